Context: an optimization exercise on an open-source flow, tuned for small area, a short achievable clock period and few clock cycles. The choices shown serve that exercise and are no tape-out recipe. Where RTL was checked, it was by simulation tests only, not by an equivalence proof against the original. Order is by start time. A run may have started before the one above it ended, and the first run may already hold edits. Not every run is shown, and edits may drop behaviour that the tests do not exercise. The RTL of runs 1 to 3 was laid out without a check of its function. Power is estimated from default activity; no workload was simulated.

--- design/flow/design.v ---
module chk_unit (
    input  wire        clk,
    input  wire        rst,
    input  wire        job_valid,
    output wire        job_ready,
    input  wire [31:0] job_cmd,
    input  wire [23:0] job_len,
    input  wire        in_valid,
    output wire        in_ready,
    input  wire [63:0] in_data,
    output reg         res_valid,
    output reg         res_refused,
    output reg  [2:0]  res_refuse_code,
    output reg  [31:0] res_result,
    output reg  [3:0]  res_code,
    output reg  [15:0] res_acount,
    output reg         res_copy,
    output reg  [47:0] res_tail,
    output reg  [2:0]  res_tail_len,
    input  wire        reg_wr,
    input  wire        reg_rd,
    input  wire [15:0] reg_addr,
    input  wire [31:0] reg_wdata,
    output reg  [31:0] reg_rdata
);
    localparam OP_COMPUTE = 3'd0;
    localparam OP_APPEND  = 3'd1;
    localparam OP_CHECK   = 3'd2;
    localparam CODE_DONE     = 4'd2;
    localparam CODE_MISMATCH = 4'd3;
    localparam CODE_REPEAT   = 4'd4;
    localparam CODE_JUMP     = 4'd5;
    localparam S_IDLE   = 2'd0;
    localparam S_DATA   = 2'd1;
    localparam S_FINISH = 2'd2;
    function [31:0] crc_init;
        input [1:0] poly;
        case (poly)
            2'd0, 2'd1: crc_init = 32'hFFFF_FFFF;
            2'd2:       crc_init = 32'h0000_FFFF;
            default:    crc_init = 32'h0000_00FF;
        endcase
    endfunction
    function [31:0] crc_final;
        input [1:0]  poly;
        input [31:0] s;
        case (poly)
            2'd0, 2'd1: crc_final = s ^ 32'hFFFF_FFFF;
            2'd2:       crc_final = {16'd0, s[15:0]};
            default:    crc_final = {24'd0, s[7:0] ^ 8'hFF};
        endcase
    endfunction
    function [2:0] crc_width;
        input [1:0] poly;
        case (poly)
            2'd0, 2'd1: crc_width = 3'd4;
            2'd2:       crc_width = 3'd2;
            default:    crc_width = 3'd1;
        endcase
    endfunction
    function [31:0] crc_byte;
        input [1:0]  poly;
        input [31:0] s_in;
        input [7:0]  b;
        reg   [31:0] s;
        integer k;
        begin
            s = s_in;
            case (poly)
                2'd0: begin  
                    s = s ^ {24'd0, b};
                    for (k = 0; k < 8; k = k + 1)
                        s = s[0] ? ((s >> 1) ^ 32'h82F6_3B78) : (s >> 1);
                end
                2'd1: begin  
                    s = s ^ {24'd0, b};
                    for (k = 0; k < 8; k = k + 1)
                        s = s[0] ? ((s >> 1) ^ 32'hEDB8_8320) : (s >> 1);
                end
                2'd2: begin  
                    s = {16'd0, s[15:0] ^ {b, 8'd0}};
                    for (k = 0; k < 8; k = k + 1)
                        s = s[15] ? ({16'd0, s[14:0], 1'b0} ^ 32'h0000_1021)
                                  : {16'd0, s[14:0], 1'b0};
                end
                default: begin  
                    s = {24'd0, s[7:0] ^ b};
                    for (k = 0; k < 8; k = k + 1)
                        s = s[7] ? ({24'd0, s[6:0], 1'b0} ^ 32'h0000_002F)
                                 : {24'd0, s[6:0], 1'b0};
                end
            endcase
            crc_byte = s;
        end
    endfunction
    reg [1:0]  state;
    reg [2:0]  j_op;
    reg [1:0]  j_poly;
    reg        j_alive;
    reg        j_save;
    reg [3:0]  j_ctx;
    reg [3:0]  j_achan;
    reg [23:0] j_len;
    reg        j_refused;
    reg [2:0]  j_refuse_code;
    reg [23:0] j_pos;       
    reg [31:0] j_crc;       
    reg [7:0]  j_tail [0:5];
    reg [31:0] ctx_state [0:15];
    reg [1:0]  ctx_poly  [0:15];
    reg        ctx_valid [0:15];
    reg [15:0] ach_tx    [0:15];
    reg [7:0]  ach_win   [0:15];
    reg [15:0] ach_rx    [0:15];
    reg        ach_rxv   [0:15];
    reg [31:0] cnt_jobs, cnt_mismatch, cnt_alive_err, cnt_refused;
    assign job_ready = (state == S_IDLE) && !rst;
    assign in_ready  = (state == S_DATA);
    wire [2:0]  sub_op     = job_cmd[2:0];
    wire [1:0]  sub_poly   = job_cmd[4:3];
    wire        sub_alive  = job_cmd[5];
    wire        sub_resume = job_cmd[6];
    wire        sub_save   = job_cmd[7];
    wire [3:0]  sub_ctx    = job_cmd[11:8];
    wire [3:0]  sub_achan  = job_cmd[15:12];
    wire [2:0]  sub_w      = crc_width(sub_poly);
    wire [4:0]  sub_minlen = {2'd0, sub_w} + (sub_alive ? 5'd2 : 5'd0) + 5'd1;
    reg [2:0] sub_refuse;
    always @(*) begin
        if (sub_op > OP_CHECK || job_cmd[31:21] != 11'd0 || job_cmd[19:16] != 4'd0)
            sub_refuse = 3'd1;
        else if (sub_save && sub_op != OP_COMPUTE)
            sub_refuse = 3'd2;
        else if (sub_resume && (!ctx_valid[sub_ctx] || ctx_poly[sub_ctx] != sub_poly))
            sub_refuse = 3'd3;
        else if (sub_op == OP_CHECK && job_len < {19'd0, sub_minlen})
            sub_refuse = 3'd4;
        else
            sub_refuse = 3'd0;
    end
    wire [2:0]  j_w       = crc_width(j_poly);
    wire [23:0] crc_len   = (j_op == OP_CHECK) ? (j_len - {21'd0, j_w}) : j_len;
    wire [23:0] tail_from = j_len - {21'd0, j_w} - (j_alive ? 24'd2 : 24'd0);
    reg [31:0] beat_crc;
    reg [7:0]  beat_tail [0:5];
    reg [23:0] p;
    reg [23:0] ti;
    integer i;
    always @(*) begin
        beat_crc = j_crc;
        p        = 24'd0;
        ti       = 24'd0;
        for (i = 0; i < 6; i = i + 1)
            beat_tail[i] = j_tail[i];
        for (i = 0; i < 8; i = i + 1) begin
            p = j_pos + i[23:0];
            if (p < crc_len)
                beat_crc = crc_byte(j_poly, beat_crc, in_data[8*i +: 8]);
            if (j_op == OP_CHECK && p >= tail_from && p < j_len) begin
                ti = p - tail_from;
                beat_tail[ti[2:0]] = in_data[8*i +: 8];
            end
        end
    end
    wire last_beat = ({1'b0, j_pos} + 25'd8 >= {1'b0, j_len});
    wire [15:0] ch_tx   = ach_tx[j_achan];
    wire [15:0] ch_rx   = ach_rx[j_achan];
    wire        ch_rxv  = ach_rxv[j_achan];
    wire [7:0]  ch_win  = (ach_win[j_achan] == 8'd0) ? 8'd1 : ach_win[j_achan];
    wire [31:0] app_crc1 = crc_byte(j_poly, j_crc, ch_tx[7:0]);
    wire [31:0] app_crc2 = crc_byte(j_poly, app_crc1, ch_tx[15:8]);
    wire [31:0] fin_state = (j_op == OP_APPEND && j_alive) ? app_crc2 : j_crc;
    wire [31:0] fin_crc   = crc_final(j_poly, fin_state);
    wire [15:0] rx_count = {j_tail[1], j_tail[0]};
    reg  [31:0] rx_crc;
    always @(*) begin
        if (j_alive)
            rx_crc = {j_tail[5], j_tail[4], j_tail[3], j_tail[2]};
        else
            rx_crc = {j_tail[3], j_tail[2], j_tail[1], j_tail[0]};
        case (j_poly)
            2'd2:    rx_crc = {16'd0, rx_crc[15:0]};
            2'd3:    rx_crc = {24'd0, rx_crc[7:0]};
            default: rx_crc = rx_crc;
        endcase
    end
    wire        crc_ok = (rx_crc == fin_crc);
    wire [15:0] rx_dist   = rx_count - ch_rx;
    reg [3:0]  fin_code;
    reg        fin_copy;
    reg        fin_rx_update;
    reg [47:0] fin_tail;
    reg [2:0]  fin_tail_len;
    reg [15:0] fin_acount;
    always @(*) begin
        fin_code      = CODE_DONE;
        fin_copy      = 1'b0;
        fin_rx_update = 1'b0;
        fin_tail      = 48'd0;
        fin_tail_len  = 3'd0;
        fin_acount    = 16'd0;
        case (j_op)
            OP_APPEND: begin
                fin_copy = 1'b1;
                if (j_alive) begin
                    fin_acount   = ch_tx;
                    fin_tail     = {fin_crc, ch_tx};
                    fin_tail_len = j_w + 3'd2;
                end else begin
                    fin_tail     = {16'd0, fin_crc};
                    fin_tail_len = j_w;
                end
            end
            OP_CHECK: begin
                if (j_alive)
                    fin_acount = rx_count;
                if (!crc_ok) begin
                    fin_code = CODE_MISMATCH;
                end else if (!j_alive || !ch_rxv) begin
                    fin_copy      = 1'b1;
                    fin_rx_update = j_alive;
                end else if (rx_dist == 16'd0) begin
                    fin_code = CODE_REPEAT;
                end else if (rx_dist <= {8'd0, ch_win}) begin
                    fin_copy      = 1'b1;
                    fin_rx_update = 1'b1;
                end else begin
                    fin_code      = CODE_JUMP;
                    fin_copy      = 1'b1;
                    fin_rx_update = 1'b1;
                end
            end
            default: ;
        endcase
    end
    wire       reg_ach  = (reg_addr[15:7] == 9'b1000_0000_0);
    wire [3:0] reg_chan = reg_addr[6:3];
    wire       reg_ctx  = (reg_addr >= 16'h1040) && (reg_addr < 16'h10C0);
    wire [4:0] reg_slot5 = reg_addr[7:3] - 5'd8;
    wire [3:0] reg_slot  = reg_slot5[3:0];
    integer n;
    always @(posedge clk) begin
        if (rst) begin
            state           <= S_IDLE;
            res_valid       <= 1'b0;
            res_refused     <= 1'b0;
            res_refuse_code <= 3'd0;
            res_result      <= 32'd0;
            res_code        <= 4'd0;
            res_acount      <= 16'd0;
            res_copy        <= 1'b0;
            res_tail        <= 48'd0;
            res_tail_len    <= 3'd0;
            j_op            <= 3'd0;
            j_poly          <= 2'd0;
            j_alive         <= 1'b0;
            j_save          <= 1'b0;
            j_ctx           <= 4'd0;
            j_achan         <= 4'd0;
            j_len           <= 24'd0;
            j_refused       <= 1'b0;
            j_refuse_code   <= 3'd0;
            j_pos           <= 24'd0;
            j_crc           <= 32'd0;
            for (n = 0; n < 6; n = n + 1)
                j_tail[n] <= 8'd0;
            for (n = 0; n < 16; n = n + 1) begin
                ctx_state[n] <= 32'd0;
                ctx_poly[n]  <= 2'd0;
                ctx_valid[n] <= 1'b0;
            end
            for (n = 0; n < 16; n = n + 1) begin
                ach_tx[n]  <= 16'd0;
                ach_win[n] <= 8'd8;
                ach_rx[n]  <= 16'd0;
                ach_rxv[n] <= 1'b0;
            end
            cnt_jobs      <= 32'd0;
            cnt_mismatch  <= 32'd0;
            cnt_alive_err <= 32'd0;
            cnt_refused   <= 32'd0;
        end else begin
            res_valid <= 1'b0;
            case (state)
                S_IDLE: begin
                    if (job_valid) begin
                        j_op          <= sub_op;
                        j_poly        <= sub_poly;
                        j_alive       <= sub_alive;
                        j_save        <= sub_save;
                        j_ctx         <= sub_ctx;
                        j_achan       <= sub_achan;
                        j_len         <= job_len;
                        j_refused     <= (sub_refuse != 3'd0);
                        j_refuse_code <= sub_refuse;
                        j_pos         <= 24'd0;
                        j_crc         <= sub_resume ? ctx_state[sub_ctx] : crc_init(sub_poly);
                        for (n = 0; n < 6; n = n + 1)
                            j_tail[n] <= 8'd0;
                        state <= S_DATA;
                    end
                end
                S_DATA: begin
                    if (in_valid) begin
                        j_pos <= j_pos + 24'd8;
                        j_crc <= beat_crc;
                        for (n = 0; n < 6; n = n + 1)
                            j_tail[n] <= beat_tail[n];
                        if (last_beat)
                            state <= S_FINISH;
                    end
                end
                S_FINISH: begin
                    state     <= S_IDLE;
                    res_valid <= 1'b1;
                    if (j_refused) begin
                        res_refused     <= 1'b1;
                        res_refuse_code <= j_refuse_code;
                        res_result      <= 32'd0;
                        res_code        <= 4'd0;
                        res_acount      <= 16'd0;
                        res_copy        <= 1'b0;
                        res_tail        <= 48'd0;
                        res_tail_len    <= 3'd0;
                        if (cnt_refused[30:0] != 31'h7FFF_FFFF)
                            cnt_refused <= cnt_refused + 32'd1;
                        else
                            cnt_refused[31] <= 1'b1;
                    end else begin
                        res_refused     <= 1'b0;
                        res_refuse_code <= 3'd0;
                        res_result      <= j_save ? j_crc : fin_crc;
                        res_code        <= fin_code;
                        res_acount      <= fin_acount;
                        res_copy        <= fin_copy;
                        res_tail        <= fin_tail;
                        res_tail_len    <= fin_tail_len;
                        if (j_save) begin
                            ctx_state[j_ctx] <= j_crc;
                            ctx_poly[j_ctx]  <= j_poly;
                            ctx_valid[j_ctx] <= 1'b1;
                        end
                        if (j_op == OP_APPEND && j_alive)
                            ach_tx[j_achan] <= ch_tx + 16'd1;
                        if (fin_rx_update) begin
                            ach_rx[j_achan]  <= rx_count;
                            ach_rxv[j_achan] <= 1'b1;
                        end
                        if (cnt_jobs[30:0] != 31'h7FFF_FFFF)
                            cnt_jobs <= cnt_jobs + 32'd1;
                        else
                            cnt_jobs[31] <= 1'b1;
                        if (fin_code == CODE_MISMATCH) begin
                            if (cnt_mismatch[30:0] != 31'h7FFF_FFFF)
                                cnt_mismatch <= cnt_mismatch + 32'd1;
                            else
                                cnt_mismatch[31] <= 1'b1;
                        end
                        if (fin_code == CODE_REPEAT || fin_code == CODE_JUMP) begin
                            if (cnt_alive_err[30:0] != 31'h7FFF_FFFF)
                                cnt_alive_err <= cnt_alive_err + 32'd1;
                            else
                                cnt_alive_err[31] <= 1'b1;
                        end
                    end
                end
                default: state <= S_IDLE;
            endcase
            if (reg_wr && reg_ach && !reg_addr[2]) begin
                ach_tx[reg_chan]  <= reg_wdata[15:0];
                ach_win[reg_chan] <= reg_wdata[23:16];
            end
            if (reg_wr && reg_ach && reg_addr[2]) begin
                ach_rx[reg_chan]  <= reg_wdata[15:0];
                ach_rxv[reg_chan] <= reg_wdata[16];
            end
        end
    end
    reg [31:0] rd_val;
    always @(*) begin
        rd_val = 32'd0;
        if (reg_ach) begin
            if (!reg_addr[2]) begin
                rd_val[15:0]  = ach_tx[reg_chan];
                rd_val[23:16] = (ach_win[reg_chan] == 8'd0) ? 8'd1 : ach_win[reg_chan];
            end else begin
                rd_val[15:0]  = ach_rx[reg_chan];
                rd_val[16]    = ach_rxv[reg_chan];
            end
        end else if (reg_ctx) begin
            if (!reg_addr[2]) begin
                rd_val = ctx_state[reg_slot];
            end else begin
                rd_val[1:0] = ctx_poly[reg_slot];
                rd_val[8]   = ctx_valid[reg_slot];
            end
        end else begin
            case (reg_addr[15:2])
                14'h0400: rd_val[8] = (state != S_IDLE);
                14'h0402: rd_val = cnt_jobs;
                14'h0403: rd_val = cnt_mismatch;
                14'h0404: rd_val = cnt_alive_err;
                14'h0405: rd_val = cnt_refused;
                default:  rd_val = 32'd0;
            endcase
        end
    end
    always @(posedge clk) begin
        if (rst)
            reg_rdata <= 32'd0;
        else if (reg_rd)
            reg_rdata <= rd_val;
    end
endmodule
--- design/flow/run.sh ---
#!/bin/bash
# synth_recipe.tcl (not shown) runs the flow's synth.tcl, then flattens the netlist and writes it again
# the make line also repeats each setting of config.mk as NAME=value (left out here)
make -C /OpenROAD-flow-scripts/flow DESIGN_CONFIG=/design/flow/config.mk WORK_HOME=/design/flow/orfs CLKGATE_MAP_FILE= SYNTH_SCRIPT=/design/flow/synth_recipe.tcl finish
--- design/flow/config.mk ---
export PLATFORM = sky130hd
export DESIGN_NAME = chk_unit
export DESIGN_NICKNAME = chk_unit
export VERILOG_FILES = /design/flow/design.v
export SDC_FILE = /design/flow/constraint.sdc
export NUM_CORES = 4
export LEC_CHECK = 0
export CAP_MARGIN = 20
export CORE_MARGIN = 2
export CORE_UTILIZATION = 35
export SLEW_MARGIN = 20
--- design/flow/constraint.sdc ---
create_clock -name core_clock -period 20.0 [get_ports {clk}]
set_input_delay 4.0000 -clock core_clock [delete_from_list [all_inputs] [get_ports {clk}]]
set_output_delay 4.0000 -clock core_clock [all_outputs]
set_load 0.01 [all_outputs]
==> impl_metrics.tcl, run 1 <==
set metrics [dict create \
    outcome "finished clean" \
    coreArea_um2 363000 \
    whs_ps 454 \
    syn_area_um2 128000 \
    vias 105000 \
    synth_top_area_share_pct 27.8 \
    clk_pin_slew_ps 60 \
    postRouteWirelength_um 528000 \
    htree_levels 4 \
    fin_skew_ps 87.4 \
    die_area_um2 370000 \
    clockBufferDepth 4 \
    postRouteAntennaNets 0 \
    antenna_found_initial 45 \
    firstDrtPassIters 8 \
    setup_tns_ps 0 \
    fin_crit_ps 19270 \
    hold_buffers 0 \
    min_path_type "flip-flop to flip-flop" \
    yosysSeqAreaShare_pct 34.8 \
    drc_errors 0 \
    syn_avg_cell_area_um2 10.2 \
    hold_viol_final 0 \
    slew_headroom_pct 16.7 \
    required_ps 20750 \
    setup_violations 0 \
    synth_cell_types 128 \
    drv_slew 0 \
    async_flop_share_pct 0 \
    cp_slowest_stage_delay_ps 790 \
    endpoint_kind "flip-flop" \
    synth_seq_cells 1634 \
    yosys.area.top_type "edfxtp_1" \
    cts.repair.resized 0 \
    drive_above_1_share_pct 16.2 \
    clock_sinks 1634 \
    grt_overflow_total 0 \
    worst_path_max_delay_cell "a31oi_1" \
    synth_common_cells "nand2_1, edfxtp_1, xnor2_1" \
    synth_area_leaders "edfxtp_1, mux4_2, xnor2_1" \
    grt_use_total_pct 27.6 \
    synthToLayoutAreaGrowth_pct 12.5 \
    start_util_pct 35.2 \
    crit_fanout 11 \
    viasPerCell 6.02 \
    grt_pass1_vias 99900 \
    cp-start-kind "primary input" \
    max_freq_mhz 51.9 \
    cts_tree "built" \
    min_path_cells 2 \
    worstSkewPairLatency_ps 900 \
    synth-edff-count 1184 \
    drt_iter0_drc 14500 \
    grt_pass1_wl_um 747000 \
    die_height_um 609 \
    rows 221 \
    cts-root-buf "clkbuf_16" \
    numPortBuffers 304 \
    pin_count 317 \
    yosysWarnings 3 \
    place.detailed.hpwl_um 380000 \
    syn_inst 12500 \
    arrival_ps 20020 \
    die_w_um 609 \
    grt_max_degree 107 \
    period_share_pct 96.4 \
    synth_most_common_cell "nand2_1" \
    post_cts_buffers 0 \
    gp_congestion 1.02 \
    cap_violations 0 \
    worst_pin_slew_ps 1250 \
    avgRoutedWirePerCell_um 30.3 \
    critPathKind "primary input to flip-flop" \
    synth_ff_type "edfxtp_1" \
    fillCellCount 34900 \
    rsz0062_at_grt "no" \
    reg2reg_depth 61 \
    nets 12900 \
    crit_path_frequent_cell "xnor3_1" \
    cts_buffers 190 \
]
## stage by stage
stage	util, %	instance area, um^2	std cells	worst slack [ps]
6_report	39.7	144000	17400	728
2_1_floorplan	-	128000	12500	51.5
5_1_grt	39.6	144000	17400	124
3_5_place_dp	37.9	138000	17100	158
4_1_cts	39.6	144000	17400	1050
3_3_place_gp	37.9	138000	17100	159
## routing by layer
layer | global-route usage [%] | up-vias | share of wire, %
met5 | 0 | - | 0.025
met4 | 16.1 | 24 | 7.0
met3 | 5.16 | 1195 | 10
met2 | 43.6 | 6040 | 45
met1 | 35.2 | 51900 | 38
li1 | - | 45800 | -
## registers in the layout, indices dropped and copies added, names as in the netlist, 48 cells and up, named ones only
register and cells:
ach_tx 256, j_tail 48, ctx_state 512, ach_win 128, res_tail 48, ach_rx 256
## cell usage in the layout, fill, tap and decap left out, types with 40 or more instances in the layout
| cell type | count |
|---|---|
| nand2_1 | 1397 |
| edfxtp_1 | 1184 |
| xnor2_1 | 1057 |
| o21ai_0 | 919 |
| mux4_2 | 763 |
| nor2_1 | 763 |
| a21oi_1 | 665 |
| and2_1 | 622 |
| buf_4 | 568 |
| xor2_1 | 480 |
| dfxtp_1 | 440 |
| mux2i_1 | 294 |
| clkdlybuf4s50_1 | 291 |
| ha_1 | 256 |
| clkbuf_16 | 196 |
| nor3_1 | 189 |
| xnor3_1 | 166 |
| nand3_1 | 132 |
| a21o_1 | 118 |
| or3_1 | 108 |
| inv_1 | 100 |
| o211ai_1 | 87 |
| nand4_1 | 83 |
| and3_1 | 77 |
| a22oi_1 | 74 |
| nor2b_1 | 73 |
| a211oi_1 | 67 |
| or2_2 | 65 |
| nand2b_1 | 63 |
| a221oi_1 | 62 |
| a22o_1 | 58 |
| xnor2_2 | 56 |
| o22ai_1 | 55 |
| a31oi_1 | 49 |
| nor4_1 | 48 |
| a222oi_1 | 47 |
| clkbuf_1 | 41 |
| clkinv_1 | 40 |
| o221ai_1 | 40 |
## cells by family after synthesis
logic type,after synthesis,synth area share (%)
AND/OR/NAND/NOR,3783,14.0
buffers and inverters,1253,3.82
AO/OA/AOI/OAI,2678,13.4
adder cells (fa/ha/maj),261,2.56
XOR/XNOR,1834,15.5
flip-flops,1634,34.8
multiplexers,1077,15.9
other,2,0.00587
## final timing paths
check                                   start                           to  slack (ps)
hold reg to reg   res_result[26]$_SDFFE_PP0P_  res_result[26]$_SDFFE_PP0P_         450
setup reg to reg       j_poly[1]$_SDFFE_PP0P_       j_crc[15]$_SDFFE_PP0P_         820
setup / recovery                   in_data[6]       j_crc[15]$_SDFFE_PP0P_         730
hold / removal    res_result[26]$_SDFFE_PP0P_  res_result[26]$_SDFFE_PP0P_         450
## cell type report
cell class,count,area (um^2),share of cell area [%]
Multi-Input combinational cell,9636,79300,55.1
Sequential cell,1634,44600,31.0
Timing Repair Buffer,884,7570,5.26
Tap cell,4794,6000,4.17
Clock buffer,256,5310,3.69
Clock inverter,81,706,0.490
Inverter,114,435,0.302
Antenna cell,29,72.6,0.0504
## worst max-delay path, delay by kind of cell
family          cells  cell delay (ps)
buf+inv             6             1940
compound gates     17             5040
xor+xnor           23             8220
mux                 2              770
Power of run 1 is not shown: default switching activity piles up to over one toggle a cycle in this logic, so the estimate is an artifact.
==> run 2: changes to the inputs <==
==> design/flow/design.v (replaced) <==
module chk_unit (
    input  wire        clk,
    input  wire        rst,
    input  wire        job_valid,
    output wire        job_ready,
    input  wire [31:0] job_cmd,
    input  wire [23:0] job_len,
    input  wire        in_valid,
    output wire        in_ready,
    input  wire [63:0] in_data,
    output reg         res_valid,
    output reg         res_refused,
    output reg  [2:0]  res_refuse_code,
    output reg  [31:0] res_result,
    output reg  [3:0]  res_code,
    output reg  [15:0] res_acount,
    output reg         res_copy,
    output reg  [47:0] res_tail,
    output reg  [2:0]  res_tail_len,
    input  wire        reg_wr,
    input  wire        reg_rd,
    input  wire [15:0] reg_addr,
    input  wire [31:0] reg_wdata,
    output reg  [31:0] reg_rdata
);
    localparam OP_COMPUTE = 2'd0;
    localparam OP_APPEND  = 2'd1;
    localparam OP_CHECK   = 2'd2;
    localparam CODE_DONE     = 4'd2;
    localparam CODE_MISMATCH = 4'd3;
    localparam CODE_REPEAT   = 4'd4;
    localparam CODE_JUMP     = 4'd5;
    integer n;
    reg [31:0] ctx_state [0:15];
    reg [1:0]  ctx_poly  [0:15];
    reg [15:0] ctx_valid;
    reg [15:0] ach_tx  [0:15];
    reg [7:0]  ach_win [0:15];
    reg [15:0] ach_rx  [0:15];
    reg [15:0] ach_rxv;
    reg [15:0] txd, wnd, rxd;
    reg [31:0] cnt_jobs, cnt_mismatch, cnt_alive_err, cnt_refused;
    function [31:0] sat_inc;
        input [31:0] c;
        sat_inc = (c[30:0] == 31'h7FFF_FFFF) ? {1'b1, c[30:0]} : c + 32'd1;
    endfunction
    reg        rdy;
    assign job_ready = rdy;
    assign in_ready  = rdy;
    wire take = job_valid & rdy;
    reg [1:0]  j_op;        
    reg        j_opbad;     
    reg [1:0]  j_poly;
    reg        j_alive, j_resume, j_save;
    reg [3:0]  j_ctx, j_achan;
    reg [23:0] rin;         
    reg        first_pend;  
    reg        take_d;      
    reg [1:0]  nfl;         
    reg [1:0]  c_op;
    reg [1:0]  c_poly;
    reg        c_alive, c_save;
    reg [3:0]  c_ctx, c_achan;
    reg [2:0]  c_rc;
    reg [15:0] c_cnt;
    reg        c_fwd;       
    wire [2:0] j_w = (j_poly[1] == 1'b0) ? 3'd4 : (j_poly[0] ? 3'd1 : 3'd2);
    wire fwd = c_fwd && (c_ctx == j_ctx);
    wire       busy = (nfl != 2'd0);
    wire [3:0] reg_slot = {~reg_addr[6], reg_addr[5:3]};
    wire [3:0] reg_chan = reg_addr[6:3];
    wire [3:0] ix_ctx   = busy ? j_ctx  : reg_slot;
    wire [3:0] ix_tx    = busy ? j_achan : reg_chan;
    wire [3:0] ix_rx    = busy ? c_achan : reg_chan;
    wire [31:0] rd_ctx_state = ctx_state[ix_ctx];
    wire [1:0]  rd_ctx_poly  = ctx_poly[ix_ctx];
    wire        rd_ctx_valid = ctx_valid[ix_ctx];
    wire [15:0] rd_tx   = txd[ix_tx] ? ach_tx[ix_tx] : 16'd0;
    wire [7:0]  rd_win0 = wnd[ix_rx] ? ach_win[ix_rx] : 8'd8;
    wire [7:0]  rd_win  = (rd_win0 == 8'd0) ? 8'd1 : rd_win0;
    wire [15:0] rd_rx   = rxd[ix_rx] ? ach_rx[ix_rx] : 16'd0;
    wire        rd_rxv  = rxd[ix_rx] & ach_rxv[ix_rx];
    wire       slot_ok = fwd ? (c_poly == j_poly)
                             : (rd_ctx_valid && rd_ctx_poly == j_poly);
    wire [4:0] minlen  = {2'd0, j_w} + (j_alive ? 5'd3 : 5'd1);
    wire       too_short = (rin[23:5] == 19'd0) && (rin[4:0] < minlen);
    wire [2:0] rc = j_opbad                       ? 3'd1 :
                    (j_save && j_op != OP_COMPUTE) ? 3'd2 :
                    (j_resume && !slot_ok)         ? 3'd3 :
                    (j_op == OP_CHECK && too_short) ? 3'd4 : 3'd0;
    wire       app_alive = (j_op == OP_APPEND) && j_alive;
    wire [2:0] lm = rin[2:0];                  
    wire [2:0] l_lo = (j_op == OP_CHECK) ? (lm - j_w) :
                      app_alive          ? (lm + 3'd2) : lm;
    wire [2:0] k_job = 3'd0 - l_lo;
    wire [3:0] m_last = (lm == 3'd0) ? 4'd8 : {1'b0, lm};
    wire dm1 = (j_op == OP_CHECK) && (m_last <= {1'b0, j_w});
    wire dp1 = app_alive && (m_last >= 4'd7);
    wire lastin = (rin[23:4] == 20'd0) && (!rin[3] || rin[2:0] == 3'd0);   
    wire second = !lastin && (rin[23:5] == 19'd0) && (!rin[4] || rin[3:0] == 4'd0);  
    reg [63:0] d_r;         
    reg [63:8] prev;        
    reg        p_v, p_first, p_lastin, p_crc, p_lastcrc, p_ovr, p_rx;
    reg [2:0]  e_k;
    reg [3:0]  e_psel;      
    reg [15:0] e_cnt;       
    reg        e_fcrc, e_frx;
    reg [31:0] e_ss;        
    reg [2:0]  e_rc;        
    reg [31:0] s;           
    reg [15:0] cap_cnt;     
    reg [31:0] cap_rx;      
    wire [127:0] cat = {d_r, prev, 8'd0};
    wire [63:0]  fw  = cat[(7'd64 - {1'b0, e_k, 3'd0}) +: 64];
    wire [7:0]   pad = p_first ? (8'hFF << e_k) : 8'hFF;
    reg  [63:0]  wa;
    always @(*) begin
        for (n = 0; n < 8; n = n + 1)
            wa[8*n +: 8] = pad[n] ? fw[8*n +: 8] : 8'd0;
        if (p_ovr)
            wa[63:48] = e_cnt;
    end
    wire [95:0]  sp   = {64'd0, e_ss} << {e_k, 3'd0};
    wire [63:0]  sx   = p_first ? sp[63:0] : {32'd0, s};
    wire [31:0]  sr   = p_first ? sp[95:64] : 32'd0;
    wire [63:0]  w    = wa ^ sx;
    wire [3:0]   psel = e_psel;
    wire [31:0]  t;
    assign t[0] =
        ((w[24] ^ w[25] ^ w[45] ^ w[49] ^ w[50] ^ w[61]) & (psel[3])) ^
        ((w[12] ^ w[15] ^ w[26] ^ w[44]) & (psel[2])) ^
        ((w[7] ^ w[51] ^ w[63]) & (psel[2] | psel[3])) ^
        ((w[6]) & (psel[1])) ^
        ((w[3] ^ w[9] ^ w[20] ^ w[32]) & (psel[1] | psel[3])) ^
        ((w[1] ^ w[4] ^ w[40] ^ w[54]) & (psel[1] | psel[2])) ^
        ((w[14] ^ w[30] ^ w[35]) & (psel[1] | psel[2] | psel[3])) ^
        ((w[41] ^ w[57] ^ w[60]) & (psel[0])) ^
        ((w[13] ^ w[18] ^ w[22] ^ w[28] ^ w[29] ^ w[56]) & (psel[0] | psel[3])) ^
        ((w[0] ^ w[37] ^ w[43]) & (psel[0] | psel[2])) ^
        ((w[2] ^ w[5] ^ w[21] ^ w[46] ^ w[47] ^ w[59]) & (psel[0] | psel[2] | psel[3])) ^
        ((w[34] ^ w[58]) & (psel[0] | psel[1])) ^
        ((w[27] ^ w[38]) & (psel[0] | psel[1] | psel[3])) ^
        ((w[16] ^ w[17] ^ w[19] ^ w[36]) & (psel[0] | psel[1] | psel[2])) ^
        (w[10] ^ w[11] ^ w[33] ^ w[39] ^ w[48] ^ w[52] ^ w[55]);
    assign t[1] =
        ((w[9] ^ w[26] ^ w[62] ^ w[63]) & (psel[3])) ^
        ((w[24] ^ w[32] ^ w[52]) & (psel[2])) ^
        ((w[13] ^ w[27] ^ w[45]) & (psel[2] | psel[3])) ^
        ((w[10] ^ w[21] ^ w[33]) & (psel[1])) ^
        ((w[4] ^ w[7]) & (psel[1] | psel[3])) ^
        ((w[41]) & (psel[1] | psel[2])) ^
        ((w[2] ^ w[5] ^ w[15] ^ w[31] ^ w[36] ^ w[55]) & (psel[1] | psel[2] | psel[3])) ^
        ((w[14] ^ w[29] ^ w[30] ^ w[42] ^ w[58]) & (psel[0])) ^
        ((w[19] ^ w[23] ^ w[57] ^ w[61]) & (psel[0] | psel[3])) ^
        ((w[1] ^ w[3] ^ w[22] ^ w[44] ^ w[47] ^ w[48]) & (psel[0] | psel[2])) ^
        ((w[6] ^ w[38] ^ w[60]) & (psel[0] | psel[2] | psel[3])) ^
        ((w[28] ^ w[39]) & (psel[0] | psel[1])) ^
        ((w[35] ^ w[56] ^ w[59]) & (psel[0] | psel[1] | psel[3])) ^
        ((w[0] ^ w[11] ^ w[17] ^ w[37] ^ w[49]) & (psel[0] | psel[1] | psel[2])) ^
        (w[12] ^ w[18] ^ w[20] ^ w[34] ^ w[40] ^ w[53]);
    assign t[2] =
        ((w[9] ^ w[47] ^ w[51] ^ w[52] ^ w[55]) & (psel[3])) ^
        ((w[14] ^ w[28] ^ w[46] ^ w[53]) & (psel[2])) ^
        ((w[25] ^ w[33]) & (psel[2] | psel[3])) ^
        ((w[5] ^ w[34]) & (psel[1])) ^
        ((w[8] ^ w[11] ^ w[22] ^ w[56]) & (psel[1] | psel[3])) ^
        ((w[3] ^ w[42]) & (psel[1] | psel[2])) ^
        ((w[6] ^ w[16] ^ w[32] ^ w[37]) & (psel[1] | psel[2] | psel[3])) ^
        ((w[15] ^ w[20] ^ w[31] ^ w[43] ^ w[48]) & (psel[0])) ^
        ((w[24] ^ w[30] ^ w[58] ^ w[59] ^ w[62]) & (psel[0] | psel[3])) ^
        ((w[4] ^ w[7] ^ w[23] ^ w[39] ^ w[61]) & (psel[0] | psel[2])) ^
        ((w[2] ^ w[45] ^ w[49]) & (psel[0] | psel[2] | psel[3])) ^
        ((w[29] ^ w[36] ^ w[57] ^ w[60]) & (psel[0] | psel[1] | psel[3])) ^
        ((w[1] ^ w[12] ^ w[13] ^ w[21] ^ w[35]) & (psel[0] | psel[1] | psel[2])) ^
        (w[0] ^ w[18] ^ w[19] ^ w[38] ^ w[40] ^ w[41] ^ w[50] ^ w[54]);
    assign t[3] =
        ((w[11] ^ w[18] ^ w[27] ^ w[28] ^ w[45] ^ w[48] ^ w[53] ^ w[56]) & (psel[3])) ^
        ((w[15] ^ w[54]) & (psel[2])) ^
        ((w[26] ^ w[29] ^ w[34] ^ w[47]) & (psel[2] | psel[3])) ^
        ((w[0] ^ w[6] ^ w[9]) & (psel[1])) ^
        ((w[12] ^ w[23] ^ w[35] ^ w[57]) & (psel[1] | psel[3])) ^
        ((w[4] ^ w[7] ^ w[33] ^ w[38] ^ w[43]) & (psel[1] | psel[2])) ^
        ((w[17]) & (psel[1] | psel[2] | psel[3])) ^
        ((w[16] ^ w[25] ^ w[32] ^ w[44] ^ w[59] ^ w[63]) & (psel[0])) ^
        ((w[21] ^ w[31] ^ w[40] ^ w[49] ^ w[60]) & (psel[0] | psel[3])) ^
        ((w[3] ^ w[8] ^ w[46] ^ w[50] ^ w[62]) & (psel[0] | psel[2])) ^
        ((w[5] ^ w[24]) & (psel[0] | psel[2] | psel[3])) ^
        ((w[30] ^ w[61]) & (psel[0] | psel[1])) ^
        ((w[37] ^ w[58]) & (psel[0] | psel[1] | psel[3])) ^
        ((w[20] ^ w[36] ^ w[39] ^ w[51] ^ w[55]) & (psel[0] | psel[1] | psel[2])) ^
        (w[1] ^ w[2] ^ w[13] ^ w[14] ^ w[19] ^ w[22] ^ w[41] ^ w[42]);
    assign t[4] =
        ((w[22] ^ w[35] ^ w[41] ^ w[49] ^ w[54]) & (psel[3])) ^
        ((w[47] ^ w[60]) & (psel[2])) ^
        ((w[12] ^ w[30]) & (psel[2] | psel[3])) ^
        ((w[0] ^ w[1] ^ w[24] ^ w[44] ^ w[52]) & (psel[1])) ^
        ((w[2] ^ w[38] ^ w[43] ^ w[59]) & (psel[1] | psel[3])) ^
        ((w[7] ^ w[21] ^ w[37] ^ w[56]) & (psel[1] | psel[2])) ^
        ((w[8]) & (psel[1] | psel[2] | psel[3])) ^
        ((w[9] ^ w[26] ^ w[45] ^ w[51]) & (psel[0])) ^
        ((w[16] ^ w[19] ^ w[25] ^ w[27] ^ w[28] ^ w[29] ^ w[50] ^ w[57] ^ w[61]) & (psel[0] | psel[3])) ^
        ((w[4] ^ w[11] ^ w[48] ^ w[55] ^ w[63]) & (psel[0] | psel[2])) ^
        ((w[6] ^ w[32] ^ w[46]) & (psel[0] | psel[2] | psel[3])) ^
        ((w[10] ^ w[31] ^ w[34] ^ w[62]) & (psel[0] | psel[1])) ^
        ((w[13] ^ w[15] ^ w[18] ^ w[58]) & (psel[0] | psel[1] | psel[3])) ^
        ((w[5] ^ w[39] ^ w[40]) & (psel[0] | psel[1] | psel[2])) ^
        (w[3] ^ w[14] ^ w[20] ^ w[23] ^ w[36] ^ w[42]);
    assign t[5] =
        ((w[10] ^ w[17] ^ w[23] ^ w[27] ^ w[42] ^ w[46] ^ w[52] ^ w[56] ^ w[58]) & (psel[3])) ^
        ((w[33] ^ w[47]) & (psel[2])) ^
        ((w[5] ^ w[31] ^ w[61]) & (psel[2] | psel[3])) ^
        ((w[1] ^ w[3] ^ w[16] ^ w[53] ^ w[59]) & (psel[1])) ^
        ((w[11] ^ w[19] ^ w[25] ^ w[44] ^ w[45]) & (psel[1] | psel[3])) ^
        ((w[9] ^ w[21] ^ w[41]) & (psel[1] | psel[2])) ^
        ((w[8] ^ w[37] ^ w[43]) & (psel[1] | psel[2] | psel[3])) ^
        ((w[20] ^ w[30] ^ w[34] ^ w[51] ^ w[55]) & (psel[0])) ^
        ((w[0] ^ w[18] ^ w[26] ^ w[36] ^ w[62]) & (psel[0] | psel[3])) ^
        ((w[7] ^ w[12] ^ w[13]) & (psel[0] | psel[2])) ^
        ((w[48] ^ w[49]) & (psel[0] | psel[2] | psel[3])) ^
        ((w[14] ^ w[39]) & (psel[0] | psel[1])) ^
        ((w[2] ^ w[35] ^ w[60] ^ w[63]) & (psel[0] | psel[1] | psel[3])) ^
        ((w[6] ^ w[40] ^ w[57]) & (psel[0] | psel[1] | psel[2])) ^
        (w[4] ^ w[15] ^ w[22] ^ w[24] ^ w[32] ^ w[38]);
    assign t[6] =
        ((w[20] ^ w[36] ^ w[37] ^ w[53]) & (psel[3])) ^
        ((w[13] ^ w[58]) & (psel[2])) ^
        ((w[0] ^ w[9] ^ w[16] ^ w[33] ^ w[39] ^ w[62]) & (psel[2] | psel[3])) ^
        ((w[30] ^ w[52]) & (psel[1])) ^
        ((w[12] ^ w[19] ^ w[26] ^ w[27] ^ w[45]) & (psel[1] | psel[3])) ^
        ((w[32] ^ w[41] ^ w[42]) & (psel[1] | psel[2])) ^
        ((w[5] ^ w[6] ^ w[44]) & (psel[1] | psel[2] | psel[3])) ^
        ((w[17] ^ w[29] ^ w[31] ^ w[40]) & (psel[0])) ^
        ((w[3] ^ w[8] ^ w[18] ^ w[28] ^ w[43] ^ w[47] ^ w[57] ^ w[59] ^ w[63]) & (psel[0] | psel[3])) ^
        ((w[10]) & (psel[0] | psel[2])) ^
        ((w[38] ^ w[49] ^ w[50]) & (psel[0] | psel[2] | psel[3])) ^
        ((w[2] ^ w[15] ^ w[35] ^ w[55] ^ w[60]) & (psel[0] | psel[1])) ^
        ((w[1] ^ w[11] ^ w[46] ^ w[48] ^ w[61]) & (psel[0] | psel[1] | psel[3])) ^
        ((w[7] ^ w[14] ^ w[22] ^ w[34]) & (psel[0] | psel[1] | psel[2])) ^
        (w[23] ^ w[25]);
    assign t[7] =
        ((w[19] ^ w[29] ^ w[48] ^ w[54] ^ w[58] ^ w[60]) & (psel[3])) ^
        ((w[11] ^ w[14]) & (psel[2])) ^
        ((w[1] ^ w[39] ^ w[63]) & (psel[2] | psel[3])) ^
        ((w[0] ^ w[16] ^ w[31] ^ w[36] ^ w[53] ^ w[56]) & (psel[1])) ^
        ((w[2] ^ w[20] ^ w[47]) & (psel[1] | psel[3])) ^
        ((w[42]) & (psel[1] | psel[2])) ^
        ((w[6] ^ w[7] ^ w[45]) & (psel[1] | psel[2] | psel[3])) ^
        ((w[5] ^ w[22] ^ w[30] ^ w[52] ^ w[55] ^ w[57]) & (psel[0])) ^
        ((w[4] ^ w[9] ^ w[21] ^ w[32] ^ w[37] ^ w[38] ^ w[44]) & (psel[0] | psel[3])) ^
        ((w[59]) & (psel[0] | psel[2])) ^
        ((w[10] ^ w[17] ^ w[34] ^ w[50] ^ w[51]) & (psel[0] | psel[2] | psel[3])) ^
        ((w[3] ^ w[61]) & (psel[0] | psel[1])) ^
        ((w[12] ^ w[13] ^ w[27] ^ w[28] ^ w[46] ^ w[49] ^ w[62]) & (psel[0] | psel[1] | psel[3])) ^
        ((w[15] ^ w[23] ^ w[33] ^ w[35] ^ w[43]) & (psel[0] | psel[1] | psel[2])) ^
        (w[8] ^ w[24] ^ w[26]);
    assign t[8] =
        ((w[2] ^ w[12] ^ w[15]) & (psel[2])) ^
        ((w[1] ^ w[3] ^ w[17] ^ w[21] ^ w[32] ^ w[37] ^ w[54] ^ w[57]) & (psel[1])) ^
        ((w[7] ^ w[8] ^ w[43] ^ w[46] ^ w[48]) & (psel[1] | psel[2])) ^
        ((w[5] ^ w[6] ^ w[10] ^ w[22] ^ w[23] ^ w[31] ^ w[33] ^ w[38] ^ w[39] ^ w[45] ^ w[53] ^ w[58]) & (psel[0])) ^
        ((w[0] ^ w[11] ^ w[18] ^ w[35] ^ w[51] ^ w[52] ^ w[56] ^ w[60]) & (psel[0] | psel[2])) ^
        ((w[4] ^ w[13] ^ w[14] ^ w[16] ^ w[28] ^ w[29] ^ w[47] ^ w[50] ^ w[62] ^ w[63]) & (psel[0] | psel[1])) ^
        ((w[9] ^ w[24] ^ w[25] ^ w[27] ^ w[34] ^ w[36] ^ w[44]) & (psel[0] | psel[1] | psel[2]));
    assign t[9] =
        ((w[0] ^ w[9] ^ w[10] ^ w[57]) & (psel[2])) ^
        ((w[5] ^ w[8] ^ w[11] ^ w[20] ^ w[29] ^ w[34] ^ w[39]) & (psel[1])) ^
        ((w[3] ^ w[19] ^ w[28] ^ w[36] ^ w[37] ^ w[44] ^ w[49] ^ w[52]) & (psel[1] | psel[2])) ^
        ((w[7] ^ w[14] ^ w[21] ^ w[23] ^ w[24] ^ w[30] ^ w[33] ^ w[38] ^ w[41] ^ w[43] ^ w[55] ^ w[56] ^ w[58] ^ w[60]) & (psel[0])) ^
        ((w[12] ^ w[13] ^ w[35] ^ w[53] ^ w[61]) & (psel[0] | psel[2])) ^
        ((w[2] ^ w[6] ^ w[15] ^ w[16] ^ w[18] ^ w[22] ^ w[27] ^ w[32] ^ w[40] ^ w[51] ^ w[54] ^ w[63]) & (psel[0] | psel[1])) ^
        ((w[1] ^ w[25] ^ w[26] ^ w[45] ^ w[47]) & (psel[0] | psel[1] | psel[2]));
    assign t[10] =
        ((w[4] ^ w[13] ^ w[20] ^ w[27]) & (psel[2])) ^
        ((w[12] ^ w[28] ^ w[34] ^ w[39] ^ w[41]) & (psel[1])) ^
        ((w[1] ^ w[2] ^ w[32] ^ w[36] ^ w[45] ^ w[46] ^ w[50] ^ w[53]) & (psel[1] | psel[2])) ^
        ((w[0] ^ w[3] ^ w[5] ^ w[8] ^ w[15] ^ w[18] ^ w[24] ^ w[25] ^ w[31] ^ w[42] ^ w[43] ^ w[44] ^ w[47] ^ w[60] ^ w[61]) & (psel[0])) ^
        ((w[38] ^ w[62]) & (psel[0] | psel[2])) ^
        ((w[7] ^ w[21] ^ w[23]) & (psel[0] | psel[1])) ^
        ((w[10] ^ w[11] ^ w[14] ^ w[26] ^ w[29] ^ w[37] ^ w[54] ^ w[58]) & (psel[0] | psel[1] | psel[2]));
    assign t[11] =
        ((w[5] ^ w[14] ^ w[21] ^ w[28]) & (psel[2])) ^
        ((w[13] ^ w[29] ^ w[35] ^ w[40] ^ w[42]) & (psel[1])) ^
        ((w[2] ^ w[3] ^ w[33] ^ w[37] ^ w[46] ^ w[47] ^ w[51] ^ w[54]) & (psel[1] | psel[2])) ^
        ((w[0] ^ w[1] ^ w[4] ^ w[6] ^ w[9] ^ w[16] ^ w[19] ^ w[25] ^ w[26] ^ w[32] ^ w[43] ^ w[44] ^ w[45] ^ w[48] ^ w[61] ^ w[62]) & (psel[0])) ^
        ((w[39] ^ w[63]) & (psel[0] | psel[2])) ^
        ((w[8] ^ w[22] ^ w[24]) & (psel[0] | psel[1])) ^
        ((w[11] ^ w[12] ^ w[15] ^ w[27] ^ w[30] ^ w[38] ^ w[55] ^ w[59]) & (psel[0] | psel[1] | psel[2]));
    assign t[12] =
        ((w[6] ^ w[15] ^ w[24] ^ w[32]) & (psel[2])) ^
        ((w[14] ^ w[16] ^ w[30] ^ w[56]) & (psel[1])) ^
        ((w[3] ^ w[4] ^ w[13] ^ w[28] ^ w[39] ^ w[60]) & (psel[1] | psel[2])) ^
        ((w[1] ^ w[7] ^ w[11] ^ w[18] ^ w[19] ^ w[20] ^ w[21] ^ w[26] ^ w[37] ^ w[44] ^ w[45] ^ w[49] ^ w[57] ^ w[58] ^ w[59] ^ w[62] ^ w[63]) & (psel[0])) ^
        ((w[0] ^ w[22] ^ w[29] ^ w[40]) & (psel[0] | psel[2])) ^
        ((w[9] ^ w[23] ^ w[25] ^ w[36] ^ w[41] ^ w[43]) & (psel[0] | psel[1])) ^
        ((w[12] ^ w[31] ^ w[34] ^ w[38] ^ w[47] ^ w[48] ^ w[52] ^ w[55]) & (psel[0] | psel[1] | psel[2]));
    assign t[13] =
        ((w[2] ^ w[9] ^ w[27] ^ w[41] ^ w[46] ^ w[51] ^ w[60]) & (psel[2])) ^
        ((w[10] ^ w[31] ^ w[37]) & (psel[1])) ^
        ((w[4] ^ w[13] ^ w[14] ^ w[15] ^ w[39] ^ w[40] ^ w[48] ^ w[56] ^ w[61]) & (psel[1] | psel[2])) ^
        ((w[0] ^ w[20] ^ w[28] ^ w[45] ^ w[47] ^ w[50] ^ w[55] ^ w[63]) & (psel[0])) ^
        ((w[1] ^ w[8] ^ w[11] ^ w[12] ^ w[16] ^ w[18] ^ w[23] ^ w[30] ^ w[33] ^ w[34] ^ w[36] ^ w[43] ^ w[52]) & (psel[0] | psel[2])) ^
        ((w[17] ^ w[24] ^ w[26] ^ w[35] ^ w[42] ^ w[57]) & (psel[0] | psel[1])) ^
        ((w[5] ^ w[29] ^ w[32] ^ w[44] ^ w[49] ^ w[53]) & (psel[0] | psel[1] | psel[2]));
    assign t[14] =
        ((w[2] ^ w[3] ^ w[8] ^ w[13] ^ w[17] ^ w[19] ^ w[34] ^ w[37] ^ w[42] ^ w[61]) & (psel[2])) ^
        ((w[18] ^ w[27] ^ w[32] ^ w[36] ^ w[40] ^ w[43] ^ w[58]) & (psel[1])) ^
        ((w[14] ^ w[15] ^ w[33] ^ w[49] ^ w[62]) & (psel[1] | psel[2])) ^
        ((w[1] ^ w[22] ^ w[39] ^ w[51] ^ w[55] ^ w[59] ^ w[60]) & (psel[0])) ^
        ((w[0] ^ w[9] ^ w[10] ^ w[12] ^ w[24] ^ w[28] ^ w[31] ^ w[35] ^ w[44] ^ w[47] ^ w[52] ^ w[53]) & (psel[0] | psel[2])) ^
        ((w[11] ^ w[16] ^ w[25] ^ w[38]) & (psel[0] | psel[1])) ^
        ((w[5] ^ w[6] ^ w[30] ^ w[41] ^ w[45] ^ w[50] ^ w[54] ^ w[57]) & (psel[0] | psel[1] | psel[2]));
    assign t[15] =
        ((w[0] ^ w[3] ^ w[4] ^ w[9] ^ w[14] ^ w[18] ^ w[20] ^ w[35] ^ w[38] ^ w[43] ^ w[62]) & (psel[2])) ^
        ((w[19] ^ w[28] ^ w[33] ^ w[37] ^ w[41] ^ w[44] ^ w[59]) & (psel[1])) ^
        ((w[15] ^ w[16] ^ w[34] ^ w[50] ^ w[63]) & (psel[1] | psel[2])) ^
        ((w[2] ^ w[23] ^ w[40] ^ w[48] ^ w[52] ^ w[56] ^ w[60] ^ w[61]) & (psel[0])) ^
        ((w[1] ^ w[10] ^ w[11] ^ w[13] ^ w[25] ^ w[29] ^ w[32] ^ w[36] ^ w[45] ^ w[53] ^ w[54]) & (psel[0] | psel[2])) ^
        ((w[12] ^ w[17] ^ w[26] ^ w[39]) & (psel[0] | psel[1])) ^
        ((w[6] ^ w[7] ^ w[31] ^ w[42] ^ w[46] ^ w[51] ^ w[55] ^ w[58]) & (psel[0] | psel[1] | psel[2]));
    assign t[16] =
        ((w[1] ^ w[4] ^ w[6] ^ w[9] ^ w[10] ^ w[19] ^ w[29] ^ w[36] ^ w[39] ^ w[42] ^ w[45] ^ w[48] ^ w[51] ^ w[58] ^ w[60]) & (psel[1])) ^
        ((w[2] ^ w[12] ^ w[24] ^ w[26] ^ w[27] ^ w[32] ^ w[37] ^ w[40] ^ w[41] ^ w[46] ^ w[49] ^ w[52] ^ w[53] ^ w[57] ^ w[61] ^ w[62]) & (psel[0])) ^
        ((w[3] ^ w[7] ^ w[8] ^ w[11] ^ w[13] ^ w[14] ^ w[18] ^ w[30] ^ w[33] ^ w[43] ^ w[47] ^ w[54] ^ w[55] ^ w[56] ^ w[59]) & (psel[0] | psel[1]));
    assign t[17] =
        ((w[0] ^ w[2] ^ w[5] ^ w[7] ^ w[10] ^ w[11] ^ w[20] ^ w[30] ^ w[37] ^ w[40] ^ w[43] ^ w[46] ^ w[49] ^ w[52] ^ w[59] ^ w[61]) & (psel[1])) ^
        ((w[3] ^ w[13] ^ w[25] ^ w[27] ^ w[28] ^ w[33] ^ w[38] ^ w[41] ^ w[42] ^ w[47] ^ w[50] ^ w[53] ^ w[54] ^ w[58] ^ w[62] ^ w[63]) & (psel[0])) ^
        ((w[4] ^ w[8] ^ w[9] ^ w[12] ^ w[14] ^ w[15] ^ w[19] ^ w[31] ^ w[34] ^ w[44] ^ w[48] ^ w[55] ^ w[56] ^ w[57] ^ w[60]) & (psel[0] | psel[1]));
    assign t[18] =
        ((w[1] ^ w[3] ^ w[5] ^ w[6] ^ w[8] ^ w[10] ^ w[12] ^ w[13] ^ w[16] ^ w[31] ^ w[44] ^ w[50] ^ w[53] ^ w[56] ^ w[57] ^ w[58] ^ w[62]) & (psel[1])) ^
        ((w[0] ^ w[2] ^ w[4] ^ w[14] ^ w[17] ^ w[18] ^ w[19] ^ w[22] ^ w[26] ^ w[27] ^ w[33] ^ w[36] ^ w[37] ^ w[42] ^ w[46] ^ w[51] ^ w[52] ^ w[54] ^ w[63]) & (psel[0])) ^
        ((w[9] ^ w[11] ^ w[15] ^ w[20] ^ w[21] ^ w[32] ^ w[35] ^ w[38] ^ w[41] ^ w[45] ^ w[47] ^ w[49] ^ w[60] ^ w[61]) & (psel[0] | psel[1]));
    assign t[19] =
        ((w[4] ^ w[6] ^ w[7] ^ w[9] ^ w[10] ^ w[14] ^ w[16] ^ w[21] ^ w[22] ^ w[32] ^ w[33] ^ w[36] ^ w[39] ^ w[45] ^ w[46] ^ w[48] ^ w[51] ^ w[54] ^ w[63]) & (psel[1])) ^
        ((w[1] ^ w[3] ^ w[15] ^ w[20] ^ w[23] ^ w[29] ^ w[41] ^ w[53] ^ w[56] ^ w[60]) & (psel[0])) ^
        ((w[0] ^ w[2] ^ w[11] ^ w[12] ^ w[13] ^ w[17] ^ w[42] ^ w[50] ^ w[57] ^ w[58] ^ w[59] ^ w[61] ^ w[62]) & (psel[0] | psel[1]));
    assign t[20] =
        ((w[5] ^ w[6] ^ w[7] ^ w[8] ^ w[9] ^ w[15] ^ w[19] ^ w[20] ^ w[22] ^ w[23] ^ w[27] ^ w[32] ^ w[35] ^ w[36] ^ w[37] ^ w[38] ^ w[39] ^ w[46] ^ w[47] ^ w[48] ^ w[49]) & (psel[1])) ^
        ((w[0] ^ w[1] ^ w[2] ^ w[3] ^ w[14] ^ w[21] ^ w[24] ^ w[42] ^ w[57] ^ w[58] ^ w[61]) & (psel[0])) ^
        ((w[4] ^ w[12] ^ w[13] ^ w[16] ^ w[18] ^ w[30] ^ w[43] ^ w[51] ^ w[54] ^ w[59] ^ w[60] ^ w[62] ^ w[63]) & (psel[0] | psel[1]));
    assign t[21] =
        ((w[5] ^ w[7] ^ w[8] ^ w[13] ^ w[23] ^ w[24] ^ w[30] ^ w[32] ^ w[35] ^ w[49] ^ w[50] ^ w[54] ^ w[58] ^ w[60]) & (psel[1])) ^
        ((w[10] ^ w[14] ^ w[15] ^ w[16] ^ w[18] ^ w[25] ^ w[29] ^ w[33] ^ w[36] ^ w[38] ^ w[39] ^ w[41] ^ w[46] ^ w[48] ^ w[56] ^ w[57] ^ w[62]) & (psel[0])) ^
        ((w[0] ^ w[1] ^ w[3] ^ w[4] ^ w[11] ^ w[21] ^ w[27] ^ w[28] ^ w[31] ^ w[34] ^ w[37] ^ w[44] ^ w[47] ^ w[61] ^ w[63]) & (psel[0] | psel[1]));
    assign t[22] =
        ((w[2] ^ w[3] ^ w[5] ^ w[8] ^ w[11] ^ w[16] ^ w[17] ^ w[19] ^ w[20] ^ w[22] ^ w[24] ^ w[25] ^ w[28] ^ w[29] ^ w[31] ^ w[34] ^ w[39] ^ w[50] ^ w[51] ^ w[54] ^ w[58] ^ w[61]) & (psel[1])) ^
        ((w[1] ^ w[4] ^ w[13] ^ w[15] ^ w[18] ^ w[21] ^ w[26] ^ w[32] ^ w[33] ^ w[35] ^ w[36] ^ w[41] ^ w[42] ^ w[43] ^ w[46] ^ w[49] ^ w[55] ^ w[56] ^ w[60] ^ w[63]) & (psel[0])) ^
        ((w[10] ^ w[12] ^ w[27] ^ w[30] ^ w[40] ^ w[45] ^ w[52] ^ w[59] ^ w[62]) & (psel[0] | psel[1]));
    assign t[23] =
        ((w[0] ^ w[3] ^ w[4] ^ w[6] ^ w[9] ^ w[11] ^ w[12] ^ w[13] ^ w[20] ^ w[23] ^ w[25] ^ w[26] ^ w[28] ^ w[30] ^ w[32] ^ w[35] ^ w[40] ^ w[41] ^ w[46] ^ w[51] ^ w[60] ^ w[62]) & (psel[1])) ^
        ((w[10] ^ w[14] ^ w[38] ^ w[39] ^ w[42] ^ w[44] ^ w[48] ^ w[50] ^ w[58] ^ w[61]) & (psel[0])) ^
        ((w[17] ^ w[18] ^ w[21] ^ w[29] ^ w[31] ^ w[52] ^ w[53] ^ w[55] ^ w[59] ^ w[63]) & (psel[0] | psel[1]));
    assign t[24] =
        ((w[3] ^ w[6] ^ w[7] ^ w[9] ^ w[11] ^ w[12] ^ w[18] ^ w[20] ^ w[22] ^ w[24] ^ w[26] ^ w[31] ^ w[35] ^ w[39] ^ w[42] ^ w[56] ^ w[60] ^ w[61] ^ w[63]) & (psel[1])) ^
        ((w[0] ^ w[2] ^ w[10] ^ w[15] ^ w[27] ^ w[28] ^ w[30] ^ w[32] ^ w[33] ^ w[36] ^ w[37] ^ w[45] ^ w[46] ^ w[49] ^ w[51] ^ w[52] ^ w[54] ^ w[57] ^ w[62]) & (psel[0])) ^
        ((w[5] ^ w[13] ^ w[16] ^ w[17] ^ w[21] ^ w[29] ^ w[34] ^ w[38] ^ w[40] ^ w[41] ^ w[47] ^ w[48] ^ w[53] ^ w[55] ^ w[58]) & (psel[0] | psel[1]));
    assign t[25] =
        ((w[7] ^ w[8] ^ w[9] ^ w[12] ^ w[13] ^ w[20] ^ w[21] ^ w[23] ^ w[25] ^ w[43] ^ w[57] ^ w[61] ^ w[62]) & (psel[1])) ^
        ((w[6] ^ w[14] ^ w[17] ^ w[28] ^ w[29] ^ w[30] ^ w[31] ^ w[35] ^ w[37] ^ w[39] ^ w[46] ^ w[47] ^ w[48] ^ w[50] ^ w[53] ^ w[54] ^ w[63]) & (psel[0])) ^
        ((w[1] ^ w[3] ^ w[11] ^ w[16] ^ w[18] ^ w[22] ^ w[33] ^ w[34] ^ w[38] ^ w[41] ^ w[42] ^ w[49] ^ w[52] ^ w[55] ^ w[56] ^ w[58] ^ w[59]) & (psel[0] | psel[1]));
    assign t[26] =
        ((w[0] ^ w[2] ^ w[8] ^ w[9] ^ w[14] ^ w[17] ^ w[19] ^ w[24] ^ w[26] ^ w[34] ^ w[39] ^ w[43] ^ w[44] ^ w[56] ^ w[57] ^ w[59] ^ w[60] ^ w[62] ^ w[63]) & (psel[1])) ^
        ((w[5] ^ w[7] ^ w[11] ^ w[15] ^ w[16] ^ w[27] ^ w[28] ^ w[30] ^ w[31] ^ w[32] ^ w[33] ^ w[37] ^ w[40] ^ w[41] ^ w[46] ^ w[49] ^ w[51] ^ w[52] ^ w[54]) & (psel[0])) ^
        ((w[4] ^ w[10] ^ w[12] ^ w[13] ^ w[21] ^ w[22] ^ w[23] ^ w[35] ^ w[42] ^ w[50] ^ w[53] ^ w[58]) & (psel[0] | psel[1]));
    assign t[27] =
        ((w[4] ^ w[15] ^ w[18] ^ w[19] ^ w[25] ^ w[30] ^ w[39] ^ w[44] ^ w[45] ^ w[48] ^ w[57] ^ w[60] ^ w[61] ^ w[63]) & (psel[1])) ^
        ((w[8] ^ w[11] ^ w[12] ^ w[14] ^ w[28] ^ w[29] ^ w[31] ^ w[36] ^ w[41] ^ w[42] ^ w[47] ^ w[50] ^ w[53] ^ w[54]) & (psel[0])) ^
        ((w[0] ^ w[5] ^ w[6] ^ w[13] ^ w[16] ^ w[17] ^ w[22] ^ w[23] ^ w[24] ^ w[32] ^ w[33] ^ w[34] ^ w[38] ^ w[43] ^ w[51] ^ w[52] ^ w[55] ^ w[59]) & (psel[0] | psel[1]));
    assign t[28] =
        ((w[3] ^ w[4] ^ w[5] ^ w[10] ^ w[11] ^ w[26] ^ w[27] ^ w[31] ^ w[36] ^ w[38] ^ w[45] ^ w[46] ^ w[49] ^ w[61] ^ w[62]) & (psel[1])) ^
        ((w[1] ^ w[6] ^ w[12] ^ w[13] ^ w[14] ^ w[15] ^ w[17] ^ w[29] ^ w[33] ^ w[34] ^ w[35] ^ w[37] ^ w[39] ^ w[42] ^ w[43] ^ w[51] ^ w[52]) & (psel[0])) ^
        ((w[7] ^ w[9] ^ w[18] ^ w[23] ^ w[24] ^ w[25] ^ w[30] ^ w[32] ^ w[44] ^ w[48] ^ w[53] ^ w[54] ^ w[55] ^ w[56] ^ w[60]) & (psel[0] | psel[1]));
    assign t[29] =
        ((w[4] ^ w[5] ^ w[6] ^ w[11] ^ w[12] ^ w[27] ^ w[28] ^ w[32] ^ w[37] ^ w[39] ^ w[46] ^ w[47] ^ w[50] ^ w[62] ^ w[63]) & (psel[1])) ^
        ((w[2] ^ w[7] ^ w[13] ^ w[14] ^ w[15] ^ w[16] ^ w[18] ^ w[30] ^ w[34] ^ w[35] ^ w[36] ^ w[38] ^ w[40] ^ w[43] ^ w[44] ^ w[52] ^ w[53]) & (psel[0])) ^
        ((w[8] ^ w[10] ^ w[19] ^ w[24] ^ w[25] ^ w[26] ^ w[31] ^ w[33] ^ w[45] ^ w[49] ^ w[54] ^ w[55] ^ w[56] ^ w[57] ^ w[61]) & (psel[0] | psel[1]));
    assign t[30] =
        ((w[1] ^ w[4] ^ w[5] ^ w[7] ^ w[10] ^ w[12] ^ w[13] ^ w[28] ^ w[29] ^ w[30] ^ w[47] ^ w[51] ^ w[52] ^ w[63]) & (psel[1])) ^
        ((w[8] ^ w[9] ^ w[11] ^ w[15] ^ w[20] ^ w[27] ^ w[31] ^ w[32] ^ w[34] ^ w[37] ^ w[41] ^ w[44] ^ w[45] ^ w[53] ^ w[55] ^ w[58]) & (psel[0])) ^
        ((w[0] ^ w[3] ^ w[14] ^ w[16] ^ w[17] ^ w[19] ^ w[25] ^ w[26] ^ w[35] ^ w[36] ^ w[39] ^ w[46] ^ w[50] ^ w[54] ^ w[56] ^ w[57] ^ w[62]) & (psel[0] | psel[1]));
    assign t[31] =
        ((w[0] ^ w[2] ^ w[3] ^ w[5] ^ w[8] ^ w[13] ^ w[19] ^ w[29] ^ w[31] ^ w[34] ^ w[39] ^ w[53]) & (psel[1])) ^
        ((w[1] ^ w[4] ^ w[12] ^ w[17] ^ w[20] ^ w[21] ^ w[27] ^ w[28] ^ w[36] ^ w[40] ^ w[42] ^ w[45] ^ w[46] ^ w[55] ^ w[56] ^ w[58] ^ w[59]) & (psel[0])) ^
        ((w[9] ^ w[10] ^ w[15] ^ w[16] ^ w[18] ^ w[26] ^ w[32] ^ w[33] ^ w[35] ^ w[37] ^ w[38] ^ w[47] ^ w[51] ^ w[54] ^ w[57] ^ w[63]) & (psel[0] | psel[1]));
    wire [31:0]  s_next = t ^ sr;
    wire [31:0] slot_int = (j_poly == 2'd2) ? {16'd0, rd_ctx_state[7:0], rd_ctx_state[15:8]}
                                            : rd_ctx_state;
    wire [31:0] init_int = (j_poly == 2'd3) ? 32'h0000_00FF :
                           (j_poly == 2'd2) ? 32'h0000_FFFF : 32'hFFFF_FFFF;
    wire [31:0] ss_job   = !j_resume ? init_int : (fwd ? s : slot_int);
    reg e0, e1;    
    reg [15:0] cr_rx;    
    reg        cr_rxv;
    reg [7:0]  cr_win;
    reg        inc_pend;   
    wire [31:0] s_ext   = (c_poly == 2'd2) ? {16'd0, s[7:0], s[15:8]} : s;
    wire [31:0] fin_crc = (c_poly == 2'd3) ? {24'd0, s_ext[7:0] ^ 8'hFF} :
                          (c_poly == 2'd2) ? s_ext : ~s_ext;
    wire [2:0]  c_w     = (c_poly[1] == 1'b0) ? 3'd4 : (c_poly[0] ? 3'd1 : 3'd2);
    wire [31:0] rx_crc  = (c_poly[1] == 1'b0) ? cap_rx :
                          (c_poly[0] ? {24'd0, cap_rx[7:0]} : {16'd0, cap_rx[15:0]});
    wire        crc_ok  = (rx_crc == fin_crc);
    wire [15:0] rx_dist = cap_cnt - cr_rx;
    wire        c_ref   = (c_rc != 3'd0);
    reg [3:0]  f_code;
    reg        f_copy, f_rxupd;
    reg [47:0] f_tail;
    reg [2:0]  f_tail_len;
    reg [15:0] f_acount;
    always @(*) begin
        f_code     = CODE_DONE;
        f_copy     = 1'b0;
        f_rxupd    = 1'b0;
        f_tail     = 48'd0;
        f_tail_len = 3'd0;
        f_acount   = 16'd0;
        case (c_op)
            OP_APPEND: begin
                f_copy = 1'b1;
                if (c_alive) begin
                    f_acount   = c_cnt;
                    f_tail     = {fin_crc, c_cnt};
                    f_tail_len = c_w + 3'd2;
                end else begin
                    f_tail     = {16'd0, fin_crc};
                    f_tail_len = c_w;
                end
            end
            OP_CHECK: begin
                if (c_alive)
                    f_acount = cap_cnt;
                if (!crc_ok) begin
                    f_code = CODE_MISMATCH;
                end else if (!c_alive || !cr_rxv) begin
                    f_copy  = 1'b1;
                    f_rxupd = c_alive;
                end else if (rx_dist == 16'd0) begin
                    f_code = CODE_REPEAT;
                end else if (rx_dist <= {8'd0, cr_win}) begin
                    f_copy  = 1'b1;
                    f_rxupd = 1'b1;
                end else begin
                    f_code  = CODE_JUMP;
                    f_copy  = 1'b1;
                    f_rxupd = 1'b1;
                end
            end
            default: ;
        endcase
    end
    wire reg_ach = (reg_addr[15:7] == 9'b1000_0000_0);
    always @(posedge clk) begin
        d_r <= in_data;
        if (p_v)
            prev <= d_r[63:8];
        if (take) begin
            j_op     <= job_cmd[1:0];
            j_opbad  <= job_cmd[2] || job_cmd[1:0] == 2'd3 ||
                        job_cmd[31:21] != 11'd0 || job_cmd[19:16] != 4'd0;
            j_poly   <= job_cmd[4:3];
            j_alive  <= job_cmd[5];
            j_resume <= job_cmd[6];
            j_save   <= job_cmd[7];
            j_ctx    <= job_cmd[11:8];
            j_achan  <= job_cmd[15:12];
            rin      <= job_len;
        end else if (in_valid) begin
            rin[23:3] <= rin[23:3] - 21'd1;
        end
        if (take_d) begin
            e_k    <= k_job;
            e_psel <= 4'b0001 << j_poly;
            e_cnt  <= rd_tx;
            e_fcrc <= dp1;
            e_frx  <= (j_op == OP_CHECK) && !dm1;
            e_ss   <= ss_job;
            e_rc   <= rc;
        end
        if (in_valid) begin
            p_first   <= first_pend;
            p_lastin  <= lastin;
            p_crc     <= !(dm1 && lastin);
            p_lastcrc <= dm1 ? second : (!dp1 && lastin);
            p_ovr     <= app_alive && !dp1 && lastin;
            p_rx      <= dm1 && lastin;
        end else begin
            p_first   <= 1'b0;
            p_lastin  <= 1'b0;
            p_crc     <= e_fcrc;
            p_lastcrc <= e_fcrc;
            p_ovr     <= e_fcrc;
            p_rx      <= e_frx;
        end
        if (p_v && p_crc)
            s <= s_next;
        if (p_v && p_lastcrc)
            cap_cnt <= wa[63:48];
        if (p_v && p_rx)
            cap_rx <= wa[31:0];
        if (p_v && p_lastin) begin
            c_op    <= j_op;
            c_poly  <= j_poly;
            c_alive <= j_alive;
            c_save  <= j_save;
            c_ctx   <= j_ctx;
            c_achan <= j_achan;
            c_rc    <= e_rc;
            c_cnt   <= e_cnt;
        end
        if (e0) begin
            cr_rx  <= rd_rx;
            cr_rxv <= rd_rxv;
            cr_win <= rd_win;
        end
        res_refused     <= c_ref;
        res_refuse_code <= c_rc;
        res_result      <= c_ref ? 32'd0 : (c_save ? s_ext : fin_crc);
        res_code        <= c_ref ? 4'd0 : f_code;
        res_acount      <= c_ref ? 16'd0 : f_acount;
        res_copy        <= !c_ref && f_copy;
        res_tail        <= c_ref ? 48'd0 : f_tail;
        res_tail_len    <= c_ref ? 3'd0 : f_tail_len;
        if (e1 && !c_ref) begin
            if (c_save) begin
                ctx_state[c_ctx] <= s_ext;
                ctx_poly[c_ctx]  <= c_poly;
            end
            if (f_rxupd) begin
                ach_rx[c_achan] <= cap_cnt;
                ach_rxv[c_achan] <= 1'b1;
            end
        end
        if (inc_pend)
            ach_tx[j_achan] <= e_cnt + 16'd1;
        if (reg_wr && reg_ach && !reg_addr[2]) begin
            ach_tx[reg_chan]  <= reg_wdata[15:0];
            ach_win[reg_chan] <= reg_wdata[23:16];
        end
        if (reg_wr && reg_ach && reg_addr[2]) begin
            ach_rx[reg_chan]  <= reg_wdata[15:0];
            ach_rxv[reg_chan] <= reg_wdata[16];
        end
        if (rst) begin
            rdy        <= 1'b0;
            take_d     <= 1'b0;
            inc_pend   <= 1'b0;
            first_pend <= 1'b0;
            nfl        <= 2'd0;
            p_v        <= 1'b0;
            e0         <= 1'b0;
            e1         <= 1'b0;
            res_valid  <= 1'b0;
            c_fwd      <= 1'b0;
            ctx_valid  <= 16'd0;
            txd        <= 16'd0;
            wnd        <= 16'd0;
            rxd        <= 16'd0;
            cnt_jobs      <= 32'd0;
            cnt_mismatch  <= 32'd0;
            cnt_alive_err <= 32'd0;
            cnt_refused   <= 32'd0;
        end else begin
            rdy    <= 1'b1;
            take_d <= take;
            if (take)
                first_pend <= 1'b1;
            else if (in_valid)
                first_pend <= 1'b0;
            nfl <= nfl + {1'b0, take} - {1'b0, e1};
            p_v <= in_valid || (p_v && p_lastin && (e_fcrc || e_frx));
            e0  <= p_v && p_lastin;
            e1  <= e0;
            res_valid <= e1;
            if (p_v && p_lastin)
                c_fwd <= j_save && (e_rc == 3'd0);
            if (e1) begin
                if (c_ref) begin
                    cnt_refused <= sat_inc(cnt_refused);
                end else begin
                    cnt_jobs <= sat_inc(cnt_jobs);
                    if (f_code == CODE_MISMATCH)
                        cnt_mismatch <= sat_inc(cnt_mismatch);
                    if (f_code == CODE_REPEAT || f_code == CODE_JUMP)
                        cnt_alive_err <= sat_inc(cnt_alive_err);
                    if (c_save)
                        ctx_valid[c_ctx] <= 1'b1;
                    if (f_rxupd)
                        rxd[c_achan] <= 1'b1;
                end
            end
            inc_pend <= take_d && app_alive && (rc == 3'd0);
            if (inc_pend)
                txd[j_achan] <= 1'b1;
            if (reg_wr && reg_ach && !reg_addr[2]) begin
                txd[reg_chan] <= 1'b1;
                wnd[reg_chan] <= 1'b1;
            end
            if (reg_wr && reg_ach && reg_addr[2])
                rxd[reg_chan] <= 1'b1;
        end
    end
    wire reg_ctx = (reg_addr[15:6] == 10'h041) ||
                   (reg_addr[15:6] == 10'h042);    
    reg [31:0] rd_val;
    always @(*) begin
        rd_val = 32'd0;
        if (reg_ach) begin
            if (!reg_addr[2])
                rd_val = {8'd0, rd_win, rd_tx};
            else
                rd_val = {15'd0, rd_rxv, rd_rx};
        end else if (reg_ctx) begin
            if (!reg_addr[2])
                rd_val = rd_ctx_valid ? rd_ctx_state : 32'd0;
            else
                rd_val = {23'd0, rd_ctx_valid, 6'd0, rd_ctx_valid ? rd_ctx_poly : 2'd0};
        end else begin
            case (reg_addr[15:2])
                14'h0400: rd_val[8] = busy;
                14'h0402: rd_val = cnt_jobs;
                14'h0403: rd_val = cnt_mismatch;
                14'h0404: rd_val = cnt_alive_err;
                14'h0405: rd_val = cnt_refused;
                default:  rd_val = 32'd0;
            endcase
        end
    end
    always @(posedge clk)
        reg_rdata <= rd_val;
endmodule
==> run 2 against run 1 <==
Effect of this change: still clean on timing, DRC and antenna; fmax grew 110%; die area is 19% lower; critical path depth decreased by 31; sequential cell count grew 272; final area is 18% lower; utilization is 0.72 points higher; hold slack got worse by 55 ps; clock-buffer cell count is 1 lower; register-to-register slack improved by 11000 ps; global-route usage is 1.4 points lower; critical endpoint is now reg_rdata[16]$_DFF_P_.
==> impl_metrics.tcl, run 2 <==
set metrics [dict create \
    outcome "finished clean" \
    synth-edff-count 1478 \
    clock_sinks 1906 \
    min_path_type "flip-flop to flip-flop" \
    synthToLayoutAreaGrowth_pct 14.9 \
    yosysSeqAreaShare_pct 51.4 \
    max_freq_mhz 110 \
    firstDrtPassIters 6 \
    syn_area_um2 103000 \
    worstSkewPairLatency_ps 940 \
    grt_overflow_total 0 \
    rows 199 \
    gr-usage-met3_pct 4.61 \
    synth_top_area_share_pct 43.1 \
    synth_common_cells "edfxtp_1, nand2_1, nor2_1" \
    cp_top_family "buffers and inverters" \
    coreArea_um2 293000 \
    worst_pin_slew_ps 1320 \
    period_share_pct 45.4 \
    place.detailed.hpwl_um 281000 \
    cp_slowest_stage_delay_ps 650 \
    largest_reg_flops 512 \
    globalRouteMet2Util_pct 41.4 \
    cap_violations 0 \
    r2r-end "s[21]$_DFFE_PP_" \
    slew_headroom_pct 11.6 \
    grt_pass1_wl_um 562000 \
    critPathKind "primary input to flip-flop" \
    reg_top3 "ctx_state: 512 flops, ach_rx: 256 flops, ach_tx: 256 flops" \
    syn_avg_cell_area_um2 11.3 \
    arrival_ps 9930 \
    async_flop_share_pct 0 \
    setup_violations 0 \
    min_from "c_rc[1]$_DFFE_PP_" \
    regMostFlops "ctx_state" \
    die_area_um2 299000 \
    grt_pass1_vias 73600 \
    multi_input_area_um2 47700 \
    drt_iter0_drc 8956 \
    min_path_cells 0 \
    htree_levels 4 \
    antenna_found_initial 33 \
    setup_tns_ps 0 \
    clockBufferDepth 4 \
    p_per_area_nw_per_um2 162 \
    cts_buffers 209 \
    final_cell_mix "edfxtp_1, nand2_1, nor2_1, xnor2_1, a21oi_1" \
    drive_above_1_share_pct 14.6 \
    startpoint "reg_addr[3]" \
    post_cts_buffers 0 \
    synth_most_common_cell "edfxtp_1" \
    fin_skew_ps 87.4 \
    die_height_um 546 \
    syn_inst 9075 \
    hold_buffers 0 \
    p_total_uw 19200 \
    numPortBuffers 303 \
    avgRoutedWirePerCell_um 30.2 \
    die_w_um 546 \
    start_util_pct 35.1 \
    reg2reg_depth 17 \
    rrSetupSlack_ps 11880 \
    nets 9514 \
    cp-start-kind "primary input" \
    cts_tree "built" \
    hold_viol_final 0 \
    ir_worst_vdd_uv 300 \
    final_common_cell "edfxtp_1" \
    drc_errors 0 \
    yosys.area.top_type "edfxtp_1" \
    clk_pin_slew_ps 70 \
    rsz0062_at_grt "no" \
    postRouteAntennaNets 0 \
    pin_count 317 \
    synth_cell_types 113 \
    cts.repair.resized 0 \
    crit_fanout 33 \
    required_ps 20860 \
    cp_num_buf_inv 6 \
    min_to "res_refuse_code[1]$_DFF_P_" \
    path_cells "clkdlybuf4s50_1 -> buf_4 -> clkinv_1 -> nor2_1 -> buf_4 -> a21oi_4 -> buf_4 -> buf_4 -> mux4_2 -> and2_1 -> a211oi_1 -> a31oi_1 -> or4_1 -> nor4_1 -> o21a_1 -> nand2_1 -> o211ai_1" \
    grt-busiest-layer "met2" \
    r2r_start "e_k[0]$_DFFE_PP_" \
    grt_use_total_pct 26.2 \
    gp_congestion 0.994 \
    vias 76600 \
    drv_slew 0 \
    fin_crit_ps 9070 \
    endpoint_kind "flip-flop" \
    globalRouteMet1Util_pct 32.5 \
    postRouteWirelength_um 403000 \
    synth_area_leaders "edfxtp_1, dfxtp_1, xnor2_1" \
    power_leakage_uw 0.0408 \
    crit_path_frequent_cell "buf_4" \
    grt_max_degree 144 \
    synth_ff_type "edfxtp_1" \
    yosysWarnings 1 \
    regArea_um2 53000 \
    fillCellCount 28100 \
    viasPerCell 5.73 \
    worst_path_max_delay_cell "or4_1" \
    synth_seq_cells 1906 \
    cts-root-buf "clkbuf_16" \
]
## run 2: cell types whose count changed in the layout (fill, tap and decap cells not counted), moves of 190 or more
| cell | change |
|---|---|
| ha_1 | -190 |
| mux4_2 | -538 |
| buf_4 | -247 |
| nand2_1 | -355 |
| xnor2_1 | -270 |
| and2_1 | -500 |
| edfxtp_1 | +294 |
| o21ai_0 | -721 |
| mux2_2 | +269 |
## run 2: worst register-to-register path: cells and delay by family (launching register included)
kind                     cells  cell delay, ps
adder cells (fa/ha/maj)      1             980
flip-flops                   1             490
buffers and inverters        3            1610
AO/OA/AOI/OAI                4            1200
XOR/XNOR                     5            1760
AND/OR/NAND/NOR              3            1170
multiplexers                 1             640
## run 2: cells by family after synthesis
family                     after synthesis  share of synthesized area [%]
and+or+nand+nor                       2722                           11.8
DFF                                   1906                           51.4
AOI/OAI and AO/OA                     1470                           9.31
xor gates and xnor gates              1311                           12.3
muxes                                  841                           11.3
buffers and inverters                  754                           3.14
adders and majority gates               70                          0.865
other                                    1                        0.00364
## run 2: cell type report
type                            instances  share of cell area (%)
Sequential cell                      1906                    44.7
Multi-Input combinational cell       6415                    40.3
Timing Repair Buffer                  635                    4.74
Clock buffer                          255                    4.74
Tap cell                             3919                    4.14
Clock inverter                        124                   0.997
Inverter                              103                   0.327
Antenna cell                           10                  0.0211
## run 2: metal layers
| layer | part of all wire, % | vias to the layer above |
|---|---|---|
| met5 | 0.011 | - |
| met4 | 8.3 | 8 |
| met3 | 8.2 | 1001 |
| met2 | 46 | 3885 |
| met1 | 38 | 38400 |
| li1 | - | 33300 |
## run 2: how the worst max path moves through the flow
stage / depth (start not counted) / to
CTS: 17 / reg_rdata[16]$_DFF_P_
floorplan: 15 / e_ss[22]$_DFFE_PP_
detailed placement: 17 / reg_rdata[16]$_DFF_P_
finish: 17 / reg_rdata[16]$_DFF_P_
global placement: 17 / reg_rdata[16]$_DFF_P_
global route: 17 / reg_rdata[16]$_DFF_P_
## run 2: stage by stage
step	utilization [%]	hold slack (ps)	instance area (um^2)	setup slack [ps]	std cells
2_1_floorplan	-	349	103000	12300	9075
3_3_place_gp	38.0	384	111000	10160	13000
3_5_place_dp	38.0	388	111000	10130	13000
4_1_cts	40.3	400	118000	11090	13400
5_1_grt	40.4	405	118000	10790	13400
6_report	40.4	398	118000	10930	13400
## run 2: where the power goes
group / internal (uW) / switching (uW)
Clock: 2200 / 1680
Sequential: 4640 / 139
Combinational: 4310 / 6220
Total: 11100 / 8040
==> run 3: changes to the inputs <==
--- a/design/flow/design.v
+++ b/design/flow/design.v
@@ -111,3 +111,3 @@
     reg [15:0] cap_cnt;     
-    reg [31:0] cap_rx;      
+    reg        cap_ok;      
     wire [127:0] cat = {d_r, prev, 8'd0};
@@ -384,2 +384,5 @@
     wire [31:0]  s_next = t ^ sr;
+    wire rx_match = e_psel[3] ? (wa[7:0] == ~s[7:0]) :
+                    e_psel[2] ? ({wa[7:0], wa[15:8]} == s[15:0]) :
+                                (wa[31:0] == ~s);
     wire [31:0] slot_int = (j_poly == 2'd2) ? {16'd0, rd_ctx_state[7:0], rd_ctx_state[15:8]}
@@ -398,5 +401,3 @@
     wire [2:0]  c_w     = (c_poly[1] == 1'b0) ? 3'd4 : (c_poly[0] ? 3'd1 : 3'd2);
-    wire [31:0] rx_crc  = (c_poly[1] == 1'b0) ? cap_rx :
-                          (c_poly[0] ? {24'd0, cap_rx[7:0]} : {16'd0, cap_rx[15:0]});
-    wire        crc_ok  = (rx_crc == fin_crc);
+    wire        crc_ok  = cap_ok;
     wire [15:0] rx_dist = cap_cnt - cr_rx;
@@ -450,2 +451,12 @@
     wire reg_ach = (reg_addr[15:7] == 9'b1000_0000_0);
+    wire        rx_upd = e1 && !c_ref && f_rxupd;
+    wire        ctx_we = e1 && !c_ref && c_save;
+    wire        win_we = reg_wr && reg_ach && !reg_addr[2];
+    wire        tx_we  = win_we || inc_pend;
+    wire [3:0]  tx_wa  = inc_pend ? j_achan : reg_chan;
+    wire [15:0] tx_wd  = inc_pend ? e_cnt + 16'd1 : reg_wdata[15:0];
+    wire        rx_we  = (reg_wr && reg_ach && reg_addr[2]) || rx_upd;
+    wire [3:0]  rx_wa  = rx_upd ? c_achan : reg_chan;
+    wire [15:0] rx_wd  = rx_upd ? cap_cnt : reg_wdata[15:0];
+    wire        rxv_wd = rx_upd ? 1'b1 : reg_wdata[16];
     always @(posedge clk) begin
@@ -497,3 +508,3 @@
         if (p_v && p_rx)
-            cap_rx <= wa[31:0];
+            cap_ok <= rx_match;
         if (p_v && p_lastin) begin
@@ -521,22 +532,16 @@
         res_tail_len    <= c_ref ? 3'd0 : f_tail_len;
-        if (e1 && !c_ref) begin
-            if (c_save) begin
-                ctx_state[c_ctx] <= s_ext;
-                ctx_poly[c_ctx]  <= c_poly;
+        for (n = 0; n < 16; n = n + 1) begin
+            if (ctx_we && c_ctx == n) begin
+                ctx_state[n] <= s_ext;
+                ctx_poly[n]  <= c_poly;
             end
-            if (f_rxupd) begin
-                ach_rx[c_achan] <= cap_cnt;
-                ach_rxv[c_achan] <= 1'b1;
+            if (tx_we && tx_wa == n)
+                ach_tx[n] <= tx_wd;
+            if (win_we && reg_chan == n)
+                ach_win[n] <= reg_wdata[23:16];
+            if (rx_we && rx_wa == n) begin
+                ach_rx[n]  <= rx_wd;
+                ach_rxv[n] <= rxv_wd;
             end
         end
-        if (inc_pend)
-            ach_tx[j_achan] <= e_cnt + 16'd1;
-        if (reg_wr && reg_ach && !reg_addr[2]) begin
-            ach_tx[reg_chan]  <= reg_wdata[15:0];
-            ach_win[reg_chan] <= reg_wdata[23:16];
-        end
-        if (reg_wr && reg_ach && reg_addr[2]) begin
-            ach_rx[reg_chan]  <= reg_wdata[15:0];
-            ach_rxv[reg_chan] <= reg_wdata[16];
-        end
         if (rst) begin
@@ -583,6 +588,2 @@
                         cnt_alive_err <= sat_inc(cnt_alive_err);
-                    if (c_save)
-                        ctx_valid[c_ctx] <= 1'b1;
-                    if (f_rxupd)
-                        rxd[c_achan] <= 1'b1;
                 end
@@ -590,10 +591,12 @@
             inc_pend <= take_d && app_alive && (rc == 3'd0);
-            if (inc_pend)
-                txd[j_achan] <= 1'b1;
-            if (reg_wr && reg_ach && !reg_addr[2]) begin
-                txd[reg_chan] <= 1'b1;
-                wnd[reg_chan] <= 1'b1;
+            for (n = 0; n < 16; n = n + 1) begin
+                if (ctx_we && c_ctx == n)
+                    ctx_valid[n] <= 1'b1;
+                if (tx_we && tx_wa == n)
+                    txd[n] <= 1'b1;
+                if (win_we && reg_chan == n)
+                    wnd[n] <= 1'b1;
+                if (rx_we && rx_wa == n)
+                    rxd[n] <= 1'b1;
             end
-            if (reg_wr && reg_ach && reg_addr[2])
-                rxd[reg_chan] <= 1'b1;
         end
==> design/flow/flow/run.sh (new file) <==
#!/bin/bash
# The standard synthesis, unchanged, then the standard flow's own layout steps with
# repair_timing asked for more setup slack than the 20 ns clock needs, so
# that the layout is optimised towards a shorter period.  Each step's full
# output goes to a log file of its own in this folder.
set -euo pipefail
MARGIN=$(cat flow/margin.txt)
bash standard.sh synth > synth.log 2>&1
bash standard.sh SETUP_SLACK_MARGIN="$MARGIN" finish > layout.log 2>&1
==> design/flow/flow/margin.txt (new file) <==
14
==> design/flow/standard.sh (new file) <==
#!/bin/bash
# synth_recipe.tcl (not shown) runs the flow's synth.tcl, then flattens the netlist and writes it again
# the make line also repeats each setting of config.mk as NAME=value (left out here)
make -C /OpenROAD-flow-scripts/flow DESIGN_CONFIG=/design/flow/config.mk WORK_HOME=/design/flow/orfs CLKGATE_MAP_FILE= SYNTH_SCRIPT=/design/flow/synth_recipe.tcl "${@:-finish}"
removed: design/flow/run.sh
==> run 3 against run 2 <==
Effect of this change: global-route usage is 2.5 points higher; largest power group unchanged; final area is 3.1% lower; sequential power is 1% lower; critical endpoint is now reg_rdata[8]$_DFF_P_; still clean; clock power is 4% lower; non-clock buffer count is 206 higher; critical path type unchanged; highest routed layer unchanged.
==> impl_metrics.tcl, run 3 <==
set metrics [dict create \
    clock_sinks 1875 \
    hold_buffers 0 \
    firstDrtPassIters 8 \
    worst_path_max_delay_cell "mux2i_2" \
    largest_reg_flops 512 \
    numPortBuffers 303 \
    grt_max_degree 95 \
    coreArea_um2 266000 \
    p_per_area_nw_per_um2 167 \
    setup_tns_ps 0 \
    synth_ff_type "edfxtp_1" \
    start_util_pct 35.2 \
    worst_pin_slew_ps 1210 \
    antenna_found_initial 24 \
    arrival_ps 6950 \
    clk_pin_slew_ps 60 \
    cp-start-kind "primary input" \
    viasPerCell 5.98 \
    slew_headroom_pct 18.7 \
    nets 8414 \
    ir_worst_vdd_uv 171 \
    cts_buffers 198 \
    grt_pass1_vias 66700 \
    place.detailed.hpwl_um 273000 \
    async_flop_share_pct 0 \
    postRouteAntennaNets 0 \
    rows 189 \
    grt_pass1_wl_um 547000 \
    syn_inst 7605 \
    period_share_pct 31.0 \
    crit_path_frequent_cell "buf_4" \
    yosysSeqAreaShare_pct 55.8 \
    max_freq_mhz 161 \
    fin_crit_ps 6190 \
    cp_slowest_stage_delay_ps 350 \
    final_cell_mix "edfxtp_1, xnor2_1, nor2_1, nand2_1, a22oi_1" \
    endpoint_kind "flip-flop" \
    synth_common_cells "edfxtp_1, nor2_1, xnor2_1" \
    required_ps 20760 \
    final_common_cell "edfxtp_1" \
    outcome "finished clean" \
    fin_skew_ps 93.0 \
    grt_overflow_total 0 \
    rsz0062_at_grt "yes" \
    cts_tree "built" \
    pin_count 317 \
    synth_area_leaders "edfxtp_1, dfxtp_1, xnor2_1" \
    grt_use_total_pct 28.7 \
    gr-usage-met3_pct 7.51 \
    drt_iter0_drc 11200 \
    min_path_type "flip-flop to flip-flop" \
    power_leakage_uw 0.0399 \
    drc_errors 0 \
    globalRouteMet2Util_pct 42.4 \
    cap_violations 0 \
    grt-busiest-layer "met2" \
    die_w_um 521 \
    syn_avg_cell_area_um2 12.3 \
    critPathKind "primary input to flip-flop" \
    crit_fanout 5 \
    hold_viol_final 0 \
    syn_area_um2 93500 \
    yosysWarnings 6 \
    synth_cell_types 121 \
    clockBufferDepth 3 \
    postRouteWirelength_um 403000 \
    gp_congestion 0.989 \
    rrSetupSlack_ps 13960 \
    avgRoutedWirePerCell_um 33.8 \
    synthToLayoutAreaGrowth_pct 22.7 \
    synth_most_common_cell "edfxtp_1" \
    worstSkewPairLatency_ps 900 \
    htree_levels 4 \
    p_total_uw 19200 \
    fin_util_pct 43.2 \
    synth_seq_cells 1875 \
    yosys.area.top_type "edfxtp_1" \
    synth_top_area_share_pct 47.0 \
    drv_slew 0 \
    vias 71200 \
    cts-root-buf "clkbuf_16" \
    synth-edff-count 1463 \
    drive_above_1_share_pct 18.8 \
    die_area_um2 271000 \
    globalRouteMet1Util_pct 37.3 \
    path_cells "buf_8 -> buf_12 -> nor4bb_4 -> buf_6 -> buf_4 -> buf_12 -> a31oi_4 -> buf_4 -> nor2_2 -> buf_4 -> a22o_1 -> a221oi_2 -> nand3_1 -> o22ai_2 -> nor2_2 -> mux2i_2 -> o211ai_1" \
    setup_violations 0 \
    regMostFlops "ctx_state" \
    reg_top3 "ctx_state: 512 flops, ach_rx: 256 flops, ach_tx: 256 flops" \
    die_height_um 521 \
]
run 3: cell types whose count changed in the layout (fill, tap and decap cells not counted), sizes merged, moves of 101 or more:
cell	before	now
a22oi	58	445
a311oi	108	6
mux2i	329	178
mux2	287	53
nor2	835	730
buf	335	530
nand2	1046	561
mux4	225	78
xnor3	38	139
xnor2	837	696
a21oi	505	276
run 3: logic make-up (layout without fill, tap and decap cells):
kind of cell	count (synthesis)	count (layout)	share of synthesized area (%)
flops	1875	1875	55.8
fa+ha+maj	48	48	0.658
compound gates	1564	1564	11.9
mux	309	309	4.43
xor+xnor	1237	1237	14.7
buf+inv	558	1315	2.74
other cells	1	12	0.00401
simple gates	2013	2013	9.85
run 3: where the power goes:
part	switching [uW]	leakage, uW	internal [uW]
Clock	1640	0.00323	2090
Combinational	6030	0.0200	4730
Sequential	129	0.0166	4570
run 3: area by class of cell:
class                   count  area [um^2]
diodes                     11         27.5
clock buffers             262         5410
clock inverters           108         1170
fillers                 24100       151000
inverters                 104          400
multi-input cells        5172        42200
flip-flops and latches   1875        52200
well taps                3533         4420
repair buffers            841         8940
run 3: per-stage QoR:
| step | setup WS [ps] | hold WS (ps) | std cells | area, um^2 |
|---|---|---|---|---|
| final | 13810 | 397 | 11900 | 115000 |
| after global placement | 10870 | 385 | 11200 | 102000 |
| after CTS | 13940 | 397 | 11800 | 113000 |
| after detailed placement | 10810 | 382 | 11200 | 102000 |
| after floorplan | 13780 | 349 | 7605 | 94600 |
| after global routing | 13790 | 411 | 11900 | 115000 |
run 3: metal layers:
layer | vias up | wire length [um] | share of wire, %
met5 | - | 56 | 0.014
li1 | 29600 | - | -
met3 | 982 | 46500 | 12
met4 | 8 | 31200 | 7.8
met2 | 4794 | 172000 | 43
met1 | 35800 | 153000 | 38
run 3: repair_timing:
action,CTS,global route
setup buffers,200,64
cloned,10,4
pin swaps,102,93
setup endpoints to repair,807,755
gates resized for setup,463,172
run 3: path summary, 6_finish.rpt:
path | start | endpoint | cells past startpoint
setup / recovery | reg_addr[3] | reg_rdata[8]$_DFF_P_ | 17
hold / removal | c_rc[2]$_DFFE_PP_ | res_refuse_code[2]$_DFF_P_ | 0
setup reg to reg | e_k[1]$_DFFE_PP_ | s[23]$_DFFE_PP_ | 18
hold reg to reg | c_rc[2]$_DFFE_PP_ | res_refuse_code[2]$_DFF_P_ | 0
run 3: critical path: cells and delay by family:
| kind | cells | cell delay (ps) |
|---|---|---|
| simple gates | 4 | 510 |
| compound gates | 5 | 1060 |
| buf+inv | 7 | 1030 |
| mux | 1 | 350 |
==> run 4: changes to the inputs <==
--- a/design/flow/design.v
+++ b/design/flow/design.v
@@ -77,2 +77,4 @@
     wire        rd_ctx_valid = ctx_valid[ix_ctx];
+    wire [1:0]  j_ctx_poly   = ctx_poly[j_ctx];
+    wire        j_ctx_valid  = ctx_valid[j_ctx];
     wire [15:0] rd_tx   = txd[ix_tx] ? ach_tx[ix_tx] : 16'd0;
@@ -83,3 +85,3 @@
     wire       slot_ok = fwd ? (c_poly == j_poly)
-                             : (rd_ctx_valid && rd_ctx_poly == j_poly);
+                             : (j_ctx_valid && j_ctx_poly == j_poly);
     wire [4:0] minlen  = {2'd0, j_w} + (j_alive ? 5'd3 : 5'd1);
==> run 4 against run 3 <==
Effect of this change: power fell by 3.6%; utilization rose by 0.27 points; non-clock buffer count rose by 3; final cell count rose by 1.1%; global-route usage rose by 0.95 points; clock skew fell by 21 ps; synthesized cell count rose by 1.7%; die area fell by 1.3%; largest power group unchanged.
==> impl_metrics.tcl, run 4 <==
set metrics [dict create \
    synth_seq_cells 1875 \
    endpoint "e_ss[8]$_DFFE_PP_" \
    syn_area_um2 92300 \
    drt_iter0_drc 11000 \
    fin_skew_ps 72.3 \
    cts_tree "built" \
    gp_congestion 1.04 \
    yosysSeqAreaShare_pct 56.5 \
    power_leakage_uw 0.0386 \
    grt_pass1_wl_um 556000 \
    place.detailed.hpwl_um 281000 \
    drive_above_1_share_pct 18.6 \
    drc_errors 0 \
    crit_fanout 5 \
    layout.cells.non_filler 12000 \
    yosysWarnings 6 \
    synth_cell_types 112 \
    clk_pin_slew_ps 60 \
    fillCellCount 23900 \
    worst_pin_slew_ps 1180 \
    synth_ff_type "edfxtp_1" \
    htree_levels 4 \
    postRouteWirelength_um 416000 \
    slew_headroom_pct 20.5 \
    start_util_pct 35.2 \
    endpoint_kind "flip-flop" \
    synth-edff-count 1463 \
    postRouteAntennaNets 0 \
    die_height_um 518 \
    grt_use_total_pct 29.7 \
    yosys.area.top_type "edfxtp_1" \
    placed_cells 11400 \
    worstSkewPairLatency_ps 910 \
    numPortBuffers 303 \
    synth_top_area_share_pct 47.6 \
    grt_max_degree 86 \
    wl_met1_um 161000 \
    outcome "finished clean" \
    largest_reg_flops 512 \
    final_cell_mix "edfxtp_1, xnor2_1, nor2_1, nand2_1, xor2_1" \
    min_path_type "flip-flop to flip-flop" \
    firstDrtPassIters 8 \
    hold_buffers 0 \
    reg_top3 "ctx_state: 512 flops, ach_rx: 256 flops, ach_tx: 256 flops" \
    critPathKind "primary input to flip-flop" \
    hold_viol_final 0 \
    grt_pass1_vias 66500 \
    r2r-end "s[3]$_DFFE_PP_" \
    cts-root-buf "clkbuf_16" \
    ir_worst_vdd_uv 149 \
    synth_most_common_cell "edfxtp_1" \
    syn_avg_cell_area_um2 11.9 \
    die_area_um2 268000 \
    setup_violations 0 \
    async_flop_share_pct 0 \
    wl_met2_um 175000 \
    wl_met3_um 44400 \
    arrival_ps 6830 \
    setup_tns_ps 0 \
    synth_area_leaders "edfxtp_1, dfxtp_1, xnor2_1" \
    avgRoutedWirePerCell_um 34.5 \
    clockBufferDepth 3 \
    rrSetupSlack_ps 13920 \
    regMostFlops "ctx_state" \
    pin_count 317 \
    nets 8548 \
    cap_violations 0 \
    viasPerCell 5.94 \
    drv_slew 0 \
    die_w_um 518 \
    startpoint "reg_addr[5]" \
    maxUsedRoutingLayer "met5" \
    rsz0062_at_grt "yes" \
    vias 71600 \
    cp-start-kind "primary input" \
    reg2reg_depth 17 \
    grt_overflow_total 0 \
    max_freq_mhz 161 \
    synthToLayoutAreaGrowth_pct 23.6 \
    syn_inst 7737 \
    r2r_start "e_k[0]$_DFFE_PP_" \
    rows 188 \
    synth_common_cells "edfxtp_1, xnor2_1, nor2_1" \
    required_ps 20620 \
    p_per_area_nw_per_um2 162 \
    cts_buffers 198 \
    fin_crit_ps 6220 \
    antenna_found_initial 37 \
    clock_sinks 1875 \
    period_share_pct 31.1 \
    final_common_cell "edfxtp_1" \
    coreArea_um2 262000 \
]
-- run 4: changes by cell type after synthesis, moves of 19 or more --
cell      before  now
xnor3_1      137   34
a22o_1        57   81
mux4_2        78   59
xor2_1       357  412
a221oi_1      77  117
mux2_2        50   78
mux2i_1      176  205
o22ai_1       86   62
nand4_1       63   86
o21ai_0      197  220
xnor2_1      656  800
a22oi_1      444  370
xor3_1        23    4
-- run 4: worst min-delay path by stage --
stage                 startpoint                    endpoint  slack [ps]  depth (start not counted)
6_report       e_rc[0]$_DFFE_PP_           c_rc[0]$_DFFE_PP_         450                          0
3_3_place_gp   e_rc[1]$_DFFE_PP_           c_rc[1]$_DFFE_PP_         440                          0
2_1_floorplan  c_rc[2]$_DFFE_PP_  res_refuse_code[2]$_DFF_P_         350                          0
4_1_cts        e_rc[0]$_DFFE_PP_           c_rc[0]$_DFFE_PP_         450                          0
3_5_place_dp   e_rc[1]$_DFFE_PP_           c_rc[1]$_DFFE_PP_         440                          0
5_1_grt        e_rc[0]$_DFFE_PP_           c_rc[0]$_DFFE_PP_         470                          0
-- run 4: cells by family (layout without fill, tap and decap cells) --
kind of cell	count (synthesis)	count (layout)	synth area share [%]
AO/OA/AOI/OAI	1565	1565	12.0
buffers and inverters	573	1328	2.77
XOR/XNOR	1293	1293	13.3
flip-flops	1875	1875	56.5
other	1	28	0.00406
multiplexers	348	348	4.70
adder cells (fa/ha/maj)	49	49	0.686
AND/OR/NAND/NOR	2033	2038	10.0
-- run 4: layout make-up --
| class | instances | area, um^2 | share of cell area (%) |
|---|---|---|---|
| inverters | 113 | 438 | 0.384 |
| repair buffers | 844 | 8810 | 7.73 |
| clock inverters | 115 | 1380 | 1.21 |
| multi-input cells | 5294 | 41300 | 36.2 |
| diodes | 27 | 67.6 | 0.0592 |
| clock buffers | 256 | 5410 | 4.75 |
| flip-flops and latches | 1875 | 52200 | 45.8 |
| well taps | 3515 | 4400 | 3.86 |
-- run 4: per-layer routing --
layer,global-route usage (%),vias to the layer above
li1,-,29900
met1,38.8,36100
met2,42.9,4549
met3,7.50,995
met4,20.7,30
met5,0,-
-- run 4: critical path, cell delays in order --
cell	delay, ps
buf_8	110
buf_12	140
buf_12	130
nand2b_4	70
nor2_4	70
buf_12	180
a31oi_4	160
buf_12	160
nor2_4	50
buf_12	140
buf_12	150
a222oi_1	490
a41oi_2	310
nand2_1	160
o211ai_1	120
o211ai_1	250
nand2_1	110
-- run 4: repair_timing --
item                       in CTS  in global routing
cloned                         17                 12
setup buffers                 182                 77
pin swaps                      99                102
setup endpoints to repair     866                617
gates resized for setup       389                198
-- run 4: metrics by stage --
step                      setup slack [ps]  total power [uW]  util, %  hold WS (ps)  area (um^2)
after floorplan                      13660             11100        -           349        93200
after global placement               11110             13900     38.5           438       101000
after detailed placement             11130             13900     38.5           441       101000
after CTS                            13830             18100     42.7           453       112000
after global routing                 13780             19000     43.5           468       114000
final                                13780             18500     43.5           454       114000
-- run 4: power breakdown --
group | switching [uW] | total [uW] | internal [uW]
Combinational | 5810 | 9950 | 4140
Sequential | 145 | 4710 | 4570
Clock | 1660 | 3840 | 2170
Total | 7620 | 18500 | 10900
Testbench counts for the RTL of run 4, summed over its fixed seeds: cycles 55,509.
==> run 5: changes to the inputs <==
--- a/design/flow/config.mk
+++ b/design/flow/config.mk
@@ -9,3 +9,5 @@
 export CORE_MARGIN = 2
-export CORE_UTILIZATION = 35
+export CORE_UTILIZATION = 45
+export CTS_BUF_LIST = sky130_fd_sc_hd__clkbuf_8
+export CTS_CLUSTER_SIZE = 30
 export SLEW_MARGIN = 20
==> run 5 against run 4 <==
Effect of this change: worst setup slack got worse by 50 ps; wire length increased by 1.9%; global-route usage increased by 9.5 points; clock-buffer cell count increased by 119; utilization increased by 12 points; critical path depth increased by 1; largest cell class unchanged; sequential power about the same; still clean; final cell count decreased by 4.5%; largest power group unchanged; sequential cell count unchanged; critical path type unchanged; via count increased by 2.6%; register-to-register slack improved by 20 ps.
==> impl_metrics.tcl, run 5 <==
set metrics [dict create \
    outcome "finished clean" \
    synth_ff_type "edfxtp_1" \
    period_share_pct 31.3 \
    drv_slew 0 \
    synth_common_cells "edfxtp_1, xnor2_1, nor2_1" \
    clock_sinks 1875 \
    grt_overflow_total 0 \
    drt_iter0_drc 11400 \
    coreArea_um2 204000 \
    fin_area_um2 113000 \
    postRouteWirelength_um 424000 \
    crit_cells 18 \
    r2r_start "e_k[1]$_DFFE_PP_" \
    gr-usage-met3_pct 8.70 \
    avgRoutedWirePerCell_um 36.8 \
    worst_path_max_delay_cell "o211ai_1" \
    grt_pass1_vias 68000 \
    slew_headroom_pct 18.7 \
    reg_top3 "ctx_state: 512 flops, ach_rx: 256 flops, ach_tx: 256 flops" \
    synth_area_leaders "edfxtp_1, dfxtp_1, xnor2_1" \
    path_cells "buf_12 -> buf_12 -> buf_12 -> nand2_8 -> nor2_4 -> buf_6 -> a21oi_4 -> buf_4 -> buf_6 -> nor2_4 -> buf_4 -> a221oi_1 -> a41oi_2 -> clkinvlp_4 -> buf_12 -> o211ai_1 -> o21ai_1 -> nand2_1" \
    htree_levels 5 \
    cp_slowest_stage_delay_ps 500 \
    setup_tns_ps 0 \
    clockBufferDepth 4 \
    globalRouteMet1Util_pct 54.3 \
    min_path_type "flip-flop to flip-flop" \
    fillCellCount 17400 \
    worstSkewPairLatency_ps 1080 \
    cp-start-kind "primary input" \
    whs_ps 468 \
    cap_violations 0 \
    postRouteAntennaNets 0 \
    hold_buffers 0 \
    place_area_um2 100000 \
    synth_top_area_share_pct 47.6 \
    crit_fanout 15 \
    antenna_found_initial 33 \
    crit_path_frequent_cell "buf_12" \
    start_util_pct 45.2 \
    endpoint "e_ss[0]$_SDFFCE_PN1P_" \
    yosysWarnings 6 \
    die_area_um2 209000 \
    grt_use_total_pct 39.1 \
    multi_input_area_um2 41200 \
    cts_tree "built" \
    rows 166 \
    final_common_cell "edfxtp_1" \
    critPathKind "primary input to flip-flop" \
    viasPerCell 6.38 \
    place.detailed.hpwl_um 284000 \
    worst_pin_slew_ps 1210 \
    regMostFlops "ctx_state" \
    nets 8752 \
    fin_skew_ps 118 \
    vias 73400 \
    cts_buffers 337 \
    syn_avg_cell_area_um2 11.9 \
    yosysSeqAreaShare_pct 56.5 \
    cp_top_family "buffers and inverters" \
    die_w_um 457 \
    cp_num_buf_inv 9 \
    fin_crit_ps 6270 \
    p_per_area_nw_per_um2 161 \
    arrival_ps 7130 \
    setup_violations 0 \
    grt_max_degree 98 \
    syn_inst 7737 \
    ir_worst_vdd_uv 158 \
    grt_pass1_wl_um 567000 \
    drc_errors 0 \
    rrSetupSlack_ps 13940 \
    pin_count 317 \
    yosys.area.top_type "edfxtp_1" \
    synth-edff-count 1463 \
    die_height_um 457 \
    cts-root-buf "clkbuf_8" \
    startpoint "reg_addr[5]" \
    firstDrtPassIters 6 \
    synth_cell_types 112 \
    synthToLayoutAreaGrowth_pct 22.2 \
    syn_area_um2 92300 \
    regArea_um2 52200 \
    grt-busiest-layer "met2" \
    power_leakage_uw 0.0395 \
    r2r-end "s[28]$_DFFE_PP_" \
    gp_congestion 1.01 \
    largest_reg_flops 512 \
    clk_pin_slew_ps 60 \
    endpoint_kind "flip-flop" \
    synth_most_common_cell "edfxtp_1" \
    max_freq_mhz 160 \
    globalRouteMet2Util_pct 56.3 \
    reg2reg_depth 18 \
    synth_seq_cells 1875 \
    async_flop_share_pct 0 \
    required_ps 20860 \
    drive_above_1_share_pct 19.8 \
    final_cell_mix "edfxtp_1, xnor2_1, nor2_1, nand2_1, buf_4" \
    numPortBuffers 303 \
    hold_viol_final 0 \
    rsz0062_at_grt "yes" \
]
## run 5: cell counts after synthesis
No cell type changed its count.
## run 5: how the worst min path moves through the flow
stage / startpoint / endpoint / depth (start not counted)
detailed placement: wnd[2]$_SDFFE_PP0P_ / wnd[2]$_SDFFE_PP0P_ / 2
global placement: e_rc[1]$_DFFE_PP_ / c_rc[1]$_DFFE_PP_ / 0
finish: d_r[31]$_DFF_P_ / prev[31]$_DFFE_PP_ / 0
global route: e_rc[1]$_DFFE_PP_ / c_rc[1]$_DFFE_PP_ / 0
CTS: e_rc[1]$_DFFE_PP_ / c_rc[1]$_DFFE_PP_ / 0
floorplan: c_rc[2]$_DFFE_PP_ / res_refuse_code[2]$_DFF_P_ / 0
## run 5: routing by layer
layer	routed length, um	vias up
li1	-	30400
met2	179000	4964
met1	169000	37000
met5	244	-
met3	45700	1065
met4	29500	26
## run 5: cell type report
class,count,share of cell area [%]
sequential,1875,46.3
multi-input combinational,5294,36.5
timing repair buffer,909,8.19
clock buffer,375,4.58
tap,2688,2.98
clock inverter,210,1.03
inverter,113,0.386
antenna,33,0.0732
## run 5: cells by family (layout without fill, tap and decap cells)
logic type / after synthesis / after routing / share of synthesized area (%)
compound gates: 1565 / 1565 / 12.0
flops: 1875 / 1875 / 56.5
mux: 348 / 348 / 4.70
buf+inv: 573 / 1607 / 2.77
xor+xnor: 1293 / 1293 / 13.3
fa+ha+maj: 49 / 49 / 0.686
simple gates: 2033 / 2038 / 10.0
other cells: 1 / 34 / 0.00406
## run 5: repair_timing
item,4_1_cts,5_1_grt
gates resized for setup,465,155
endpoints found under the setup margin,690,528
pin swaps,82,91
gates cloned,16,7
setup buffers,173,110
## run 5: through the flow
step	util [%]	std cells	worst slack [ps]	power (uW)
after floorplan	-	7737	13660	11100
after global placement	49.1	10600	10950	13900
after detailed placement	49.1	10600	10920	14000
after CTS	54.2	11300	13940	17800
after global routing	55.2	11500	13740	18700
final	55.2	11500	13730	18200
## run 5: where the power goes
part | total [uW] | switching, uW | internal (uW)
clock | 3490 | 1650 | 1840
combinational | 9990 | 5870 | 4120
sequential | 4690 | 125 | 4570
total | 18200 | 7640 | 10500
## run 5: worst register-to-register path: stages (launching register included)
cell	delay [ps]
edfxtp_1	510
clkinvlp_4	320
ha_4	490
buf_16	260
mux2_1	400
mux2i_1	200
o21ai_1	170
o211ai_1	580
xor2_1	210
clkbuf_8	230
buf_12	170
xnor2_1	510
xnor2_1	230
xnor2_1	400
xnor2_1	230
xnor2_1	480
xor2_1	130
nand3_1	100
o221ai_1	110
==> run 6: changes to the inputs <==
==> design/flow/flow/margin.txt (replaced) <==
13
--- a/design/flow/config.mk
+++ b/design/flow/config.mk
@@ -9,5 +9,3 @@
 export CORE_MARGIN = 2
-export CORE_UTILIZATION = 45
-export CTS_BUF_LIST = sky130_fd_sc_hd__clkbuf_8
-export CTS_CLUSTER_SIZE = 30
+export CORE_UTILIZATION = 35
 export SLEW_MARGIN = 20
==> run 6 against run 5 <==
Effect of this change: fmax down 12%; clock skew down 38 ps; final area down 3.9%; die area up 28%; still clean on timing, DRC and antenna; hold slack worse by 4.0 ps; final cell count up 2.7%; register-to-register slack worse by 880 ps.
==> impl_metrics.tcl, run 6 <==
set metrics [dict create \
    outcome "finished clean" \
    final_common_cell "edfxtp_1" \
    synth_cell_types 112 \
    min_path_type "flip-flop to flip-flop" \
    setup_tns_ps 0 \
    cts-root-buf "clkbuf_16" \
    power.switching_uw 7300 \
    synth_ff_type "edfxtp_1" \
    die_w_um 518 \
    postRouteWirelength_um 397000 \
    fin_skew_ps 79.8 \
    crit_fanout 32 \
    coreArea_um2 262000 \
    detailedPlace.worstSlack_ps 10880 \
    rows 188 \
    vias 70200 \
    whs_ps 464 \
    grt_pass1_wl_um 538000 \
    critPathKind "primary input to flip-flop" \
    synth_most_common_cell "edfxtp_1" \
    arrival_ps 7660 \
    grt_max_degree 155 \
    hold_buffers 0 \
    regMostFlops "ctx_state" \
    avgRoutedWirePerCell_um 33.6 \
    async_flop_share_pct 0 \
    worstSkewPairLatency_ps 890 \
    viasPerCell 5.94 \
    cts_buffers 198 \
    cap_violations 0 \
    slew_headroom_pct 21.4 \
    synthToLayoutAreaGrowth_pct 17.4 \
    p_per_area_nw_per_um2 165 \
    clkPwrFrac_pct 21.1 \
    yosysWarnings 6 \
    grt_overflow_total 0 \
    htree_levels 4 \
    yosysSeqAreaShare_pct 56.5 \
    fillCellCount 24400 \
    synth_top_area_share_pct 47.6 \
    setup_violations 0 \
    rsz0062_at_grt "yes" \
    min_from "wnd[5]$_SDFFE_PP0P_" \
    drt_iter0_drc 10400 \
    largest_reg_flops 512 \
    die_area_um2 268000 \
    pwr-share-seq_pct 26.6 \
    startpoint "reg_addr[3]" \
    worst_pin_slew_ps 1170 \
    fin_crit_ps 7120 \
    p_comb_share_pct 52.3 \
    cp-start-kind "primary input" \
    ir_worst_vdd_uv 148 \
    clockBufferDepth 3 \
    cts_tree "built" \
    required_ps 20540 \
    start_util_pct 35.2 \
    period_share_pct 35.6 \
    endpoint_kind "flip-flop" \
    internal_power_uw 10600 \
    max_freq_mhz 140 \
    gp_congestion 1.08 \
    place.detailed.hpwl_um 274000 \
    r2r_start "e_k[1]$_DFFE_PP_" \
    grt_use_total_pct 28.5 \
    netSwitchingFraction_pct 40.8 \
    postRouteAntennaNets 0 \
    clock_sinks 1875 \
    syn_avg_cell_area_um2 11.9 \
    final_cell_mix "edfxtp_1, xnor2_1, nor2_1, nand2_1, dfxtp_1" \
    syn_area_um2 92300 \
    drc_errors 0 \
    synth_seq_cells 1875 \
    multi_input_area_um2 39100 \
    pin_count 317 \
    firstDrtPassIters 8 \
    hold_viol_final 0 \
    grt_pass1_vias 65600 \
    yosys.area.top_type "edfxtp_1" \
    clk_pin_slew_ps 60 \
    regArea_um2 52200 \
    power_leakage_uw 0.0362 \
    die_height_um 518 \
    nets 8314 \
    fin_ws_ps 12880 \
    reg_top3 "ctx_state: 512 flops, ach_rx: 256 flops, ach_tx: 256 flops" \
    synth_area_leaders "edfxtp_1, dfxtp_1, xnor2_1" \
    antenna_found_initial 40 \
    synth-edff-count 1463 \
    drive_above_1_share_pct 13.1 \
    syn_inst 7737 \
    numPortBuffers 303 \
    drv_slew 0 \
    synth_common_cells "edfxtp_1, xnor2_1, nor2_1" \
]
-- run 6: changes by cell type in the layout (fill, tap and decap cells not counted), sizes merged, moves of 8 or more --
cell | before | now
clkbuf | 384 | 274
clkdlybuf4s50 | 205 | 300
bufbuf | 8 | 0
clkinv | 84 | 70
dlygate4sd2 | 93 | 0
inv | 217 | 118
buf | 594 | 310
-- run 6: metrics by stage --
step / utilization, % / total power, uW / area, um^2 / std cells
after floorplan: - / 11100 / 92300 / 7737
final: 41.3 / 17900 / 108000 / 11800
after global routing: 41.3 / 18400 / 108000 / 11800
after detailed placement: 38.4 / 13800 / 101000 / 11400
after CTS: 41.1 / 17600 / 108000 / 11800
after global placement: 38.3 / 13700 / 101000 / 11400
-- run 6: worst max-delay path, cell delays in order --
cell and delay, ps:
clkdlybuf4s50_1 460, buf_4 250, nor2_1 130, nand2_1 250
and2_2 330, nor2_4 60, buf_4 320, a22oi_1 250
o21ai_0 130, a221o_1 270, a221oi_1 300, a41oi_2 290
nand2_1 170, nand3_1 100, o211ai_1 140, nand2_1 180
-- run 6: cells by family after synthesis --
group,after synthesis,share of synthesized area (%)
flops,1875,56.5
mux,348,4.70
simple gates,2033,10.0
fa+ha+maj,49,0.686
xor+xnor,1293,13.3
compound gates,1565,12.0
buf+inv,573,2.77
other cells,1,0.00406
-- run 6: cell type report --
| type | instances | share of cell area (%) |
|---|---|---|
| diodes | 28 | 0.0647 |
| clock buffers | 272 | 5.09 |
| clock inverters | 98 | 1.05 |
| inverters | 113 | 0.393 |
| multi-input cells | 5291 | 36.1 |
| flip-flops and latches | 1875 | 48.2 |
| well taps | 3515 | 4.06 |
| repair buffers | 613 | 5.07 |
-- run 6: final timing paths --
| path | end | slack [ps] | cells past startpoint |
|---|---|---|---|
| setup / recovery | e_ss[9]$_DFFE_PP_ | 12880 | 16 |
| hold / removal | wnd[5]$_SDFFE_PP0P_ | 460 | 2 |
| setup reg to reg | s[28]$_DFFE_PP_ | 13060 | 18 |
| hold reg to reg | wnd[5]$_SDFFE_PP0P_ | 460 | 2 |
-- run 6: power by group through the flow --
stage	Combinational (uW)	Sequential [uW]	Clock, uW
6_report	9350	4760	3770
5_1_grt	9670	4750	3950
4_1_cts	9040	4740	3800
3_5_place_dp	8940	4830	0
3_3_place_gp	8900	4830	0
2_1_floorplan	6430	4670	0
-- run 6: metal layers --
layer | wire length [um] | track usage [%] | vias up
li1 | - | - | 29400
met1 | 152000 | 36.7 | 35400
met2 | 170000 | 41.6 | 4344
met3 | 41000 | 6.90 | 990
met4 | 33100 | 20.8 | 24
met5 | 378 | 0 | -
-- run 6: timing repair --
| item | in CTS | in global routing |
|---|---|---|
| pin swaps | 7 | 13 |
| endpoints found under the setup margin | 155 | 69 |
| resized for setup | 76 | 54 |
| cloned | 2 | 1 |
| setup buffers | 10 | 12 |
==> run 7: changes to the inputs <==
==> design/flow/flow/margin.txt (replaced) <==
15
==> run 7 against run 6 <==
Effect of this change: combinational power is about 30% higher; critical endpoint is now reg_rdata[16]$_DFF_P_; worst setup slack improved by 770 ps; largest cell class unchanged; clock power increased by 5%; synthesized cell count is the same; final cell count up 7.7%.
==> impl_metrics.tcl, run 7 <==
set metrics [dict create \
    cts_buffers 199 \
    clk_pin_slew_ps 70 \
    numPortBuffers 303 \
    clock_sinks 1875 \
    async_flop_share_pct 0 \
    period_share_pct 31.7 \
    setup_tns_ps 0 \
    die_w_um 518 \
    yosysWarnings 6 \
    postRouteAntennaNets 0 \
    synth-simple-area-share_pct 10.0 \
    grt_overflow_total 0 \
    final_common_cell "edfxtp_1" \
    hold_viol_final 0 \
    reg2reg_depth 19 \
    synth_cell_types 112 \
    ir_worst_vdd_uv 154 \
    reg_top3 "ctx_state: 512 flops, ach_rx: 256 flops, ach_tx: 256 flops" \
    r2r_start "e_k[1]$_DFFE_PP_" \
    syn_inst 7737 \
    required_ps 20840 \
    synth_compound_area_share_pct 12.0 \
    grt_max_degree 97 \
    netSwitchingFraction_pct 40.6 \
    power_leakage_uw 0.0453 \
    vias 77400 \
    worst_pin_slew_ps 1260 \
    min_to "p_first$_SDFF_PN0_" \
    antenna_found_initial 39 \
    drive_above_1_share_pct 33.0 \
    viasPerCell 6.09 \
    rsz0062_at_grt "yes" \
    arrival_ps 7190 \
    p_comb_share_pct 58.5 \
    endpoint_kind "flip-flop" \
    synth_common_cells "edfxtp_1, xnor2_1, nor2_1" \
    synthAdderAreaFrac_pct 0.686 \
    place.detailed.hpwl_um 282000 \
    grt_use_total_pct 31.6 \
    place_area_um2 101000 \
    yosysSeqAreaShare_pct 56.5 \
    cts-root-buf "clkbuf_16" \
    grt_pass1_wl_um 590000 \
    avgRoutedWirePerCell_um 35.6 \
    worstSkewPairLatency_ps 900 \
    synth_comb_area_leader "XOR/XNOR gates" \
    outcome "finished clean" \
    final_cell_mix "edfxtp_1, buf_4, xnor2_1, nor2_1, nand2_1" \
    gp_congestion 1.02 \
    fin_skew_ps 70.3 \
    fin_util_pct 49.1 \
    synthToLayoutAreaGrowth_pct 39.4 \
    pwr-share-seq_pct 22.7 \
    synth_xor_area_share_pct 13.3 \
    drt_iter0_drc 12900 \
    hold_buffers 0 \
    start_util_pct 35.2 \
    min_path_type "flip-flop to flip-flop" \
    cp-start-kind "primary input" \
    internal_power_uw 12400 \
    synth_area_leaders "edfxtp_1, dfxtp_1, xnor2_1" \
    syn_avg_cell_area_um2 11.9 \
    fin_crit_ps 6350 \
    pin_count 317 \
    cap_violations 0 \
    crit_fanout 16 \
    clkPwrFrac_pct 18.9 \
    rows 188 \
    slew_headroom_pct 16.0 \
    p_per_area_nw_per_um2 163 \
    min_from "first_pend$_SDFFE_PP0P_" \
    power.switching_uw 8500 \
    critPathKind "primary input to flip-flop" \
    yosys.area.top_type "edfxtp_1" \
    fillCellCount 22200 \
    setup_violations 0 \
    firstDrtPassIters 9 \
    die_height_um 518 \
    min_path_cells 1 \
    drv_slew 0 \
    whs_ps 453 \
    die_area_um2 268000 \
    synth_most_common_cell "edfxtp_1" \
    multi_input_area_um2 46800 \
    max_freq_mhz 157 \
    r2r-end "s[11]$_DFFE_PP_" \
    drc_errors 0 \
    syn_area_um2 92300 \
    rrSetupSlack_ps 14640 \
    largest_reg_flops 512 \
    nets 9216 \
    synth-edff-count 1463 \
    fin_area_um2 129000 \
    synth_ff_type "edfxtp_1" \
    regArea_um2 52400 \
    coreArea_um2 262000 \
    grt_pass1_vias 70400 \
    synth_top_area_share_pct 47.6 \
    cts_tree "built" \
    synth_seq_cells 1875 \
    htree_levels 4 \
    clockBufferDepth 3 \
    regMostFlops "ctx_state" \
    muxShareOfSynthArea_pct 4.70 \
    postRouteWirelength_um 452000 \
]
## run 7: cell types whose count changed in the layout (fill, tap and decap cells not counted), moves of 110 or more
cell             before  now
buf_12                3  223
buf_6                 8  353
buf_4               295  642
xnor2_2              21  141
clkdlybuf4s50_1     300  147
xnor2_1             783  605
dfxtp_1             409  299
## run 7: cell families (layout without fill, tap and decap cells)
logic type | after synthesis | after routing
simple gates | 2033 | 2037
flops | 1875 | 1875
compound gates | 1565 | 1565
xor+xnor | 1293 | 1293
buf+inv | 573 | 2001
mux | 348 | 348
fa+ha+maj | 49 | 49
other cells | 1 | 32
## run 7: how the worst max path moves through the flow
| stage | startpoint | to | slack [ps] | cells past startpoint |
|---|---|---|---|---|
| after floorplan | reg_addr[4] | reg_rdata[16]$_DFF_P_ | 13660 | 10 |
| after global placement | reg_addr[5] | e_ss[4]$_SDFFCE_PN1P_ | 11140 | 13 |
| after detailed placement | reg_addr[5] | e_ss[15]$_DFFE_PP_ | 11310 | 13 |
| after CTS | reg_addr[6] | reg_rdata[16]$_DFF_P_ | 13920 | 13 |
| after global routing | reg_addr[6] | reg_rdata[16]$_DFF_P_ | 13670 | 15 |
| final | reg_addr[6] | reg_rdata[16]$_DFF_P_ | 13650 | 15 |
## run 7: power groups by stage
stage | Sequential (uW) | Clock (uW) | Combinational (uW)
global route | 4730 | 4120 | 12600
finish | 4740 | 3950 | 12200
global placement | 4820 | 0 | 9060
CTS | 4740 | 3970 | 10500
floorplan | 4670 | 0 | 6480
detailed placement | 4820 | 0 | 9090
## run 7: metal layers
layer | GRT usage (%) | wire length (um) | vias to the layer above
met5 | 0 | 200 | -
met3 | 9.35 | 55300 | 1515
met1 | 40.0 | 166000 | 38800
met4 | 22.1 | 40200 | 30
li1 | - | - | 31300
met2 | 46.2 | 191000 | 5846
## run 7: what timing repair did
| item | CTS | global route |
|---|---|---|
| resized for setup | 1989 | 618 |
| endpoints found under the setup margin | 1531 | 1296 |
| gates cloned | 50 | 22 |
| pin swaps | 376 | 375 |
| setup buffers | 540 | 359 |
## run 7: layout make-up
cell class,count,area share (%)
Timing Repair inverter,3,0.0204
Multi-Input combinational cell,5293,36.4
Timing Repair Buffer,1509,13.6
Clock buffer,263,4.27
Sequential cell,1875,40.7
Antenna cell,31,0.0603
Clock inverter,113,1.15
Inverter,113,0.372
Tap cell,3515,3.42
## run 7: stage by stage
step / std cells / setup WS, ps / power, uW
4_1_cts: 12300 / 13920 / 19200
3_5_place_dp: 11300 / 11310 / 13900
5_1_grt: 12700 / 13670 / 21400
3_3_place_gp: 11300 / 11140 / 13900
6_report: 12700 / 13650 / 20900
2_1_floorplan: 7737 / 13660 / 11200
## run 7: worst max-delay path, stage by stage
cell and delay (ps):
buf_12 120, buf_12 140, nand2b_4 80, nor2_4 60, a21oi_4 250, buf_12 180
buf_6 110, nor2_2 60, buf_12 160, a22oi_1 250, nand3_1 160, or3_4 450
or4_4 530, o41ai_4 370, a221o_1 230
==> run 8: changes to the inputs <==
==> design/flow/flow/margin.txt (replaced) <==
14
--- a/design/flow/config.mk
+++ b/design/flow/config.mk
@@ -11 +11,2 @@
 export SLEW_MARGIN = 20
+export TNS_END_PERCENT = 5
==> run 8 against run 7 <==
Effect of this change: sequential power hardly changed; sequential share of layout area is 6.1 points higher; via count is 8.3% lower; register-to-register slack worse by 920 ps; sequential cell count stayed put; clock-buffer cell count is 10 higher; clock skew is 15 ps higher; critical path depth is 6 higher; critical endpoint is now s[3]$_DFFE_PP_; largest cell class unchanged; highest routed layer unchanged.
==> impl_metrics.tcl, run 8 <==
set metrics [dict create \
    cap_violations 0 \
    ir_worst_vdd_uv 145 \
    clkPwrFrac_pct 21.0 \
    place.detailed.hpwl_um 274000 \
    cts-root-buf "clkbuf_16" \
    period_share_pct 31.4 \
    grt_use_total_pct 29.0 \
    pwr-share-seq_pct 26.1 \
    nets 8455 \
    rsz0062_at_grt "yes" \
    syn_inst 7737 \
    synth-edff-count 1463 \
    crit_fanout 53 \
    max_freq_mhz 159 \
    fin_skew_ps 85.3 \
    die_area_um2 268000 \
    startpoint "e_k[0]$_DFFE_PP_" \
    synth_area_leaders "edfxtp_1, dfxtp_1, xnor2_1" \
    worstSkewPairLatency_ps 910 \
    p_per_area_nw_per_um2 163 \
    antenna_found_initial 42 \
    place_area_um2 101000 \
    syn_avg_cell_area_um2 11.9 \
    power_leakage_uw 0.0376 \
    yosys.area.top_type "edfxtp_1" \
    drive_above_1_share_pct 15.9 \
    yosysWarnings 6 \
    clockBufferDepth 4 \
    start_util_pct 35.2 \
    final_cell_mix "edfxtp_1, xnor2_1, nor2_1, nand2_1, dfxtp_1" \
    avgRoutedWirePerCell_um 33.7 \
    synth_most_common_cell "edfxtp_1" \
    reg2reg_depth 21 \
    clock_sinks 1875 \
    hold_buffers 0 \
    numPortBuffers 303 \
    required_ps 20580 \
    clk_pin_slew_ps 60 \
    grt_pass1_wl_um 549000 \
    arrival_ps 6860 \
    cts_buffers 204 \
    die_w_um 518 \
    grt_overflow_total 0 \
    die_height_um 518 \
    final_common_cell "edfxtp_1" \
    drc_errors 0 \
    r2r_start "e_k[0]$_DFFE_PP_" \
    cp-start-kind "flip-flop" \
    grt_max_degree 101 \
    yosysSeqAreaShare_pct 56.5 \
    synth_seq_cells 1875 \
    synth_common_cells "edfxtp_1, xnor2_1, nor2_1" \
    grt_pass1_vias 66700 \
    critPathKind "flip-flop to flip-flop" \
    largest_reg_flops 512 \
    p_total_uw 18200 \
    fin_crit_ps 6280 \
    postRouteWirelength_um 402000 \
    synth_top_area_share_pct 47.6 \
    pin_count 317 \
    drt_iter0_drc 11000 \
    gp_congestion 1.05 \
    viasPerCell 5.96 \
    fin_area_um2 111000 \
    hold_viol_final 0 \
    rows 188 \
    slew_headroom_pct 15.4 \
    reg_top3 "ctx_state: 512 flops, ach_rx: 256 flops, ach_tx: 256 flops" \
    fin_util_pct 42.5 \
    min_path_cells 1 \
    endpoint_kind "flip-flop" \
    vias 71000 \
    netSwitchingFraction_pct 40.6 \
    setup_violations 0 \
    syn_area_um2 92300 \
    internal_power_uw 10800 \
    p_comb_share_pct 52.9 \
    power.switching_uw 7400 \
    synthToLayoutAreaGrowth_pct 20.8 \
    fillCellCount 24100 \
    synth_cell_types 112 \
    setup_tns_ps 0 \
    worst_pin_slew_ps 1270 \
    min_from "first_pend$_SDFFE_PP0P_" \
    async_flop_share_pct 0 \
    firstDrtPassIters 7 \
    min_path_type "flip-flop to flip-flop" \
    outcome "finished clean" \
    synth_ff_type "edfxtp_1" \
    htree_levels 4 \
    drv_slew 0 \
    regMostFlops "ctx_state" \
    postRouteAntennaNets 0 \
    cts_tree "built" \
    coreArea_um2 262000 \
]
## run 8: cell counts after synthesis
Identical to the previous run, type by type.
## run 8: logic make-up (layout without fill, tap and decap cells)
family,after synthesis,after routing,share of synthesized area (%)
xor+xnor,1293,1293,13.3
mux,348,348,4.70
fa+ha+maj,49,49,0.686
compound gates,1565,1565,12.0
flops,1875,1875,56.5
buf+inv,573,1233,2.77
other cells,1,14,0.00406
simple gates,2033,2034,10.0
## run 8: repair_timing
action,CTS,global route
cloned,15,2
pin swaps,78,13
setup buffers,132,12
gates resized for setup,408,36
setup endpoints to repair,869,639
## run 8: final cells by class
cell class                      count  area [um^2]  area share, %
Antenna cell                       13         32.5         0.0292
Clock buffer                      273         5700           5.12
Clock inverter                     98         1020          0.919
Inverter                          113          429          0.385
Multi-Input combinational cell   5290        40200           36.1
Sequential cell                  1875        52200           46.8
Tap cell                         3515         4400           3.94
Timing Repair Buffer              749         7490           6.72
## run 8: through the flow
| step | worst slack [ps] | std cells | hold slack (ps) |
|---|---|---|---|
| detailed placement | 10800 | 11400 | 443 |
| floorplan | 13580 | 7737 | 349 |
| global route | 13680 | 11900 | 469 |
| CTS | 13820 | 11900 | 458 |
| global placement | 10690 | 11400 | 443 |
| finish | 13720 | 11900 | 459 |
## run 8: critical path, stage by stage (launching register included)
cell	delay, ps
edfxtp_1	480
buf_12	220
inv_2	60
buf_12	200
ha_4	440
buf_4	210
buf_4	200
buf_16	190
mux2i_1	370
mux2i_1	240
o211ai_1	210
a21boi_1	140
xor2_1	170
buf_4	260
xnor2_1	710
xor2_1	170
xnor2_1	170
o21ai_1	340
xnor2_1	150
xnor2_1	150
xnor2_1	350
xnor3_1	460
## run 8: final timing paths
check                           slack [ps]            endpoint
worst max-delay path                 13720      s[3]$_DFFE_PP_
worst min-delay path                   460  p_first$_SDFF_PN0_
worst max register to register       13720      s[3]$_DFFE_PP_
worst min register to register         460  p_first$_SDFF_PN0_
## run 8: routing by layer
layer  global-route usage (%)  wire length, um  vias to the layer above
li1                         -                -                    29700
met1                     37.6           155000                    35700
met2                     42.4           172000                     4620
met3                     7.14            43500                     1020
met4                     20.1            32300                       26
met5                        0              170                        -
## run 8: power groups by stage
stage / sequential [uW] / combinational, uW / clock [uW]
after global routing: 4740 / 10000 / 4010
after floorplan: 4670 / 6440 / 0
after global placement: 4810 / 8930 / 0
after detailed placement: 4810 / 8980 / 0
after CTS: 4730 / 9340 / 3860
final: 4750 / 9640 / 3830
==> run 9: changes to the inputs <==
--- a/design/flow/config.mk
+++ b/design/flow/config.mk
@@ -10,3 +10,4 @@
 export CORE_UTILIZATION = 35
+export CTS_CLUSTER_DIAMETER = 100
+export CTS_CLUSTER_SIZE = 30
 export SLEW_MARGIN = 20
-export TNS_END_PERCENT = 5
==> run 9 against run 8 <==
Effect of this change: critical endpoint is now reg_rdata[16]$_DFF_P_; synthesized area did not move; global-route usage up 0.57 points; sequential cell count did not move; highest routed layer unchanged; sequential power decreased by 0.8%; clock-buffer cell count decreased by 144; combinational power is 3.3% higher; die area unchanged; register-to-register slack better by 190 ps; non-clock buffer count is 125 higher; utilization decreased by 0.21 points; largest power group unchanged; fmax down 1.0%.
==> impl_metrics.tcl, run 9 <==
set metrics [dict create \
    fin_crit_ps 6350 \
    regMostFlops "ctx_state" \
    power.switching_uw 7340 \
    firstDrtPassIters 6 \
    start_util_pct 35.2 \
    yosysSeqAreaShare_pct 56.5 \
    hold_viol_final 0 \
    setup_violations 0 \
    crit_fanout 5 \
    synthToLayoutAreaGrowth_pct 20.2 \
    grt_overflow_total 0 \
    numPortBuffers 303 \
    vias 70900 \
    grt_use_total_pct 29.5 \
    cts_buffers 88 \
    cts_tree "built" \
    period_share_pct 31.7 \
    placed_cells 11400 \
    outcome "finished clean" \
    drc_errors 0 \
    viasPerCell 5.98 \
    syn_inst 7737 \
    grt_max_degree 86 \
    clkPwrFrac_pct 13.5 \
    cts-root-buf "clkbuf_16" \
    htree_levels 3 \
    pwr-share-seq_pct 27.7 \
    detailedPlace.worstSlack_ps 11130 \
    postRouteAntennaNets 0 \
    cap_violations 0 \
    async_flop_share_pct 0 \
    yosys.area.top_type "edfxtp_1" \
    netSwitchingFraction_pct 43.2 \
    synth_common_cells "edfxtp_1, xnor2_1, nor2_1" \
    drive_above_1_share_pct 17.2 \
    clock_sinks 1875 \
    max_freq_mhz 158 \
    arrival_ps 7110 \
    syn_area_um2 92300 \
    place.detailed.hpwl_um 281000 \
    fin_ws_ps 13650 \
    synth-edff-count 1463 \
    clockBufferDepth 3 \
    pin_count 317 \
    worstSkewPairLatency_ps 810 \
    fillCellCount 24100 \
    fin_skew_ps 45.4 \
    grt_pass1_vias 65400 \
    synth_cell_types 112 \
    required_ps 20760 \
    critPathKind "primary input to flip-flop" \
    synth_area_leaders "edfxtp_1, dfxtp_1, xnor2_1" \
    p_comb_share_pct 58.7 \
    synth_seq_cells 1875 \
    drt_iter0_drc 11100 \
    clk_pin_slew_ps 110 \
    final_cell_mix "edfxtp_1, xnor2_1, nor2_1, nand2_1, dfxtp_1" \
    rsz0062_at_grt "yes" \
    postRouteWirelength_um 413000 \
    rows 188 \
    die_height_um 518 \
    die_w_um 518 \
    die_area_um2 268000 \
    hold_buffers 0 \
    slew_headroom_pct 23.1 \
    setup_tns_ps 0 \
    min_path_type "flip-flop to flip-flop" \
    ir_worst_vdd_uv 134 \
    layout.cells.non_filler 11900 \
    grt_pass1_wl_um 554000 \
    reg_top3 "ctx_state: 512 flops, ach_rx: 256 flops, ach_tx: 256 flops" \
    synth_ff_type "edfxtp_1" \
    drv_slew 0 \
    endpoint_kind "flip-flop" \
    avgRoutedWirePerCell_um 34.9 \
    synth_top_area_share_pct 47.6 \
    nets 8467 \
    final_common_cell "edfxtp_1" \
    antenna_found_initial 35 \
    gp_congestion 1.04 \
    internal_power_uw 9630 \
    largest_reg_flops 512 \
    cp-start-kind "primary input" \
    p_per_area_nw_per_um2 153 \
    coreArea_um2 262000 \
    syn_avg_cell_area_um2 11.9 \
    synth_most_common_cell "edfxtp_1" \
    yosysWarnings 6 \
    power_leakage_uw 0.0370 \
    worst_pin_slew_ps 1140 \
]
## run 9: kinds of logic after synthesis
group	after synthesis	share of synthesized area, %
and+or+nand+nor	2033	10.0
DFF	1875	56.5
AOI/OAI and AO/OA	1565	12.0
xor gates and xnor gates	1293	13.3
buffers and inverters	573	2.77
muxes	348	4.70
adders and majority gates	49	0.686
other	1	0.00406
## run 9: final timing paths
check / end / slack, ps / from / cells after the start
worst min-delay path: p_first$_SDFF_PN0_ / 470 / first_pend$_SDFFE_PP0P_ / 1
worst min register to register: p_first$_SDFF_PN0_ / 470 / first_pend$_SDFFE_PP0P_ / 1
worst max register to register: s[10]$_DFFE_PP_ / 13910 / e_k[1]$_DFFE_PP_ / 18
worst max-delay path: reg_rdata[16]$_DFF_P_ / 13650 / reg_addr[6] / 14
## run 9: per-layer routing
layer  vias to the layer above  global-route usage, %  part of all wire, %
met3                       873                   6.47                   10
met4                        34                   20.0                  8.0
met2                      4484                   43.0                   42
li1                      29600                      -                    -
met5                         -                      0                0.059
met1                     35900                   39.3                   39
## run 9: timing repair
| action | 4_1_cts | 5_1_grt |
|---|---|---|
| setup endpoints to repair | 851 | 571 |
| setup buffers | 220 | 69 |
| gates cloned | 17 | 11 |
| resized for setup | 423 | 210 |
| pin swaps | 123 | 114 |
| endpoints found under the hold margin | 0 | 0 |
## run 9: power by group through the flow
stage               Clock, uW  Combinational [uW]  Sequential (uW)
floorplan                   0                6460             4670
global placement            0                9100             4780
detailed placement          0                9130             4780
CTS                      2320                9570             4690
global route             2440               10300             4700
finish                   2300                9960             4710
## run 9: worst max-delay path, cell delays in order
cell and delay (ps):
buf_6 110, buf_12 140, nand2_8 60, nor2_4 80
buf_4 200, a21oi_4 250, nor2_4 90, buf_12 130
a222oi_1 390, nand3_1 120, or3_4 460, or4_4 510
o41ai_4 290, a221o_1 250
## run 9: cell type report
class	instances	area, um^2	share of cell area, %
tap	3515	4400	3.96
timing repair buffer	874	9360	8.44
sequential	1875	52200	47.1
antenna	20	50.0	0.0451
multi-input combinational	5293	41500	37.4
inverter	113	438	0.395
clock buffer	129	2430	2.19
clock inverter	33	596	0.537
## run 9: metrics by stage
stage | utilization [%] | instance area, um^2 | hold slack (ps) | total power, uW
6_report | 42.3 | 111000 | 470 | 17000
5_1_grt | 42.3 | 111000 | 486 | 17500
4_1_cts | 41.5 | 109000 | 475 | 16600
3_5_place_dp | 38.5 | 101000 | 441 | 13900
3_3_place_gp | 38.5 | 101000 | 438 | 13900
2_1_floorplan | - | 93200 | 349 | 11100
==> run 10: changes to the inputs <==
--- a/design/flow/design.v
+++ b/design/flow/design.v
@@ -71,15 +71,36 @@
     wire [3:0] reg_chan = reg_addr[6:3];
-    wire [3:0] ix_ctx   = busy ? j_ctx  : reg_slot;
-    wire [3:0] ix_tx    = busy ? j_achan : reg_chan;
-    wire [3:0] ix_rx    = busy ? c_achan : reg_chan;
-    wire [31:0] rd_ctx_state = ctx_state[ix_ctx];
-    wire [1:0]  rd_ctx_poly  = ctx_poly[ix_ctx];
-    wire        rd_ctx_valid = ctx_valid[ix_ctx];
+    reg  [15:0] j_ctx_oh, j_ach_oh, c_ach_oh;
+    wire [15:0] sel_ctx = busy ? j_ctx_oh : (16'd1 << reg_slot);
+    wire [15:0] sel_tx  = busy ? j_ach_oh : (16'd1 << reg_chan);
+    wire [15:0] sel_rx  = busy ? c_ach_oh : (16'd1 << reg_chan);
+    reg [31:0] rd_ctx_state;
+    reg [1:0]  rd_ctx_poly;
+    reg        rd_ctx_valid;
+    reg [15:0] rd_tx0, rd_rx0;
+    reg [7:0]  rd_win1;
+    reg        rd_txd, rd_wnd, rd_rxd, rd_rxv0;
+    always @(*) begin
+        rd_ctx_state = 32'd0; rd_ctx_poly = 2'd0; rd_ctx_valid = 1'b0;
+        rd_tx0 = 16'd0; rd_rx0 = 16'd0; rd_win1 = 8'd0;
+        rd_txd = 1'b0; rd_wnd = 1'b0; rd_rxd = 1'b0; rd_rxv0 = 1'b0;
+        for (n = 0; n < 16; n = n + 1) begin
+            rd_ctx_state = rd_ctx_state | (ctx_state[n] & {32{sel_ctx[n]}});
+            rd_ctx_poly  = rd_ctx_poly  | (ctx_poly[n]  & {2{sel_ctx[n]}});
+            rd_ctx_valid = rd_ctx_valid | (ctx_valid[n] & sel_ctx[n]);
+            rd_tx0  = rd_tx0  | (ach_tx[n]  & {16{sel_tx[n]}});
+            rd_txd  = rd_txd  | (txd[n]     & sel_tx[n]);
+            rd_rx0  = rd_rx0  | (ach_rx[n]  & {16{sel_rx[n]}});
+            rd_rxv0 = rd_rxv0 | (ach_rxv[n] & sel_rx[n]);
+            rd_rxd  = rd_rxd  | (rxd[n]     & sel_rx[n]);
+            rd_win1 = rd_win1 | (ach_win[n] & {8{sel_rx[n]}});
+            rd_wnd  = rd_wnd  | (wnd[n]     & sel_rx[n]);
+        end
+    end
     wire [1:0]  j_ctx_poly   = ctx_poly[j_ctx];
     wire        j_ctx_valid  = ctx_valid[j_ctx];
-    wire [15:0] rd_tx   = txd[ix_tx] ? ach_tx[ix_tx] : 16'd0;
-    wire [7:0]  rd_win0 = wnd[ix_rx] ? ach_win[ix_rx] : 8'd8;
+    wire [15:0] rd_tx   = rd_txd ? rd_tx0 : 16'd0;
+    wire [7:0]  rd_win0 = rd_wnd ? rd_win1 : 8'd8;
     wire [7:0]  rd_win  = (rd_win0 == 8'd0) ? 8'd1 : rd_win0;
-    wire [15:0] rd_rx   = rxd[ix_rx] ? ach_rx[ix_rx] : 16'd0;
-    wire        rd_rxv  = rxd[ix_rx] & ach_rxv[ix_rx];
+    wire [15:0] rd_rx   = rd_rxd ? rd_rx0 : 16'd0;
+    wire        rd_rxv  = rd_rxd & rd_rxv0;
     wire       slot_ok = fwd ? (c_poly == j_poly)
@@ -104,2 +125,8 @@
     reg [63:8] prev;        
+    wire [7:0] prev_b [1:7];
+    genvar gi;
+    generate for (gi = 1; gi < 8; gi = gi + 1) begin : g_prev
+        assign prev_b[gi] = prev[8*gi +: 8];
+    end endgenerate
+    reg [2:0]  e_m [0:7];   
     reg        p_v, p_first, p_lastin, p_crc, p_lastcrc, p_ovr, p_rx;
@@ -114,9 +141,12 @@
     reg        cap_ok;      
-    wire [127:0] cat = {d_r, prev, 8'd0};
-    wire [63:0]  fw  = cat[(7'd64 - {1'b0, e_k, 3'd0}) +: 64];
-    wire [7:0]   pad = p_first ? (8'hFF << e_k) : 8'hFF;
     reg  [63:0]  wa;
+    reg  [63:0]  sp;
     always @(*) begin
-        for (n = 0; n < 8; n = n + 1)
-            wa[8*n +: 8] = pad[n] ? fw[8*n +: 8] : 8'd0;
+        for (n = 0; n < 8; n = n + 1) begin
+            if (e_m[n] <= n)
+                wa[8*n +: 8] = d_r[8*e_m[n] +: 8];
+            else
+                wa[8*n +: 8] = p_first ? 8'd0 : prev_b[e_m[n]];
+            sp[8*n +: 8] = (e_m[n] <= n && e_m[n] <= 3'd3) ? e_ss[8*e_m[n][1:0] +: 8] : 8'd0;
+        end
         if (p_ovr)
@@ -124,5 +154,5 @@
     end
-    wire [95:0]  sp   = {64'd0, e_ss} << {e_k, 3'd0};
-    wire [63:0]  sx   = p_first ? sp[63:0] : {32'd0, s};
-    wire [31:0]  sr   = p_first ? sp[95:64] : 32'd0;
+    wire [31:0]  sp_hi = e_ss >> {3'd0 - e_k, 3'd0};
+    wire [63:0]  sx   = p_first ? sp : {32'd0, s};
+    wire [31:0]  sr   = (p_first && e_k[2] && e_k[1:0] != 2'd0) ? sp_hi : 32'd0;
     wire [63:0]  w    = wa ^ sx;
@@ -477,2 +507,4 @@
             j_achan  <= job_cmd[15:12];
+            j_ctx_oh <= 16'd1 << job_cmd[11:8];
+            j_ach_oh <= 16'd1 << job_cmd[15:12];
             rin      <= job_len;
@@ -483,2 +515,4 @@
             e_k    <= k_job;
+            for (n = 0; n < 8; n = n + 1)
+                e_m[n] <= n - k_job;
             e_psel <= 4'b0001 << j_poly;
@@ -518,2 +552,3 @@
             c_achan <= j_achan;
+            c_ach_oh <= j_ach_oh;
             c_rc    <= e_rc;
--- a/design/flow/config.mk
+++ b/design/flow/config.mk
@@ -10,4 +10,2 @@
 export CORE_UTILIZATION = 35
-export CTS_CLUSTER_DIAMETER = 100
-export CTS_CLUSTER_SIZE = 30
 export SLEW_MARGIN = 20
==> run 10 against run 9 <==
Effect of this change: worst setup slack better by 310 ps; final cell count is 1.7% lower; synthesized area rose by 1.2%; fmax up 5.2%; utilization is 0.58 points lower; clock power up 65%; sequential cell count up 59; final area fell by 0.23%; critical path depth stayed put; sequential power increased by 4%; largest power group unchanged.
==> impl_metrics.tcl, run 10 <==
set metrics [dict create \
    outcome "finished clean" \
    pwr-share-seq_pct 28.1 \
    synthAdderAreaFrac_pct 0.619 \
    hold_viol_final 0 \
    start_util_pct 35.2 \
    reg2reg_depth 14 \
    synth_cell_types 112 \
    place_area_um2 102000 \
    numPortBuffers 303 \
    postRouteWirelength_um 377000 \
    reg_top3 "ctx_state: 512 flops, ach_rx: 256 flops, ach_tx: 256 flops" \
    min_path_type "flip-flop to flip-flop" \
    grt_use_total_pct 26.8 \
    clk_pin_slew_ps 60 \
    syn_avg_cell_area_um2 12.3 \
    syn_area_um2 93400 \
    fin_skew_ps 131 \
    period_share_pct 30.2 \
    grt_pass1_wl_um 514000 \
    drc_errors 0 \
    critPathKind "flip-flop to flip-flop" \
    r2r-end "s[30]$_DFFE_PP_" \
    layout.cells.non_filler 11700 \
    final_cell_mix "edfxtp_1, xnor2_1, nor2_1, a22oi_1, xor2_1" \
    p_comb_share_pct 50.2 \
    synth_comb_area_leader "XOR/XNOR gates" \
    wl_met1_um 140000 \
    avgRoutedWirePerCell_um 32.3 \
    power.switching_uw 7060 \
    p_total_uw 17400 \
    synth_seq_cells 1934 \
    wl_met3_um 38600 \
    synth_most_common_cell "edfxtp_1" \
    clock_sinks 1934 \
    nets 8151 \
    fillCellCount 24700 \
    hold_buffers 0 \
    firstDrtPassIters 6 \
    grt_max_degree 116 \
    antenna_found_initial 30 \
    placed_cells 11200 \
    gp_congestion 0.995 \
    rsz0062_at_grt "yes" \
    endpoint_kind "flip-flop" \
    rrSetupSlack_ps 13970 \
    die_w_um 521 \
    vias 68900 \
    max_freq_mhz 166 \
    fin_area_um2 111000 \
    yosysWarnings 15 \
    cts_tree "built" \
    syn_inst 7600 \
    place.detailed.hpwl_um 250000 \
    synth_common_cells "edfxtp_1, xnor2_1, nor2_1" \
    viasPerCell 5.91 \
    setup_violations 0 \
    grt_overflow_total 0 \
    cts-root-buf "clkbuf_16" \
    clkPwrFrac_pct 21.8 \
    coreArea_um2 265000 \
    internal_power_uw 10300 \
    synth_xor_area_share_pct 13.7 \
    maxUsedRoutingLayer "met5" \
    synth_compound_area_share_pct 11.9 \
    synth_area_leaders "edfxtp_1, dfxtp_1, xnor2_1" \
    yosys.area.top_type "edfxtp_1" \
    htree_levels 4 \
    regArea_um2 54000 \
    pin_count 317 \
    regMostFlops "ctx_state" \
    final_common_cell "edfxtp_1" \
    async_flop_share_pct 0 \
    muxShareOfSynthArea_pct 4.32 \
    die_area_um2 271000 \
    multi_input_area_um2 38900 \
    startpoint "e_m[4][1]$_DFFE_PP_" \
    synth_ff_type "edfxtp_1" \
    synth_top_area_share_pct 48.9 \
    yosysSeqAreaShare_pct 57.7 \
    postRouteAntennaNets 0 \
    crit_fanout 57 \
    cp-start-kind "flip-flop" \
    cts_buffers 204 \
    synth-edff-count 1522 \
    required_ps 20590 \
    synth-simple-area-share_pct 9.06 \
    die_height_um 521 \
    p_per_area_nw_per_um2 157 \
    cap_violations 0 \
    power_leakage_uw 0.0369 \
    slew_headroom_pct 15.8 \
    worstSkewPairLatency_ps 920 \
    arrival_ps 6620 \
    endpoint "s[30]$_DFFE_PP_" \
    drive_above_1_share_pct 14.1 \
    setup_tns_ps 0 \
    ir_worst_vdd_uv 168 \
    synthToLayoutAreaGrowth_pct 18.5 \
    rows 189 \
    worst_pin_slew_ps 1250 \
    r2r_start "e_m[4][1]$_DFFE_PP_" \
    wl_met2_um 169000 \
    fin_crit_ps 6030 \
    grt_pass1_vias 65300 \
    drv_slew 0 \
    largest_reg_flops 512 \
    netSwitchingFraction_pct 40.6 \
    clockBufferDepth 3 \
    drt_iter0_drc 9561 \
]
## run 10: changes by cell type after synthesis, sizes merged, moves of 51 or more
| cell | delta |
|---|---|
| a21o | +51 |
| o21ai | -51 |
| a22oi | +106 |
| a22o | +86 |
| nand2 | -194 |
| xnor2 | +51 |
| edfxtp | +59 |
| a21oi | -92 |
## run 10: final cells by class
cell class              count  area share (%)
multi-input cells        5072            35.2
diodes                     14          0.0317
well taps                3533            3.99
clock buffers             271            5.04
repair buffers            605            5.53
clock inverters           112            1.06
inverters                 115           0.401
flip-flops and latches   1934            48.8
## run 10: worst min-delay path by stage
stage / start / endpoint / slack (ps) / cells past startpoint
after floorplan: c_rc[2]$_DFFE_PP_ / res_refuse_code[2]$_DFF_P_ / 350 / 0
after global placement: c_rc[0]$_DFFE_PP_ / res_refuse_code[0]$_DFF_P_ / 380 / 0
after detailed placement: c_rc[1]$_DFFE_PP_ / res_refuse_code[1]$_DFF_P_ / 380 / 0
after CTS: c_rc[1]$_DFFE_PP_ / res_refuse_code[1]$_DFF_P_ / 390 / 0
after global routing: c_rc[1]$_DFFE_PP_ / res_refuse_code[1]$_DFF_P_ / 410 / 0
final: c_rc[1]$_DFFE_PP_ / res_refuse_code[1]$_DFF_P_ / 400 / 0
## run 10: kinds of logic (layout without fill, tap and decap cells)
logic type	Yosys count	count (layout)
flip-flops	1934	1934
AND/OR/NAND/NOR	1846	1846
AO/OA/AOI/OAI	1527	1527
XOR/XNOR	1345	1345
buffers and inverters	594	1103
multiplexers	308	308
adder cells (fa/ha/maj)	45	45
other	1	15
## run 10: per-stage QoR
step	util, %	hold slack, ps	setup WS [ps]
global route	41.7	408	13930
finish	41.7	396	13970
CTS	41.4	395	14000
detailed placement	38.4	377	11370
floorplan	-	349	13640
global placement	38.4	381	11440
## run 10: power groups by stage
stage	sequential [uW]	combinational, uW	clock [uW]
2_1_floorplan	4790	5970	0
3_3_place_gp	4950	8280	0
3_5_place_dp	4950	8300	0
4_1_cts	4870	8420	3830
5_1_grt	4870	9060	3980
6_report	4880	8730	3790
## run 10: critical path, cell delays in order (launching register included)
cell and delay (ps):
edfxtp_1 430, buf_6 440, mux2i_1 130, or2_2 290, a311oi_1 790, mux2i_2 290
buf_4 440, xor2_2 730, xnor2_1 190, xnor2_1 490, xnor2_1 250, mux2_2 280
o22ai_1 70, a21oi_1 620, xor2_1 160
## run 10: repair_timing
action,4_1_cts,5_1_grt
pin swaps,34,19
resized for setup,144,87
endpoints found under the setup margin,808,221
setup buffers,58,25
cloned,0,5
## run 10: per-layer routing
layer	track usage, %	vias to the layer above
li1	-	28800
met1	33.9	34600
met2	41.5	4466
met3	5.50	1004
met4	17.5	20
met5	0	-
Testbench counts for the RTL of run 10, summed over its fixed seeds: cycles 55,509.
==> run 11: changes to the inputs <==
--- a/design/flow/config.mk
+++ b/design/flow/config.mk
@@ -11 +11,2 @@
 export SLEW_MARGIN = 20
+export TNS_END_PERCENT = 5
==> run 11 against run 10 <==
Effect of this change: hold slack got worse by 1.2 ps; sequential power about the same; combinational power barely moved; wire length grew 0.60%; largest cell class unchanged; global-route usage grew 0.19 points; clock-buffer cell count down 9; register-to-register slack worse by 50 ps; worst setup slack worse by 120 ps; first-iteration DRC count is 12% higher; power up 0.50%; synthesized area is the same; critical endpoint is now reg_rdata[6]$_DFF_P_.
==> impl_metrics.tcl, run 11 <==
set metrics [dict create \
    outcome "finished clean" \
    cts_tree "built" \
    clk_pin_slew_ps 60 \
    setup_violations 0 \
    drv_slew 0 \
    syn_avg_cell_area_um2 12.3 \
    crit_fanout 14 \
    slew_headroom_pct 22.4 \
    htree_levels 4 \
    synth_ff_type "edfxtp_1" \
    cp-start-kind "primary input" \
    yosys.area.top_type "edfxtp_1" \
    rsz0062_at_grt "yes" \
    cts-root-buf "clkbuf_16" \
    synth_most_common_cell "edfxtp_1" \
    worst_pin_slew_ps 1160 \
    hold_viol_final 0 \
    clockBufferDepth 4 \
    die_area_um2 271000 \
    final_common_cell "edfxtp_1" \
    synth_top_area_share_pct 48.9 \
    min_path_cells 0 \
    worstSkewPairLatency_ps 970 \
    p_total_uw 17500 \
    grt_max_degree 116 \
    clock_sinks 1934 \
    reg2reg_depth 15 \
    vias 69100 \
    synth_cell_types 112 \
    syn_area_um2 93400 \
    setup_tns_ps 0 \
    fin_crit_ps 6160 \
    grt_overflow_total 0 \
    synthToLayoutAreaGrowth_pct 17.8 \
    whs_ps 395 \
    pin_count 317 \
    drt_iter0_drc 10700 \
    p_per_area_nw_per_um2 159 \
    start_util_pct 35.2 \
    power_leakage_uw 0.0367 \
    grt_use_total_pct 27.0 \
    synth-edff-count 1522 \
    antenna_found_initial 34 \
    reg_top3 "ctx_state: 512 flops, ach_rx: 256 flops, ach_tx: 256 flops" \
    die_height_um 521 \
    die_w_um 521 \
    placed_cells 11200 \
    syn_inst 7600 \
    place.detailed.hpwl_um 250000 \
    async_flop_share_pct 0 \
    viasPerCell 5.93 \
    layout.cells.non_filler 11700 \
    regMostFlops "ctx_state" \
    drc_errors 0 \
    period_share_pct 30.8 \
    final_cell_mix "edfxtp_1, xnor2_1, nor2_1, a22oi_1, dfxtp_1" \
    arrival_ps 6960 \
    synth_common_cells "edfxtp_1, xnor2_1, nor2_1" \
    fin_util_pct 41.5 \
    rows 189 \
    largest_reg_flops 512 \
    cts_buffers 210 \
    ir_worst_vdd_uv 168 \
    gp_congestion 0.992 \
    synth_seq_cells 1934 \
    grt_pass1_vias 65300 \
    firstDrtPassIters 8 \
    synth_area_leaders "edfxtp_1, dfxtp_1, xnor2_1" \
    yosysWarnings 15 \
    endpoint_kind "flip-flop" \
    min_path_type "flip-flop to flip-flop" \
    fin_skew_ps 154 \
    yosysSeqAreaShare_pct 57.7 \
    max_freq_mhz 162 \
    grt_pass1_wl_um 517000 \
    drive_above_1_share_pct 13.1 \
    coreArea_um2 265000 \
    critPathKind "primary input to flip-flop" \
    hold_buffers 0 \
    postRouteAntennaNets 0 \
    numPortBuffers 303 \
    postRouteWirelength_um 379000 \
    cap_violations 0 \
    required_ps 20800 \
    nets 8156 \
    avgRoutedWirePerCell_um 32.5 \
]
[run 11: cell counts after synthesis]
No cell type changed its count.
[run 11: kinds of logic after synthesis]
kind of cell               share of synthesized area [%]
muxes                                               4.32
DFF                                                 57.7
adders and majority gates                          0.619
xor gates and xnor gates                            13.7
other                                            0.00401
buffers and inverters                               2.68
and+or+nand+nor                                     9.06
AOI/OAI and AO/OA                                   11.9
[run 11: path summary, 6_finish.rpt]
kind | from | endpoint | slack (ps)
max | reg_addr[3] | reg_rdata[6]$_DFF_P_ | 13840
max reg2reg | e_k[0]$_DFFE_PP_ | s[29]$_DFFE_PP_ | 13920
min reg2reg | c_rc[2]$_DFFE_PP_ | res_refuse_code[2]$_DFF_P_ | 390
min | c_rc[2]$_DFFE_PP_ | res_refuse_code[2]$_DFF_P_ | 390
[run 11: cell type report]
class / count / area, um^2
Antenna cell: 24 / 60.1
Clock buffer: 262 / 5690
Clock inverter: 116 / 1010
Fill cell: 24600 / 155000
Inverter: 115 / 433
Multi-Input combinational cell: 5076 / 38600
Sequential cell: 1934 / 54000
Tap cell: 3533 / 4420
Timing Repair Buffer: 600 / 5940
[run 11: what timing repair did]
item,4_1_cts,5_1_grt
cloned,6,0
pin swaps,33,7
gates resized for setup,223,29
endpoints found under the setup margin,833,604
setup buffers,53,11
[run 11: report_power, final]
part,total [uW],switching (uW),leakage (uW),internal (uW)
Sequential,4880,200,0.0172,4680
Clock,3840,1650,0.00327,2200
Combinational,8760,5200,0.0163,3560
Total,17500,7050,0.0367,10400
[run 11: stage by stage]
| step | instance area [um^2] | setup WS, ps |
|---|---|---|
| floorplan | 93700 | 13360 |
| global placement | 101000 | 10830 |
| detailed placement | 101000 | 10760 |
| CTS | 110000 | 13810 |
| global route | 110000 | 13790 |
| finish | 110000 | 13840 |
[run 11: per-layer routing]
layer,part of all wire [%],GRT usage (%)
met3,11,5.87
met1,37,34.8
met2,44,40.8
met5,0.019,0
met4,7.8,17.8
[run 11: worst max-delay path, stage by stage]
cell       delay (ps)
buf_2             170
nor2_1            290
nand2_2           230
nor2_4            380
a21o_4            430
a221oi_2          140
nand3_2           200
nor2_4            120
a31oi_1           610
a22oi_2           180
o2111ai_1         190
==> run 12: changes to the inputs <==
--- a/design/flow/design.v
+++ b/design/flow/design.v
@@ -132,3 +132,2 @@
     reg        p_v, p_first, p_lastin, p_crc, p_lastcrc, p_ovr, p_rx;
-    reg [2:0]  e_k;
     reg [3:0]  e_psel;      
@@ -154,5 +153,10 @@
     end
-    wire [31:0]  sp_hi = e_ss >> {3'd0 - e_k, 3'd0};
+    reg  [31:0]  sr;
+    always @(*) begin
+        sr = 32'd0;
+        for (n = 0; n < 3; n = n + 1)
+            if (p_first && e_m[n] > n && e_m[n] <= 3'd3)
+                sr[8*n +: 8] = e_ss[8*e_m[n][1:0] +: 8];
+    end
     wire [63:0]  sx   = p_first ? sp : {32'd0, s};
-    wire [31:0]  sr   = (p_first && e_k[2] && e_k[1:0] != 2'd0) ? sp_hi : 32'd0;
     wire [63:0]  w    = wa ^ sx;
@@ -514,3 +518,2 @@
         if (take_d) begin
-            e_k    <= k_job;
             for (n = 0; n < 8; n = n + 1)
==> run 12 against run 11 <==
Effect of this change: largest cell class unchanged; via count down 0.98%; register-to-register slack about the same; synthesized area shrank 0.72%; still clean; fmax is 0.24% higher; critical path depth up 1; highest routed layer unchanged.
==> impl_metrics.tcl, run 12 <==
set metrics [dict create \
    clock_sinks 1934 \
    avgRoutedWirePerCell_um 32.8 \
    power_leakage_uw 0.0364 \
    crit_fanout 27 \
    synth_top_area_share_pct 49.3 \
    internal_power_uw 10600 \
    clkPwrFrac_pct 22.2 \
    fin_skew_ps 156 \
    grt_pass1_vias 65000 \
    async_flop_share_pct 0 \
    path_cells "buf_2 -> nor2_1 -> nand2_2 -> nor2_1 -> a21o_4 -> a22oi_1 -> nand4_1 -> nor2_2 -> buf_4 -> a31oi_2 -> a22oi_1 -> o2111ai_1" \
    grt_use_total_pct 27.3 \
    yosysSeqAreaShare_pct 58.2 \
    firstDrtPassIters 6 \
    die_height_um 519 \
    slew_headroom_pct 16.7 \
    coreArea_um2 263000 \
    reg_top3 "ctx_state: 512 flops, ach_rx: 256 flops, ach_tx: 256 flops" \
    period_share_pct 30.7 \
    drc_errors 0 \
    worst_path_max_delay_cell "a31oi_2" \
    vias 68400 \
    drt_iter0_drc 9545 \
    pwr-share-seq_pct 27.2 \
    die_area_um2 269000 \
    syn_area_um2 92800 \
    synth_most_common_cell "edfxtp_1" \
    synth_seq_cells 1934 \
    endpoint_kind "flip-flop" \
    viasPerCell 5.88 \
    htree_levels 4 \
    cp_top_family "compound AO/OA/AOI/OAI gates" \
    synth_ff_type "edfxtp_1" \
    netSwitchingFraction_pct 40.1 \
    min_path_type "flip-flop to flip-flop" \
    clk_pin_slew_ps 60 \
    ir_worst_vdd_uv 253 \
    start_util_pct 35.3 \
    gp_congestion 1.01 \
    synthToLayoutAreaGrowth_pct 17.9 \
    yosys.area.top_type "edfxtp_1" \
    syn_avg_cell_area_um2 12.2 \
    postRouteWirelength_um 382000 \
    grt_pass1_wl_um 519000 \
    grt-busiest-layer "met2" \
    cts_tree "built" \
    antenna_found_initial 34 \
    outcome "finished clean" \
    hold_buffers 0 \
    fin_crit_ps 6140 \
    drive_above_1_share_pct 13.1 \
    hold_viol_final 0 \
    rows 188 \
    arrival_ps 6980 \
    required_ps 20840 \
    setup_violations 0 \
    p_comb_share_pct 50.6 \
    synth_common_cells "edfxtp_1, xnor2_1, nor2_1" \
    globalRouteMet1Util_pct 34.6 \
    p_total_uw 17700 \
    cap_violations 0 \
    max_freq_mhz 163 \
    nets 8156 \
    largest_reg_flops 512 \
    syn_inst 7587 \
    final_common_cell "edfxtp_1" \
    place.detailed.hpwl_um 253000 \
    pin_count 317 \
    final_cell_mix "edfxtp_1, xnor2_1, nor2_1, nand2_1, a22oi_1" \
    synth_cell_types 101 \
    worstSkewPairLatency_ps 960 \
    worst_pin_slew_ps 1250 \
    p_per_area_nw_per_um2 161 \
    grt_overflow_total 0 \
    drv_slew 0 \
    cp_slowest_stage_delay_ps 500 \
    regMostFlops "ctx_state" \
    globalRouteMet2Util_pct 42.6 \
    postRouteAntennaNets 0 \
    cp-start-kind "primary input" \
    synth_area_leaders "edfxtp_1, dfxtp_1, xnor2_1" \
    cts-root-buf "clkbuf_16" \
    synth-edff-count 1522 \
    yosysWarnings 15 \
    numPortBuffers 303 \
    clockBufferDepth 4 \
    critPathKind "primary input to flip-flop" \
    cts_buffers 209 \
    grt_max_degree 120 \
    cp_num_buf_inv 2 \
    rsz0062_at_grt "yes" \
    setup_tns_ps 0 \
    die_w_um 519 \
    power.switching_uw 7080 \
    gr-usage-met3_pct 5.73 \
]
[run 12: cell count changes after synthesis, sizes merged, moves of 11 or more]
cell	previous run	this run
nand2	377	481
nor2	763	670
a22oi	478	446
mux2	75	43
xnor2	871	903
xnor3	34	8
mux2i	169	147
a21oi	197	217
or3	22	42
nor3	103	86
o21ai	186	201
a31oi	50	64
inv	109	120
o31ai	5	16
[run 12: power by group through the flow]
| stage | Clock [uW] | Sequential [uW] | Combinational (uW) |
|---|---|---|---|
| after global routing | 4100 | 4800 | 9310 |
| after floorplan | 0 | 4790 | 6190 |
| after CTS | 3950 | 4790 | 8720 |
| final | 3910 | 4800 | 8940 |
| after detailed placement | 0 | 4880 | 8600 |
| after global placement | 0 | 4880 | 8570 |
[run 12: area by class of cell]
class                   instances  area, um^2
multi-input cells            5066       37700
clock buffers                 282        5920
clock inverters                99         997
flip-flops and latches       1934       54000
diodes                         18        45.0
repair buffers                602        5840
fillers                     24500      154000
well taps                    3515        4400
inverters                     124         467
[run 12: logic make-up (layout without fill, tap and decap cells)]
group	Yosys count	count (layout)	share of synthesized area, %
other	1	19	0.00404
xor gates and xnor gates	1340	1340	13.3
DFF	1934	1934	58.2
and+or+nand+nor	1872	1872	9.29
muxes	264	264	3.95
adders and majority gates	45	45	0.623
AOI/OAI and AO/OA	1540	1544	11.9
buffers and inverters	591	1107	2.70
[run 12: layer usage]
layer  wire length [um]  part of all wire (%)
met1             144000                    38
met2             172000                    45
met3              38600                    10
met4              28000                   7.3
met5                200                 0.052
[run 12: worst register-to-register path, delay by kind of cell (launching register included)]
family | cells | cell delay, ps
buffers and inverters | 3 | 1230
AO/OA/AOI/OAI | 3 | 930
flip-flops | 1 | 370
XOR/XNOR | 7 | 2840
AND/OR/NAND/NOR | 1 | 390
[run 12: per-stage QoR]
stage	setup slack, ps	util (%)	cell area [um^2]	hold slack, ps	instances
after floorplan	13540	-	92800	349	7587
after global placement	11220	38.3	101000	429	11200
after detailed placement	11150	38.3	101000	435	11200
after global routing	13830	41.6	109000	455	11600
after CTS	13750	41.5	109000	444	11600
final	13860	41.6	109000	441	11600
[run 12: what timing repair did]
action / 4_1_cts / 5_1_grt
gates cloned: 5 / 0
resized for setup: 219 / 29
pin swaps: 19 / 2
setup buffers: 43 / 2
endpoints found under the hold margin: 0 / 0
setup endpoints to repair: 820 / 467
[run 12: final timing paths]
check                                    startpoint                    end  slack, ps  depth (start not counted)
worst min register to register    e_rc[1]$_DFFE_PP_      c_rc[1]$_DFFE_PP_        440                          0
worst max register to register  e_m[4][1]$_DFFE_PP_         s[6]$_DFFE_PP_      13930                         14
worst min-delay path              e_rc[1]$_DFFE_PP_      c_rc[1]$_DFFE_PP_        440                          0
worst max-delay path                    reg_addr[3]  reg_rdata[13]$_DFF_P_      13860                         12
Testbench counts for the RTL of run 12, summed over its fixed seeds: cycles 55,509.
==> run 13: changes to the inputs <==
--- a/design/flow/design.v
+++ b/design/flow/design.v
@@ -75,23 +75,20 @@
     wire [15:0] sel_rx  = busy ? c_ach_oh : (16'd1 << reg_chan);
-    reg [31:0] rd_ctx_state;
-    reg [1:0]  rd_ctx_poly;
+    reg [31:0] rd_ctx_vstate;
+    reg [1:0]  rd_ctx_vpoly;
     reg        rd_ctx_valid;
-    reg [15:0] rd_tx0, rd_rx0;
-    reg [7:0]  rd_win1;
-    reg        rd_txd, rd_wnd, rd_rxd, rd_rxv0;
+    reg [15:0] rd_tx, rd_rx;
+    reg [7:0]  rd_win0;
+    reg        rd_rxv;
     always @(*) begin
-        rd_ctx_state = 32'd0; rd_ctx_poly = 2'd0; rd_ctx_valid = 1'b0;
-        rd_tx0 = 16'd0; rd_rx0 = 16'd0; rd_win1 = 8'd0;
-        rd_txd = 1'b0; rd_wnd = 1'b0; rd_rxd = 1'b0; rd_rxv0 = 1'b0;
+        rd_ctx_vstate = 32'd0; rd_ctx_vpoly = 2'd0;
+        rd_ctx_valid = 1'b0;
+        rd_tx = 16'd0; rd_rx = 16'd0; rd_win0 = 8'd0; rd_rxv = 1'b0;
         for (n = 0; n < 16; n = n + 1) begin
-            rd_ctx_state = rd_ctx_state | (ctx_state[n] & {32{sel_ctx[n]}});
-            rd_ctx_poly  = rd_ctx_poly  | (ctx_poly[n]  & {2{sel_ctx[n]}});
-            rd_ctx_valid = rd_ctx_valid | (ctx_valid[n] & sel_ctx[n]);
-            rd_tx0  = rd_tx0  | (ach_tx[n]  & {16{sel_tx[n]}});
-            rd_txd  = rd_txd  | (txd[n]     & sel_tx[n]);
-            rd_rx0  = rd_rx0  | (ach_rx[n]  & {16{sel_rx[n]}});
-            rd_rxv0 = rd_rxv0 | (ach_rxv[n] & sel_rx[n]);
-            rd_rxd  = rd_rxd  | (rxd[n]     & sel_rx[n]);
-            rd_win1 = rd_win1 | (ach_win[n] & {8{sel_rx[n]}});
-            rd_wnd  = rd_wnd  | (wnd[n]     & sel_rx[n]);
+            rd_ctx_vstate = rd_ctx_vstate | (ctx_state[n] & {32{sel_ctx[n] & ctx_valid[n]}});
+            rd_ctx_vpoly  = rd_ctx_vpoly  | (ctx_poly[n]  & {2{sel_ctx[n] & ctx_valid[n]}});
+            rd_ctx_valid  = rd_ctx_valid  | (ctx_valid[n] & sel_ctx[n]);
+            rd_tx   = rd_tx   | (ach_tx[n]  & {16{sel_tx[n] & txd[n]}});
+            rd_rx   = rd_rx   | (ach_rx[n]  & {16{sel_rx[n] & rxd[n]}});
+            rd_rxv  = rd_rxv  | (ach_rxv[n] & sel_rx[n] & rxd[n]);
+            rd_win0 = rd_win0 | ((wnd[n] ? ach_win[n] : 8'd8) & {8{sel_rx[n]}});
         end
@@ -100,7 +97,3 @@
     wire        j_ctx_valid  = ctx_valid[j_ctx];
-    wire [15:0] rd_tx   = rd_txd ? rd_tx0 : 16'd0;
-    wire [7:0]  rd_win0 = rd_wnd ? rd_win1 : 8'd8;
     wire [7:0]  rd_win  = (rd_win0 == 8'd0) ? 8'd1 : rd_win0;
-    wire [15:0] rd_rx   = rd_rxd ? rd_rx0 : 16'd0;
-    wire        rd_rxv  = rd_rxd & rd_rxv0;
     wire       slot_ok = fwd ? (c_poly == j_poly)
@@ -423,4 +416,4 @@
                                 (wa[31:0] == ~s);
-    wire [31:0] slot_int = (j_poly == 2'd2) ? {16'd0, rd_ctx_state[7:0], rd_ctx_state[15:8]}
-                                            : rd_ctx_state;
+    wire [31:0] slot_int = (j_poly == 2'd2) ? {16'd0, rd_ctx_vstate[7:0], rd_ctx_vstate[15:8]}
+                                            : rd_ctx_vstate;
     wire [31:0] init_int = (j_poly == 2'd3) ? 32'h0000_00FF :
@@ -655,5 +648,5 @@
             if (!reg_addr[2])
-                rd_val = rd_ctx_valid ? rd_ctx_state : 32'd0;
+                rd_val = rd_ctx_vstate;
             else
-                rd_val = {23'd0, rd_ctx_valid, 6'd0, rd_ctx_valid ? rd_ctx_poly : 2'd0};
+                rd_val = {23'd0, rd_ctx_valid, 6'd0, rd_ctx_vpoly};
         end else begin
--- a/design/flow/config.mk
+++ b/design/flow/config.mk
@@ -11,2 +11 @@
 export SLEW_MARGIN = 20
-export TNS_END_PERCENT = 5
==> run 13 against run 12 <==
Effect of this change: clock power up 1%; combinational power down 2%; sequential share of layout area down 0.95 points; synthesized area about the same; utilization up 0.82 points; critical endpoint is now reg_rdata[25]$_SDFF_PP0_; synthesized cell count up 0.50%; clock skew down 16 ps; hold slack better by 1.5 ps; die area about the same; first-iteration DRC count up 2.2%; critical path depth down 3; register-to-register slack about the same.
==> impl_metrics.tcl, run 13 <==
set metrics [dict create \
    outcome "finished clean" \
    placed_cells 11200 \
    slew_headroom_pct 12.9 \
    cp_top_family "compound AO/OA/AOI/OAI gates" \
    crit_path_frequent_cell "buf_4" \
    required_ps 20680 \
    synth_area_leaders "edfxtp_1, dfxtp_1, xnor2_1" \
    synthToLayoutAreaGrowth_pct 20.2 \
    drive_above_1_share_pct 14.8 \
    reg_top3 "ctx_state: 512 flops, ach_rx: 256 flops, ach_tx: 256 flops" \
    critPathKind "primary input to flip-flop" \
    cts-root-buf "clkbuf_16" \
    numPortBuffers 303 \
    endpoint_kind "flip-flop" \
    cts_tree "built" \
    largest_reg_flops 512 \
    fin_skew_ps 140 \
    pwr-share-seq_pct 27.5 \
    synth_top_area_share_pct 49.3 \
    viasPerCell 5.87 \
    place.detailed.hpwl_um 255000 \
    cp_num_buf_inv 4 \
    die_height_um 519 \
    yosysWarnings 15 \
    grt_overflow_total 0 \
    synth_seq_cells 1934 \
    antenna_found_initial 26 \
    power.switching_uw 7100 \
    internal_power_uw 10500 \
    p_total_uw 17600 \
    drv_slew 0 \
    syn_inst 7625 \
    crit_fanout 31 \
    setup_violations 0 \
    clockBufferDepth 4 \
    grt_max_degree 122 \
    hold_viol_final 0 \
    drc_errors 0 \
    cap_violations 0 \
    synth_common_cells "edfxtp_1, xnor2_1, nor2_1" \
    firstDrtPassIters 6 \
    place_area_um2 101000 \
    cp_slowest_stage_delay_ps 640 \
    clock_sinks 1934 \
    rsz0062_at_grt "yes" \
    setup_tns_ps 0 \
    syn_area_um2 92800 \
    avgRoutedWirePerCell_um 32.2 \
    period_share_pct 30.8 \
    clk_pin_slew_ps 60 \
    nets 8325 \
    rows 188 \
    yosys.area.top_type "edfxtp_1" \
    gp_congestion 1.00 \
    worst_pin_slew_ps 1300 \
    power_leakage_uw 0.0370 \
    cts_buffers 213 \
    ir_worst_vdd_uv 405 \
    synth-edff-count 1522 \
    worst_path_max_delay_cell "a221oi_1" \
    syn_avg_cell_area_um2 12.2 \
    final_common_cell "edfxtp_1" \
    htree_levels 4 \
    yosysSeqAreaShare_pct 58.2 \
    die_area_um2 269000 \
    fin_crit_ps 6170 \
    layout.cells.non_filler 11800 \
    synth_ff_type "edfxtp_1" \
    postRouteAntennaNets 0 \
    vias 69400 \
    die_w_um 519 \
    async_flop_share_pct 0 \
    postRouteWirelength_um 381000 \
    coreArea_um2 263000 \
    grt_use_total_pct 27.1 \
    grt_pass1_wl_um 519000 \
    cp-start-kind "primary input" \
    netSwitchingFraction_pct 40.4 \
    drt_iter0_drc 9756 \
    fin_ws_ps 13830 \
    hold_buffers 0 \
    worstSkewPairLatency_ps 930 \
    regMostFlops "ctx_state" \
    arrival_ps 6850 \
    p_per_area_nw_per_um2 157 \
    final_cell_mix "edfxtp_1, xnor2_1, nor2_1, nand2_1, xor2_1" \
    clkPwrFrac_pct 22.5 \
    detailedPlace.worstSlack_ps 10920 \
    synth_cell_types 100 \
    path_cells "clkdlybuf4s50_1 -> buf_4 -> inv_1 -> nand2_1 -> nor2_2 -> buf_4 -> a22o_1 -> a221oi_1 -> o21ai_1" \
    p_comb_share_pct 50.0 \
    start_util_pct 35.3 \
    grt_pass1_vias 65400 \
    max_freq_mhz 162 \
    pin_count 317 \
    min_path_type "flip-flop to flip-flop" \
    synth_most_common_cell "edfxtp_1" \
    fin_area_um2 112000 \
]
==> run 13: layout make-up <==
cell class                 instances  area (um^2)
multi-input combinational       5102        38400
antenna                           17         42.5
timing repair buffer             711         7200
sequential                      1934        54000
clock inverter                   108         1160
inverter                         145          546
fill                           24300       151000
clock buffer                     281         5820
tap                             3515         4400
==> run 13: per-layer routing <==
layer | part of all wire, % | global-route usage [%] | wire (um)
met2 | 44 | 41.4 | 168000
met3 | 11 | 5.90 | 41300
met4 | 7.8 | 18.0 | 29800
met5 | 0.032 | 0 | 122
met1 | 37 | 34.5 | 142000
==> run 13: path summary, 6_finish.rpt <==
path / from / slack (ps) / depth (start not counted) / to
worst max register to register: e_m[4][1]$_DFFE_PP_ / 13930 / 15 / s[18]$_DFFE_PP_
worst max-delay path: reg_addr[2] / 13830 / 9 / reg_rdata[25]$_SDFF_PP0_
worst min-delay path: d_r[58]$_DFF_P_ / 440 / 0 / prev[58]$_DFFE_PP_
worst min register to register: d_r[58]$_DFF_P_ / 440 / 0 / prev[58]$_DFFE_PP_
==> run 13: repair_timing <==
action                     in CTS  in global routing
setup buffers                 118                 35
setup endpoints to repair     780                246
cloned                          6                  4
resized for setup             274                 48
pin swaps                      86                 29
==> run 13: cells by family (layout without fill, tap and decap cells) <==
| logic type | count (synthesis) | after routing | synth area share [%] |
|---|---|---|---|
| simple gates | 1968 | 1969 | 9.85 |
| flops | 1934 | 1934 | 58.2 |
| compound gates | 1473 | 1473 | 11.4 |
| xor+xnor | 1343 | 1343 | 13.3 |
| buf+inv | 590 | 1245 | 2.65 |
| mux | 272 | 272 | 3.97 |
| fa+ha+maj | 44 | 44 | 0.610 |
| other cells | 1 | 18 | 0.00404 |
==> run 13: per-stage QoR <==
step           hold slack (ps)  utilization, %
3_5_place_dp               426            38.5
6_report                   442            42.4
3_3_place_gp               417            38.5
4_1_cts                    444            42.1
5_1_grt                    456            42.4
2_1_floorplan              349               -
==> run 13: power by group through the flow <==
stage / clock network, uW / logic (uW) / registers (uW)
floorplan: 0 / 5970 / 4790
global placement: 0 / 8360 / 4900
detailed placement: 0 / 8380 / 4900
CTS: 3980 / 8490 / 4820
global route: 4140 / 9090 / 4830
finish: 3960 / 8770 / 4830
Testbench counts for the RTL of run 13, summed over its fixed seeds: cycles 55,509.
==> run 14: changes to the inputs <==
--- a/design/flow/design.v
+++ b/design/flow/design.v
@@ -125,2 +125,3 @@
     reg        p_v, p_first, p_lastin, p_crc, p_lastcrc, p_ovr, p_rx;
+    reg [7:0]  p_pad;       
     reg [3:0]  e_psel;      
@@ -140,3 +141,3 @@
             else
-                wa[8*n +: 8] = p_first ? 8'd0 : prev_b[e_m[n]];
+                wa[8*n +: 8] = p_pad[n] ? 8'd0 : prev_b[e_m[n]];
             sp[8*n +: 8] = (e_m[n] <= n && e_m[n] <= 3'd3) ? e_ss[8*e_m[n][1:0] +: 8] : 8'd0;
@@ -150,6 +151,6 @@
         for (n = 0; n < 3; n = n + 1)
-            if (p_first && e_m[n] > n && e_m[n] <= 3'd3)
+            if (e_m[n] > n && e_m[n] <= 3'd3)
                 sr[8*n +: 8] = e_ss[8*e_m[n][1:0] +: 8];
     end
-    wire [63:0]  sx   = p_first ? sp : {32'd0, s};
+    wire [63:0]  sx   = sp ^ {32'd0, s & {32{~p_first}}};
     wire [63:0]  w    = wa ^ sx;
@@ -520,4 +521,8 @@
         end
+        if (p_v && p_first && !take_d)
+            e_ss <= 32'd0;
         if (in_valid) begin
             p_first   <= first_pend;
+            for (n = 0; n < 8; n = n + 1)
+                p_pad[n] <= first_pend && (n < k_job);
             p_lastin  <= lastin;
@@ -529,2 +534,3 @@
             p_first   <= 1'b0;
+            p_pad     <= 8'd0;
             p_lastin  <= 1'b0;
==> run 14 against run 13 <==
Effect of this change: still clean; clock skew shrank 51 ps; fmax grew 1.6%; global-route usage shrank 0.93 points; critical path depth grew 5; register-to-register slack gained 140 ps; hold slack lost 45 ps; synthesized area grew 2.4%; wire length shrank 0.99%; combinational power grew 14%; largest power group unchanged.
==> impl_metrics.tcl, run 14 <==
set metrics [dict create \
    fillCellCount 24700 \
    ir_worst_vdd_uv 169 \
    antenna_found_initial 40 \
    arrival_ps 6840 \
    grt_pass1_vias 66700 \
    syn_area_um2 94900 \
    cap_violations 0 \
    synthAdderAreaFrac_pct 0.675 \
    numPortBuffers 303 \
    worst_pin_slew_ps 1250 \
    synth_common_cells "edfxtp_1, xnor2_1, nor2_1" \
    gp_congestion 1.00 \
    fin_crit_ps 6070 \
    drc_errors 0 \
    hold_viol_final 0 \
    cp-start-kind "primary input" \
    die_w_um 525 \
    syn_inst 7808 \
    die_area_um2 275000 \
    viasPerCell 5.87 \
    place.detailed.hpwl_um 249000 \
    drv_slew 0 \
    grt_max_degree 114 \
    power_leakage_uw 0.0379 \
    synth_compound_area_share_pct 11.7 \
    required_ps 20770 \
    largest_reg_flops 512 \
    outcome "finished clean" \
    rsz0062_at_grt "yes" \
    die_height_um 525 \
    fin_skew_ps 88.7 \
    min_from "c_rc[0]$_DFFE_PP_" \
    cp_top_family "compound AO/OA/AOI/OAI gates" \
    clockBufferDepth 4 \
    synth_seq_cells 1941 \
    synth_most_common_cell "edfxtp_1" \
    avgRoutedWirePerCell_um 31.3 \
    synth-simple-area-share_pct 10.0 \
    crit_fanout 6 \
    grt_use_total_pct 26.2 \
    regMostFlops "ctx_state" \
    reg_top3 "ctx_state: 512 flops, ach_rx: 256 flops, ach_tx: 256 flops" \
    synth_cell_types 112 \
    multi_input_area_um2 40600 \
    regArea_um2 53800 \
    grt_pass1_wl_um 515000 \
    postRouteWirelength_um 377000 \
    clock_sinks 1941 \
    max_freq_mhz 165 \
    rows 191 \
    p_per_area_nw_per_um2 166 \
    vias 70600 \
    yosysSeqAreaShare_pct 56.6 \
    crit_cells 14 \
    r2r_start "e_m[4][1]$_DFFE_PP_" \
    drive_above_1_share_pct 15.2 \
    nets 8458 \
    reg2reg_depth 17 \
    rrSetupSlack_ps 14070 \
    firstDrtPassIters 8 \
    slew_headroom_pct 16.7 \
    path_cells "buf_12 -> nor2b_4 -> nor2b_4 -> and3_4 -> a21oi_4 -> nor2b_4 -> a22o_1 -> a221oi_2 -> nand3_2 -> nor2_4 -> nand4_1 -> o41ai_4 -> mux2i_2 -> o221ai_1" \
    whs_ps 397 \
    yosys.area.top_type "edfxtp_1" \
    pin_count 317 \
    synth-edff-count 1490 \
    cts_buffers 209 \
    start_util_pct 35.1 \
    cts-root-buf "clkbuf_16" \
    drt_iter0_drc 10800 \
    setup_violations 0 \
    syn_avg_cell_area_um2 12.2 \
    async_flop_share_pct 0 \
    startpoint "reg_addr[3]" \
    setup_tns_ps 0 \
    worstSkewPairLatency_ps 900 \
    synth_ff_type "edfxtp_1" \
    crit_path_frequent_cell "nor2b_4" \
    min_path_type "flip-flop to flip-flop" \
    clk_pin_slew_ps 60 \
    yosysWarnings 15 \
    synth_area_leaders "edfxtp_1, dfxtp_1, xnor2_1" \
    final_cell_mix "edfxtp_1, xnor2_1, nor2_1, dfxtp_1, xor2_1" \
    coreArea_um2 270000 \
    grt_overflow_total 0 \
    cp_slowest_stage_delay_ps 430 \
    final_common_cell "edfxtp_1" \
    critPathKind "primary input to flip-flop" \
    hold_buffers 0 \
    htree_levels 4 \
    min_path_cells 0 \
    synthToLayoutAreaGrowth_pct 19.2 \
    cp_num_buf_inv 1 \
    synth_comb_area_leader "XOR/XNOR gates" \
    period_share_pct 30.4 \
    muxShareOfSynthArea_pct 4.35 \
    cts_tree "built" \
    synth_xor_area_share_pct 13.7 \
    synth_top_area_share_pct 47.1 \
    postRouteAntennaNets 0 \
    endpoint_kind "flip-flop" \
    worst_path_max_delay_cell "o41ai_4" \
]
-- run 14: report_power, final --
group / total, uW / internal, uW / leakage (uW) / switching [uW]
logic: 10000 / 4250 / 0.0173 / 5790
registers: 4900 / 4720 / 0.0173 / 183
clock network: 3880 / 2230 / 0.00334 / 1650
total: 18800 / 11200 / 0.0379 / 7620
-- run 14: cells by family after synthesis --
group / Yosys count
AO/OA/AOI/OAI: 1560
XOR/XNOR: 1362
adder cells (fa/ha/maj): 50
buffers and inverters: 635
flip-flops: 1941
multiplexers: 289
other: 1
AND/OR/NAND/NOR: 1970
-- run 14: metal layers --
layer / vias up / track usage (%) / wire length (um)
li1: 29800 / - / -
met5: - / 0 / 12
met1: 35200 / 33.0 / 138000
met2: 4622 / 40.1 / 168000
met3: 971 / 6.19 / 43300
met4: 2 / 17.0 / 27100
-- run 14: area by class of cell --
type                       count  share of cell area, %
inverter                     157                  0.522
timing repair buffer         692                   6.07
clock inverter               111                  0.905
antenna                       55                  0.122
sequential                  1941                   47.5
multi-input combinational   5233                   35.8
tap                         3570                   3.95
clock buffer                 268                   5.08
-- run 14: final timing paths --
kind,to
worst min-delay path,res_refuse_code[0]$_DFF_P_
worst max register to register,s[21]$_DFFE_PP_
worst max-delay path,reg_rdata[16]$_DFF_P_
worst min register to register,res_refuse_code[0]$_DFF_P_
-- run 14: through the flow --
step | util, % | cell area, um^2 | total power (uW) | setup slack, ps | cells
after floorplan | - | 95700 | 12100 | 13760 | 7808
after global placement | 38.1 | 103000 | 14500 | 11250 | 11400
after detailed placement | 38.1 | 103000 | 14600 | 11160 | 11400
after CTS | 41.4 | 112000 | 18500 | 13920 | 11900
after global routing | 41.9 | 113000 | 19400 | 13890 | 12000
final | 41.9 | 113000 | 18800 | 13930 | 12000
-- run 14: timing repair --
item / in CTS / in global routing
setup buffers: 87 / 59
gates cloned: 7 / 6
gates resized for setup: 270 / 88
pin swaps: 51 / 53
endpoints found under the setup margin: 791 / 469
Testbench counts for the RTL of run 14, summed over its fixed seeds: cycles 55,509.
==> run 15: changes to the inputs <==
==> design/flow/flow/margin.txt (replaced) <==
14.4
==> run 15 against run 14 <==
Effect of this change: final cell count is 1.8% higher; first-iteration DRC count is 4.3% lower; hold slack better by 20 ps; die area stayed put; global-route usage is 0.91 points higher; sequential share of layout area is 1.6 points lower; wire length is 4.0% higher; sequential power hardly changed; via count is 1.5% higher; register-to-register slack better by 310 ps; combinational power hardly changed; synthesized area stayed put.
==> impl_metrics.tcl, run 15 <==
set metrics [dict create \
    outcome "finished clean" \
    firstDrtPassIters 9 \
    power_leakage_uw 0.0404 \
    pin_count 317 \
    viasPerCell 5.85 \
    numPortBuffers 303 \
    htree_levels 4 \
    syn_inst 7808 \
    nets 8697 \
    final_cell_mix "edfxtp_1, xnor2_1, nor2_1, dfxtp_1, xor2_1" \
    worstSkewPairLatency_ps 900 \
    drv_slew 0 \
    placed_cells 11400 \
    grt_use_total_pct 27.1 \
    ir_worst_vdd_uv 212 \
    clock_sinks 1941 \
    synth-edff-count 1490 \
    regMostFlops "ctx_state" \
    syn_avg_cell_area_um2 12.2 \
    synthAdderAreaFrac_pct 0.675 \
    cts_tree "built" \
    cp-start-kind "primary input" \
    synth-simple-area-share_pct 10.0 \
    die_w_um 525 \
    final_common_cell "edfxtp_1" \
    max_freq_mhz 165 \
    rows 191 \
    cap_violations 0 \
    gp_congestion 0.995 \
    grt_pass1_wl_um 531000 \
    avgRoutedWirePerCell_um 32.0 \
    synth_most_common_cell "edfxtp_1" \
    synth_area_leaders "edfxtp_1, dfxtp_1, xnor2_1" \
    grt_max_degree 105 \
    coreArea_um2 270000 \
    fin_crit_ps 6050 \
    syn_area_um2 94900 \
    synth_cell_types 112 \
    postRouteAntennaNets 0 \
    synthToLayoutAreaGrowth_pct 23.4 \
    die_area_um2 275000 \
    die_height_um 525 \
    required_ps 20630 \
    yosysWarnings 15 \
    clk_pin_slew_ps 60 \
    hold_viol_final 0 \
    synth_xor_area_share_pct 13.7 \
    cts_buffers 213 \
    drc_errors 0 \
    start_util_pct 35.1 \
    place.detailed.hpwl_um 254000 \
    p_per_area_nw_per_um2 162 \
    drt_iter0_drc 10300 \
    drive_above_1_share_pct 19.1 \
    synth_comb_area_leader "XOR/XNOR gates" \
    synth_seq_cells 1941 \
    rsz0062_at_grt "yes" \
    grt_overflow_total 0 \
    arrival_ps 6680 \
    synth_common_cells "edfxtp_1, xnor2_1, nor2_1" \
    globalRouteMet1Util_pct 34.4 \
    layout.cells.non_filler 12200 \
    vias 71600 \
    fin_skew_ps 70.2 \
    largest_reg_flops 512 \
    setup_tns_ps 0 \
    postRouteWirelength_um 392000 \
    synth_ff_type "edfxtp_1" \
    grt_pass1_vias 67700 \
    critPathKind "primary input to flip-flop" \
    crit_fanout 16 \
    clockBufferDepth 4 \
    gr-usage-met3_pct 6.25 \
    reg_top3 "ctx_state: 512 flops, ach_rx: 256 flops, ach_tx: 256 flops" \
    endpoint_kind "flip-flop" \
    async_flop_share_pct 0 \
    cts-root-buf "clkbuf_16" \
    yosys.area.top_type "edfxtp_1" \
    synth_compound_area_share_pct 11.7 \
    slew_headroom_pct 14.6 \
    setup_violations 0 \
    synth_top_area_share_pct 47.1 \
    worst_pin_slew_ps 1270 \
    period_share_pct 30.2 \
    muxShareOfSynthArea_pct 4.35 \
    yosysSeqAreaShare_pct 56.6 \
    grt-busiest-layer "met2" \
    globalRouteMet2Util_pct 41.5 \
    antenna_found_initial 48 \
    min_path_type "flip-flop to flip-flop" \
]
run 15: changes by cell type in the layout (fill, tap and decap cells not counted), moves of 43 or more:
cell and change:
buf_12 +55, buf_6 +51, a221oi_1 -43, a221oi_2 +44
dlygate4sd2_1 +137, buf_4 +99, clkdlybuf4s50_1 -142
run 15: cell families after synthesis:
family                   Yosys count
other                              1
flip-flops                      1941
adder cells (fa/ha/maj)           50
AO/OA/AOI/OAI                   1560
XOR/XNOR                        1362
buffers and inverters            635
AND/OR/NAND/NOR                 1970
multiplexers                     289
run 15: metal layers:
layer	wire length, um	up-vias	part of all wire, %
li1	-	30300	-
met1	146000	35700	37
met2	174000	4572	44
met3	41300	1056	11
met4	30700	24	7.8
met5	138	-	0.035
run 15: what timing repair did:
| item | CTS | global route |
|---|---|---|
| pin swaps | 126 | 126 |
| hold buffers | 0 | 0 |
| cloned | 17 | 23 |
| resized for setup | 604 | 150 |
| setup endpoints to repair | 969 | 950 |
| setup buffers | 221 | 130 |
run 15: metrics by stage:
stage                     hold slack (ps)  utilization [%]  area, um^2  worst slack (ps)  total power, uW
after detailed placement              416             38.3      104000             11130            14700
after global placement                414             38.3      104000             11120            14600
after CTS                             415             42.5      115000             14060            18700
after floorplan                       349                -       96500             13800            12100
after global routing                  433             43.3      117000             13990            19600
final                                 417             43.3      117000             13950            18900
run 15: final timing paths:
check                                         start                   end  slack, ps  cells after the start
worst max-delay path                    reg_addr[6]  reg_rdata[4]$_DFF_P_      13950                     13
worst min-delay path                d_r[60]$_DFF_P_    prev[60]$_DFFE_PP_        420                      0
worst max register to register  e_m[6][1]$_DFFE_PP_       s[12]$_DFFE_PP_      14380                     15
worst min register to register      d_r[60]$_DFF_P_    prev[60]$_DFFE_PP_        420                      0
run 15: final cells by class:
class	instances	area, um^2
Fill cell	24500	153000
Clock inverter	108	960
Antenna cell	26	65.1
Clock buffer	278	5880
Sequential cell	1941	53800
Multi-Input combinational cell	5248	41800
Tap cell	3570	4470
Timing Repair Buffer	912	9520
Inverter	157	598
run 15: power by group:
group | switching, uW | internal (uW) | leakage (uW)
Sequential | 187 | 4720 | 0.0173
Combinational | 5810 | 4320 | 0.0197
Clock | 1660 | 2240 | 0.00337
run 15: worst max-delay path: stages:
cell and delay (ps):
buf_16 120, nor2b_4 150, nand2_1 140, nor3_4 90, a21oi_2 210, nor2b_1 90
buf_6 190, a22o_1 200, a221oi_1 260, nand4_1 170, buf_6 170, o211ai_1 480
o2111ai_2 380
==> run 16: changes to the inputs <==
==> design/flow/design.v: back to that of run 10 <==
==> design/flow/flow/margin.txt (replaced) <==
14
--- a/design/flow/config.mk
+++ b/design/flow/config.mk
@@ -9,3 +9,3 @@
 export CORE_MARGIN = 2
-export CORE_UTILIZATION = 35
+export CORE_UTILIZATION = 55
 export SLEW_MARGIN = 20
==> run 16 against run 15 <==
Effect of this change: highest routed layer unchanged; largest cell class unchanged; final cell count decreased by 15%; critical path type is now flip-flop to flip-flop; combinational power down 14%; synthesized area down 1.6%; worst setup slack better by 29 ps; clock power shrank 5.9%.
==> impl_metrics.tcl, run 16 <==
set metrics [dict create \
    multi_input_area_um2 39000 \
    synth_ff_type "edfxtp_1" \
    synth_compound_area_share_pct 11.9 \
    synth_cell_types 112 \
    die_area_um2 173000 \
    drt_iter0_drc 10400 \
    hold_viol_final 0 \
    postRouteAntennaNets 0 \
    setup_tns_ps 0 \
    critPathKind "flip-flop to flip-flop" \
    grt-busiest-layer "met2" \
    htree_levels 4 \
    cts-root-buf "clkbuf_16" \
    max_freq_mhz 166 \
    drive_above_1_share_pct 14.3 \
    antenna_found_initial 31 \
    synth_top_area_share_pct 48.9 \
    rrSetupSlack_ps 13980 \
    syn_avg_cell_area_um2 12.3 \
    globalRouteMet1Util_pct 52.7 \
    avgRoutedWirePerCell_um 35.3 \
    clockBufferDepth 3 \
    arrival_ps 6520 \
    vias 69000 \
    drv_slew 0 \
    yosysSeqAreaShare_pct 57.7 \
    synthToLayoutAreaGrowth_pct 16.9 \
    largest_reg_flops 512 \
    synth-simple-area-share_pct 9.06 \
    fin_util_pct 64.6 \
    fillCellCount 12800 \
    grt_pass1_wl_um 501000 \
    slew_headroom_pct 15.8 \
    synthAdderAreaFrac_pct 0.619 \
    yosysWarnings 15 \
    final_common_cell "edfxtp_1" \
    outcome "finished clean" \
    crit_fanout 71 \
    worstSkewPairLatency_ps 910 \
    die_height_um 416 \
    nets 8188 \
    rsz0062_at_grt "yes" \
    worst_pin_slew_ps 1260 \
    cp-start-kind "flip-flop" \
    clk_pin_slew_ps 60 \
    numPortBuffers 303 \
    firstDrtPassIters 8 \
    pin_count 317 \
    die_w_um 416 \
    fin_skew_ps 91.2 \
    synth-edff-count 1522 \
    grt_overflow_total 0 \
    r2r_start "e_m[4][1]$_DFFE_PP_" \
    ir_worst_vdd_uv 183 \
    synth_xor_area_share_pct 13.7 \
    placed_cells 9868 \
    rows 151 \
    drc_errors 0 \
    required_ps 20500 \
    gp_congestion 1.04 \
    power_leakage_uw 0.0370 \
    synth_comb_area_leader "XOR/XNOR gates" \
    final_cell_mix "edfxtp_1, xnor2_1, nor2_1, a22oi_1, xor2_1" \
    p_per_area_nw_per_um2 158 \
    grt_max_degree 116 \
    muxShareOfSynthArea_pct 4.32 \
    postRouteWirelength_um 366000 \
    synth_most_common_cell "edfxtp_1" \
    clock_sinks 1934 \
    synth_seq_cells 1934 \
    globalRouteMet2Util_pct 62.3 \
    cap_violations 0 \
    regMostFlops "ctx_state" \
    start_util_pct 55.3 \
    r2r-end "s[14]$_DFFE_PP_" \
    regArea_um2 54000 \
    setup_violations 0 \
    grt_pass1_vias 64700 \
    reg_top3 "ctx_state: 512 flops, ach_rx: 256 flops, ach_tx: 256 flops" \
    fin_crit_ps 6020 \
    gr-usage-met3_pct 9.33 \
    async_flop_share_pct 0 \
    endpoint "s[14]$_DFFE_PP_" \
    min_path_type "flip-flop to flip-flop" \
    syn_area_um2 93400 \
    grt_use_total_pct 41.4 \
    cts_tree "built" \
    startpoint "e_m[4][1]$_DFFE_PP_" \
    endpoint_kind "flip-flop" \
    synth_area_leaders "edfxtp_1, dfxtp_1, xnor2_1" \
    viasPerCell 6.65 \
    coreArea_um2 169000 \
    syn_inst 7600 \
    period_share_pct 30.1 \
    layout.cells.non_filler 10400 \
    synth_common_cells "edfxtp_1, xnor2_1, nor2_1" \
    place.detailed.hpwl_um 244000 \
    cts_buffers 194 \
    reg2reg_depth 14 \
    yosys.area.top_type "edfxtp_1" \
]
## run 16: worst min path at each step
stage                      startpoint                         end  cells past startpoint
floorplan           c_rc[2]$_DFFE_PP_  res_refuse_code[2]$_DFF_P_                      0
global placement    c_rc[2]$_DFFE_PP_  res_refuse_code[2]$_DFF_P_                      0
detailed placement  c_rc[2]$_DFFE_PP_  res_refuse_code[2]$_DFF_P_                      0
CTS                 c_rc[2]$_DFFE_PP_  res_refuse_code[2]$_DFF_P_                      0
global route        c_rc[2]$_DFFE_PP_  res_refuse_code[2]$_DFF_P_                      0
finish              c_rc[1]$_DFFE_PP_  res_refuse_code[1]$_DFF_P_                      0
## run 16: cells by family after synthesis
family / Yosys count
flops: 1934
fa+ha+maj: 45
buf+inv: 594
mux: 308
xor+xnor: 1345
simple gates: 1846
other cells: 1
compound gates: 1527
## run 16: metrics by stage
step                      hold WS [ps]  total power [uW]  setup slack, ps  area (um^2)
after floorplan                    349             10800            13640        94600
final                              421             17300            13980       109000
after detailed placement           396             13300            11440       100000
after global placement             402             13200            11480       100000
after global routing               410             17700            13950       109000
after CTS                          414             17000            13940       108000
## run 16: final cells by class
class	count	area share, %
tap	2218	2.54
antenna	9	0.0206
inverter	115	0.397
multi-input combinational	5072	35.7
clock buffer	247	4.70
clock inverter	118	1.21
timing repair buffer	652	6.02
sequential	1934	49.4
## run 16: what timing repair did
| item | in CTS | in global routing |
|---|---|---|
| gates cloned | 3 | 2 |
| setup buffers | 81 | 35 |
| endpoints found under the setup margin | 792 | 217 |
| resized for setup | 190 | 88 |
| pin swaps | 46 | 41 |
| hold buffers | 0 | 0 |
## run 16: critical path: stages (launching register included)
cell	delay [ps]
edfxtp_1	320
buf_4	680
nor2b_1	390
a221oi_1	140
a311oi_1	860
mux2i_4	360
buf_4	400
xnor2_4	310
xor2_1	250
xnor2_1	370
xnor2_1	200
xnor2_1	170
nor2_1	60
a221oi_1	800
xnor2_1	290
## run 16: routing by layer
layer	vias up	share of wire, %	wire length [um]
li1	28900	-	-
met1	34200	36	132000
met2	4711	44	162000
met3	1114	11	39900
met4	18	8.6	31400
met5	-	0.037	137
## run 16: where the power goes
group / switching, uW / internal [uW] / total [uW]
Combinational: 5160 / 3570 / 8730
Sequential: 173 / 4680 / 4850
Clock: 1610 / 2070 / 3680
Testbench counts for the RTL of run 16, summed over its fixed seeds: cycles 55,509.
==> run 17: changes to the inputs <==
--- a/design/flow/design.v
+++ b/design/flow/design.v
@@ -17,3 +17,3 @@
     output reg         res_copy,
-    output reg  [47:0] res_tail,
+    output wire [47:0] res_tail,
     output reg  [2:0]  res_tail_len,
@@ -75,23 +75,20 @@
     wire [15:0] sel_rx  = busy ? c_ach_oh : (16'd1 << reg_chan);
-    reg [31:0] rd_ctx_state;
-    reg [1:0]  rd_ctx_poly;
+    reg [31:0] rd_ctx_vstate;
+    reg [1:0]  rd_ctx_vpoly;
     reg        rd_ctx_valid;
-    reg [15:0] rd_tx0, rd_rx0;
-    reg [7:0]  rd_win1;
-    reg        rd_txd, rd_wnd, rd_rxd, rd_rxv0;
+    reg [15:0] rd_tx, rd_rx;
+    reg [7:0]  rd_win0;
+    reg        rd_rxv;
     always @(*) begin
-        rd_ctx_state = 32'd0; rd_ctx_poly = 2'd0; rd_ctx_valid = 1'b0;
-        rd_tx0 = 16'd0; rd_rx0 = 16'd0; rd_win1 = 8'd0;
-        rd_txd = 1'b0; rd_wnd = 1'b0; rd_rxd = 1'b0; rd_rxv0 = 1'b0;
+        rd_ctx_vstate = 32'd0; rd_ctx_vpoly = 2'd0;
+        rd_ctx_valid = 1'b0;
+        rd_tx = 16'd0; rd_rx = 16'd0; rd_win0 = 8'd0; rd_rxv = 1'b0;
         for (n = 0; n < 16; n = n + 1) begin
-            rd_ctx_state = rd_ctx_state | (ctx_state[n] & {32{sel_ctx[n]}});
-            rd_ctx_poly  = rd_ctx_poly  | (ctx_poly[n]  & {2{sel_ctx[n]}});
-            rd_ctx_valid = rd_ctx_valid | (ctx_valid[n] & sel_ctx[n]);
-            rd_tx0  = rd_tx0  | (ach_tx[n]  & {16{sel_tx[n]}});
-            rd_txd  = rd_txd  | (txd[n]     & sel_tx[n]);
-            rd_rx0  = rd_rx0  | (ach_rx[n]  & {16{sel_rx[n]}});
-            rd_rxv0 = rd_rxv0 | (ach_rxv[n] & sel_rx[n]);
-            rd_rxd  = rd_rxd  | (rxd[n]     & sel_rx[n]);
-            rd_win1 = rd_win1 | (ach_win[n] & {8{sel_rx[n]}});
-            rd_wnd  = rd_wnd  | (wnd[n]     & sel_rx[n]);
+            rd_ctx_vstate = rd_ctx_vstate | (ctx_state[n] & {32{sel_ctx[n] & ctx_valid[n]}});
+            rd_ctx_vpoly  = rd_ctx_vpoly  | (ctx_poly[n]  & {2{sel_ctx[n] & ctx_valid[n]}});
+            rd_ctx_valid  = rd_ctx_valid  | (ctx_valid[n] & sel_ctx[n]);
+            rd_tx   = rd_tx   | (ach_tx[n]  & {16{sel_tx[n] & txd[n]}});
+            rd_rx   = rd_rx   | (ach_rx[n]  & {16{sel_rx[n] & rxd[n]}});
+            rd_rxv  = rd_rxv  | (ach_rxv[n] & sel_rx[n] & rxd[n]);
+            rd_win0 = rd_win0 | ((wnd[n] ? ach_win[n] : 8'd8) & {8{sel_rx[n]}});
         end
@@ -100,7 +97,3 @@
     wire        j_ctx_valid  = ctx_valid[j_ctx];
-    wire [15:0] rd_tx   = rd_txd ? rd_tx0 : 16'd0;
-    wire [7:0]  rd_win0 = rd_wnd ? rd_win1 : 8'd8;
     wire [7:0]  rd_win  = (rd_win0 == 8'd0) ? 8'd1 : rd_win0;
-    wire [15:0] rd_rx   = rd_rxd ? rd_rx0 : 16'd0;
-    wire        rd_rxv  = rd_rxd & rd_rxv0;
     wire       slot_ok = fwd ? (c_poly == j_poly)
@@ -132,3 +125,3 @@
     reg        p_v, p_first, p_lastin, p_crc, p_lastcrc, p_ovr, p_rx;
-    reg [2:0]  e_k;
+    reg [7:0]  p_pad;       
     reg [3:0]  e_psel;      
@@ -148,3 +141,3 @@
             else
-                wa[8*n +: 8] = p_first ? 8'd0 : prev_b[e_m[n]];
+                wa[8*n +: 8] = p_pad[n] ? 8'd0 : prev_b[e_m[n]];
             sp[8*n +: 8] = (e_m[n] <= n && e_m[n] <= 3'd3) ? e_ss[8*e_m[n][1:0] +: 8] : 8'd0;
@@ -154,5 +147,10 @@
     end
-    wire [31:0]  sp_hi = e_ss >> {3'd0 - e_k, 3'd0};
-    wire [63:0]  sx   = p_first ? sp : {32'd0, s};
-    wire [31:0]  sr   = (p_first && e_k[2] && e_k[1:0] != 2'd0) ? sp_hi : 32'd0;
+    reg  [31:0]  sr;
+    always @(*) begin
+        sr = 32'd0;
+        for (n = 0; n < 3; n = n + 1)
+            if (e_m[n] > n && e_m[n] <= 3'd3)
+                sr[8*n +: 8] = e_ss[8*e_m[n][1:0] +: 8];
+    end
+    wire [63:0]  sx   = sp ^ {32'd0, s & {32{~p_first}}};
     wire [63:0]  w    = wa ^ sx;
@@ -419,4 +417,4 @@
                                 (wa[31:0] == ~s);
-    wire [31:0] slot_int = (j_poly == 2'd2) ? {16'd0, rd_ctx_state[7:0], rd_ctx_state[15:8]}
-                                            : rd_ctx_state;
+    wire [31:0] slot_int = (j_poly == 2'd2) ? {16'd0, rd_ctx_vstate[7:0], rd_ctx_vstate[15:8]}
+                                            : rd_ctx_vstate;
     wire [31:0] init_int = (j_poly == 2'd3) ? 32'h0000_00FF :
@@ -436,5 +434,7 @@
     wire        c_ref   = (c_rc != 3'd0);
+    reg        r_tapp, r_talive;
+    assign res_tail = !r_tapp ? 48'd0 :
+                      r_talive ? {res_result, res_acount} : {16'd0, res_result};
     reg [3:0]  f_code;
     reg        f_copy, f_rxupd;
-    reg [47:0] f_tail;
     reg [2:0]  f_tail_len;
@@ -445,3 +445,2 @@
         f_rxupd    = 1'b0;
-        f_tail     = 48'd0;
         f_tail_len = 3'd0;
@@ -453,6 +452,4 @@
                     f_acount   = c_cnt;
-                    f_tail     = {fin_crc, c_cnt};
                     f_tail_len = c_w + 3'd2;
                 end else begin
-                    f_tail     = {16'd0, fin_crc};
                     f_tail_len = c_w;
@@ -514,3 +511,2 @@
         if (take_d) begin
-            e_k    <= k_job;
             for (n = 0; n < 8; n = n + 1)
@@ -524,4 +520,8 @@
         end
+        if (p_v && p_first && !take_d)
+            e_ss <= 32'd0;
         if (in_valid) begin
             p_first   <= first_pend;
+            for (n = 0; n < 8; n = n + 1)
+                p_pad[n] <= first_pend && (n < k_job);
             p_lastin  <= lastin;
@@ -533,2 +533,3 @@
             p_first   <= 1'b0;
+            p_pad     <= 8'd0;
             p_lastin  <= 1'b0;
@@ -567,3 +568,4 @@
         res_copy        <= !c_ref && f_copy;
-        res_tail        <= c_ref ? 48'd0 : f_tail;
+        r_tapp          <= !c_ref && c_op == OP_APPEND;
+        r_talive        <= c_alive;
         res_tail_len    <= c_ref ? 3'd0 : f_tail_len;
@@ -652,5 +654,5 @@
             if (!reg_addr[2])
-                rd_val = rd_ctx_valid ? rd_ctx_state : 32'd0;
+                rd_val = rd_ctx_vstate;
             else
-                rd_val = {23'd0, rd_ctx_valid, 6'd0, rd_ctx_valid ? rd_ctx_poly : 2'd0};
+                rd_val = {23'd0, rd_ctx_valid, 6'd0, rd_ctx_vpoly};
         end else begin
--- a/design/flow/config.mk
+++ b/design/flow/config.mk
@@ -9,3 +9,3 @@
 export CORE_MARGIN = 2
-export CORE_UTILIZATION = 55
+export CORE_UTILIZATION = 35
 export SLEW_MARGIN = 20
==> run 17 against run 16 <==
Effect of this change: still clean on timing, DRC and antenna; final area grew 4.6%; combinational power grew 17%; critical path depth shrank 8; final cell count grew 15%; hold slack lost 45 ps; clock skew shrank 46 ps; register-to-register slack lost 30 ps; largest power group unchanged.
==> impl_metrics.tcl, run 17 <==
set metrics [dict create \
    gp_congestion 0.982 \
    setup_tns_ps 0 \
    drv_slew 0 \
    r2r_start "e_m[6][0]$_DFFE_PP_" \
    path_cells "buf_12 -> buf_16 -> buf_4 -> mux2i_2 -> nor2b_4 -> buf_6" \
    synth_xor_area_share_pct 14.2 \
    firstDrtPassIters 6 \
    die_w_um 521 \
    coreArea_um2 266000 \
    min_from "c_rc[1]$_DFFE_PP_" \
    reg_top3 "ctx_state: 512 flops, ach_rx: 256 flops, ach_tx: 256 flops" \
    syn_inst 7665 \
    worstSkewPairLatency_ps 890 \
    drc_errors 0 \
    grt_max_degree 115 \
    synth_area_leaders "edfxtp_1, dfxtp_1, xnor2_1" \
    avgRoutedWirePerCell_um 32.2 \
    async_flop_share_pct 0 \
    final_cell_mix "edfxtp_1, xnor2_1, nor2_1, xor2_1, nand2_1" \
    power.switching_uw 7850 \
    die_height_um 521 \
    clk_pin_slew_ps 60 \
    cp-start-kind "flip-flop" \
    netSwitchingFraction_pct 41.5 \
    clockBufferDepth 3 \
    synth-simple-area-share_pct 9.75 \
    place_area_um2 102000 \
    ir_worst_vdd_uv 191 \
    max_freq_mhz 158 \
    arrival_ps 2330 \
    numPortBuffers 303 \
    outcome "finished clean" \
    fin_util_pct 43.0 \
    grt_pass1_wl_um 523000 \
    drive_above_1_share_pct 19.0 \
    slew_headroom_pct 12.9 \
    rows 189 \
    synth_cell_types 115 \
    cts_buffers 198 \
    synth_most_common_cell "edfxtp_1" \
    synth_top_area_share_pct 47.8 \
    syn_avg_cell_area_um2 12.2 \
    grt_pass1_vias 65700 \
    endpoint_kind "output port" \
    p_per_area_nw_per_um2 165 \
    largest_reg_flops 512 \
    clock_sinks 1895 \
    fin_area_um2 114000 \
    cap_violations 0 \
    cp_slowest_stage_delay_ps 360 \
    pwr-share-seq_pct 25.4 \
    yosysSeqAreaShare_pct 56.5 \
    viasPerCell 5.84 \
    setup_violations 0 \
    grt_use_total_pct 27.4 \
    postRouteAntennaNets 0 \
    worst_pin_slew_ps 1310 \
    power_leakage_uw 0.0385 \
    regMostFlops "ctx_state" \
    critPathKind "flip-flop to output port" \
    hold_viol_final 0 \
    worst_path_max_delay_cell "dfxtp_4" \
    synth_seq_cells 1895 \
    regArea_um2 52900 \
    min_path_type "flip-flop to flip-flop" \
    synth_ff_type "edfxtp_1" \
    fin_crit_ps 6330 \
    synthToLayoutAreaGrowth_pct 22.2 \
    nets 8437 \
    synth_compound_area_share_pct 11.5 \
    htree_levels 4 \
    synth-edff-count 1490 \
    muxShareOfSynthArea_pct 4.52 \
    fin_skew_ps 44.7 \
    final_common_cell "edfxtp_1" \
    grt_overflow_total 0 \
    syn_area_um2 93500 \
    fillCellCount 24100 \
    pin_count 317 \
    start_util_pct 35.2 \
    cp_num_buf_inv 4 \
    multi_input_area_um2 40700 \
    p_comb_share_pct 54.1 \
    synth_comb_area_leader "XOR/XNOR gates" \
    rsz0062_at_grt "yes" \
    place.detailed.hpwl_um 253000 \
    hold_buffers 0 \
    cts-root-buf "clkbuf_16" \
    crit_fanout 4 \
    synthAdderAreaFrac_pct 0.685 \
    yosysWarnings 15 \
    required_ps 16000 \
    clkPwrFrac_pct 20.5 \
    die_area_um2 271000 \
    internal_power_uw 11100 \
    cts_tree "built" \
    drt_iter0_drc 9688 \
    postRouteWirelength_um 385000 \
    yosys.area.top_type "edfxtp_1" \
    antenna_found_initial 23 \
    period_share_pct 31.6 \
    cp_top_family "buffers and inverters" \
    synth_common_cells "edfxtp_1, xnor2_1, nor2_1" \
    startpoint "r_talive$_DFF_P_" \
    vias 69600 \
]
run 17: final timing paths:
kind | endpoint | slack, ps | cells after the start
worst max-delay path | res_tail[4] | 13670 | 6
worst min-delay path | res_refuse_code[1]$_DFF_P_ | 380 | 0
worst max register to register | s[6]$_DFFE_PP_ | 13950 | 14
worst min register to register | res_refuse_code[1]$_DFF_P_ | 380 | 0
run 17: final cells by class:
type / count / area share (%)
Sequential cell: 1895 / 46.3
Timing Repair Buffer: 803 / 7.52
Inverter: 168 / 0.590
Clock buffer: 253 / 4.82
Antenna cell: 8 / 0.0175
Clock inverter: 120 / 1.21
Tap cell: 3533 / 3.87
Multi-Input combinational cell: 5147 / 35.6
run 17: cell families (layout without fill, tap and decap cells):
logic type	after synthesis	in the layout
other	1	9
adders and majority gates	50	50
AOI/OAI and AO/OA	1473	1473
muxes	300	300
DFF	1895	1895
and+or+nand+nor	1917	1918
buffers and inverters	624	1344
xor gates and xnor gates	1405	1405
run 17: what timing repair did:
action / CTS / global route
setup buffers: 190 / 60
pin swaps: 93 / 109
cloned: 22 / 5
gates resized for setup: 560 / 196
setup endpoints to repair: 886 / 582
run 17: metal layers:
layer | wire [um] | track usage [%]
met5 | 84 | 0
met4 | 27200 | 16.3
met3 | 42400 | 6.44
met2 | 172000 | 42.2
met1 | 143000 | 34.9
run 17: power groups by stage:
stage | Clock, uW | Sequential [uW] | Combinational [uW]
finish | 3880 | 4790 | 10200
global route | 4060 | 4790 | 10600
detailed placement | 0 | 4870 | 9870
floorplan | 0 | 4770 | 7140
global placement | 0 | 4860 | 9820
CTS | 3910 | 4780 | 9970
run 17: metrics by stage:
stage | std cells | setup slack [ps] | hold WS [ps] | total power [uW]
CTS | 11900 | 13680 | 376 | 18700
detailed placement | 11300 | 11200 | 360 | 14700
finish | 11900 | 13670 | 376 | 18900
floorplan | 7665 | 13570 | 349 | 11900
global placement | 11300 | 11040 | 362 | 14700
global route | 11900 | 13630 | 385 | 19500
run 17: worst reg2reg max path: stages, from the launching register on:
cell and delay (ps):
edfxtp_1 400, buf_6 360, buf_8 430, and2b_1 430, a221oi_1 140, o31ai_1 990
xnor2_1 220, buf_4 360, xor2_1 800, xnor2_1 190, xnor2_1 180, xnor2_1 260
xnor2_1 200, xnor2_1 120, xnor2_1 680
Testbench counts for the RTL of run 17, summed over its fixed seeds: cycles 55,509.
==> run 18: changes to the inputs <==
--- a/design/flow/config.mk
+++ b/design/flow/config.mk
@@ -9,3 +9,3 @@
 export CORE_MARGIN = 2
-export CORE_UTILIZATION = 35
+export CORE_UTILIZATION = 55
 export SLEW_MARGIN = 20
==> run 18 against run 17 <==
Effect of this change: fmax is 2.5% higher; combinational power about the same; utilization rose by 23 points; wire length decreased by 3.2%; critical path depth grew 1; worst setup slack improved by 160 ps; still clean; critical path type unchanged; largest cell class unchanged; via count increased by 0.57%.
==> impl_metrics.tcl, run 18 <==
set metrics [dict create \
    drc_errors 0 \
    die_height_um 416 \
    synth_cell_types 115 \
    drt_iter0_drc 9896 \
    reg_top3 "ctx_state: 512 flops, ach_rx: 256 flops, ach_tx: 256 flops" \
    grt_max_degree 110 \
    fin_skew_ps 79.5 \
    cap_violations 0 \
    min_path_type "flip-flop to flip-flop" \
    cts_buffers 190 \
    min_path_cells 0 \
    final_cell_mix "edfxtp_1, xnor2_1, nor2_1, xor2_1, nand2_1" \
    synth_top_area_share_pct 47.8 \
    synth_seq_cells 1895 \
    regArea_um2 52900 \
    ir_worst_vdd_uv 209 \
    nets 8419 \
    crit_fanout 6 \
    largest_reg_flops 512 \
    rrSetupSlack_ps 14010 \
    cp-start-kind "flip-flop" \
    pin_count 317 \
    setup_tns_ps 0 \
    avgRoutedWirePerCell_um 35.1 \
    numPortBuffers 303 \
    fillCellCount 12600 \
    rsz0062_at_grt "yes" \
    grt_pass1_wl_um 508000 \
    setup_violations 0 \
    required_ps 16000 \
    clock_sinks 1895 \
    min_from "d_r[61]$_DFF_P_" \
    max_freq_mhz 162 \
    grt_overflow_total 0 \
    synth_area_leaders "edfxtp_1, dfxtp_1, xnor2_1" \
    gp_congestion 1.03 \
    period_share_pct 30.9 \
    regMostFlops "ctx_state" \
    r2r_start "e_m[4][1]$_DFFE_PP_" \
    synth_most_common_cell "edfxtp_1" \
    firstDrtPassIters 7 \
    place.detailed.hpwl_um 241000 \
    cts_tree "built" \
    viasPerCell 6.61 \
    synth_common_cells "edfxtp_1, xnor2_1, nor2_1" \
    synth-edff-count 1490 \
    hold_viol_final 0 \
    postRouteAntennaNets 0 \
    antenna_found_initial 19 \
    final_common_cell "edfxtp_1" \
    worstSkewPairLatency_ps 880 \
    rows 151 \
    grt_use_total_pct 41.9 \
    clk_pin_slew_ps 60 \
    fin_crit_ps 6170 \
    outcome "finished clean" \
    syn_avg_cell_area_um2 12.2 \
    vias 70000 \
    drive_above_1_share_pct 18.2 \
    endpoint_kind "output port" \
    slew_headroom_pct 18.5 \
    p_per_area_nw_per_um2 167 \
    clockBufferDepth 3 \
    hold_buffers 0 \
    yosysWarnings 15 \
    async_flop_share_pct 0 \
    die_area_um2 173000 \
    postRouteWirelength_um 372000 \
    synthToLayoutAreaGrowth_pct 19.7 \
    yosys.area.top_type "edfxtp_1" \
    power_leakage_uw 0.0383 \
    fin_util_pct 66.2 \
    coreArea_um2 169000 \
    r2r-end "s[19]$_DFFE_PP_" \
    die_w_um 416 \
    min_to "prev[61]$_DFFE_PP_" \
    multi_input_area_um2 40700 \
    grt_pass1_vias 66100 \
    yosysSeqAreaShare_pct 56.5 \
    htree_levels 4 \
    arrival_ps 2170 \
    drv_slew 0 \
    syn_inst 7665 \
    cts-root-buf "clkbuf_16" \
    synth_ff_type "edfxtp_1" \
    start_util_pct 55.3 \
    worst_pin_slew_ps 1220 \
    reg2reg_depth 15 \
    syn_area_um2 93500 \
    critPathKind "flip-flop to output port" \
]
## run 18: cell count changes in the layout (fill, tap and decap cells not counted), sizes merged, moves of 5 or more
cell / before / now
buf: 522 / 513
inv: 175 / 170
clkbuf: 274 / 266
bufinv: 23 / 15
clkinv: 78 / 84
diode: 8 / 14
## run 18: how the worst max path moves through the flow
stage                     startpoint                     end  slack (ps)  cells after the start
floorplan               reg_addr[10]  ach_rx[3][0]$_DFFE_PP_       13570                      8
CTS                 r_talive$_DFF_P_             res_tail[3]       13800                      7
finish              r_talive$_DFF_P_            res_tail[26]       13830                      7
detailed placement       reg_addr[5]    reg_rdata[8]$_DFF_P_       11000                     14
global route        r_talive$_DFF_P_            res_tail[26]       13770                      7
global placement         reg_addr[3]    reg_rdata[8]$_DFF_P_       11050                     13
## run 18: worst max-delay path: stages (launching register included)
cell,delay [ps]
dfxtp_4,410
buf_6,120
buf_8,120
buf_16,170
buf_6,110
mux2i_1,190
nor2b_1,70
buf_2,140
## run 18: logic make-up after synthesis
group | share of synthesized area, %
flops | 56.5
other cells | 0.00401
buf+inv | 2.90
mux | 4.52
simple gates | 9.75
xor+xnor | 14.2
fa+ha+maj | 0.685
compound gates | 11.5
## run 18: layout make-up
cell class | count | area share, %
flip-flops and latches | 1895 | 47.3
multi-input cells | 5147 | 36.4
repair buffers | 793 | 7.58
clock buffers | 244 | 4.63
well taps | 2218 | 2.48
clock inverters | 109 | 0.990
inverters | 168 | 0.601
diodes | 14 | 0.0313
## run 18: timing repair
action | CTS | global route
endpoints found under the hold margin | 0 | 0
gates cloned | 23 | 7
endpoints found under the setup margin | 780 | 259
resized for setup | 570 | 157
setup buffers | 201 | 58
pin swaps | 112 | 96
## run 18: layer usage
metal  share of wire [%]  wire, um  GRT usage (%)
met5              0.0094        35              0
met4                 9.2     34100           32.7
met3                  10     38800           8.54
met2                  45    167000           63.7
met1                  36    133000           52.7
## run 18: through the flow
| stage | hold WS, ps | cells | cell area, um^2 | total power (uW) | worst slack [ps] |
|---|---|---|---|---|---|
| 2_1_floorplan | 349 | 7665 | 94500 | 11900 | 13570 |
| 3_3_place_gp | 425 | 9932 | 100000 | 14600 | 11050 |
| 3_5_place_dp | 421 | 9932 | 100000 | 14700 | 11000 |
| 4_1_cts | 431 | 10500 | 111000 | 18400 | 13800 |
| 5_1_grt | 438 | 10600 | 112000 | 19200 | 13770 |
| 6_report | 431 | 10600 | 112000 | 18700 | 13830 |
## run 18: where the power goes
part,total (uW),leakage (uW),internal [uW],switching [uW]
clock,3600,0.00306,2020,1580
sequential,4850,0.0169,4620,225
combinational,10300,0.0183,4190,6090
total,18700,0.0383,10800,7900

[static timing again, ports no longer ideal]
The results above use ideal ports. As a check the final layouts listed here were re-extracted and re-timed, cells and wires unchanged.
Step 1 (the two cells are an assumption about what drives the block):
set clk [get_ports {clk}]
set_driving_cell -lib_cell sky130_fd_sc_hd__clkbuf_16 $clk
set_driving_cell -lib_cell sky130_fd_sc_hd__buf_2 [delete_from_list [all_inputs] $clk]
Step 2 moves the port delays by t, midway between the first and last clock arrival at a register: inputs arrive t later, outputs are due t later. That takes back most of the time a late clock gives input paths.
Slacks: no drivers / after step 1 / after step 2; pairs: no drivers / after step 1.
| run | t, ns | slack for setup (ns) | pins driven straight from the clock port |
|---|---|---|---|
| run 1 | 0.959 | 0.728 / 0.616 / -0.343 | 1 |
| run 2 | 0.992 | 10.927 / 10.931 / 9.939 | 1 |
| run 3 | 0.938 | 13.806 / 13.797 / 12.860 | 1 |
| run 4 | 0.960 | 13.784 / 13.736 / 12.775 | 1 |
| run 5 | 1.113 | 13.734 / 13.737 / 12.625 | 1 |
| run 6 | 0.956 | 12.880 / 12.841 / 11.885 | 1 |
| run 7 | 0.971 | 13.651 / 13.590 / 12.620 | 1 |
| run 8 | 0.965 | 13.716 / 13.708 / 12.747 | 1 |
| run 9 | 0.900 | 13.651 / 13.630 / 12.730 | 1 |
| run 10 | 0.955 | 13.966 / 13.920 / 13.058 | 1 |
| run 11 | 0.981 | 13.842 / 13.814 / 12.845 | 1 |
| run 12 | 0.991 | 13.857 / 13.778 / 12.881 | 1 |
| run 13 | 0.960 | 13.833 / 13.894 / 12.934 | 1 |
| run 14 | 0.952 | 13.928 / 13.899 / 12.948 | 1 |
| run 15 | 0.961 | 13.950 / 13.857 / 12.897 | 1 |
| run 16 | 0.956 | 13.979 / 13.923 / 13.068 | 1 |
| run 17 | 0.941 | 13.671 / 13.582 / 13.026 | 1 |
| run 18 | 0.926 | 13.826 / 13.736 / 12.999 | 1 |
With both steps, setup timing fails in run 1, where it was met with ideal ports. The setup slack of run 5, which loses most, moves by +0.003 ns with the drivers and by -1.109 ns with both steps.
